Context: an optimization exercise on an open-source flow, tuned for small area and a short achievable clock period. The choices shown serve that exercise and are no tape-out recipe.
Where RTL was checked, it was by simulation tests only, not by an equivalence proof against the original.
Order is by start time. A run may have started before the one above it ended, and the first run may already hold edits.
Some runs may be left out. An edit can pass the tests and still lose a function that they never use.
Only the layout flow was run in runs 3 and 4; the RTL was not checked for function there.
Power is estimated from default activity; no workload was simulated.

[design.v]
module omt_pe #(
    parameter MEM_BITS = 16,
    parameter AW       = 4
) (
    input  wire          clk,
    input  wire          rst,
    input  wire          exec,         
    input  wire          pwrite,       
    input  wire [AW-1:0] a_addr,
    input  wire [AW-1:0] b_addr,
    input  wire [AW-1:0] w_addr,
    input  wire [2:0]    b_src,
    input  wire [1:0]    k_src,
    input  wire [7:0]    tt_r,
    input  wire [7:0]    tt_c,
    input  wire [2:0]    dest,
    input  wire          carry_en,
    input  wire          mask_mode,
    input  wire          b_const,      
    input  wire [4:0]    plane_sel,
    input  wire          plane_wbit,
    input  wire          nbr_n,
    input  wire          nbr_e,
    input  wire          nbr_s,
    input  wire          nbr_w,
    output wire          own_b,
    output reg           plane_rbit,
    output wire          f_out,
    output wire          m_out
);
    reg [MEM_BITS-1:0] mem;
    reg c_r, m_r, f_r, x_r, y_r;
    wire a_bit = mem[a_addr];
    assign own_b = mem[b_addr];
    reg b_bit;
    always @(*) begin
        case (b_src)
            3'd0: b_bit = own_b;
            3'd1: b_bit = nbr_n;
            3'd2: b_bit = nbr_e;
            3'd3: b_bit = nbr_s;
            3'd4: b_bit = nbr_w;
            3'd6: b_bit = b_const;
            default: b_bit = 1'b0;
        endcase
    end
    reg k_bit;
    always @(*) begin
        case (k_src)
            2'd0: k_bit = c_r;
            2'd1: k_bit = f_r;
            2'd2: k_bit = x_r;
            default: k_bit = y_r;
        endcase
    end
    wire [2:0] idx = {a_bit, b_bit, k_bit};
    wire r  = tt_r[idx];
    wire g  = tt_c[idx];
    wire en = mask_mode | m_r;
    always @(posedge clk) begin
        if (rst) begin
            mem <= {MEM_BITS{1'b0}};
            c_r <= 1'b0;
            m_r <= 1'b1;
            f_r <= 1'b0;
            x_r <= 1'b0;
            y_r <= 1'b0;
        end else if (exec) begin
            if (dest == 3'd5)
                m_r <= r;
            else if (en) begin
                case (dest)
                    3'd1: mem[w_addr] <= r;
                    3'd2: f_r <= r;
                    3'd3: x_r <= r;
                    3'd4: y_r <= r;
                    default: ;
                endcase
            end
            if (en && carry_en)
                c_r <= g;
        end else if (pwrite) begin
            if (plane_sel < MEM_BITS)
                mem[plane_sel[AW-1:0]] <= plane_wbit;
            else begin
                case (plane_sel)
                    5'd16: c_r <= plane_wbit;
                    5'd17: m_r <= plane_wbit;
                    5'd18: f_r <= plane_wbit;
                    5'd19: x_r <= plane_wbit;
                    5'd20: y_r <= plane_wbit;
                    default: ;
                endcase
            end
        end
    end
    always @(*) begin
        if (plane_sel < MEM_BITS)
            plane_rbit = mem[plane_sel[AW-1:0]];
        else begin
            case (plane_sel)
                5'd16: plane_rbit = c_r;
                5'd17: plane_rbit = m_r;
                5'd18: plane_rbit = f_r;
                5'd19: plane_rbit = x_r;
                5'd20: plane_rbit = y_r;
                default: plane_rbit = 1'b0;
            endcase
        end
    end
    assign f_out = f_r;
    assign m_out = m_r;
endmodule
module omt_beacon #(
    parameter NPE = 64,
    parameter CW  = 7,    
    parameter IW  = 6     
) (
    input  wire           clk,
    input  wire           rst,
    input  wire           req,         
    input  wire [NPE-1:0] f,
    input  wire [NPE-1:0] m,
    output reg            valid,
    output reg            res_or,
    output reg  [CW-1:0]  count,
    output reg  [IW-1:0]  first,
    output reg            none
);
    wire [NPE-1:0] resp = f & m;
    reg [CW-1:0] cnt_c;
    reg [IW-1:0] first_c;
    integer i;
    always @(*) begin
        cnt_c = {CW{1'b0}};
        for (i = 0; i < NPE; i = i + 1)
            cnt_c = cnt_c + {{(CW-1){1'b0}}, resp[i]};
    end
    always @(*) begin
        first_c = {IW{1'b0}};
        for (i = NPE - 1; i >= 0; i = i - 1)
            if (resp[i])
                first_c = i[IW-1:0];
    end
    always @(posedge clk) begin
        if (rst) begin
            valid <= 1'b0;
        end else begin
            valid <= req;
        end
        res_or <= |resp;
        count  <= cnt_c;
        first  <= first_c;
        none   <= ~|resp;
    end
endmodule
module omt_pe_tile (
    input  wire         clk,
    input  wire         rst,
    input  wire         cmd_valid,
    input  wire [1:0]   cmd_op,
    input  wire [3:0]   a_addr,
    input  wire [3:0]   b_addr,
    input  wire [3:0]   w_addr,
    input  wire [2:0]   b_src,
    input  wire [1:0]   k_src,
    input  wire [7:0]   tt_r,
    input  wire [7:0]   tt_c,
    input  wire [2:0]   dest,
    input  wire         carry_en,
    input  wire         mask_mode,
    input  wire [1:0]   bcn_req,
    input  wire [7:0]   edge_mode,     
    input  wire [15:0]  b_const,
    input  wire [4:0]   plane_sel,
    input  wire [63:0]  plane_wdata,
    output reg          rd_valid,
    output reg  [63:0]  rd_data,
    output wire         bcn_valid,
    output wire         bcn_or,
    output wire [6:0]   bcn_count,
    output wire [5:0]   bcn_first,
    output wire         bcn_none
);
    localparam ROWS = 8;
    localparam COLS = 8;
    localparam NPE  = ROWS * COLS;
    localparam EDGE_ZERO    = 2'd0;
    localparam EDGE_WRAP    = 2'd1;
    localparam EDGE_REFLECT = 2'd2;
    wire exec   = cmd_valid && (cmd_op == 2'd0);
    wire pwrite = cmd_valid && (cmd_op == 2'd1);
    wire pread  = cmd_valid && (cmd_op == 2'd2);
    wire [1:0] mode_n = edge_mode[1:0];
    wire [1:0] mode_e = edge_mode[3:2];
    wire [1:0] mode_s = edge_mode[5:4];
    wire [1:0] mode_w = edge_mode[7:6];
    wire b_const_bit = b_const[b_addr];
    wire [NPE-1:0] own_b;
    wire [NPE-1:0] f_all;
    wire [NPE-1:0] m_all;
    wire [NPE-1:0] rbit;
    genvar r, c;
    generate
        for (r = 0; r < ROWS; r = r + 1) begin : g_row
            for (c = 0; c < COLS; c = c + 1) begin : g_col
                localparam P = r * COLS + c;
                wire nn, ne, ns, nw;
                if (r > 0)        assign nn = own_b[P - COLS];
                else              assign nn = (mode_n == EDGE_WRAP) ? own_b[(ROWS-1)*COLS + c] : (mode_n == EDGE_REFLECT) ? own_b[P] : 1'b0;
                if (c < COLS - 1) assign ne = own_b[P + 1];
                else              assign ne = (mode_e == EDGE_WRAP) ? own_b[r*COLS] : (mode_e == EDGE_REFLECT) ? own_b[P] : 1'b0;
                if (r < ROWS - 1) assign ns = own_b[P + COLS];
                else              assign ns = (mode_s == EDGE_WRAP) ? own_b[c] : (mode_s == EDGE_REFLECT) ? own_b[P] : 1'b0;
                if (c > 0)        assign nw = own_b[P - 1];
                else              assign nw = (mode_w == EDGE_WRAP) ? own_b[r*COLS + COLS - 1] : (mode_w == EDGE_REFLECT) ? own_b[P] : 1'b0;
                omt_pe #(.MEM_BITS(16), .AW(4)) u_pe (
                    .clk        (clk),
                    .rst        (rst),
                    .exec       (exec),
                    .pwrite     (pwrite),
                    .a_addr     (a_addr),
                    .b_addr     (b_addr),
                    .w_addr     (w_addr),
                    .b_src      (b_src),
                    .k_src      (k_src),
                    .tt_r       (tt_r),
                    .tt_c       (tt_c),
                    .dest       (dest),
                    .carry_en   (carry_en),
                    .mask_mode  (mask_mode),
                    .b_const    (b_const_bit),
                    .plane_sel  (plane_sel),
                    .plane_wbit (plane_wdata[P]),
                    .nbr_n      (nn),
                    .nbr_e      (ne),
                    .nbr_s      (ns),
                    .nbr_w      (nw),
                    .own_b      (own_b[P]),
                    .plane_rbit (rbit[P]),
                    .f_out      (f_all[P]),
                    .m_out      (m_all[P])
                );
            end
        end
    endgenerate
    always @(posedge clk) begin
        if (rst)
            rd_valid <= 1'b0;
        else
            rd_valid <= pread;
        if (pread)
            rd_data <= rbit;
    end
    reg bcn_pend;
    always @(posedge clk) begin
        if (rst)
            bcn_pend <= 1'b0;
        else
            bcn_pend <= exec && (bcn_req == 2'd1 || bcn_req == 2'd2);
    end
    omt_beacon #(.NPE(NPE), .CW(7), .IW(6)) u_beacon (
        .clk   (clk),
        .rst   (rst),
        .req   (bcn_pend),
        .f     (f_all),
        .m     (m_all),
        .valid (bcn_valid),
        .res_or(bcn_or),
        .count (bcn_count),
        .first (bcn_first),
        .none  (bcn_none)
    );
endmodule
[run.sh]
#!/bin/bash
# synth_recipe.tcl (not shown) runs the flow's synth.tcl, then flattens the netlist and writes it again
# the make line also repeats each setting of config.mk as NAME=value (left out here)
make -C /OpenROAD-flow-scripts/flow DESIGN_CONFIG=/design/flow/config.mk WORK_HOME=/design/flow/orfs CLKGATE_MAP_FILE= SYNTH_SCRIPT=/design/flow/synth_recipe.tcl finish
[config.mk]
export PLATFORM = sky130hd
export DESIGN_NAME = omt_pe_tile
export DESIGN_NICKNAME = omt_pe_tile
export VERILOG_FILES = /design/flow/design.v
export SDC_FILE = /design/flow/constraint.sdc
export NUM_CORES = 8
export LEC_CHECK = 0
export CAP_MARGIN = 20
export CORE_MARGIN = 2
export CORE_UTILIZATION = 30
export PLACE_DENSITY = 0.45
export SLEW_MARGIN = 20
[constraint.sdc]
create_clock -name core_clock -period 8.0 [get_ports {clk}]
set_input_delay 1.6000 -clock core_clock [delete_from_list [all_inputs] [get_ports {clk}]]
set_output_delay 1.6000 -clock core_clock [all_outputs]
set_load 0.01 [all_outputs]
==> flow_metrics.env, run 1 <==
export IMPL_status="finished clean"
export IMPL_fp_dieW_um=626
export IMPL_finalClockSkew_ns=0.106
export IMPL_area_delta_synth_final_pct=13.2
export IMPL_final_layout_size_suffix_gt1_share_pct=19.5
export IMPL_grt_pass1_wl_mm=1120
export IMPL_tns_ns=0
export IMPL_r2r_start="g_row[3].g_col[4].u_pe.m_r$_SDFFE_PP1P_"
export IMPL_ant_nets=0
export IMPL_synth_most_common_cell="nand2_1"
export IMPL_synth_area_leader_cell="dfxtp_1"
export IMPL_dp_hpwl_mm=550
export IMPL_rrSetupSlack_ns=0.90
export IMPL_netlist_area_um2=116000
export IMPL_drt_iter0_markers=27000
export IMPL_port_buffers=218
export IMPL_placed_cell_area_um2=125000
export IMPL_antenna_found_initial=85
export IMPL_ios=219
export IMPL_grt_setup_unrepaired="no"
export IMPL_cts_resized_gates=0
export IMPL_cts_root_buf="clkbuf_16"
export IMPL_synth_seq_cells=1426
export IMPL_rows=228
export IMPL_post_route_period_util_pct=88.8
export IMPL_vias_per_cell=7.58
export IMPL_synth_distinct_cells=110
export IMPL_min_period_ns=7.10
export IMPL_cts_setup_buffers=0
export IMPL_leakagePower_nw=40.9
export IMPL_track_usage_pct=41.5
export IMPL_cts_sinks=1426
export IMPL_grt_overflow_total=0
export IMPL_crit_arrival_ns=7.97
export IMPL_fmax_mhz=141
export IMPL_crit_path_end_kind="flop"
export IMPL_postCtsHoldBufs=0
export IMPL_ys_flop_type="dfxtp_1"
export IMPL_grt_pass1_vias=124000
export IMPL_holdPathEnd="u_beacon.valid$_SDFF_PP0_"
export IMPL_p_comb_share_pct=21.7
export IMPL_maxCapViolCount=0
export IMPL_switching_share_pct=35.7
export IMPL_htree_levels=4
export IMPL_wl_per_cell_um=47.3
export IMPL_synth_warnings=3
export IMPL_gp_congestion=1.05
export IMPL_n_fill_cell=39000
export IMPL_required_ns=8.87
export IMPL_synth_top_area_share_pct=23.5
export IMPL_pwr_share_seq_pct=34.5
export IMPL_vias=136000
export IMPL_start_util_pct=30.1
export IMPL_slew_viol_final=0
export IMPL_relSlewSlack_pct=7.41
export IMPL_worstSkewPairLatency_ns=1.02
export IMPL_grt_max_degree=179
export IMPL_drc_errors=0
export IMPL_cts_buffer_depth=4
export IMPL_hold_path_depth=1
export IMPL_clkTransAtPathRegs_ns=0.06
export IMPL_fin_nets=12800
export IMPL_worst_r2r_cell_count=19
export IMPL_crit_fanout=6
export IMPL_wl_mm=850
export IMPL_die_area_um2=392000
export IMPL_netlist_top_cells_area="dfxtp_1 (24%), mux4_2 (22%), o21ai_0 (5.8%), nand2_1 (5.1%), a22oi_1 (5.0%)"
export IMPL_max_slew_worst_pin_slew_ns=1.39
export IMPL_synth_async_reset_ratio_pct=0
export IMPL_p_per_area_nw_per_um2=164
export IMPL_hold_viol=0
export IMPL_synth_edf_count=64
export IMPL_drt_pass1_iterations=13
export IMPL_peakVddDrop_mv=0.174
export IMPL_core_um2=385000
export IMPL_critPathLaunch="g_row[3].g_col[4].u_pe.m_r$_SDFFE_PP1P_"
export IMPL_rr_endpoint="u_beacon.count[6]$_DFF_P_"
export IMPL_synthCells=13200
export IMPL_syn_avg_cell_area_um2=8.81
export IMPL_synth_top_cells_by_count="nand2_1 (1573), dfxtp_1 (1362), o21ai_0 (1337), clkbuf_1 (1332), mux4_2 (1108)"
export IMPL_synth_nets=13400
export IMPL_yosysSeqAreaShare_pct=25.2
export IMPL_fin_area_um2=131000
export IMPL_hold_class="reg -> reg"
export IMPL_p_sw_w=0.00771
export IMPL_path_class="reg -> reg"
export IMPL_chipHeight_um=626
export IMPL_clock_power_share_pct=43.8
export IMPL_intPower_w=0.0139
export IMPL_worst_setup_path_start_kind="flop"
export IMPL_setup_viol=0
export IMPL_cts_tree="done"
export IMPL_numCtsBuffers=189
export IMPL_worstHoldStart="bcn_pend$_SDFF_PP0_"
## how the worst max path moves through the flow
stage | to | slack, ns | cells past startpoint
after floorplan | u_beacon.count[6]$_DFF_P_ | 1.78 | 21
after global placement | u_beacon.count[6]$_DFF_P_ | 0.83 | 19
after detailed placement | g_row[3].g_col[3].u_pe.mem[12]$_SDFFE_PP0P_ | 0.90 | 15
after CTS | u_beacon.count[6]$_DFF_P_ | 0.96 | 19
after global routing | u_beacon.count[6]$_DFF_P_ | 0.71 | 19
final | u_beacon.count[6]$_DFF_P_ | 0.90 | 19
## sequential cells by signal, indices dropped and copies added, names as in the netlist, 6 cells and up
| register | cells |
|---|---|
| rd_data | 64 |
| g_row.g_col.u_pe.mem | 1024 |
| g_row.g_col.u_pe.y_r | 64 |
| u_beacon.count | 7 |
| g_row.g_col.u_pe.x_r | 64 |
| g_row.g_col.u_pe.f_r | 64 |
| g_row.g_col.u_pe.m_r | 64 |
| g_row.g_col.u_pe.c_r | 64 |
| u_beacon.first | 6 |
## power by group through the flow
stage	clock [W]	sequential (W)	combinational (W)
floorplan	0	0.00754	0.00224
global placement	0	0.00757	0.00431
detailed placement	0	0.00759	0.00435
CTS	0.00942	0.00743	0.00436
global route	0.00967	0.00745	0.00461
finish	0.00947	0.00744	0.00468
## area by class of cell
class	count	area (um2)	share of cell area, %
Multi-Input combinational cell	10000	80600	61.4
Sequential cell	1426	29200	22.2
Timing Repair Buffer	851	8030	6.12
Tap cell	5175	6470	4.93
Clock buffer	268	5510	4.20
Clock inverter	70	951	0.724
Inverter	92	357	0.272
Antenna cell	76	190	0.145
## through the flow
step / hold slack [ns] / setup slack (ns) / util, % / total power, W / instances
2_1_floorplan: 0.414 / 1.78 / - / 0.00978 / 13200
3_3_place_gp: 0.432 / 0.835 / 32.3 / 0.0119 / 17600
3_5_place_dp: 0.439 / 0.900 / 32.3 / 0.0119 / 17600
4_1_cts: 0.451 / 0.958 / 34.0 / 0.0212 / 17900
5_1_grt: 0.469 / 0.706 / 34.0 / 0.0217 / 17900
6_report: 0.445 / 0.897 / 34.1 / 0.0216 / 18000
## metal layers
layer | share of wire (%) | global-route usage (%) | wire [um]
met1 | 35 | 50.3 | 301000
met2 | 39 | 55.4 | 328000
met3 | 17 | 21.2 | 145000
met4 | 8.9 | 30.7 | 75900
met5 | 0.11 | 1.40 | 956
## critical path, cell delays in order, from the launching register on
cell	delay, ns
dfxtp_1	0.48
nand2_1	0.46
fa_1	0.68
inv_1	0.07
fa_1	0.51
fa_1	0.53
inv_1	0.07
fa_1	0.55
fa_1	0.44
fa_1	0.51
fa_1	0.45
fa_1	0.50
inv_1	0.06
fa_1	0.42
fa_1	0.47
a21o_1	0.18
a21oi_1	0.24
nor2b_1	0.09
o21ai_0	0.20
nand2b_1	0.08
## cells in the final DEF (no fill, tap or decap), drive strengths merged, types with 30 or more instances in the layout
master / n
o31ai: 32
mux2i: 422
a22oi: 767
and2: 101
a211oi: 260
o21ai: 1371
clkinv: 42
o221ai: 67
mux4: 1109
or3: 59
nor3: 815
inv: 96
a21oi: 714
clkdlybuf4s50: 186
nor2b: 51
o22ai: 65
a31oi: 84
a221oi: 715
nand2: 1574
nor4: 69
a222oi: 68
a22o: 58
o211ai: 65
nand4: 37
diode: 76
fa: 54
and3: 66
edfxtp: 64
nor2: 596
nand2b: 85
buf: 665
o311ai: 31
nand3: 237
mux2: 71
dfxtp: 1362
a221o: 30
a2111oi: 51
clkbuf: 268
## kinds of logic after synthesis
logic type                 synth area share [%]
AOI/OAI and AO/OA                          26.9
DFF                                        25.2
buffers and inverters                      6.10
adders and majority gates                  1.22
xor gates and xnor gates                 0.0453
and+or+nand+nor                            14.7
muxes                                      25.9
==> run 2: changes to the inputs <==
==> design.v (replaced) <==
module omt_pe (
    input  wire        clk,
    input  wire        rst_q,       
    input  wire        pwrite_q,    
    input  wire [15:0] wmem,        
    input  wire [20:0] pw,          
    input  wire        wc,          
    input  wire        wm,          
    input  wire        wf,          
    input  wire        wx,          
    input  wire        wy,          
    input  wire        mask_mode,
    input  wire [20:0] asel,        
    input  wire [15:0] bsel,        
    input  wire [3:0]  ksel,        
    input  wire        sel_own,     
    input  wire        sel_n,       
    input  wire        sel_e,
    input  wire        sel_s,
    input  wire        sel_w,
    input  wire        bconst,      
    input  wire [7:0]  tt_r,
    input  wire [7:0]  tt_c,
    input  wire        wbit,        
    input  wire        src_n,       
    input  wire        src_e,
    input  wire        src_s,
    input  wire        src_w,
    output wire        own_b,
    output wire        rbit,
    output wire        f_out,
    output wire        m_out
);
    reg [15:0] mem;
    reg c_r, m_r, f_r, x_r, y_r;
    wire a_bit = |(asel[15:0] & mem);
    assign own_b = |(bsel & mem);
    assign rbit = a_bit | (asel[16] & c_r) | (asel[17] & m_r) |
                  (asel[18] & f_r) | (asel[19] & x_r) | (asel[20] & y_r);
    wire b_bit = (sel_own & own_b) | (sel_n & src_n) | (sel_e & src_e) |
                 (sel_s & src_s) | (sel_w & src_w) | bconst;
    wire k_bit = (ksel[0] & c_r) | (ksel[1] & f_r) | (ksel[2] & x_r) |
                 (ksel[3] & y_r);
    wire [2:0] idx = {a_bit, b_bit, k_bit};
    wire r  = tt_r[idx];
    wire g  = tt_c[idx];
    wire en = mask_mode | m_r;
    wire d  = rst_q ? 1'b0 : pwrite_q ? wbit : r;
    wire dc = rst_q ? 1'b0 : pwrite_q ? wbit : g;
    wire dm = rst_q ? 1'b1 : pwrite_q ? wbit : r;
    integer j;
    always @(posedge clk) begin
        for (j = 0; j < 16; j = j + 1)
            if (rst_q | pw[j] | (wmem[j] & en))
                mem[j] <= d;
        if (rst_q | pw[16] | (wc & en)) c_r <= dc;
        if (rst_q | pw[17] | wm)        m_r <= dm;
        if (rst_q | pw[18] | (wf & en)) f_r <= d;
        if (rst_q | pw[19] | (wx & en)) x_r <= d;
        if (rst_q | pw[20] | (wy & en)) y_r <= d;
    end
    assign f_out = f_r;
    assign m_out = m_r;
endmodule
module omt_beacon (
    input  wire        clk,
    input  wire        rst,
    input  wire        req,         
    input  wire [63:0] f,
    input  wire [63:0] m,
    output reg         valid,
    output reg         res_or,
    output reg  [6:0]  count,
    output reg  [5:0]  first,
    output reg         none
);
    wire [63:0] resp = f & m;
    reg [3:0] rcnt [0:7];
    reg [2:0] rfst [0:7];
    reg       v1;
    integer r, i;
    reg [3:0] c8;
    reg [2:0] f8;
    always @(posedge clk) begin
        v1 <= req & ~rst;
        for (r = 0; r < 8; r = r + 1) begin
            c8 = 4'd0;
            f8 = 3'd0;
            for (i = 0; i < 8; i = i + 1)
                c8 = c8 + {3'd0, resp[8*r+i]};
            for (i = 7; i >= 0; i = i - 1)
                if (resp[8*r+i]) f8 = i[2:0];
            rcnt[r] <= c8;
            rfst[r] <= f8;
        end
    end
    reg [5:0] hcnt [0:1];
    reg [4:0] hfst [0:1];
    reg       hany [0:1];
    reg       v2;
    integer h;
    reg [5:0] c32;
    reg [4:0] f32;
    reg       a32;
    always @(posedge clk) begin
        v2 <= v1 & ~rst;
        for (h = 0; h < 2; h = h + 1) begin
            c32 = 6'd0;
            f32 = 5'd0;
            a32 = 1'b0;
            for (i = 0; i < 4; i = i + 1)
                c32 = c32 + {2'd0, rcnt[4*h+i]};
            for (i = 3; i >= 0; i = i - 1)
                if (|rcnt[4*h+i]) begin
                    f32 = {i[1:0], rfst[4*h+i]};
                    a32 = 1'b1;
                end
            hcnt[h] <= c32;
            hfst[h] <= f32;
            hany[h] <= a32;
        end
    end
    always @(posedge clk) begin
        valid  <= v2 & ~rst;
        res_or <= hany[0] | hany[1];
        none   <= ~(hany[0] | hany[1]);
        count  <= {1'b0, hcnt[0]} + {1'b0, hcnt[1]};
        first  <= hany[0] ? {1'b0, hfst[0]} : {1'b1, hfst[1]};
    end
endmodule
module omt_pe_tile (
    input  wire         clk,
    input  wire         rst,
    input  wire         cmd_valid,
    input  wire [1:0]   cmd_op,
    input  wire [3:0]   a_addr,
    input  wire [3:0]   b_addr,
    input  wire [3:0]   w_addr,
    input  wire [2:0]   b_src,
    input  wire [1:0]   k_src,
    input  wire [7:0]   tt_r,
    input  wire [7:0]   tt_c,
    input  wire [2:0]   dest,
    input  wire         carry_en,
    input  wire         mask_mode,
    input  wire [1:0]   bcn_req,
    input  wire [7:0]   edge_mode,     
    input  wire [15:0]  b_const,
    input  wire [4:0]   plane_sel,
    input  wire [63:0]  plane_wdata,
    output reg          rd_valid,
    output reg  [63:0]  rd_data,
    output wire         bcn_valid,
    output wire         bcn_or,
    output wire [6:0]   bcn_count,
    output wire [5:0]   bcn_first,
    output wire         bcn_none
);
    localparam ROWS = 8;
    localparam COLS = 8;
    localparam NPE  = ROWS * COLS;
    wire v      = cmd_valid & ~rst;
    wire exec   = v && (cmd_op == 2'd0);
    wire pwrite = v && (cmd_op == 2'd1);
    wire pread  = v && (cmd_op == 2'd2);
    wire [4:0] a_sel5 = (cmd_op == 2'd2) ? plane_sel : {1'b0, a_addr};
    wire bs_own = exec && (b_src == 3'd0);
    wire bs_n   = exec && (b_src == 3'd1);
    wire bs_e   = exec && (b_src == 3'd2);
    wire bs_s   = exec && (b_src == 3'd3);
    wire bs_w   = exec && (b_src == 3'd4);
    wire n_wrap = bs_n && (edge_mode[1:0] == 2'd1);
    wire n_refl = bs_n && (edge_mode[1:0] == 2'd2);
    wire e_wrap = bs_e && (edge_mode[3:2] == 2'd1);
    wire e_refl = bs_e && (edge_mode[3:2] == 2'd2);
    wire s_wrap = bs_s && (edge_mode[5:4] == 2'd1);
    wire s_refl = bs_s && (edge_mode[5:4] == 2'd2);
    wire w_wrap = bs_w && (edge_mode[7:6] == 2'd1);
    wire w_refl = bs_w && (edge_mode[7:6] == 2'd2);
    reg         rst_q, pwrite_q, pread_q, bcn_q, mask_q;
    reg  [15:0] wmem_q;
    reg  [20:0] pw_q;
    reg         wc_q, wm_q, wf_q, wx_q, wy_q;
    reg  [20:0] asel_q;
    reg  [15:0] bsel_q;
    reg  [3:0]  ksel_q;
    reg         bs_n_q, bs_e_q, bs_s_q, bs_w_q;
    reg         n_wrap_q, e_wrap_q, s_wrap_q, w_wrap_q;
    reg         own_q, own_n_q, own_e_q, own_s_q, own_w_q;
    reg         own_ne_q, own_nw_q, own_se_q, own_sw_q;
    reg         bconst_q;
    reg  [7:0]  ttr_q, ttc_q;
    reg  [63:0] wdata_q;
    integer j;
    always @(posedge clk) begin
        rst_q    <= rst;
        pwrite_q <= pwrite;
        pread_q  <= pread;
        bcn_q    <= exec && (bcn_req == 2'd1 || bcn_req == 2'd2);
        mask_q   <= mask_mode;
        for (j = 0; j < 16; j = j + 1)
            wmem_q[j] <= exec && (dest == 3'd1) && (w_addr == j);
        for (j = 0; j < 21; j = j + 1)
            pw_q[j] <= pwrite && (plane_sel == j);
        wc_q <= exec && carry_en;
        wm_q <= exec && (dest == 3'd5);
        wf_q <= exec && (dest == 3'd2);
        wx_q <= exec && (dest == 3'd3);
        wy_q <= exec && (dest == 3'd4);
        for (j = 0; j < 21; j = j + 1)
            asel_q[j] <= (a_sel5 == j);
        for (j = 0; j < 16; j = j + 1)
            bsel_q[j] <= (b_addr == j);
        for (j = 0; j < 4; j = j + 1)
            ksel_q[j] <= (k_src == j);
        bs_n_q   <= bs_n;
        bs_e_q   <= bs_e;
        bs_s_q   <= bs_s;
        bs_w_q   <= bs_w;
        n_wrap_q <= n_wrap;
        e_wrap_q <= e_wrap;
        s_wrap_q <= s_wrap;
        w_wrap_q <= w_wrap;
        own_q    <= bs_own;
        own_n_q  <= bs_own | n_refl;
        own_e_q  <= bs_own | e_refl;
        own_s_q  <= bs_own | s_refl;
        own_w_q  <= bs_own | w_refl;
        own_ne_q <= bs_own | n_refl | e_refl;
        own_nw_q <= bs_own | n_refl | w_refl;
        own_se_q <= bs_own | s_refl | e_refl;
        own_sw_q <= bs_own | s_refl | w_refl;
        bconst_q <= exec && (b_src == 3'd6) && b_const[b_addr];
        ttr_q    <= tt_r;
        ttc_q    <= tt_c;
        wdata_q  <= plane_wdata;
    end
    wire [NPE-1:0] own_b;
    wire [NPE-1:0] f_all;
    wire [NPE-1:0] m_all;
    wire [NPE-1:0] rbit;
    genvar r, c;
    generate
        for (r = 0; r < ROWS; r = r + 1) begin : g_row
            for (c = 0; c < COLS; c = c + 1) begin : g_col
                localparam P = r * COLS + c;
                wire sn, se, ss, sw, so, xn, xe, xs, xw;
                assign sn = (r > 0) ? bs_n_q : n_wrap_q;
                assign xn = (r > 0) ? own_b[P - COLS] : own_b[(ROWS-1)*COLS + c];
                assign se = (c < COLS-1) ? bs_e_q : e_wrap_q;
                assign xe = (c < COLS-1) ? own_b[P + 1] : own_b[r*COLS];
                assign ss = (r < ROWS-1) ? bs_s_q : s_wrap_q;
                assign xs = (r < ROWS-1) ? own_b[P + COLS] : own_b[c];
                assign sw = (c > 0) ? bs_w_q : w_wrap_q;
                assign xw = (c > 0) ? own_b[P - 1] : own_b[r*COLS + COLS-1];
                assign so = (r == 0 && c == COLS-1) ? own_ne_q :
                            (r == 0 && c == 0)      ? own_nw_q :
                            (r == ROWS-1 && c == COLS-1) ? own_se_q :
                            (r == ROWS-1 && c == 0) ? own_sw_q :
                            (r == 0)        ? own_n_q :
                            (c == COLS-1)   ? own_e_q :
                            (r == ROWS-1)   ? own_s_q :
                            (c == 0)        ? own_w_q : own_q;
                omt_pe u_pe (
                    .clk       (clk),
                    .rst_q     (rst_q),
                    .pwrite_q  (pwrite_q),
                    .wmem      (wmem_q),
                    .pw        (pw_q),
                    .wc        (wc_q),
                    .wm        (wm_q),
                    .wf        (wf_q),
                    .wx        (wx_q),
                    .wy        (wy_q),
                    .mask_mode (mask_q),
                    .asel      (asel_q),
                    .bsel      (bsel_q),
                    .ksel      (ksel_q),
                    .sel_own   (so),
                    .sel_n     (sn),
                    .sel_e     (se),
                    .sel_s     (ss),
                    .sel_w     (sw),
                    .bconst    (bconst_q),
                    .tt_r      (ttr_q),
                    .tt_c      (ttc_q),
                    .wbit      (wdata_q[P]),
                    .src_n     (xn),
                    .src_e     (xe),
                    .src_s     (xs),
                    .src_w     (xw),
                    .own_b     (own_b[P]),
                    .rbit      (rbit[P]),
                    .f_out     (f_all[P]),
                    .m_out     (m_all[P])
                );
            end
        end
    endgenerate
    always @(posedge clk) begin
        rd_valid <= pread_q & ~rst;
        rd_data  <= rbit;
    end
    reg bcn_q2;
    always @(posedge clk)
        bcn_q2 <= bcn_q & ~rst;
    omt_beacon u_beacon (
        .clk   (clk),
        .rst   (rst),
        .req   (bcn_q2),
        .f     (f_all),
        .m     (m_all),
        .valid (bcn_valid),
        .res_or(bcn_or),
        .count (bcn_count),
        .first (bcn_first),
        .none  (bcn_none)
    );
endmodule
==> run 2 against run 1 <==
Against the previous run:
- utilization up 0.25 points
- setup slack improved by 2.2 ns
- sequential cell count rose by 268
- final cell count fell by 33%
- wire length shrank 40%
- first-iteration DRC count shrank 51%
- fmax is 46% higher
- largest cell class is now registers
- sequential share of layout area up 23 points
- non-clock buffer count down 436
- via count shrank 41%
- largest power group is now sequential cells
- global-route usage shrank 10 points
==> flow_metrics.env, run 2 <==
export IMPL_most_common_layout_cells="edfxtp_1 (1344), a21o_1 (1291), a22oi_1 (838)"
export IMPL_register_area_um2=47700
export IMPL_port_buffers=218
export IMPL_synth_top_area_share_pct=43.5
export IMPL_cts_resized_gates=0
export IMPL_area_delta_synth_final_pct=13.9
export IMPL_netlist_area_um2=92900
export IMPL_max_slew_worst_pin_slew_ns=1.28
export IMPL_cts_setup_buffers=0
export IMPL_grt_pass1_vias=77700
export IMPL_cpLargestDelayFamily="compound AO/OA/AOI/OAI gates"
export IMPL_crit_path_end_kind="flop"
export IMPL_fin_area_um2=106000
export IMPL_drt_iter0_markers=13300
export IMPL_cts_root_buf="clkbuf_16"
export IMPL_track_usage_pct=31.3
export IMPL_n_fill_cell=30500
export IMPL_rows=204
export IMPL_setup_viol=0
export IMPL_synth_seq_cells=1694
export IMPL_slowest_delay_ns=1.01
export IMPL_synth_edf_count=1344
export IMPL_chipHeight_um=560
export IMPL_path_class="reg -> reg"
export IMPL_cts_tree="done"
export IMPL_holdWs_ns=0.423
export IMPL_synthCells=8033
export IMPL_grt_max_degree=83
export IMPL_drc_errors=0
export IMPL_syn_avg_cell_area_um2=11.6
export IMPL_tns_ns=0
export IMPL_vias_per_cell=6.69
export IMPL_hold_class="reg -> reg"
export IMPL_die_area_um2=314000
export IMPL_ys_flop_type="edfxtp_1"
export IMPL_worst_setup_path_start_kind="flop"
export IMPL_synth_distinct_cells=51
export IMPL_drt_pass1_iterations=9
export IMPL_ant_nets=0
export IMPL_vias=80600
export IMPL_placed_cell_area_um2=98700
export IMPL_synth_warnings=8
export IMPL_dp_hpwl_mm=302
export IMPL_wl_mm=513
export IMPL_total_power_w=0.0269
export IMPL_fp_dieW_um=560
export IMPL_ios=219
export IMPL_status="finished clean"
export IMPL_finalClockSkew_ns=0.0766
export IMPL_gp_congestion=0.940
export IMPL_hold_viol=0
export IMPL_peakVddDrop_mv=0.220
export IMPL_relSlewSlack_pct=14.9
export IMPL_postCtsHoldBufs=0
export IMPL_slowest_stage="a22oi_1"
export IMPL_synth_area_leader_cell="edfxtp_1"
export IMPL_core_um2=308000
export IMPL_netlist_top_cells_area="edfxtp_1 (43%), a21o_1 (10%), dfxtp_1 (7.5%), a22oi_1 (6.8%), mux2i_1 (4.8%)"
export IMPL_cts_sinks=1694
export IMPL_clkTransAtPathRegs_ns=0.06
export IMPL_layout_commonest_cell="edfxtp_1"
export IMPL_wl_per_cell_um=42.6
export IMPL_leakagePower_nw=43.7
export IMPL_multi_input_area_um2=41800
export IMPL_cp_num_buf_inv=1
export IMPL_htree_levels=4
export IMPL_fmax_mhz=205
export IMPL_synth_top_cells_by_count="edfxtp_1 (1344), a21o_1 (1291), a22oi_1 (838), clkbuf_1 (674), mux2i_1 (448)"
export IMPL_yosysSeqAreaShare_pct=51.0
export IMPL_grt_pass1_wl_mm=684
export IMPL_worstSkewPairLatency_ns=0.93
export IMPL_start_util_pct=30.1
export IMPL_synth_nets=8270
export IMPL_final_layout_size_suffix_gt1_share_pct=15.9
export IMPL_post_route_period_util_pct=60.9
export IMPL_required_ns=8.56
export IMPL_crit_chain="buf_4, a22o_1, a221oi_2, nand4_1, a22oi_1, a41oi_1, o21a_1, nor3_4"
export IMPL_maxCapViolCount=0
export IMPL_crit_arrival_ns=5.43
export IMPL_fin_nets=7980
export IMPL_synth_async_reset_ratio_pct=0
export IMPL_min_period_ns=4.87
export IMPL_grt_setup_unrepaired="no"
export IMPL_largest_register="g_row.g_col.u_pe.mem"
export IMPL_largest_reg_flops=1024
export IMPL_slew_viol_final=0
export IMPL_antenna_found_initial=49
export IMPL_grt_overflow_total=0
export IMPL_cts_buffer_depth=4
export IMPL_crit_fanout=24
export IMPL_synth_most_common_cell="edfxtp_1"
export IMPL_p_per_area_nw_per_um2=255
export IMPL_numCtsBuffers=202
==> run 2: cell count changes in the layout (fill, tap and decap cells not counted), moves of 617 or more <==
| cell | previous run | this run |
|---|---|---|
| a21o_1 | 6 | 1291 |
| a221oi_1 | 650 | 33 |
| dfxtp_1 | 1362 | 263 |
| edfxtp_1 | 64 | 1344 |
| mux4_2 | 1108 | 5 |
| nand2_1 | 1539 | 407 |
| nor3_1 | 797 | 31 |
| o21ai_0 | 1326 | 147 |
==> run 2: layer usage <==
layer	track usage [%]	vias up	wire length [um]
met5	0.331	-	211
met1	39.3	40900	191000
li1	-	30900	-
met2	47.7	6958	222000
met3	8.66	1866	62400
met4	19.2	20	37300
==> run 2: power by group <==
part           leakage (nW)  total, W  switching [W]  internal, W
clock                  3.30   0.00968        0.00407      0.00560
sequential             16.7    0.0117       0.000918       0.0108
combinational          23.7   0.00556        0.00365      0.00191
==> run 2: area by class of cell <==
type,instances,share of cell area [%]
sequential,1694,45.1
multi-input combinational,5294,39.5
clock buffer,263,5.28
tap,4120,4.87
timing repair buffer,415,3.65
clock inverter,106,1.11
inverter,136,0.487
antenna,25,0.0591
==> run 2: worst register-to-register path: cells and delay by family (launching register included) <==
kind / cells / cell delay (ns)
AO/OA/AOI/OAI: 5 / 1.99
AND/OR/NAND/NOR: 2 / 1.45
buffers and inverters: 1 / 0.55
flip-flops: 1 / 0.52
==> run 2: cell families (layout without fill, tap and decap cells) <==
| family | Yosys count | in the layout | share of synthesized area, % |
|---|---|---|---|
| buffers and inverters | 1045 | 920 | 4.65 |
| xor gates and xnor gates | 21 | 21 | 0.198 |
| adders and majority gates | 99 | 99 | 1.70 |
| other | 0 | 25 | 0 |
| and+or+nand+nor | 1224 | 1224 | 6.77 |
| DFF | 1694 | 1694 | 51.0 |
| AOI/OAI and AO/OA | 3294 | 3294 | 28.3 |
| muxes | 656 | 656 | 7.41 |
==> run 2: path summary, 6_finish.rpt <==
| check | startpoint | to | slack (ns) | cells past startpoint |
|---|---|---|---|---|
| worst min register to register | u_beacon.hany[1]$_SDFF_PP1_ | u_beacon.res_or$_DFF_P_ | 0.42 | 1 |
| worst min-delay path | u_beacon.hany[1]$_SDFF_PP1_ | u_beacon.res_or$_DFF_P_ | 0.42 | 1 |
| worst max-delay path | bsel_q[4]$_DFF_P_ | g_row[6].g_col[4].u_pe.mem[3]$_DFFE_PP_ | 3.13 | 8 |
| worst max register to register | bsel_q[4]$_DFF_P_ | g_row[6].g_col[4].u_pe.mem[3]$_DFFE_PP_ | 3.13 | 8 |
==> run 2: per-stage QoR <==
step | cells | utilization [%] | setup slack (ns)
3_3_place_gp | 11700 | 32.0 | 3.09
5_1_grt | 12000 | 34.3 | 3.20
2_1_floorplan | 8033 | - | 4.84
6_report | 12100 | 34.3 | 3.13
3_5_place_dp | 11700 | 32.0 | 3.24
4_1_cts | 12000 | 34.2 | 3.20
==> run 3: changes to the inputs <==
--- a/design.v
+++ b/design.v
@@ -3,6 +3,7 @@
     input  wire        rst_q,       
     input  wire        pwrite_q,    
-    input  wire [15:0] wmem,        
-    input  wire [20:0] pw,          
+    input  wire [15:0] wmem_e,      
+    input  wire [15:0] wsel,        
+    input  wire [20:16] pw,         
     input  wire        wc,          
     input  wire        wm,          
@@ -42,4 +43,5 @@
     wire k_bit = (ksel[0] & c_r) | (ksel[1] & f_r) | (ksel[2] & x_r) |
                  (ksel[3] & y_r);
+    wire old_w = |(wsel & mem);
     wire [2:0] idx = {a_bit, b_bit, k_bit};
     wire r  = tt_r[idx];
@@ -47,4 +49,5 @@
     wire en = mask_mode | m_r;
     wire d  = rst_q ? 1'b0 : pwrite_q ? wbit : r;
+    wire dw = rst_q ? 1'b0 : pwrite_q ? wbit : en ? r : old_w;
     wire dc = rst_q ? 1'b0 : pwrite_q ? wbit : g;
     wire dm = rst_q ? 1'b1 : pwrite_q ? wbit : r;
@@ -52,11 +55,11 @@
     always @(posedge clk) begin
         for (j = 0; j < 16; j = j + 1)
-            if (rst_q | pw[j] | (wmem[j] & en))
-                mem[j] <= d;
-        if (rst_q | pw[16] | (wc & en)) c_r <= dc;
-        if (rst_q | pw[17] | wm)        m_r <= dm;
-        if (rst_q | pw[18] | (wf & en)) f_r <= d;
-        if (rst_q | pw[19] | (wx & en)) x_r <= d;
-        if (rst_q | pw[20] | (wy & en)) y_r <= d;
+            if (wmem_e[j])
+                mem[j] <= dw;
+        if (pw[16] | (wc & en)) c_r <= dc;
+        if (pw[17] | wm)        m_r <= dm;
+        if (pw[18] | (wf & en)) f_r <= d;
+        if (pw[19] | (wx & en)) x_r <= d;
+        if (pw[20] | (wy & en)) y_r <= d;
     end
     assign f_out = f_r;
@@ -179,6 +182,6 @@
     wire w_refl = bs_w && (edge_mode[7:6] == 2'd2);
     reg         rst_q, pwrite_q, pread_q, bcn_q, mask_q;
-    reg  [15:0] wmem_q;
-    reg  [20:0] pw_q;
+    reg  [15:0] wmem_q, wsel_q;
+    reg  [20:16] pw_q;
     reg         wc_q, wm_q, wf_q, wx_q, wy_q;
     reg  [20:0] asel_q;
@@ -200,7 +203,10 @@
         mask_q   <= mask_mode;
         for (j = 0; j < 16; j = j + 1)
-            wmem_q[j] <= exec && (dest == 3'd1) && (w_addr == j);
-        for (j = 0; j < 21; j = j + 1)
-            pw_q[j] <= pwrite && (plane_sel == j);
+            wmem_q[j] <= rst || (pwrite && (plane_sel == j)) ||
+                         (exec && (dest == 3'd1) && (w_addr == j));
+        for (j = 0; j < 16; j = j + 1)
+            wsel_q[j] <= (w_addr == j);
+        for (j = 16; j < 21; j = j + 1)
+            pw_q[j] <= rst || (pwrite && (plane_sel == j));
         wc_q <= exec && carry_en;
         wm_q <= exec && (dest == 3'd5);
@@ -266,5 +272,6 @@
                     .rst_q     (rst_q),
                     .pwrite_q  (pwrite_q),
-                    .wmem      (wmem_q),
+                    .wmem_e    (wmem_q),
+                    .wsel      (wsel_q),
                     .pw        (pw_q),
                     .wc        (wc_q),
--- a/config.mk
+++ b/config.mk
@@ -6,7 +6,9 @@
 export NUM_CORES = 8
 export LEC_CHECK = 0
+export ABC_CLOCK_PERIOD_IN_PS = 3000
 export CAP_MARGIN = 20
 export CORE_MARGIN = 2
-export CORE_UTILIZATION = 30
-export PLACE_DENSITY = 0.45
+export CORE_UTILIZATION = 50
+export PLACE_DENSITY = 0.6
+export SETUP_SLACK_MARGIN = 4.5
 export SLEW_MARGIN = 20
==> run 3 against run 2 <==
Against the previous run:
- still clean
- synthesized cell count is 0.21% higher
- combinational power is 9.0% higher
- power is 0.28% higher
- sequential share of layout area is 0.73 points higher
==> flow_metrics.env, run 3 <==
export IMPL_synth_area_leader_cell="edfxtp_1"
export IMPL_final_cells=10600
export IMPL_grt_setup_unrepaired="no"
export IMPL_synth_seq_cells=1694
export IMPL_synth_warnings=8
export IMPL_netlist_area_um2=93400
export IMPL_htree_levels=4
export IMPL_layout_commonest_cell="edfxtp_1"
export IMPL_status="finished clean"
export IMPL_p_per_area_nw_per_um2=259
export IMPL_cts_tree="done"
export IMPL_intPower_w=0.0181
export IMPL_top_layer="met5"
export IMPL_synth_distinct_cells=72
export IMPL_path_class="reg -> reg"
export IMPL_slew_viol_final=0
export IMPL_syn_avg_cell_area_um2=11.6
export IMPL_setup_viol=0
export IMPL_port_buffers=218
export IMPL_max_slew_worst_pin_slew_ns=1.25
export IMPL_postCtsHoldBufs=0
export IMPL_synth_nets=8287
export IMPL_worst_setup_path_start_kind="flop"
export IMPL_chipHeight_um=436
export IMPL_p_comb_share_pct=22.4
export IMPL_area_delta_synth_final_pct=11.6
export IMPL_drc_errors=0
export IMPL_cts_root_buf="clkbuf_16"
export IMPL_grt_pass1_vias=78300
export IMPL_relSlewSlack_pct=16.3
export IMPL_wl_per_cell_um=45.0
export IMPL_p_sw_w=0.00891
export IMPL_hold_viol=0
export IMPL_crit_fanout=33
export IMPL_placed_cell_area_um2=96700
export IMPL_fmax_mhz=264
export IMPL_rr_endpoint="g_row[5].g_col[5].u_pe.mem[7]$_DFFE_PP_"
export IMPL_ios=219
export IMPL_drt_pass1_iterations=14
export IMPL_start_util_pct=50.4
export IMPL_core_um2=185000
export IMPL_leakagePower_nw=38.1
export IMPL_r2r_start="wsel_q[5]$_DFF_P_"
export IMPL_holdPathEnd="u_beacon.v1$_DFF_P_"
export IMPL_total_power_w=0.0270
export IMPL_clock_power_share_pct=32.5
export IMPL_maxCapViolCount=0
export IMPL_synthCells=8050
export IMPL_fp_dieW_um=436
export IMPL_min_period_ns=3.79
export IMPL_dpl_cell_count=10100
export IMPL_die_area_um2=190000
export IMPL_final_layout_size_suffix_gt1_share_pct=17.2
export IMPL_rrSetupSlack_ns=4.21
export IMPL_post_route_period_util_pct=47.4
export IMPL_yosysSeqAreaShare_pct=50.7
export IMPL_grt_pass1_wl_mm=637
export IMPL_vias=85500
export IMPL_largest_register="g_row.g_col.u_pe.mem"
export IMPL_gp_congestion=1.03
export IMPL_clkTransAtPathRegs_ns=0.06
export IMPL_met2_wirelength_mm=185
export IMPL_grt_max_degree=115
export IMPL_crit_path_end_kind="flop"
export IMPL_most_common_layout_cells="edfxtp_1 (1344), a22o_1 (646), a221oi_1 (520)"
export IMPL_wl_met3_mm=89.4
export IMPL_synth_top_area_share_pct=43.2
export IMPL_worstHoldStart="bcn_q2$_DFF_P_"
export IMPL_tns_ns=0
export IMPL_hold_class="reg -> reg"
export IMPL_required_ns=8.67
export IMPL_wl_met1_mm=163
export IMPL_drt_iter0_markers=19300
export IMPL_antenna_found_initial=30
export IMPL_pwr_share_seq_pct=45.1
export IMPL_track_usage_pct=47.8
export IMPL_cts_buffer_depth=3
export IMPL_grt_overflow_total=0
export IMPL_cts_sinks=1694
export IMPL_fin_area_um2=104000
export IMPL_vias_per_cell=8.08
export IMPL_synth_top_cells_by_count="edfxtp_1 (1344), a22o_1 (646), a221oi_1 (520), a22oi_1 (514), clkbuf_1 (490)"
export IMPL_peakVddDrop_mv=0.266
export IMPL_worst_r2r_cell_count=7
export IMPL_ant_nets=0
export IMPL_largest_reg_flops=1024
export IMPL_synth_most_common_cell="edfxtp_1"
export IMPL_ys_flop_type="edfxtp_1"
export IMPL_switching_share_pct=33.0
export IMPL_synth_async_reset_ratio_pct=0
export IMPL_worstSkewPairLatency_ns=0.89
export IMPL_finalClockSkew_ns=0.0451
export IMPL_crit_arrival_ns=4.45
export IMPL_numCtsBuffers=182
export IMPL_netlist_top_cells_area="edfxtp_1 (43%), dfxtp_1 (7.5%), a22o_1 (6.1%), a221oi_1 (4.9%), a22oi_1 (4.1%)"
export IMPL_fin_nets=8169
export IMPL_synth_edf_count=1344
export IMPL_wl_mm=477
export IMPL_hold_path_depth=1
export IMPL_rows=158
export IMPL_dp_hpwl_mm=289
run 3: cell types whose count changed after synthesis, sizes merged, moves of 184 or more:
cell	change
clkbuf	-184
a21o	-1028
a22oi	-320
nand3	+237
a22o	+384
a21oi	+248
a221oi	+384
run 3: logic make-up (layout without fill, tap and decap cells):
family | Yosys count | count (layout) | share of synthesized area [%]
compound gates | 3086 | 3086 | 26.5
flops | 1694 | 1694 | 50.7
mux | 602 | 602 | 6.84
fa+ha+maj | 99 | 99 | 1.69
other cells | 0 | 15 | 0
simple gates | 1531 | 1531 | 8.61
xor+xnor | 21 | 21 | 0.197
buf+inv | 1017 | 1052 | 5.40
run 3: power by group through the flow:
stage               logic (W)  registers [W]  clock network, W
floorplan             0.00344         0.0118                 0
global placement      0.00541         0.0123                 0
detailed placement    0.00551         0.0123                 0
CTS                   0.00566         0.0121           0.00875
global route          0.00632         0.0122           0.00908
finish                0.00606         0.0122           0.00877
run 3: timing repair:
action                                  CTS  global route
setup buffers                            57            34
pin swaps                                34            18
gates resized for setup                  36            64
endpoints found under the setup margin  944           968
run 3: worst max-delay path, cell delays in order, from the launching register on:
cell      delay [ns]
dfxtp_4         0.97
buf_4           0.77
a22o_1          0.26
a221oi_1        0.06
nand4_1         0.20
o21ai_0         0.46
a211oi_1        0.43
buf_4           0.32
run 3: routing by layer:
layer,GRT usage [%],vias to the layer above
li1,-,32400
met1,59.3,41500
met2,65.0,8971
met4,27.5,24
met5,1.79,-
met3,25.9,2567
run 3: final cells by class:
type                            instances  area (um2)
Fill cell                           15500       81200
Sequential cell                      1694       47700
Multi-Input combinational cell       5339       41500
Timing Repair Buffer                  538        5060
Clock buffer                          223        4980
Tap cell                             2480        3100
Clock inverter                        114        1110
Inverter                              177         669
Antenna cell                           15        37.5
run 3: worst max path at each step:
stage | endpoint | depth (start not counted) | startpoint | slack (ns)
after global routing | g_row[4].g_col[3].u_pe.mem[5]$_DFFE_PP_ | 9 | bsel_q[15]$_DFF_P_ | 4.49
after floorplan | bconst_q$_DFF_P_ | 4 | b_addr[0] | 4.84
after detailed placement | g_row[6].g_col[3].u_pe.mem[15]$_DFFE_PP_ | 7 | bsel_q[0]$_DFF_P_ | 3.64
after CTS | g_row[7].g_col[4].u_pe.mem[15]$_DFFE_PP_ | 9 | asel_q[3]$_DFF_P_ | 4.50
final | g_row[5].g_col[5].u_pe.mem[7]$_DFFE_PP_ | 7 | wsel_q[5]$_DFF_P_ | 4.21
after global placement | g_row[0].g_col[6].u_pe.mem[2]$_DFFE_PP_ | 9 | bsel_q[15]$_DFF_P_ | 3.70
run 3: per-stage QoR:
step           setup WS, ns  utilization, %  hold WS (ns)
2_1_floorplan          4.84               -         0.403
3_3_place_gp           3.70            52.1         0.421
3_5_place_dp           3.64            52.1         0.429
4_1_cts                4.50            55.8         0.443
5_1_grt                4.49            56.2         0.452
6_report               4.21            56.2         0.439
==> run 4: changes to the inputs <==
==> design.v (replaced) <==
module omt_pe (
    input  wire        clk,
    input  wire [15:0] asel,        
    input  wire [15:0] bsel,        
    input  wire [15:0] wsel,        
    input  wire        fwd_a,       
    input  wire        fwd_b,
    input  wire        fwd_w,
    input  wire        pwrite_a,    
    input  wire        wbit,        
    input  wire        rst_b,       
    input  wire        use_w,       
    input  wire [15:0] wmem,        
    input  wire [20:16] pw,         
    input  wire        wc,          
    input  wire        wm,          
    input  wire        wf,          
    input  wire        wx,
    input  wire        wy,
    input  wire        mask_mode,
    input  wire [20:16] rsel,       
    input  wire [3:0]  ksel,        
    input  wire        sel_own,     
    input  wire        sel_n,       
    input  wire        sel_e,
    input  wire        sel_s,
    input  wire        sel_w,
    input  wire        bconst,      
    input  wire [7:0]  tt_r,
    input  wire [7:0]  tt_c,
    input  wire        src_n,       
    input  wire        src_e,
    input  wire        src_s,
    input  wire        src_w,
    output reg         b_raw,
    output wire        rbit,
    output wire        f_out,
    output wire        m_out
);
    reg [15:0] mem;
    reg c_r, m_r, f_r, x_r, y_r;
    reg a_raw, w_raw;
    wire dw;
    wire rd_a = |(asel & mem);
    wire rd_b = |(bsel & mem);
    wire rd_w = |(wsel & mem);
    always @(posedge clk) begin
        a_raw <= fwd_a ? dw : rd_a;
        b_raw <= fwd_b ? dw : rd_b;
        w_raw <= pwrite_a ? wbit : fwd_w ? dw : rd_w;
    end
    wire b_bit = (sel_own & b_raw) | (sel_n & src_n) | (sel_e & src_e) |
                 (sel_s & src_s) | (sel_w & src_w) | bconst;
    wire k_bit = (ksel[0] & c_r) | (ksel[1] & f_r) | (ksel[2] & x_r) |
                 (ksel[3] & y_r);
    wire [2:0] idx = {a_raw, b_bit, k_bit};
    wire r  = tt_r[idx];
    wire g  = tt_c[idx];
    wire en = mask_mode | m_r;
    assign dw = (use_w | ~en) ? w_raw : r;
    wire dc = use_w ? w_raw : g;
    wire dm = rst_b | (use_w ? w_raw : r);
    integer j;
    always @(posedge clk) begin
        for (j = 0; j < 16; j = j + 1)
            if (wmem[j])
                mem[j] <= dw;
        if (pw[16] | (wc & en)) c_r <= dc;
        if (pw[17] | wm)        m_r <= dm;
        if (pw[18] | (wf & en)) f_r <= dw;
        if (pw[19] | (wx & en)) x_r <= dw;
        if (pw[20] | (wy & en)) y_r <= dw;
    end
    assign rbit = a_raw | (rsel[16] & c_r) | (rsel[17] & m_r) |
                  (rsel[18] & f_r) | (rsel[19] & x_r) | (rsel[20] & y_r);
    assign f_out = f_r;
    assign m_out = m_r;
endmodule
module omt_beacon (
    input  wire        clk,
    input  wire        rst,
    input  wire        req,         
    input  wire [63:0] f,
    input  wire [63:0] m,
    output reg         valid,
    output reg         res_or,
    output reg  [6:0]  count,
    output reg  [5:0]  first,
    output reg         none
);
    wire [63:0] resp = f & m;
    reg [3:0] rcnt [0:7];
    reg [2:0] rfst [0:7];
    reg       v1;
    integer r, i;
    reg [3:0] c8;
    reg [2:0] f8;
    always @(posedge clk) begin
        v1 <= req & ~rst;
        for (r = 0; r < 8; r = r + 1) begin
            c8 = 4'd0;
            f8 = 3'd0;
            for (i = 0; i < 8; i = i + 1)
                c8 = c8 + {3'd0, resp[8*r+i]};
            for (i = 7; i >= 0; i = i - 1)
                if (resp[8*r+i]) f8 = i[2:0];
            rcnt[r] <= c8;
            rfst[r] <= f8;
        end
    end
    reg [5:0] hcnt [0:1];
    reg [4:0] hfst [0:1];
    reg       hany [0:1];
    reg       v2;
    integer h;
    reg [5:0] c32;
    reg [4:0] f32;
    reg       a32;
    always @(posedge clk) begin
        v2 <= v1 & ~rst;
        for (h = 0; h < 2; h = h + 1) begin
            c32 = 6'd0;
            f32 = 5'd0;
            a32 = 1'b0;
            for (i = 0; i < 4; i = i + 1)
                c32 = c32 + {2'd0, rcnt[4*h+i]};
            for (i = 3; i >= 0; i = i - 1)
                if (|rcnt[4*h+i]) begin
                    f32 = {i[1:0], rfst[4*h+i]};
                    a32 = 1'b1;
                end
            hcnt[h] <= c32;
            hfst[h] <= f32;
            hany[h] <= a32;
        end
    end
    always @(posedge clk) begin
        valid  <= v2 & ~rst;
        res_or <= hany[0] | hany[1];
        none   <= ~(hany[0] | hany[1]);
        count  <= {1'b0, hcnt[0]} + {1'b0, hcnt[1]};
        first  <= hany[0] ? {1'b0, hfst[0]} : {1'b1, hfst[1]};
    end
endmodule
module omt_pe_tile (
    input  wire         clk,
    input  wire         rst,
    input  wire         cmd_valid,
    input  wire [1:0]   cmd_op,
    input  wire [3:0]   a_addr,
    input  wire [3:0]   b_addr,
    input  wire [3:0]   w_addr,
    input  wire [2:0]   b_src,
    input  wire [1:0]   k_src,
    input  wire [7:0]   tt_r,
    input  wire [7:0]   tt_c,
    input  wire [2:0]   dest,
    input  wire         carry_en,
    input  wire         mask_mode,
    input  wire [1:0]   bcn_req,
    input  wire [7:0]   edge_mode,     
    input  wire [15:0]  b_const,
    input  wire [4:0]   plane_sel,
    input  wire [63:0]  plane_wdata,
    output reg          rd_valid,
    output reg  [63:0]  rd_data,
    output wire         bcn_valid,
    output wire         bcn_or,
    output wire [6:0]   bcn_count,
    output wire [5:0]   bcn_first,
    output wire         bcn_none
);
    localparam ROWS = 8;
    localparam COLS = 8;
    localparam NPE  = ROWS * COLS;
    wire v      = cmd_valid & ~rst;
    wire exec   = v && (cmd_op == 2'd0);
    wire pwrite = v && (cmd_op == 2'd1);
    wire pread  = v && (cmd_op == 2'd2);
    wire [4:0] a_row = pread ? plane_sel : {1'b0, a_addr};
    reg         rst_c, exec_c, pwrite_c, pread_c, bcn_c, mask_c, carry_c;
    reg  [3:0]  w_addr_c;
    reg  [2:0]  dest_c, b_src_c;
    reg  [1:0]  k_src_c;
    reg  [7:0]  edge_c, ttr_c, ttc_c;
    reg  [4:0]  plane_c;
    reg         bconst_c;
    reg  [15:0] asel_c, bsel_c, wsel_c;
    reg         fwd_a_c, fwd_b_c, fwd_w_c;
    reg  [63:0] wdata_c;
    function writes_row;
        input [4:0] x;
        begin
            writes_row = rst_c ||
                (exec_c && (dest_c == 3'd1) && ({1'b0, w_addr_c} == x)) ||
                (pwrite_c && (plane_c == x));
        end
    endfunction
    integer j;
    always @(posedge clk) begin
        rst_c    <= rst;
        exec_c   <= exec;
        pwrite_c <= pwrite;
        pread_c  <= pread;
        bcn_c    <= exec && (bcn_req == 2'd1 || bcn_req == 2'd2);
        mask_c   <= mask_mode;
        carry_c  <= carry_en;
        w_addr_c <= w_addr;
        dest_c   <= dest;
        b_src_c  <= b_src;
        k_src_c  <= k_src;
        edge_c   <= edge_mode;
        ttr_c    <= tt_r;
        ttc_c    <= tt_c;
        plane_c  <= plane_sel;
        bconst_c <= b_const[b_addr];
        for (j = 0; j < 16; j = j + 1) begin
            asel_c[j] <= (exec || pread) && (a_row == j);
            bsel_c[j] <= exec && (b_addr == j);
            wsel_c[j] <= exec && (w_addr == j);
        end
        fwd_a_c  <= (exec || pread) && !a_row[4] && writes_row(a_row);
        fwd_b_c  <= exec && writes_row({1'b0, b_addr});
        fwd_w_c  <= exec && writes_row({1'b0, w_addr});
        wdata_c  <= plane_wdata;
    end
    wire bs_own = exec_c && (b_src_c == 3'd0);
    wire bs_n   = exec_c && (b_src_c == 3'd1);
    wire bs_e   = exec_c && (b_src_c == 3'd2);
    wire bs_s   = exec_c && (b_src_c == 3'd3);
    wire bs_w   = exec_c && (b_src_c == 3'd4);
    wire n_wrap = bs_n && (edge_c[1:0] == 2'd1);
    wire n_refl = bs_n && (edge_c[1:0] == 2'd2);
    wire e_wrap = bs_e && (edge_c[3:2] == 2'd1);
    wire e_refl = bs_e && (edge_c[3:2] == 2'd2);
    wire s_wrap = bs_s && (edge_c[5:4] == 2'd1);
    wire s_refl = bs_s && (edge_c[5:4] == 2'd2);
    wire w_wrap = bs_w && (edge_c[7:6] == 2'd1);
    wire w_refl = bs_w && (edge_c[7:6] == 2'd2);
    reg         rst_b, use_w_b, pread_b, bcn_b, mask_b;
    reg  [15:0] wmem_b;
    reg  [20:16] pw_b, rsel_b;
    reg         wc_b, wm_b, wf_b, wx_b, wy_b;
    reg  [3:0]  ksel_b;
    reg         bs_n_b, bs_e_b, bs_s_b, bs_w_b;
    reg         n_wrap_b, e_wrap_b, s_wrap_b, w_wrap_b;
    reg         own_b, own_n_b, own_e_b, own_s_b, own_w_b;
    reg         own_ne_b, own_nw_b, own_se_b, own_sw_b;
    reg         bconst_b;
    reg  [7:0]  ttr_b, ttc_b;
    always @(posedge clk) begin
        rst_b   <= rst_c;
        use_w_b <= rst_c || pwrite_c;
        pread_b <= pread_c && !rst;
        bcn_b   <= bcn_c && !rst;
        mask_b  <= mask_c;
        for (j = 0; j < 16; j = j + 1)
            wmem_b[j] <= writes_row(j);
        for (j = 16; j < 21; j = j + 1) begin
            pw_b[j]   <= rst_c || (pwrite_c && (plane_c == j));
            rsel_b[j] <= pread_c && (plane_c == j);
        end
        wc_b <= exec_c && carry_c;
        wm_b <= exec_c && (dest_c == 3'd5);
        wf_b <= exec_c && (dest_c == 3'd2);
        wx_b <= exec_c && (dest_c == 3'd3);
        wy_b <= exec_c && (dest_c == 3'd4);
        for (j = 0; j < 4; j = j + 1)
            ksel_b[j] <= (k_src_c == j);
        bs_n_b   <= bs_n;
        bs_e_b   <= bs_e;
        bs_s_b   <= bs_s;
        bs_w_b   <= bs_w;
        n_wrap_b <= n_wrap;
        e_wrap_b <= e_wrap;
        s_wrap_b <= s_wrap;
        w_wrap_b <= w_wrap;
        own_b    <= bs_own;
        own_n_b  <= bs_own | n_refl;
        own_e_b  <= bs_own | e_refl;
        own_s_b  <= bs_own | s_refl;
        own_w_b  <= bs_own | w_refl;
        own_ne_b <= bs_own | n_refl | e_refl;
        own_nw_b <= bs_own | n_refl | w_refl;
        own_se_b <= bs_own | s_refl | e_refl;
        own_sw_b <= bs_own | s_refl | w_refl;
        bconst_b <= exec_c && (b_src_c == 3'd6) && bconst_c;
        ttr_b    <= ttr_c;
        ttc_b    <= ttc_c;
    end
    wire [NPE-1:0] braw;
    wire [NPE-1:0] f_all;
    wire [NPE-1:0] m_all;
    wire [NPE-1:0] rbit;
    genvar r, c;
    generate
        for (r = 0; r < ROWS; r = r + 1) begin : g_row
            for (c = 0; c < COLS; c = c + 1) begin : g_col
                localparam P = r * COLS + c;
                wire sn, se, ss, sw, so, xn, xe, xs, xw;
                assign sn = (r > 0) ? bs_n_b : n_wrap_b;
                assign xn = (r > 0) ? braw[P - COLS] : braw[(ROWS-1)*COLS + c];
                assign se = (c < COLS-1) ? bs_e_b : e_wrap_b;
                assign xe = (c < COLS-1) ? braw[P + 1] : braw[r*COLS];
                assign ss = (r < ROWS-1) ? bs_s_b : s_wrap_b;
                assign xs = (r < ROWS-1) ? braw[P + COLS] : braw[c];
                assign sw = (c > 0) ? bs_w_b : w_wrap_b;
                assign xw = (c > 0) ? braw[P - 1] : braw[r*COLS + COLS-1];
                assign so = (r == 0 && c == COLS-1) ? own_ne_b :
                            (r == 0 && c == 0)      ? own_nw_b :
                            (r == ROWS-1 && c == COLS-1) ? own_se_b :
                            (r == ROWS-1 && c == 0) ? own_sw_b :
                            (r == 0)        ? own_n_b :
                            (c == COLS-1)   ? own_e_b :
                            (r == ROWS-1)   ? own_s_b :
                            (c == 0)        ? own_w_b : own_b;
                omt_pe u_pe (
                    .clk       (clk),
                    .asel      (asel_c),
                    .bsel      (bsel_c),
                    .wsel      (wsel_c),
                    .fwd_a     (fwd_a_c),
                    .fwd_b     (fwd_b_c),
                    .fwd_w     (fwd_w_c),
                    .pwrite_a  (pwrite_c),
                    .wbit      (wdata_c[P]),
                    .rst_b     (rst_b),
                    .use_w     (use_w_b),
                    .wmem      (wmem_b),
                    .pw        (pw_b),
                    .wc        (wc_b),
                    .wm        (wm_b),
                    .wf        (wf_b),
                    .wx        (wx_b),
                    .wy        (wy_b),
                    .mask_mode (mask_b),
                    .rsel      (rsel_b),
                    .ksel      (ksel_b),
                    .sel_own   (so),
                    .sel_n     (sn),
                    .sel_e     (se),
                    .sel_s     (ss),
                    .sel_w     (sw),
                    .bconst    (bconst_b),
                    .tt_r      (ttr_b),
                    .tt_c      (ttc_b),
                    .src_n     (xn),
                    .src_e     (xe),
                    .src_s     (xs),
                    .src_w     (xw),
                    .b_raw     (braw[P]),
                    .rbit      (rbit[P]),
                    .f_out     (f_all[P]),
                    .m_out     (m_all[P])
                );
            end
        end
    endgenerate
    always @(posedge clk) begin
        rd_valid <= pread_b & ~rst;
        rd_data  <= rbit;
    end
    reg bcn_q2;
    always @(posedge clk)
        bcn_q2 <= bcn_b & ~rst;
    omt_beacon u_beacon (
        .clk   (clk),
        .rst   (rst),
        .req   (bcn_q2),
        .f     (f_all),
        .m     (m_all),
        .valid (bcn_valid),
        .res_or(bcn_or),
        .count (bcn_count),
        .first (bcn_first),
        .none  (bcn_none)
    );
endmodule
--- a/config.mk
+++ b/config.mk
@@ -9,6 +9,6 @@
 export CAP_MARGIN = 20
 export CORE_MARGIN = 2
-export CORE_UTILIZATION = 50
-export PLACE_DENSITY = 0.6
-export SETUP_SLACK_MARGIN = 4.5
+export CORE_UTILIZATION = 40
+export PLACE_DENSITY = 0.55
+export SETUP_SLACK_MARGIN = 5
 export SLEW_MARGIN = 20
==> run 4 against run 3 <==
Against the previous run:
- critical path depth decreased by 2
- clock power increased by 15%
- setup slack improved by 0.47 ns
- power about the same
- sequential power increased by 7%
- fmax increased by 14%
- register-to-register slack improved by 0.47 ns
- critical path type unchanged
- critical endpoint is now g_row[4].g_col[0].u_pe.b_raw$_DFF_P_
- largest cell class unchanged
- largest power group unchanged
==> flow_metrics.env, run 4 <==
export IMPL_largest_register="g_row.g_col.u_pe.mem"
export IMPL_placed_cell_area_um2=101000
export IMPL_grt_pass1_wl_mm=699
export IMPL_register_area_um2=52600
export IMPL_vias=88200
export IMPL_p_comb_share_pct=14.0
export IMPL_slew_viol_final=0
export IMPL_die_area_um2=242000
export IMPL_netlist_top_cells_area="edfxtp_1 (42%), dfxtp_1 (12%), a22oi_1 (10%), mux2i_1 (6.1%), mux4_2 (3.1%)"
export IMPL_p_per_area_nw_per_um2=245
export IMPL_crit_arrival_ns=4.03
export IMPL_setup_viol=0
export IMPL_crit_path_end_kind="flop"
export IMPL_layout_commonest_cell="edfxtp_1"
export IMPL_netlist_area_um2=95400
export IMPL_final_layout_size_suffix_gt1_share_pct=16.3
export IMPL_fmax_mhz=301
export IMPL_fin_area_um2=110000
export IMPL_status="finished clean"
export IMPL_cts_tree="done"
export IMPL_syn_avg_cell_area_um2=12.0
export IMPL_pwr_share_seq_pct=48.5
export IMPL_numCtsBuffers=205
export IMPL_grt_pass1_vias=81400
export IMPL_fp_dieW_um=492
export IMPL_min_period_ns=3.32
export IMPL_ys_flop_type="edfxtp_1"
export IMPL_core_um2=237000
export IMPL_area_delta_synth_final_pct=15.4
export IMPL_n_fill_cell=21200
export IMPL_grt_max_degree=65
export IMPL_dp_slack_ns=3.78
export IMPL_synth_seq_cells=1938
export IMPL_track_usage_pct=41.5
export IMPL_synthCells=7925
export IMPL_relSlewSlack_pct=10.8
export IMPL_chipHeight_um=492
export IMPL_synth_warnings=8
export IMPL_path_class="reg -> reg"
export IMPL_fin_nets=8118
export IMPL_clock_power_share_pct=37.5
export IMPL_crit_chain="buf_4, a22oi_1, nand4_1, o32ai_2, a31oi_1"
export IMPL_antenna_found_initial=37
export IMPL_slowest_delay_ns=0.95
export IMPL_synth_nets=8162
export IMPL_worstSkewPairLatency_ns=0.92
export IMPL_hold_class="reg -> reg"
export IMPL_cpLargestDelayFamily="compound AO/OA/AOI/OAI gates"
export IMPL_drc_errors=0
export IMPL_cts_buffer_depth=3
export IMPL_rows=179
export IMPL_clkTransAtPathRegs_ns=0.06
export IMPL_crit_fanout=38
export IMPL_grt_overflow_total=0
export IMPL_drt_iter0_markers=19900
export IMPL_htree_levels=4
export IMPL_hold_viol=0
export IMPL_synth_async_reset_ratio_pct=0
export IMPL_leakagePower_nw=39.1
export IMPL_cts_root_buf="clkbuf_16"
export IMPL_fin_ws_ns=4.68
export IMPL_switching_share_pct=29.4
export IMPL_finalClockSkew_ns=0.0446
export IMPL_gp_congestion=1.06
export IMPL_drt_pass1_iterations=14
export IMPL_start_util_pct=40.2
export IMPL_synth_top_cells_by_count="edfxtp_1 (1344), a22oi_1 (1280), dfxtp_1 (594), mux2i_1 (580), clkbuf_1 (534)"
export IMPL_synth_most_common_cell="edfxtp_1"
export IMPL_wl_mm=528
export IMPL_p_sw_w=0.00794
export IMPL_vias_per_cell=7.83
export IMPL_port_buffers=218
export IMPL_tns_ns=0
export IMPL_dp_hpwl_mm=313
export IMPL_wl_per_cell_um=46.9
export IMPL_holdWs_ns=0.326
export IMPL_yosysSeqAreaShare_pct=54.8
export IMPL_cp_num_buf_inv=1
export IMPL_intPower_w=0.0191
export IMPL_required_ns=8.71
export IMPL_peakVddDrop_mv=0.259
export IMPL_worst_setup_path_start_kind="flop"
export IMPL_synth_top_area_share_pct=42.3
export IMPL_synth_edf_count=1344
export IMPL_post_route_period_util_pct=41.5
export IMPL_slowest_stage="buf_4"
export IMPL_grt_setup_unrepaired="yes"
export IMPL_cts_sinks=1938
export IMPL_max_slew_worst_pin_slew_ns=1.30
export IMPL_maxCapViolCount=0
export IMPL_synth_area_leader_cell="edfxtp_1"
export IMPL_ant_nets=0
export IMPL_largest_reg_flops=1024
export IMPL_ios=219
export IMPL_multi_input_area_um2=40400
export IMPL_synth_distinct_cells=62
export IMPL_most_common_layout_cells="edfxtp_1 (1344), a22oi_1 (1279), mux2i_1 (579)"
-- run 4: changes by cell type after synthesis, moves of 235 or more --
| cell | delta |
|---|---|
| a22o_1 | -518 |
| a221oi_1 | -390 |
| dfxtp_1 | +244 |
| mux2_2 | -235 |
| a22oi_1 | +766 |
| nand2_1 | -237 |
-- run 4: path summary, 6_finish.rpt --
| check | cells after the start | from | endpoint | slack (ns) |
|---|---|---|---|---|
| worst max-delay path | 5 | bsel_c[10]$_DFF_P_ | g_row[4].g_col[0].u_pe.b_raw$_DFF_P_ | 4.68 |
| worst min-delay path | 0 | ttr_c[0]$_DFF_P_ | ttr_b[0]$_DFF_P_ | 0.33 |
| worst max register to register | 5 | bsel_c[10]$_DFF_P_ | g_row[4].g_col[0].u_pe.b_raw$_DFF_P_ | 4.68 |
| worst min register to register | 0 | ttr_c[0]$_DFF_P_ | ttr_b[0]$_DFF_P_ | 0.33 |
-- run 4: logic make-up after synthesis --
logic type | count (synthesis) | synth area share [%]
simple gates | 1170 | 6.51
flops | 1938 | 54.8
buf+inv | 998 | 4.19
mux | 719 | 9.30
xor+xnor | 45 | 0.413
fa+ha+maj | 99 | 1.65
compound gates | 2956 | 23.2
-- run 4: layout make-up --
| class | count | area share (%) |
|---|---|---|
| diodes | 33 | 0.0750 |
| clock buffers | 288 | 5.37 |
| clock inverters | 102 | 1.08 |
| inverters | 201 | 0.706 |
| multi-input cells | 4990 | 36.7 |
| flip-flops and latches | 1938 | 47.8 |
| well taps | 3167 | 3.60 |
| repair buffers | 545 | 4.62 |
-- run 4: routing by layer --
layer  wire [um]  share of wire (%)  vias up  global-route usage [%]
li1            -                  -    32300                       -
met1      180000                 34    43100                    51.5
met2      206000                 39     9935                    57.1
met3       96800                 18     2830                    21.3
met4       44700                8.5       38                    24.7
met5         955               0.18        -                   0.391
-- run 4: repair_timing --
action / in CTS / in global routing
resized for setup: 454 / 85
endpoints found under the hold margin: 0 / 0
pin swaps: 14 / 36
hold buffers: 0 / 0
setup endpoints to repair: 1427 / 712
gates cloned: 1 / 0
setup buffers: 39 / 44
-- run 4: power by group through the flow --
| stage | Combinational, W | Sequential, W | Clock, W |
|---|---|---|---|
| finish | 0.00379 | 0.0131 | 0.0101 |
| global route | 0.00396 | 0.0131 | 0.0105 |
| CTS | 0.00353 | 0.0130 | 0.0101 |
| detailed placement | 0.00341 | 0.0132 | 0 |
| global placement | 0.00332 | 0.0132 | 0 |
| floorplan | 0.00203 | 0.0128 | 0 |
-- run 4: metrics by stage --
step | total power, W | instances | utilization [%]
global placement | 0.0166 | 10800 | 42.4
global route | 0.0276 | 11200 | 46.3
detailed placement | 0.0166 | 10800 | 42.5
finish | 0.0270 | 11300 | 46.4
CTS | 0.0267 | 11200 | 45.8
floorplan | 0.0148 | 7925 | -
==> run 5: changes to the inputs <==
--- a/design.v
+++ b/design.v
@@ -19,5 +19,6 @@
     input  wire        wy,
     input  wire        mask_mode,
-    input  wire [20:16] rsel,       
+    input  wire        rsel_k,      
+    input  wire        rsel_m,      
     input  wire [3:0]  ksel,        
     input  wire        sel_own,     
@@ -72,6 +73,5 @@
         if (pw[20] | (wy & en)) y_r <= dw;
     end
-    assign rbit = a_raw | (rsel[16] & c_r) | (rsel[17] & m_r) |
-                  (rsel[18] & f_r) | (rsel[19] & x_r) | (rsel[20] & y_r);
+    assign rbit = a_raw | (rsel_k & k_bit) | (rsel_m & m_r);
     assign f_out = f_r;
     assign m_out = m_r;
@@ -240,5 +240,6 @@
     reg         rst_b, use_w_b, pread_b, bcn_b, mask_b;
     reg  [15:0] wmem_b;
-    reg  [20:16] pw_b, rsel_b;
+    reg  [20:16] pw_b;
+    reg         rsel_k_b, rsel_m_b;
     reg         wc_b, wm_b, wf_b, wx_b, wy_b;
     reg  [3:0]  ksel_b;
@@ -259,6 +260,8 @@
         for (j = 16; j < 21; j = j + 1) begin
             pw_b[j]   <= rst_c || (pwrite_c && (plane_c == j));
-            rsel_b[j] <= pread_c && (plane_c == j);
         end
+        rsel_k_b <= pread_c && (plane_c == 5'd16 || plane_c == 5'd18 ||
+                                plane_c == 5'd19 || plane_c == 5'd20);
+        rsel_m_b <= pread_c && (plane_c == 5'd17);
         wc_b <= exec_c && carry_c;
         wm_b <= exec_c && (dest_c == 3'd5);
@@ -266,6 +269,13 @@
         wx_b <= exec_c && (dest_c == 3'd3);
         wy_b <= exec_c && (dest_c == 3'd4);
-        for (j = 0; j < 4; j = j + 1)
-            ksel_b[j] <= (k_src_c == j);
+        if (pread_c) begin
+            ksel_b[0] <= (plane_c == 5'd16);
+            ksel_b[1] <= (plane_c == 5'd18);
+            ksel_b[2] <= (plane_c == 5'd19);
+            ksel_b[3] <= (plane_c == 5'd20);
+        end else begin
+            for (j = 0; j < 4; j = j + 1)
+                ksel_b[j] <= (k_src_c == j);
+        end
         bs_n_b   <= bs_n;
         bs_e_b   <= bs_e;
@@ -335,5 +345,6 @@
                     .wy        (wy_b),
                     .mask_mode (mask_b),
-                    .rsel      (rsel_b),
+                    .rsel_k    (rsel_k_b),
+                    .rsel_m    (rsel_m_b),
                     .ksel      (ksel_b),
                     .sel_own   (so),
--- a/config.mk
+++ b/config.mk
@@ -10,4 +10,6 @@
 export CORE_MARGIN = 2
 export CORE_UTILIZATION = 40
+export CTS_CLUSTER_DIAMETER = 100
+export CTS_CLUSTER_SIZE = 25
 export PLACE_DENSITY = 0.55
 export SETUP_SLACK_MARGIN = 5
==> run 5 against run 4 <==
Against the previous run:
- still clean
- utilization down 2.1 points
- clock power is 44% lower
- count of clock-buffer cells in the layout decreased by 131
- via count fell by 5.1%
- combinational power decreased by 8.7%
- non-clock buffer count decreased by 77
- sequential power is essentially flat
- critical path type unchanged
- critical endpoint is now g_row[1].g_col[1].u_pe.w_raw$_DFF_P_
- largest cell class unchanged
- largest power group unchanged
- highest routed layer unchanged
==> flow_metrics.env, run 5 <==
export IMPL_status="finished clean"
export IMPL_ios=219
export IMPL_largest_reg_flops=1024
export IMPL_drc_errors=0
export IMPL_synth_seq_cells=1935
export IMPL_dp_hpwl_mm=278
export IMPL_synth_most_common_cell="edfxtp_1"
export IMPL_total_power_w=0.0221
export IMPL_path_depth=5
export IMPL_antenna_found_initial=44
export IMPL_drt_pass1_iterations=17
export IMPL_slew_viol_final=0
export IMPL_rows=177
export IMPL_tns_ns=0
export IMPL_fp_dieW_um=488
export IMPL_gp_congestion=0.978
export IMPL_hold_viol=0
export IMPL_synth_area_leader_cell="edfxtp_1"
export IMPL_setup_viol=0
export IMPL_cts_buffer_depth=3
export IMPL_synth_top_area_share_pct=43.0
export IMPL_hold_class="reg -> reg"
export IMPL_clock_power_share_pct=25.6
export IMPL_synth_distinct_cells=63
export IMPL_crit_fanout=32
export IMPL_switching_share_pct=30.1
export IMPL_worstSkewPairLatency_ns=0.83
export IMPL_required_ns=8.73
export IMPL_start_util_pct=40.3
export IMPL_critPathLaunch="fwd_w_c$_DFF_P_"
export IMPL_cp_num_buf_inv=2
export IMPL_fin_area_um2=103000
export IMPL_worstHoldStart="mask_c$_DFF_P_"
export IMPL_min_period_ns=3.20
export IMPL_fin_nets=7576
export IMPL_p_comb_share_pct=15.6
export IMPL_slowest_delay_ns=0.79
export IMPL_fmax_mhz=313
export IMPL_die_area_um2=239000
export IMPL_relSlewSlack_pct=9.30
export IMPL_hold_path_depth=0
export IMPL_grt_setup_unrepaired="yes"
export IMPL_ys_flop_type="edfxtp_1"
export IMPL_intPower_w=0.0155
export IMPL_ant_nets=0
export IMPL_worst_setup_path_start_kind="flop"
export IMPL_post_route_period_util_pct=39.9
export IMPL_r2r_start="fwd_w_c$_DFF_P_"
export IMPL_placed_cell_area_um2=99100
export IMPL_slowest_stage="dfxtp_2"
export IMPL_maxCapViolCount=0
export IMPL_p_sw_w=0.00667
export IMPL_syn_avg_cell_area_um2=12.6
export IMPL_n_fill_cell=21100
export IMPL_rrSetupSlack_ns=4.80
export IMPL_area_delta_synth_final_pct=9.79
export IMPL_cts_tree="done"
export IMPL_htree_levels=3
export IMPL_synthCells=7480
export IMPL_cpLargestDelayFamily="buffers and inverters"
export IMPL_synth_edf_count=1344
export IMPL_worst_r2r_cell_count=5
export IMPL_most_common_layout_cells="edfxtp_1 (1344), a22oi_1 (1158), mux2i_1 (578)"
export IMPL_path_class="reg -> reg"
export IMPL_grt_pass1_vias=78000
export IMPL_port_buffers=218
export IMPL_crit_path_end_kind="flop"
export IMPL_use_met1_pct=48.2
export IMPL_synth_async_reset_ratio_pct=0
export IMPL_crit_arrival_ns=3.93
export IMPL_synth_warnings=8
export IMPL_vias_per_cell=7.89
export IMPL_yosysSeqAreaShare_pct=55.6
export IMPL_netlist_area_um2=93900
export IMPL_core_um2=233000
export IMPL_peakVddDrop_mv=0.185
export IMPL_grt_overflow_total=0
export IMPL_grt_pass1_wl_mm=668
export IMPL_synth_top_cells_by_count="edfxtp_1 (1344), a22oi_1 (1158), dfxtp_1 (591), mux2i_1 (580), clkbuf_1 (516)"
export IMPL_netlist_top_cells_area="edfxtp_1 (43%), dfxtp_1 (13%), a22oi_1 (9.3%), mux2i_1 (6.2%), mux4_2 (3.2%)"
export IMPL_leakagePower_nw=36.5
export IMPL_p_per_area_nw_per_um2=215
export IMPL_largest_register="g_row.g_col.u_pe.mem"
export IMPL_layout_commonest_cell="edfxtp_1"
export IMPL_cts_root_buf="clkbuf_16"
export IMPL_pwr_share_seq_pct=58.8
export IMPL_final_layout_size_suffix_gt1_share_pct=14.1
export IMPL_vias=83700
export IMPL_postCtsHoldBufs=0
export IMPL_drt_iter0_markers=19500
export IMPL_crit_chain="or2_4, buf_4, a2111oi_0, dlymetal6s2s_1, a311oi_1"
export IMPL_busiest_layer="met2"
export IMPL_cts_sinks=1935
export IMPL_max_slew_worst_pin_slew_ns=1.33
export IMPL_track_usage_pct=40.6
export IMPL_synth_nets=7717
export IMPL_clkTransAtPathRegs_ns=0.11
export IMPL_numCtsBuffers=89
export IMPL_wl_per_cell_um=47.2
export IMPL_chipHeight_um=488
export IMPL_holdWs_ns=0.320
export IMPL_grt_max_degree=74
export IMPL_finalClockSkew_ns=0.0395
export IMPL_grt_use_met3_pct=20.5
export IMPL_wl_mm=501
export IMPL_met2_usage_pct=56.6
-- run 5: cell count changes after synthesis, sizes merged, moves of 69 or more --
cell,change
o32ai,-128
nand2,+124
a22oi,-122
a31oi,-137
nor2,-86
a21oi,-118
nand3,-190
buf,-75
mux2,+69
a2111oi,+128
-- run 5: metal layers --
metal  routed length, um  vias to the layer above
met5                 816                        -
met4               45500                       36
met3               88800                     3082
met2              199000                     9722
met1              167000                    40700
li1                    -                    30200
-- run 5: repair_timing --
action	in CTS	in global routing
endpoints found under the hold margin	0	0
setup buffers	28	9
gates cloned	3	0
setup endpoints to repair	1495	894
pin swaps	1	15
gates resized for setup	292	91
-- run 5: logic make-up (layout without fill, tap and decap cells) --
family | after synthesis | after routing | share of synthesized area (%)
mux | 788 | 788 | 10.4
buf+inv | 956 | 889 | 4.18
simple gates | 1014 | 1016 | 6.00
other cells | 0 | 66 | 0
flops | 1935 | 1935 | 55.6
fa+ha+maj | 99 | 99 | 1.68
xor+xnor | 44 | 44 | 0.410
compound gates | 2644 | 2644 | 21.7
-- run 5: path summary, 6_finish.rpt --
| check | endpoint |
|---|---|
| hold / removal | mask_b$_DFF_P_ |
| hold reg to reg | mask_b$_DFF_P_ |
| setup reg to reg | g_row[1].g_col[1].u_pe.w_raw$_DFF_P_ |
| setup / recovery | g_row[1].g_col[1].u_pe.w_raw$_DFF_P_ |
-- run 5: area by class of cell --
class / count / area (um2) / area share (%)
antenna: 66 / 165 / 0.160
clock buffer: 157 / 2580 / 2.50
clock inverter: 10 / 95.1 / 0.0923
inverter: 254 / 1200 / 1.16
multi-input combinational: 4591 / 38100 / 37.0
sequential: 1935 / 52600 / 51.0
tap: 3132 / 3920 / 3.80
timing repair buffer: 468 / 4450 / 4.31
-- run 5: power groups by stage --
stage / logic (W) / registers [W] / clock network (W)
after floorplan: 0.00199 / 0.0127 / 0
after global placement: 0.00309 / 0.0132 / 0
after CTS: 0.00327 / 0.0129 / 0.00564
after detailed placement: 0.00315 / 0.0132 / 0
final: 0.00346 / 0.0130 / 0.00566
after global routing: 0.00365 / 0.0131 / 0.00598
-- run 5: per-stage QoR --
| stage | worst slack [ns] | util [%] | std cells |
|---|---|---|---|
| after floorplan | 5.02 | - | 7480 |
| after global placement | 3.79 | 42.5 | 10300 |
| after detailed placement | 3.86 | 42.5 | 10300 |
| after CTS | 5.00 | 44.0 | 10500 |
| after global routing | 4.91 | 44.2 | 10600 |
| final | 4.80 | 44.2 | 10600 |
==> run 6: changes to the inputs <==
--- a/design.v
+++ b/design.v
@@ -47,7 +47,7 @@
     wire rd_w = |(wsel & mem);
     always @(posedge clk) begin
-        a_raw <= fwd_a ? dw : rd_a;
-        b_raw <= fwd_b ? dw : rd_b;
-        w_raw <= pwrite_a ? wbit : fwd_w ? dw : rd_w;
+        a_raw <= rd_a | (fwd_a & dw);
+        b_raw <= rd_b | (fwd_b & dw);
+        w_raw <= rd_w | (fwd_w & dw) | (pwrite_a & wbit);
     end
     wire b_bit = (sel_own & b_raw) | (sel_n & src_n) | (sel_e & src_e) |
@@ -216,7 +216,7 @@
         bconst_c <= b_const[b_addr];
         for (j = 0; j < 16; j = j + 1) begin
-            asel_c[j] <= (exec || pread) && (a_row == j);
-            bsel_c[j] <= exec && (b_addr == j);
-            wsel_c[j] <= exec && (w_addr == j);
+            asel_c[j] <= (exec || pread) && (a_row == j) && !writes_row(j);
+            bsel_c[j] <= exec && (b_addr == j) && !writes_row(j);
+            wsel_c[j] <= exec && (w_addr == j) && !writes_row(j);
         end
         fwd_a_c  <= (exec || pread) && !a_row[4] && writes_row(a_row);
==> flow/run.sh (new file) <==
#!/bin/bash
# Layout flow: the standard ORFS flow (standard.sh), with two changes to
# how the layout is made:
#  - synthesis maps the logic with an area-oriented ABC script
#    (flow/abc_area_nf.script) in place of ORFS's abc_speed.script; the
#    rest of the synthesis (registers included) is the standard one;
#  - ports are buffered with sky130_fd_sc_hd__buf_1 (resized later by the
#    timing repair where needed).
# Each tool's output is in the ORFS logs under orfs/logs/; make's own output
# is in flow_make.log.
set -euo pipefail
W=$(pwd)
rm -rf "$W/flow_scripts"
cp -r "$FLOW_HOME/scripts" "$W/flow_scripts"
cp "$W/flow/abc_area_nf.script" "$W/flow_scripts/abc_speed.script"
bash "$W/standard.sh" SCRIPTS_DIR="$W/flow_scripts" \
    BUFFER_PORTS_ARGS="-buffer_cell sky130_fd_sc_hd__buf_1" finish \
    > "$W/flow_make.log" 2>&1
==> flow/abc_area_nf.script (new file) <==
&get -n
&st
&dch -f
&nf -R 1000 -a
&put
==> standard.sh (new file) <==
#!/bin/bash
# synth_recipe.tcl (not shown) runs the flow's synth.tcl, then flattens the netlist and writes it again
# the make line also repeats each setting of config.mk as NAME=value (left out here)
make -C /OpenROAD-flow-scripts/flow DESIGN_CONFIG=/design/flow/config.mk WORK_HOME=/design/flow/orfs CLKGATE_MAP_FILE= SYNTH_SCRIPT=/design/flow/synth_recipe.tcl "${@:-finish}"
==> config.mk (replaced) <==
export PLATFORM = sky130hd
export DESIGN_NAME = omt_pe_tile
export DESIGN_NICKNAME = omt_pe_tile
export VERILOG_FILES = /design/flow/design.v
export SDC_FILE = /design/flow/constraint.sdc
export NUM_CORES = 8
export LEC_CHECK = 0
export CAP_MARGIN = 35
export CORE_MARGIN = 2
export CORE_UTILIZATION = 30
export CTS_CLUSTER_DIAMETER = 80
export CTS_CLUSTER_SIZE = 22
export PLACE_DENSITY = 0.45
export SETUP_SLACK_MARGIN = 4.8
export SLEW_MARGIN = 20
removed: run.sh
==> run 6 against run 5 <==
Against the previous run:
- largest cell class unchanged
- final area decreased by 1.0%
- critical endpoint is now g_row[6].g_col[5].u_pe.w_raw$_DFF_P_
- count of clock-buffer cells in the layout is 25 higher
- sequential power about the same
==> flow_metrics.env, run 6 <==
export IMPL_dp_hpwl_mm=287
export IMPL_crit_path_end_kind="flop"
export IMPL_drc_errors=0
export IMPL_p_sw_w=0.00710
export IMPL_vias_per_cell=6.80
export IMPL_leakagePower_nw=36.9
export IMPL_grt_pass1_wl_mm=629
export IMPL_finalClockSkew_ns=0.0735
export IMPL_clock_power_share_pct=34.5
export IMPL_holdWs_ns=0.328
export IMPL_yosysSeqAreaShare_pct=59.3
export IMPL_setup_viol=0
export IMPL_synth_top_cells_by_count="edfxtp_1 (1344), a222oi_1 (847), nand2_1 (698), dfxtp_1 (591), mux2i_1 (516)"
export IMPL_port_buffers=218
export IMPL_wl_mm=472
export IMPL_synthCells=6519
export IMPL_rr_endpoint="g_row[6].g_col[5].u_pe.w_raw$_DFF_P_"
export IMPL_grt_overflow_total=0
export IMPL_min_period_ns=3.23
export IMPL_netlist_top_cells_area="edfxtp_1 (46%), dfxtp_1 (13%), a222oi_1 (9.6%), mux2i_1 (5.9%), mux4_2 (3.4%)"
export IMPL_p_per_area_nw_per_um2=235
export IMPL_largest_register="g_row.g_col.u_pe.mem"
export IMPL_path_class="reg -> reg"
export IMPL_synth_most_common_cell="edfxtp_1"
export IMPL_drt_iter0_markers=16800
export IMPL_antenna_found_initial=31
export IMPL_synth_seq_cells=1935
export IMPL_intPower_w=0.0168
export IMPL_n_fill_cell=28300
export IMPL_holdPathEnd="ttc_b[7]$_DFF_P_"
export IMPL_status="finished clean"
export IMPL_wl_per_cell_um=42.2
export IMPL_syn_avg_cell_area_um2=13.5
export IMPL_grt_pass1_vias=73000
export IMPL_netlist_area_um2=88000
export IMPL_crit_arrival_ns=3.96
export IMPL_numCtsBuffers=147
export IMPL_clkTransAtPathRegs_ns=0.09
export IMPL_tns_ns=0
export IMPL_largest_reg_flops=1024
export IMPL_vias=76100
export IMPL_layout_commonest_cell="edfxtp_1"
export IMPL_grt_max_degree=128
export IMPL_fmax_mhz=310
export IMPL_track_usage_pct=30.2
export IMPL_required_ns=8.73
export IMPL_maxCapViolCount=0
export IMPL_post_route_period_util_pct=40.4
export IMPL_synth_edf_count=1344
export IMPL_hold_path_depth=0
export IMPL_start_util_pct=30.2
export IMPL_slew_viol_final=0
export IMPL_core_um2=291000
export IMPL_htree_levels=4
export IMPL_most_common_layout_cells="edfxtp_1 (1344), a222oi_1 (847), nand2_1 (673)"
export IMPL_peakVddDrop_mv=0.146
export IMPL_relSlewSlack_pct=27.4
export IMPL_rows=198
export IMPL_ys_flop_type="edfxtp_1"
export IMPL_cts_sinks=1935
export IMPL_gp_congestion=0.913
export IMPL_r2r_start="wsel_c[1]$_DFF_P_"
export IMPL_cts_tree="done"
export IMPL_area_delta_synth_final_pct=15.9
export IMPL_utilization_pct=35.0
export IMPL_hold_class="reg -> reg"
export IMPL_cts_root_buf="clkbuf_16"
export IMPL_p_comb_share_pct=12.4
export IMPL_chipHeight_um=546
export IMPL_fin_nets=7394
export IMPL_final_layout_size_suffix_gt1_share_pct=11.3
export IMPL_fp_dieW_um=546
export IMPL_synth_nets=6756
export IMPL_die_area_um2=298000
export IMPL_synth_warnings=8
export IMPL_ant_nets=0
export IMPL_synth_top_area_share_pct=45.8
export IMPL_worst_setup_path_start_kind="flop"
export IMPL_synth_area_leader_cell="edfxtp_1"
export IMPL_cts_buffer_depth=4
export IMPL_drt_pass1_iterations=22
export IMPL_ios=219
export IMPL_crit_fanout=24
export IMPL_worst_r2r_cell_count=7
export IMPL_synth_async_reset_ratio_pct=0
export IMPL_max_slew_worst_pin_slew_ns=1.09
export IMPL_synth_distinct_cells=43
export IMPL_grt_setup_unrepaired="no"
export IMPL_rrSetupSlack_ns=4.77
export IMPL_hold_viol=0
export IMPL_pwr_share_seq_pct=53.1
export IMPL_worstSkewPairLatency_ns=0.91
export IMPL_switching_share_pct=29.6
export IMPL_worstHoldStart="ttc_c[7]$_DFF_P_"
[run 6: kinds of logic after synthesis]
kind of cell / synth area share (%)
flip-flops: 59.3
multiplexers: 9.31
AO/OA/AOI/OAI: 20.6
adder cells (fa/ha/maj): 1.79
XOR/XNOR: 0.438
buffers and inverters: 0.661
AND/OR/NAND/NOR: 7.94
[run 6: metal layers]
layer	vias up	track usage (%)	wire, um
li1	29600	-	-
met1	38000	37.5	171000
met2	6770	45.9	204000
met3	1675	10.8	67300
met4	14	16.3	30300
met5	-	0	88
[run 6: worst max path at each step]
stage	to	startpoint	cells past startpoint
detailed placement	g_row[4].g_col[4].u_pe.mem[9]$_DFFE_PP_	ksel_b[1]$_DFF_P_	6
finish	g_row[6].g_col[5].u_pe.w_raw$_DFF_P_	wsel_c[1]$_DFF_P_	7
floorplan	fwd_a_c$_DFF_P_	rst	8
global placement	g_row[7].g_col[3].u_pe.mem[5]$_DFFE_PP_	ksel_b[1]$_DFF_P_	6
CTS	g_row[3].g_col[1].u_pe.b_raw$_DFF_P_	ksel_b[1]$_DFF_P_	9
global route	g_row[0].g_col[0].u_pe.w_raw$_DFF_P_	ksel_b[1]$_DFF_P_	9
[run 6: area by class of cell]
cell class | count | area (um2) | area share, %
repair buffers | 489 | 3370 | 3.31
flip-flops and latches | 1935 | 52500 | 51.5
clock buffers | 182 | 4000 | 3.92
multi-input cells | 4429 | 35500 | 34.8
well taps | 3900 | 4880 | 4.78
clock inverters | 86 | 1100 | 1.08
diodes | 14 | 35.0 | 0.0343
inverters | 155 | 582 | 0.570
[run 6: critical path, cell delays in order, from the launching register on]
cell,delay [ns]
dfxtp_4,0.57
buf_4,0.45
buf_4,0.38
a222oi_1,0.42
and4_1,0.24
nand2_1,0.05
a221oi_1,0.81
nand2_1,0.15
[run 6: repair_timing]
| action | CTS | global route |
|---|---|---|
| cloned | 0 | 1 |
| hold buffers | 0 | 0 |
| pin swaps | 3 | 14 |
| resized for setup | 48 | 50 |
| setup buffers | 5 | 19 |
| setup endpoints to repair | 1053 | 276 |
[run 6: power by group through the flow]
stage	Clock, W	Sequential, W	Combinational [W]
after global placement	0	0.0129	0.00276
final	0.00826	0.0127	0.00297
after CTS	0.00838	0.0127	0.00290
after floorplan	0	0.0126	0.00172
after global routing	0.00871	0.0128	0.00320
after detailed placement	0	0.0129	0.00287
[run 6: metrics by stage]
step	total power (W)	setup WS, ns	cells	instance area [um2]
after floorplan	0.0144	4.82	6519	88100
after global placement	0.0157	4.03	10900	95800
after detailed placement	0.0158	4.15	10900	96300
after CTS	0.0240	4.80	11200	102000
after global routing	0.0247	4.80	11200	102000
final	0.0239	4.77	11200	102000
==> run 7: changes to the inputs <==
--- a/design.v
+++ b/design.v
@@ -3,13 +3,11 @@
     input  wire [15:0] asel,        
     input  wire [15:0] bsel,        
-    input  wire [15:0] wsel,        
     input  wire        fwd_a,       
     input  wire        fwd_b,
-    input  wire        fwd_w,
     input  wire        pwrite_a,    
     input  wire        wbit,        
     input  wire        rst_b,       
     input  wire        use_w,       
-    input  wire [15:0] wmem,        
+    input  wire [15:0] wmem_n,      
     input  wire [20:16] pw,         
     input  wire        wc,          
@@ -41,13 +39,12 @@
     reg [15:0] mem;
     reg c_r, m_r, f_r, x_r, y_r;
-    reg a_raw, w_raw;
+    reg a_raw;
     wire dw;
+    wire wr_en;    
     wire rd_a = |(asel & mem);
     wire rd_b = |(bsel & mem);
-    wire rd_w = |(wsel & mem);
     always @(posedge clk) begin
-        a_raw <= rd_a | (fwd_a & dw);
-        b_raw <= rd_b | (fwd_b & dw);
-        w_raw <= rd_w | (fwd_w & dw) | (pwrite_a & wbit);
+        a_raw <= pwrite_a ? wbit : (fwd_a & wr_en) ? dw : rd_a;
+        b_raw <= (fwd_b & wr_en) ? dw : rd_b;
     end
     wire b_bit = (sel_own & b_raw) | (sel_n & src_n) | (sel_e & src_e) |
@@ -59,11 +56,12 @@
     wire g  = tt_c[idx];
     wire en = mask_mode | m_r;
-    assign dw = (use_w | ~en) ? w_raw : r;
-    wire dc = use_w ? w_raw : g;
-    wire dm = rst_b | (use_w ? w_raw : r);
+    assign wr_en = en | use_w;
+    assign dw = use_w ? a_raw : r;
+    wire dc = use_w ? a_raw : g;
+    wire dm = rst_b | (use_w ? a_raw : r);
     integer j;
     always @(posedge clk) begin
         for (j = 0; j < 16; j = j + 1)
-            if (wmem[j])
+            if (!wmem_n[j] & wr_en)
                 mem[j] <= dw;
         if (pw[16] | (wc & en)) c_r <= dc;
@@ -186,6 +184,6 @@
     reg  [4:0]  plane_c;
     reg         bconst_c;
-    reg  [15:0] asel_c, bsel_c, wsel_c;
-    reg         fwd_a_c, fwd_b_c, fwd_w_c;
+    reg  [15:0] asel_c, bsel_c;
+    reg         fwd_a_c, fwd_b_c;
     reg  [63:0] wdata_c;
     function writes_row;
@@ -216,11 +214,9 @@
         bconst_c <= b_const[b_addr];
         for (j = 0; j < 16; j = j + 1) begin
-            asel_c[j] <= (exec || pread) && (a_row == j) && !writes_row(j);
-            bsel_c[j] <= exec && (b_addr == j) && !writes_row(j);
-            wsel_c[j] <= exec && (w_addr == j) && !writes_row(j);
+            asel_c[j] <= (exec || pread) && (a_row == j);
+            bsel_c[j] <= exec && (b_addr == j);
         end
         fwd_a_c  <= (exec || pread) && !a_row[4] && writes_row(a_row);
         fwd_b_c  <= exec && writes_row({1'b0, b_addr});
-        fwd_w_c  <= exec && writes_row({1'b0, w_addr});
         wdata_c  <= plane_wdata;
     end
@@ -239,5 +235,5 @@
     wire w_refl = bs_w && (edge_c[7:6] == 2'd2);
     reg         rst_b, use_w_b, pread_b, bcn_b, mask_b;
-    reg  [15:0] wmem_b;
+    reg  [15:0] wmem_nb;    
     reg  [20:16] pw_b;
     reg         rsel_k_b, rsel_m_b;
@@ -257,5 +253,5 @@
         mask_b  <= mask_c;
         for (j = 0; j < 16; j = j + 1)
-            wmem_b[j] <= writes_row(j);
+            wmem_nb[j] <= !writes_row(j);
         for (j = 16; j < 21; j = j + 1) begin
             pw_b[j]   <= rst_c || (pwrite_c && (plane_c == j));
@@ -329,13 +325,11 @@
                     .asel      (asel_c),
                     .bsel      (bsel_c),
-                    .wsel      (wsel_c),
                     .fwd_a     (fwd_a_c),
                     .fwd_b     (fwd_b_c),
-                    .fwd_w     (fwd_w_c),
                     .pwrite_a  (pwrite_c),
                     .wbit      (wdata_c[P]),
                     .rst_b     (rst_b),
                     .use_w     (use_w_b),
-                    .wmem      (wmem_b),
+                    .wmem_n    (wmem_nb),
                     .pw        (pw_b),
                     .wc        (wc_b),
--- a/config.mk
+++ b/config.mk
@@ -9,7 +9,7 @@
 export CORE_MARGIN = 2
 export CORE_UTILIZATION = 30
-export CTS_CLUSTER_DIAMETER = 80
-export CTS_CLUSTER_SIZE = 22
-export PLACE_DENSITY = 0.45
+export CTS_CLUSTER_DIAMETER = 90
+export CTS_CLUSTER_SIZE = 24
+export PLACE_DENSITY = 0.65
 export SETUP_SLACK_MARGIN = 4.8
 export SLEW_MARGIN = 20
==> run 7 against run 6 <==
Against the previous run:
- critical path type unchanged
- worst hold slack improved by 0.0016 ns
- count of clock-buffer cells in the layout fell by 31
- combinational power increased by 21%
- largest cell class unchanged
- global-route usage shrank 3.9 points
- power decreased by 6.1%
- final cell count up 2.5%
- final area fell by 3.7%
- highest routed layer unchanged
- clock skew down 0.00067 ns
==> flow_metrics.env, run 7 <==
export IMPL_synth_distinct_cells=46
export IMPL_total_power_w=0.0225
export IMPL_synth_nets=7227
export IMPL_core_um2=285000
export IMPL_vias_per_cell=6.68
export IMPL_n_fill_cell=28000
export IMPL_tns_ns=0
export IMPL_path_depth=7
export IMPL_cts_root_buf="clkbuf_16"
export IMPL_die_area_um2=290000
export IMPL_drt_iter0_markers=17700
export IMPL_multi_input_area_um2=35300
export IMPL_dp_hpwl_mm=236
export IMPL_yosysSeqAreaShare_pct=58.9
export IMPL_area_delta_synth_final_pct=14.5
export IMPL_wl_per_cell_um=35.1
export IMPL_synth_edf_count=1344
export IMPL_largest_register="g_row.g_col.u_pe.mem"
export IMPL_cts_tree="done"
export IMPL_track_usage_pct=26.3
export IMPL_crit_chain="buf_6, mux2i_1, mux4_2, o21ai_4, buf_4, nor2_1, a21oi_2"
export IMPL_most_common_layout_cells="edfxtp_1 (1344), nor2_1 (1201), nand2_1 (628)"
export IMPL_cts_buffer_depth=4
export IMPL_synth_async_reset_ratio_pct=0
export IMPL_post_route_period_util_pct=41.4
export IMPL_synthCells=6990
export IMPL_grt_pass1_wl_mm=548
export IMPL_numCtsBuffers=106
export IMPL_drt_pass1_iterations=16
export IMPL_synth_most_common_cell="edfxtp_1"
export IMPL_peakVddDrop_mv=0.186
export IMPL_path_class="reg -> reg"
export IMPL_netlist_top_cells_area="edfxtp_1 (47%), dfxtp_1 (12%), a222oi_1 (6.3%), mux2i_1 (6.0%), nor2_1 (5.3%)"
export IMPL_crit_end="g_row[0].g_col[7].u_pe.b_raw$_DFF_P_"
export IMPL_min_period_ns=3.31
export IMPL_synth_seq_cells=1854
export IMPL_largest_reg_flops=1024
export IMPL_start_util_pct=30.1
export IMPL_ys_flop_type="edfxtp_1"
export IMPL_register_area_um2=50900
export IMPL_fmax_mhz=302
export IMPL_worst_r2r_cell_count=7
export IMPL_p_per_area_nw_per_um2=229
export IMPL_critPathLaunch="ttr_b[6]$_DFF_P_"
export IMPL_hold_class="reg -> reg"
export IMPL_grt_overflow_total=0
export IMPL_layout_commonest_cell="edfxtp_1"
export IMPL_crit_arrival_ns=4.09
export IMPL_fp_dieW_um=539
export IMPL_slowest_stage="dfxtp_4"
export IMPL_slew_viol_final=0
export IMPL_antenna_found_initial=40
export IMPL_grt_setup_unrepaired="yes"
export IMPL_fin_area_um2=98300
export IMPL_synth_top_cells_by_count="edfxtp_1 (1344), nor2_1 (1201), nand2_1 (659), a222oi_1 (544), mux2i_1 (516)"
export IMPL_final_cells=11500
export IMPL_synth_top_area_share_pct=47.0
export IMPL_chipHeight_um=539
export IMPL_ios=219
export IMPL_synth_area_leader_cell="edfxtp_1"
export IMPL_drc_errors=0
export IMPL_synth_warnings=8
export IMPL_final_layout_size_suffix_gt1_share_pct=9.56
export IMPL_ant_nets=0
export IMPL_dpl_cell_count=11200
export IMPL_setup_viol=0
export IMPL_grt_max_degree=169
export IMPL_status="finished clean"
export IMPL_cpLargestDelayFamily="buffers and inverters"
export IMPL_gp_congestion=0.992
export IMPL_grt_pass1_vias=72500
export IMPL_rr_endpoint="g_row[0].g_col[7].u_pe.b_raw$_DFF_P_"
export IMPL_utilization_pct=34.5
export IMPL_cts_sinks=1854
export IMPL_syn_avg_cell_area_um2=12.3
export IMPL_cp_num_buf_inv=2
export IMPL_relSlewSlack_pct=24.5
export IMPL_worstSkewPairLatency_ns=0.94
export IMPL_leakagePower_nw=34.8
export IMPL_rows=196
export IMPL_hold_viol=0
export IMPL_rrSetupSlack_ns=4.69
export IMPL_crit_fanout=36
export IMPL_fin_nets=7816
export IMPL_max_slew_worst_pin_slew_ns=1.13
export IMPL_wl_mm=402
export IMPL_netlist_area_um2=85800
export IMPL_required_ns=8.78
export IMPL_maxCapViolCount=0
export IMPL_r2r_start="ttr_b[6]$_DFF_P_"
export IMPL_worst_setup_path_start_kind="flop"
export IMPL_slowest_delay_ns=0.78
export IMPL_htree_levels=3
export IMPL_placed_cell_area_um2=93600
export IMPL_clkTransAtPathRegs_ns=0.10
export IMPL_vias=76600
export IMPL_finalClockSkew_ns=0.0728
export IMPL_port_buffers=218
export IMPL_crit_path_end_kind="flop"
-- run 7: through the flow --
stage	hold slack [ns]	setup slack, ns
5_1_grt	0.340	4.66
4_1_cts	0.332	4.75
3_3_place_gp	0.318	3.91
3_5_place_dp	0.312	4.05
6_report	0.330	4.69
2_1_floorplan	0.310	4.81
-- run 7: final cells by class --
cell class              count  area share, %
multi-input cells        5023           36.0
repair buffers            473           3.29
well taps                3762           4.79
clock inverters            43          0.672
flip-flops and latches   1854           51.8
diodes                     41          0.104
inverters                 121          0.462
clock buffers             151           2.96
-- run 7: cell families (layout without fill, tap and decap cells) --
group | count (synthesis) | in the layout | share of synthesized area, %
and+or+nand+nor | 2408 | 2408 | 12.2
DFF | 1854 | 1854 | 58.9
AOI/OAI and AO/OA | 1822 | 1830 | 16.7
muxes | 654 | 654 | 9.51
buffers and inverters | 121 | 788 | 0.529
adders and majority gates | 99 | 99 | 1.84
xor gates and xnor gates | 32 | 32 | 0.327
other | 0 | 41 | 0
-- run 7: where the power goes --
part | internal (W) | leakage [nW] | switching [W]
Sequential | 0.0116 | 17.7 | 0.000887
Combinational | 0.00131 | 15.3 | 0.00229
Clock | 0.00285 | 1.72 | 0.00358
-- run 7: layer usage --
layer | vias to the layer above | part of all wire [%] | global-route usage, %
met5 | - | 0.063 | 0.773
met4 | 23 | 8.6 | 18.1
met3 | 2014 | 19 | 12.2
met2 | 8159 | 39 | 35.9
met1 | 37100 | 33 | 32.6
li1 | 29400 | - | -
-- run 7: worst min-delay path by stage --
| stage | from | end | slack [ns] | cells after the start |
|---|---|---|---|---|
| after global routing | ttc_c[4]$_DFF_P_ | ttc_b[4]$_DFF_P_ | 0.34 | 0 |
| after floorplan | ttr_c[0]$_DFF_P_ | ttr_b[0]$_DFF_P_ | 0.31 | 0 |
| after detailed placement | ttc_c[3]$_DFF_P_ | ttc_b[3]$_DFF_P_ | 0.31 | 0 |
| after CTS | ttc_c[6]$_DFF_P_ | ttc_b[6]$_DFF_P_ | 0.33 | 0 |
| final | ttc_c[6]$_DFF_P_ | ttc_b[6]$_DFF_P_ | 0.33 | 0 |
| after global placement | ttc_c[7]$_DFF_P_ | ttc_b[7]$_DFF_P_ | 0.32 | 0 |
-- run 7: repair_timing --
action | CTS | global route
resized for setup | 55 | 82
pin swaps | 2 | 18
setup buffers | 8 | 9
gates cloned | 2 | 6
endpoints found under the setup margin | 1047 | 576
hold buffers | 0 | 0
==> run 8: changes to the inputs <==
--- a/design.v
+++ b/design.v
@@ -10,10 +10,10 @@
     input  wire        use_w,       
     input  wire [15:0] wmem_n,      
-    input  wire [20:16] pw,         
-    input  wire        wc,          
-    input  wire        wm,          
-    input  wire        wf,          
-    input  wire        wx,
-    input  wire        wy,
+    input  wire [20:16] pw_n,       
+    input  wire        wc_n,        
+    input  wire        wm_n,        
+    input  wire        wf_n,        
+    input  wire        wx_n,
+    input  wire        wy_n,
     input  wire        mask_mode,
     input  wire        rsel_k,      
@@ -65,9 +65,9 @@
             if (!wmem_n[j] & wr_en)
                 mem[j] <= dw;
-        if (pw[16] | (wc & en)) c_r <= dc;
-        if (pw[17] | wm)        m_r <= dm;
-        if (pw[18] | (wf & en)) f_r <= dw;
-        if (pw[19] | (wx & en)) x_r <= dw;
-        if (pw[20] | (wy & en)) y_r <= dw;
+        if (!(pw_n[16] & (wc_n | ~en))) c_r <= dc;
+        if (!(pw_n[17] & wm_n))          m_r <= dm;
+        if (!(pw_n[18] & (wf_n | ~en))) f_r <= dw;
+        if (!(pw_n[19] & (wx_n | ~en))) x_r <= dw;
+        if (!(pw_n[20] & (wy_n | ~en))) y_r <= dw;
     end
     assign rbit = a_raw | (rsel_k & k_bit) | (rsel_m & m_r);
@@ -236,7 +236,7 @@
     reg         rst_b, use_w_b, pread_b, bcn_b, mask_b;
     reg  [15:0] wmem_nb;    
-    reg  [20:16] pw_b;
+    reg  [20:16] pw_nb;     
     reg         rsel_k_b, rsel_m_b;
-    reg         wc_b, wm_b, wf_b, wx_b, wy_b;
+    reg         wc_nb, wm_nb, wf_nb, wx_nb, wy_nb;     
     reg  [3:0]  ksel_b;
     reg         bs_n_b, bs_e_b, bs_s_b, bs_w_b;
@@ -255,14 +255,14 @@
             wmem_nb[j] <= !writes_row(j);
         for (j = 16; j < 21; j = j + 1) begin
-            pw_b[j]   <= rst_c || (pwrite_c && (plane_c == j));
+            pw_nb[j]  <= !(rst_c || (pwrite_c && (plane_c == j)));
         end
         rsel_k_b <= pread_c && (plane_c == 5'd16 || plane_c == 5'd18 ||
                                 plane_c == 5'd19 || plane_c == 5'd20);
         rsel_m_b <= pread_c && (plane_c == 5'd17);
-        wc_b <= exec_c && carry_c;
-        wm_b <= exec_c && (dest_c == 3'd5);
-        wf_b <= exec_c && (dest_c == 3'd2);
-        wx_b <= exec_c && (dest_c == 3'd3);
-        wy_b <= exec_c && (dest_c == 3'd4);
+        wc_nb <= !(exec_c && carry_c);
+        wm_nb <= !(exec_c && (dest_c == 3'd5));
+        wf_nb <= !(exec_c && (dest_c == 3'd2));
+        wx_nb <= !(exec_c && (dest_c == 3'd3));
+        wy_nb <= !(exec_c && (dest_c == 3'd4));
         if (pread_c) begin
             ksel_b[0] <= (plane_c == 5'd16);
@@ -332,10 +332,10 @@
                     .use_w     (use_w_b),
                     .wmem_n    (wmem_nb),
-                    .pw        (pw_b),
-                    .wc        (wc_b),
-                    .wm        (wm_b),
-                    .wf        (wf_b),
-                    .wx        (wx_b),
-                    .wy        (wy_b),
+                    .pw_n      (pw_nb),
+                    .wc_n      (wc_nb),
+                    .wm_n      (wm_nb),
+                    .wf_n      (wf_nb),
+                    .wx_n      (wx_nb),
+                    .wy_n      (wy_nb),
                     .mask_mode (mask_b),
                     .rsel_k    (rsel_k_b),
--- a/config.mk
+++ b/config.mk
@@ -11,5 +11,5 @@
 export CTS_CLUSTER_DIAMETER = 90
 export CTS_CLUSTER_SIZE = 24
-export PLACE_DENSITY = 0.65
+export PLACE_DENSITY = 0.45
 export SETUP_SLACK_MARGIN = 4.8
 export SLEW_MARGIN = 20
==> run 8 against run 7 <==
Against the previous run:
- register-to-register slack better by 0.097 ns
- wire length up 6.8%
- critical path type unchanged
- synthesized cell count about the same
- die area down 0.85%
- highest routed layer unchanged
==> flow_metrics.env, run 8 <==
export IMPL_status="finished clean"
export IMPL_ys_flop_type="edfxtp_1"
export IMPL_die_area_um2=288000
export IMPL_final_layout_size_suffix_gt1_share_pct=10.2
export IMPL_synth_area_leader_cell="edfxtp_1"
export IMPL_synth_distinct_cells=45
export IMPL_synthCells=6992
export IMPL_dp_slack_ns=4.34
export IMPL_rows=195
export IMPL_p_per_area_nw_per_um2=239
export IMPL_grt_pass1_wl_mm=578
export IMPL_ant_nets=0
export IMPL_crit_arrival_ns=4.05
export IMPL_htree_levels=3
export IMPL_wl_per_cell_um=37.3
export IMPL_cts_root_buf="clkbuf_16"
export IMPL_fmax_mhz=311
export IMPL_dp_hpwl_mm=259
export IMPL_core_um2=282000
export IMPL_yosysSeqAreaShare_pct=59.4
export IMPL_track_usage_pct=28.7
export IMPL_max_slew_worst_pin_slew_ns=1.05
export IMPL_vias=74000
export IMPL_crit_path_end_kind="flop"
export IMPL_synth_seq_cells=1854
export IMPL_netlist_top_cells_area="edfxtp_1 (47%), dfxtp_1 (12%), a222oi_1 (6.4%), mux2i_1 (6.1%), nor2_1 (5.3%)"
export IMPL_n_fill_cell=28000
export IMPL_synth_top_cells_by_count="edfxtp_1 (1344), nor2_1 (1210), nand2_1 (659), a222oi_1 (541), o21ai_0 (525)"
export IMPL_syn_avg_cell_area_um2=12.2
export IMPL_largest_reg_flops=1024
export IMPL_fin_ws_ns=4.79
export IMPL_synth_top_area_share_pct=47.4
export IMPL_port_buffers=218
export IMPL_drc_errors=0
export IMPL_vias_per_cell=6.43
export IMPL_fp_dieW_um=537
export IMPL_fin_nets=7878
export IMPL_crit_chain="buf_4, a222oi_1, nand2_2, mux2i_1, mux4_2, o21ai_2, buf_4, o21ai_0, o21ai_0"
export IMPL_post_route_period_util_pct=40.1
export IMPL_grt_pass1_vias=70200
export IMPL_critPathLaunch="ksel_b[0]$_DFF_P_"
export IMPL_postCtsHoldBufs=0
export IMPL_cts_sinks=1854
export IMPL_slowest_delay_ns=0.65
export IMPL_leakagePower_nw=33.8
export IMPL_gp_congestion=0.929
export IMPL_hold_class="reg -> reg"
export IMPL_clkTransAtPathRegs_ns=0.10
export IMPL_worst_setup_path_start_kind="flop"
export IMPL_maxCapViolCount=0
export IMPL_slowest_stage="dfxtp_4"
export IMPL_antenna_found_initial=42
export IMPL_start_util_pct=30.1
export IMPL_netlist_area_um2=85100
export IMPL_grt_setup_unrepaired="yes"
export IMPL_min_period_ns=3.21
export IMPL_required_ns=8.84
export IMPL_hold_viol=0
export IMPL_grt_overflow_total=0
export IMPL_drt_iter0_markers=14200
export IMPL_synth_nets=7229
export IMPL_chipHeight_um=537
export IMPL_layout_commonest_cell="edfxtp_1"
export IMPL_r2r_start="ksel_b[0]$_DFF_P_"
export IMPL_worstHoldStart="ttc_c[5]$_DFF_P_"
export IMPL_crit_fanout=19
export IMPL_grt_max_degree=107
export IMPL_relSlewSlack_pct=29.8
export IMPL_synth_warnings=8
export IMPL_cts_buffer_depth=4
export IMPL_tns_ns=0
export IMPL_synth_most_common_cell="edfxtp_1"
export IMPL_largest_register="g_row.g_col.u_pe.mem"
export IMPL_wl_mm=430
export IMPL_most_common_layout_cells="edfxtp_1 (1344), nor2_1 (1210), nand2_1 (634)"
export IMPL_path_class="reg -> reg"
export IMPL_numCtsBuffers=123
export IMPL_drt_pass1_iterations=14
export IMPL_area_delta_synth_final_pct=15.6
export IMPL_setup_viol=0
export IMPL_synth_edf_count=1344
export IMPL_ios=219
export IMPL_cts_tree="done"
export IMPL_slew_viol_final=0
export IMPL_finalClockSkew_ns=0.0690
export IMPL_peakVddDrop_mv=0.235
export IMPL_synth_async_reset_ratio_pct=0
export IMPL_worstSkewPairLatency_ns=0.95
-- run 8: cell count changes after synthesis, sizes merged, moves of 5 or more --
cell,change
a21o,-261
o21ai,+254
or2,-65
nor3,+64
a22oi,-13
and3,-9
nor2,+9
a22o,+8
a221oi,+7
a211oi,+6
a31o,+5
o21a,-5
-- run 8: through the flow --
step | power, W | area [um2] | hold slack (ns) | instances | utilization (%)
floorplan | 0.0144 | 85200 | 0.310 | 6992 | -
global placement | 0.0162 | 93000 | 0.314 | 11200 | 33.0
detailed placement | 0.0162 | 93300 | 0.312 | 11200 | 33.1
CTS | 0.0235 | 97900 | 0.329 | 11500 | 34.7
global route | 0.0242 | 98300 | 0.338 | 11500 | 34.8
finish | 0.0235 | 98300 | 0.327 | 11500 | 34.8
-- run 8: timing repair --
action | 4_1_cts | 5_1_grt
setup buffers | 9 | 20
endpoints found under the setup margin | 245 | 72
hold endpoints to repair | 0 | 0
cloned | 1 | 7
pin swaps | 1 | 14
resized for setup | 34 | 42
-- run 8: kinds of logic after synthesis --
logic type	after synthesis	share of synthesized area (%)
mux	651	9.55
simple gates	2407	12.2
xor+xnor	33	0.340
compound gates	1827	16.1
flops	1854	59.4
fa+ha+maj	99	1.85
buf+inv	121	0.534
-- run 8: path summary, 6_finish.rpt --
kind	to	slack, ns	cells after the start
max reg2reg	g_row[3].g_col[2].u_pe.a_raw$_DFF_P_	4.79	9
max	g_row[3].g_col[2].u_pe.a_raw$_DFF_P_	4.79	9
min	ttc_b[5]$_DFF_P_	0.33	0
min reg2reg	ttc_b[5]$_DFF_P_	0.33	0
-- run 8: final cells by class --
| cell class | instances | area [um2] | share of cell area [%] |
|---|---|---|---|
| Clock buffer | 154 | 3390 | 3.44 |
| Clock inverter | 74 | 986 | 1.00 |
| Multi-Input combinational cell | 5025 | 34400 | 35.0 |
| Sequential cell | 1854 | 50900 | 51.8 |
| Inverter | 121 | 454 | 0.462 |
| Timing Repair Buffer | 516 | 3450 | 3.51 |
| Tap cell | 3743 | 4680 | 4.76 |
| Antenna cell | 25 | 62.6 | 0.0636 |
-- run 8: report_power, final --
part / internal [W] / switching, W
logic: 0.00130 / 0.00240
registers: 0.0116 / 0.000896
clock network: 0.00334 / 0.00397
total: 0.0162 / 0.00727
-- run 8: worst max-delay path: cells and delay by family, from the launching register on --
family / cells / cell delay (ns)
buf+inv: 2 / 0.77
compound gates: 4 / 0.77
flops: 1 / 0.65
mux: 2 / 0.63
simple gates: 1 / 0.28
-- run 8: metal layers --
metal	global-route usage (%)	wire length [um]	up-vias	part of all wire, %
met3	6.40	51100	1135	12
li1	-	-	29600	-
met2	44.0	188000	5547	44
met1	38.2	166000	37700	39
met5	0.428	161	-	0.037
met4	14.2	24300	6	5.6
==> run 9: changes to the inputs <==
--- a/config.mk
+++ b/config.mk
@@ -12,4 +12,4 @@
 export CTS_CLUSTER_SIZE = 24
 export PLACE_DENSITY = 0.45
-export SETUP_SLACK_MARGIN = 4.8
+export SETUP_SLACK_MARGIN = 4.95
 export SLEW_MARGIN = 20
==> run 9 against run 8 <==
Against the previous run:
- synthesized cell count unchanged
- utilization grew 0.24 points
- sequential power barely moved
- die area stayed put
- fmax grew 0.29%
- still clean on timing, DRC and antenna
- critical path type unchanged
- critical path depth stayed put
- highest routed layer unchanged
==> flow_metrics.env, run 9 <==
export IMPL_cts_sinks=1854
export IMPL_post_route_period_util_pct=40.0
export IMPL_p_comb_share_pct=15.9
export IMPL_synth_warnings=8
export IMPL_synth_edf_count=1344
export IMPL_largest_register="g_row.g_col.u_pe.mem"
export IMPL_synth_comb_area_leader="compound AO/OA/AOI/OAI gates"
export IMPL_setup_viol=0
export IMPL_dp_slack_ns=4.38
export IMPL_ant_nets=0
export IMPL_synth_seq_cells=1854
export IMPL_crit_arrival_ns=4.11
export IMPL_rows=195
export IMPL_grt_setup_unrepaired="yes"
export IMPL_gp_congestion=0.932
export IMPL_slowest_delay_ns=1.03
export IMPL_synth_top_area_share_pct=47.4
export IMPL_vias_per_cell=6.53
export IMPL_grt_pass1_wl_mm=609
export IMPL_synth_most_common_cell="edfxtp_1"
export IMPL_crit_chain="buf_6, a222oi_1, nand2_1, buf_4, mux4_2, o21ai_4, buf_4, a31oi_1, o21ai_0"
export IMPL_relSlewSlack_pct=22.8
export IMPL_synth_distinct_cells=45
export IMPL_status="finished clean"
export IMPL_synth_async_reset_ratio_pct=0
export IMPL_synth_xor_area_share_pct=0.340
export IMPL_layout_commonest_cell="edfxtp_1"
export IMPL_slew_viol_final=0
export IMPL_core_um2=282000
export IMPL_hold_viol=0
export IMPL_tns_ns=0
export IMPL_clock_power_share_pct=31.0
export IMPL_chipHeight_um=537
export IMPL_most_common_layout_cells="edfxtp_1 (1344), nor2_1 (1209), nand2_1 (586)"
export IMPL_switching_share_pct=31.1
export IMPL_syn_avg_cell_area_um2=12.2
export IMPL_worstSkewPairLatency_ns=0.98
export IMPL_hold_class="reg -> reg"
export IMPL_yosysSeqAreaShare_pct=59.4
export IMPL_path_class="reg -> reg"
export IMPL_fin_area_um2=99000
export IMPL_grt_pass1_vias=71500
export IMPL_post_synth_and_or_nand_nor_area_fraction_pct=12.2
export IMPL_area_delta_synth_final_pct=16.4
export IMPL_crit_path_end_kind="flop"
export IMPL_pwr_share_seq_pct=53.1
export IMPL_crit_fanout=37
export IMPL_netlist_area_um2=85100
export IMPL_required_ns=8.91
export IMPL_largest_reg_flops=1024
export IMPL_dp_hpwl_mm=263
export IMPL_maxCapViolCount=0
export IMPL_synth_nets=7229
export IMPL_p_per_area_nw_per_um2=236
export IMPL_final_layout_size_suffix_gt1_share_pct=12.9
export IMPL_drt_iter0_markers=14800
export IMPL_fin_ws_ns=4.80
export IMPL_synth_compound_area_share_pct=16.1
export IMPL_synth_top_cells_by_count="edfxtp_1 (1344), nor2_1 (1210), nand2_1 (659), a222oi_1 (541), o21ai_0 (525)"
export IMPL_htree_levels=3
export IMPL_register_area_um2=50900
export IMPL_cts_tree="done"
export IMPL_max_slew_worst_pin_slew_ns=1.16
export IMPL_synthMuxAreaShare_pct=9.55
export IMPL_final_cells=11600
export IMPL_numCtsBuffers=122
export IMPL_synth_area_leader_cell="edfxtp_1"
export IMPL_slowest_stage="a222oi_1"
export IMPL_finalClockSkew_ns=0.0905
export IMPL_die_area_um2=288000
export IMPL_fmax_mhz=312
export IMPL_clkTransAtPathRegs_ns=0.10
export IMPL_start_util_pct=30.1
export IMPL_drt_pass1_iterations=14
export IMPL_ios=219
export IMPL_min_period_ns=3.20
export IMPL_dpl_cell_count=11200
export IMPL_grt_overflow_total=0
export IMPL_drc_errors=0
export IMPL_ys_flop_type="edfxtp_1"
export IMPL_multi_input_area_um2=34600
export IMPL_leakagePower_nw=34.3
export IMPL_wl_mm=457
export IMPL_synth_fa_ha_area_share_pct=1.85
export IMPL_track_usage_pct=30.6
export IMPL_fin_nets=7923
export IMPL_antenna_found_initial=35
export IMPL_synthCells=6992
export IMPL_n_fill_cell=27900
export IMPL_cts_root_buf="clkbuf_16"
export IMPL_cts_buffer_depth=4
export IMPL_netlist_top_cells_area="edfxtp_1 (47%), dfxtp_1 (12%), a222oi_1 (6.4%), mux2i_1 (6.1%), nor2_1 (5.3%)"
export IMPL_fp_dieW_um=537
export IMPL_vias=75500
export IMPL_intPower_w=0.0161
export IMPL_placed_cell_area_um2=93600
export IMPL_worst_setup_path_start_kind="flop"
export IMPL_p_sw_w=0.00727
export IMPL_grt_max_degree=141
export IMPL_peakVddDrop_mv=0.174
export IMPL_path_common_cell="buf_4"
export IMPL_port_buffers=218
export IMPL_wl_per_cell_um=39.5
-- run 9: cell counts after synthesis --
No cell type changed its count.
-- run 9: final cells by class --
type / count / share of cell area (%)
Antenna cell: 22 / 0.0556
Clock buffer: 147 / 3.37
Clock inverter: 80 / 0.988
Inverter: 121 / 0.468
Multi-Input combinational cell: 5019 / 34.9
Sequential cell: 1854 / 51.4
Tap cell: 3743 / 4.73
Timing Repair Buffer: 568 / 4.06
-- run 9: kinds of logic (layout without fill, tap and decap cells) --
logic type,Yosys count,after routing
other,0,22
muxes,651,651
adders and majority gates,99,99
AOI/OAI and AO/OA,1827,1828
and+or+nand+nor,2407,2408
DFF,1854,1854
buffers and inverters,121,916
xor gates and xnor gates,33,33
-- run 9: power groups by stage --
stage | clock network, W | logic [W] | registers (W)
after detailed placement | 0 | 0.00351 | 0.0126
after floorplan | 0 | 0.00201 | 0.0124
after global placement | 0 | 0.00341 | 0.0126
final | 0.00726 | 0.00371 | 0.0124
after CTS | 0.00736 | 0.00358 | 0.0124
after global routing | 0.00769 | 0.00398 | 0.0125
-- run 9: per-stage QoR --
stage	util (%)	hold slack, ns	power, W
final	35.1	0.330	0.0234
after global placement	33.1	0.319	0.0160
after CTS	34.9	0.331	0.0233
after floorplan	-	0.310	0.0144
after global routing	35.1	0.341	0.0242
after detailed placement	33.2	0.313	0.0161
-- run 9: final timing paths --
path	start	to	slack, ns	depth (start not counted)
max reg2reg	bs_e_b$_DFF_P_	g_row[3].g_col[3].u_pe.a_raw$_DFF_P_	4.80	9
min reg2reg	ttc_c[4]$_DFF_P_	ttc_b[4]$_DFF_P_	0.33	0
min	ttc_c[4]$_DFF_P_	ttc_b[4]$_DFF_P_	0.33	0
max	bs_e_b$_DFF_P_	g_row[3].g_col[3].u_pe.a_raw$_DFF_P_	4.80	9
-- run 9: timing repair --
item | in CTS | in global routing
hold buffers | 0 | 0
gates cloned | 0 | 2
endpoints found under the setup margin | 201 | 113
resized for setup | 157 | 67
pin swaps | 6 | 52
setup buffers | 16 | 46
-- run 9: per-layer routing --
metal	vias to the layer above	GRT usage [%]	part of all wire [%]
met5	-	0	0.012
met4	8	18.4	6.8
met3	1375	8.23	12
met2	5883	46.2	44
met1	38500	39.0	37
li1	29700	-	-
-- run 9: critical path: cells and delay by family (launching register included) --
family	cells	cell delay, ns
AO/OA/AOI/OAI	4	1.52
AND/OR/NAND/NOR	1	0.14
buffers and inverters	3	0.69
flip-flops	1	0.46
multiplexers	1	0.31
==> run 10: changes to the inputs <==
--- a/design.v
+++ b/design.v
@@ -52,7 +52,9 @@
     wire k_bit = (ksel[0] & c_r) | (ksel[1] & f_r) | (ksel[2] & x_r) |
                  (ksel[3] & y_r);
-    wire [2:0] idx = {a_raw, b_bit, k_bit};
-    wire r  = tt_r[idx];
-    wire g  = tt_c[idx];
+    wire [3:0] tr_a = a_raw ? tt_r[7:4] : tt_r[3:0];
+    wire [3:0] tc_a = a_raw ? tt_c[7:4] : tt_c[3:0];
+    wire [1:0] bk   = {b_bit, k_bit};
+    wire r  = tr_a[bk];
+    wire g  = tc_a[bk];
     wire en = mask_mode | m_r;
     assign wr_en = en | use_w;
==> run 10 against run 9 <==
Against the previous run:
- still clean on timing, DRC and antenna
- register-to-register slack better by 0.02 ns
- sequential power is essentially flat
- clock power barely moved
- non-clock buffer count decreased by 98
- critical path type unchanged
- critical endpoint is now g_row[1].g_col[3].u_pe.a_raw$_DFF_P_
- largest cell class unchanged
- highest routed layer unchanged
==> flow_metrics.env, run 10 <==
export IMPL_status="finished clean"
export IMPL_vias=77900
export IMPL_synthMuxAreaShare_pct=4.77
export IMPL_synth_nets=7734
export IMPL_p_comb_share_pct=15.0
export IMPL_path_class="reg -> reg"
export IMPL_netlist_area_um2=86000
export IMPL_p_sw_w=0.00732
export IMPL_largest_register="g_row.g_col.u_pe.mem"
export IMPL_drt_iter0_markers=16000
export IMPL_synth_top_area_share_pct=46.9
export IMPL_cts_sinks=1854
export IMPL_area_delta_synth_final_pct=15.3
export IMPL_synth_compound_area_share_pct=20.4
export IMPL_numCtsBuffers=123
export IMPL_worst_setup_path_start_kind="flop"
export IMPL_crit_path_end_kind="flop"
export IMPL_layout_commonest_cell="edfxtp_1"
export IMPL_synth_distinct_cells=43
export IMPL_postCtsHoldBufs=0
export IMPL_rr_endpoint="g_row[1].g_col[3].u_pe.a_raw$_DFF_P_"
export IMPL_synth_edf_count=1344
export IMPL_required_ns=8.92
export IMPL_cts_root_buf="clkbuf_16"
export IMPL_grt_setup_unrepaired="yes"
export IMPL_crit_chain="buf_4, buf_6, a222oi_1, nand4_1, a211oi_1, a311oi_1, a21o_1"
export IMPL_synth_async_reset_ratio_pct=0
export IMPL_finalClockSkew_ns=0.0759
export IMPL_fmax_mhz=315
export IMPL_fp_dieW_um=540
export IMPL_peakVddDrop_mv=0.223
export IMPL_drc_errors=0
export IMPL_rows=196
export IMPL_crit_end="g_row[1].g_col[3].u_pe.a_raw$_DFF_P_"
export IMPL_post_synth_and_or_nand_nor_area_fraction_pct=13.2
export IMPL_synth_top_cells_by_count="edfxtp_1 (1344), nor2_1 (1281), nand2_1 (576), o21ai_0 (536), a222oi_1 (535)"
export IMPL_cts_buffer_depth=4
export IMPL_antenna_found_initial=47
export IMPL_dp_hpwl_mm=266
export IMPL_r2r_start="asel_c[0]$_DFF_P_"
export IMPL_vias_per_cell=6.49
export IMPL_tns_ns=0
export IMPL_ant_nets=0
export IMPL_slew_viol_final=0
export IMPL_synth_most_common_cell="edfxtp_1"
export IMPL_wl_per_cell_um=38.0
export IMPL_final_cells=12000
export IMPL_die_area_um2=291000
export IMPL_placed_cell_area_um2=93900
export IMPL_slowest_stage="buf_4"
export IMPL_synth_area_leader_cell="edfxtp_1"
export IMPL_synth_fa_ha_area_share_pct=1.83
export IMPL_drt_pass1_iterations=12
export IMPL_gp_congestion=0.920
export IMPL_rrSetupSlack_ns=4.82
export IMPL_hold_class="reg -> reg"
export IMPL_core_um2=285000
export IMPL_ios=219
export IMPL_grt_overflow_total=0
export IMPL_synthCells=7497
export IMPL_setup_viol=0
export IMPL_grt_pass1_vias=71800
export IMPL_worstHoldStart="ttr_c[3]$_DFF_P_"
export IMPL_grt_max_degree=118
export IMPL_switching_share_pct=31.4
export IMPL_chipHeight_um=540
export IMPL_crit_fanout=26
export IMPL_pwr_share_seq_pct=53.8
export IMPL_wl_mm=456
export IMPL_hold_viol=0
export IMPL_synth_xor_area_share_pct=0.336
export IMPL_ys_flop_type="edfxtp_1"
export IMPL_maxCapViolCount=0
export IMPL_max_slew_worst_pin_slew_ns=1.08
export IMPL_clock_power_share_pct=31.2
export IMPL_yosysSeqAreaShare_pct=58.8
export IMPL_relSlewSlack_pct=27.9
export IMPL_largest_reg_flops=1024
export IMPL_critPathLaunch="asel_c[0]$_DFF_P_"
export IMPL_min_period_ns=3.18
export IMPL_worst_r2r_cell_count=7
export IMPL_worstSkewPairLatency_ns=0.97
export IMPL_fin_area_um2=99200
export IMPL_grt_pass1_wl_mm=607
export IMPL_post_route_period_util_pct=39.7
export IMPL_htree_levels=3
export IMPL_port_buffers=218
export IMPL_cts_tree="done"
export IMPL_fin_nets=8329
export IMPL_synth_comb_area_leader="compound AO/OA/AOI/OAI gates"
export IMPL_p_per_area_nw_per_um2=235
export IMPL_final_layout_size_suffix_gt1_share_pct=9.08
export IMPL_synth_warnings=8
export IMPL_track_usage_pct=29.9
export IMPL_crit_arrival_ns=4.10
export IMPL_netlist_top_cells_area="edfxtp_1 (47%), dfxtp_1 (12%), a222oi_1 (6.2%), nor2_1 (5.6%), o21ai_0 (3.1%)"
export IMPL_intPower_w=0.0160
export IMPL_clkTransAtPathRegs_ns=0.10
export IMPL_syn_avg_cell_area_um2=11.5
export IMPL_most_common_layout_cells="edfxtp_1 (1344), nor2_1 (1281), nand2_1 (566)"
export IMPL_start_util_pct=30.2
export IMPL_slowest_delay_ns=0.74
export IMPL_dpl_cell_count=11700
export IMPL_synth_seq_cells=1854
export IMPL_leakagePower_nw=33.6
[run 10: worst min path at each step]
stage | endpoint | slack, ns | cells after the start
floorplan | mask_b$_DFF_P_ | 0.31 | 0
global placement | ttr_b[3]$_DFF_P_ | 0.31 | 0
detailed placement | ttc_b[3]$_DFF_P_ | 0.31 | 0
CTS | ttr_b[3]$_DFF_P_ | 0.33 | 0
global route | ttc_b[4]$_DFF_P_ | 0.35 | 0
finish | ttr_b[3]$_DFF_P_ | 0.33 | 0
[run 10: cell families after synthesis]
group,Yosys count
compound gates,2373
xor+xnor,33
simple gates,2572
fa+ha+maj,99
flops,1854
mux,393
buf+inv,173
[run 10: worst max-delay path, delay by kind of cell, from the launching register on]
family	cells	cell delay, ns
AND/OR/NAND/NOR	1	0.16
AO/OA/AOI/OAI	4	1.05
buffers and inverters	2	1.33
flip-flops	1	0.57
[run 10: cell type report]
class,instances,area [um2]
fill,28400,186000
multi-input combinational,5470,35000
sequential,1854,50900
antenna,39,97.6
timing repair buffer,470,3430
clock inverter,84,1060
clock buffer,144,3250
tap,3762,4710
inverter,173,764
[run 10: per-stage QoR]
stage                     setup WS, ns  utilization (%)  total power (W)  hold slack (ns)
after floorplan                   4.89                -           0.0143            0.310
after global placement            4.42             32.8           0.0159            0.314
after detailed placement          4.38             32.9           0.0160            0.312
after CTS                         4.92             34.6           0.0233            0.333
after global routing              4.83             34.8           0.0241            0.345
final                             4.82             34.8           0.0233            0.330
[run 10: layer usage]
metal | global-route usage (%) | share of wire (%) | vias up
li1 | - | - | 31400
met1 | 39.5 | 39 | 39400
met2 | 44.9 | 43 | 5858
met3 | 7.35 | 12 | 1224
met4 | 16.0 | 6.1 | 10
met5 | 0 | 0.014 | -
[run 10: timing repair]
| item | in CTS | in global routing |
|---|---|---|
| endpoints found under the setup margin | 996 | 688 |
| pin swaps | 0 | 29 |
| resized for setup | 168 | 77 |
| setup buffers | 10 | 24 |
| gates cloned | 0 | 0 |
[run 10: power by group through the flow]
stage / combinational [W] / sequential [W] / clock [W]
CTS: 0.00335 / 0.0125 / 0.00739
global placement: 0.00321 / 0.0127 / 0
finish: 0.00349 / 0.0125 / 0.00727
global route: 0.00377 / 0.0126 / 0.00769
detailed placement: 0.00329 / 0.0127 / 0
floorplan: 0.00191 / 0.0124 / 0
==> run 11: changes to the inputs <==
--- a/design.v
+++ b/design.v
@@ -52,9 +52,7 @@
     wire k_bit = (ksel[0] & c_r) | (ksel[1] & f_r) | (ksel[2] & x_r) |
                  (ksel[3] & y_r);
-    wire [3:0] tr_a = a_raw ? tt_r[7:4] : tt_r[3:0];
-    wire [3:0] tc_a = a_raw ? tt_c[7:4] : tt_c[3:0];
-    wire [1:0] bk   = {b_bit, k_bit};
-    wire r  = tr_a[bk];
-    wire g  = tc_a[bk];
+    wire [2:0] idx = {a_raw, b_bit, k_bit};
+    wire r  = tt_r[idx];
+    wire g  = tt_c[idx];
     wire en = mask_mode | m_r;
     assign wr_en = en | use_w;
==> flow/run.sh (replaced) <==
#!/bin/bash
# Layout flow: the standard ORFS flow (standard.sh), with these changes
# to how the layout is made:
#  - synthesis maps the logic with an area-oriented ABC script
#    (flow/abc_area_nf.script) in place of ORFS's abc_speed.script; the
#    rest of the synthesis (registers included) is the standard one;
#  - sky130_fd_sc_hd__a222oi_1 is added to the platform's don't-use cells
#    (it has no stronger size, so the timing repair cannot fix it when it
#    ends up driving a long wire);
#  - ports are buffered with sky130_fd_sc_hd__buf_1 (resized later by the
#    timing repair where needed).
# Each tool's output is in the ORFS logs under orfs/logs/; make's own output
# is in flow_make.log.
set -euo pipefail
W=$(pwd)
rm -rf "$W/flow_scripts"
cp -r "$FLOW_HOME/scripts" "$W/flow_scripts"
cp "$W/flow/abc_area_nf.script" "$W/flow_scripts/abc_speed.script"
DU="$(sed -n '/DONT_USE_CELLS/,/^$/p' "$FLOW_HOME/platforms/sky130hd/config.mk" \
      | grep -o 'sky130_fd_sc_hd__[a-z0-9_]*' | tr '\n' ' ')sky130_fd_sc_hd__a222oi_1"
echo "DONT_USE_CELLS=$DU" > "$W/flow_dont_use.txt"
bash "$W/standard.sh" SCRIPTS_DIR="$W/flow_scripts" \
    BUFFER_PORTS_ARGS="-buffer_cell sky130_fd_sc_hd__buf_1" \
    DONT_USE_CELLS="$DU" finish \
    > "$W/flow_make.log" 2>&1
==> run 11 against run 10 <==
Against the previous run:
- critical endpoint is now g_row[1].g_col[5].u_pe.b_raw$_DFF_P_
- fmax increased by 0.31%
- via count is 3.3% lower
- final area up 0.73%
- utilization rose by 0.22 points
- combinational power rose by 8.0%
- clock power down 2%
- power grew 0.10%
- synthesized cell count is 4.1% lower
- final cell count is 2.2% lower
- critical path type unchanged
- global-route usage down 0.59 points
==> flow_metrics.env, run 11 <==
export IMPL_synth_seq_cells=1854
export IMPL_synth_edf_count=1344
export IMPL_synth_warnings=8
export IMPL_vias=75300
export IMPL_p_comb_share_pct=16.2
export IMPL_switching_share_pct=31.0
export IMPL_gp_congestion=0.906
export IMPL_slew_viol_final=0
export IMPL_drt_iter0_markers=11700
export IMPL_yosysSeqAreaShare_pct=58.7
export IMPL_ys_flop_type="edfxtp_1"
export IMPL_numCtsBuffers=119
export IMPL_finalClockSkew_ns=0.0753
export IMPL_layout_commonest_cell="edfxtp_1"
export IMPL_maxCapViolCount=0
export IMPL_ios=219
export IMPL_area_delta_synth_final_pct=16.0
export IMPL_worst_setup_path_start_kind="flop"
export IMPL_max_slew_worst_pin_slew_ns=1.08
export IMPL_tns_ns=0
export IMPL_intPower_w=0.0161
export IMPL_synthCells=7191
export IMPL_netlist_top_cells_area="edfxtp_1 (47%), dfxtp_1 (12%), a22oi_1 (8.0%), mux2i_1 (6.0%), nor2_1 (5.2%)"
export IMPL_hold_class="reg -> reg"
export IMPL_port_buffers=218
export IMPL_antenna_found_initial=33
export IMPL_synth_top_area_share_pct=46.9
export IMPL_fin_nets=8089
export IMPL_die_area_um2=291000
export IMPL_crit_arrival_ns=3.95
export IMPL_dp_hpwl_mm=259
export IMPL_fp_dieW_um=540
export IMPL_n_fill_cell=28500
export IMPL_drc_errors=0
export IMPL_post_route_period_util_pct=39.6
export IMPL_setup_viol=0
export IMPL_hold_viol=0
export IMPL_required_ns=8.78
export IMPL_cts_root_buf="clkbuf_16"
export IMPL_synth_most_common_cell="edfxtp_1"
export IMPL_largest_reg_flops=1024
export IMPL_ant_nets=0
export IMPL_grt_max_degree=148
export IMPL_min_period_ns=3.17
export IMPL_grt_overflow_total=0
export IMPL_fmax_mhz=316
export IMPL_peakVddDrop_mv=0.191
export IMPL_synth_top_cells_by_count="edfxtp_1 (1344), nor2_1 (1195), a22oi_1 (916), mux2i_1 (516), dfxtp_1 (510)"
export IMPL_cts_sinks=1854
export IMPL_holdWs_ns=0.330
export IMPL_status="finished clean"
export IMPL_grt_pass1_wl_mm=598
export IMPL_postCtsHoldBufs=0
export IMPL_synth_distinct_cells=45
export IMPL_vias_per_cell=6.42
export IMPL_chipHeight_um=540
export IMPL_grt_pass1_vias=71600
export IMPL_cts_tree="done"
export IMPL_leakagePower_nw=34.2
export IMPL_syn_avg_cell_area_um2=12.0
export IMPL_synth_async_reset_ratio_pct=0
export IMPL_p_sw_w=0.00724
export IMPL_wl_mm=446
export IMPL_relSlewSlack_pct=28.0
export IMPL_cts_buffer_depth=4
export IMPL_start_util_pct=30.2
export IMPL_most_common_layout_cells="edfxtp_1 (1344), nor2_1 (1194), a22oi_1 (916)"
export IMPL_crit_path_end_kind="flop"
export IMPL_wl_per_cell_um=38.0
export IMPL_p_per_area_nw_per_um2=234
export IMPL_pwr_share_seq_pct=53.3
export IMPL_synth_area_leader_cell="edfxtp_1"
export IMPL_netlist_area_um2=86100
export IMPL_largest_register="g_row.g_col.u_pe.mem"
export IMPL_worstSkewPairLatency_ns=0.94
export IMPL_path_class="reg -> reg"
export IMPL_rows=196
export IMPL_htree_levels=3
export IMPL_crit_fanout=26
export IMPL_clkTransAtPathRegs_ns=0.09
export IMPL_drt_pass1_iterations=8
export IMPL_core_um2=285000
export IMPL_final_layout_size_suffix_gt1_share_pct=11.9
export IMPL_clock_power_share_pct=30.5
export IMPL_synth_nets=7428
export IMPL_track_usage_pct=29.3
export IMPL_grt_setup_unrepaired="yes"
-- run 11: cell types whose count changed in the layout (fill, tap and decap cells not counted), sizes merged, moves of 109 or more --
cell,before,now
a22oi,222,916
a222oi,535,0
mux2i,260,516
nor2b,149,23
a21oi,276,161
nand3,42,164
mux2,133,5
nand2,576,405
mux4,0,128
a22o,79,188
a211oi,322,15
-- run 11: power by group through the flow --
stage	Combinational (W)	Sequential [W]	Clock [W]
after floorplan	0.00199	0.0124	0
after global placement	0.00348	0.0127	0
after detailed placement	0.00358	0.0126	0
after CTS	0.00369	0.0124	0.00723
after global routing	0.00403	0.0125	0.00754
final	0.00377	0.0124	0.00713
-- run 11: path summary, 6_finish.rpt --
| check | to | slack (ns) | from | depth (start not counted) |
|---|---|---|---|---|
| setup / recovery | g_row[1].g_col[5].u_pe.b_raw$_DFF_P_ | 4.83 | bsel_c[15]$_DFF_P_ | 6 |
| hold / removal | mask_b$_DFF_P_ | 0.33 | mask_c$_DFF_P_ | 0 |
| setup reg to reg | g_row[1].g_col[5].u_pe.b_raw$_DFF_P_ | 4.83 | bsel_c[15]$_DFF_P_ | 6 |
| hold reg to reg | mask_b$_DFF_P_ | 0.33 | mask_c$_DFF_P_ | 0 |
-- run 11: area by class of cell --
type                            instances  area [um2]  area share [%]
Antenna cell                           20        50.0          0.0501
Clock buffer                          148        3280            3.28
Clock inverter                         72         930           0.930
Inverter                              119         457           0.457
Multi-Input combinational cell       5218       35500            35.6
Sequential cell                      1854       50900            51.0
Tap cell                             3762        4710            4.71
Timing Repair Buffer                  540        4040            4.04
-- run 11: cell families (layout without fill, tap and decap cells) --
kind of cell / count (synthesis) / after routing / share of synthesized area [%]
flops: 1854 / 1854 / 58.7
mux: 649 / 649 / 9.41
other cells: 0 / 20 / 0
simple gates: 2262 / 2262 / 11.5
xor+xnor: 33 / 33 / 0.336
buf+inv: 119 / 879 / 0.519
fa+ha+maj: 99 / 99 / 1.83
compound gates: 2175 / 2175 / 17.7
-- run 11: critical path, stage by stage (launching register included) --
cell and delay [ns]:
dfxtp_4 0.74, buf_4 0.67, buf_4 0.70, a22oi_1 0.17, nand4_1 0.17, o21ai_0 0.12, nand2_1 0.26
-- run 11: through the flow --
step                      cells  setup slack [ns]  area (um2)  total power (W)  utilization (%)
after floorplan            7191              4.87       86400           0.0144                -
after global placement    11400              4.35       94300           0.0161             33.0
after detailed placement  11400              4.30       94600           0.0162             33.2
after CTS                 11700              4.88       99400           0.0233             34.8
after global routing      11700              4.87       99900           0.0241             35.0
final                     11700              4.83       99900           0.0233             35.0
-- run 11: what timing repair did --
item	CTS	global route
setup endpoints to repair	1109	69
setup buffers	27	21
pin swaps	9	32
cloned	0	3
gates resized for setup	150	49
-- run 11: routing by layer --
metal  vias to the layer above  part of all wire [%]  track usage (%)
met2                      5378                    43             44.2
met4                        20                   6.7             16.5
met5                         -                 0.028                0
met3                      1245                    11             6.65
met1                     38700                    39             38.6
li1                      30000                     -                -
==> run 12: changes to the inputs <==
--- a/design.v
+++ b/design.v
@@ -52,7 +52,9 @@
     wire k_bit = (ksel[0] & c_r) | (ksel[1] & f_r) | (ksel[2] & x_r) |
                  (ksel[3] & y_r);
-    wire [2:0] idx = {a_raw, b_bit, k_bit};
-    wire r  = tt_r[idx];
-    wire g  = tt_c[idx];
+    wire [3:0] tr_a = a_raw ? tt_r[7:4] : tt_r[3:0];
+    wire [3:0] tc_a = a_raw ? tt_c[7:4] : tt_c[3:0];
+    wire [1:0] bk   = {b_bit, k_bit};
+    wire r  = tr_a[bk];
+    wire g  = tc_a[bk];
     wire en = mask_mode | m_r;
     assign wr_en = en | use_w;
==> run 12 against run 11 <==
Against the previous run:
- largest power group unchanged
- highest routed layer unchanged
- clock skew decreased by 0.0019 ns
- die area up 0.83%
- sequential power barely moved
- largest cell class unchanged
- power down 0.34%
- critical path depth up 1
- critical endpoint is now g_row[0].g_col[3].u_pe.b_raw$_DFF_P_
- final area rose by 0.16%
- synthesized cell count rose by 6.8%
- wire length is 1.4% higher
- still clean on timing, DRC and antenna
- worst hold slack got worse by 0.00064 ns
- count of clock-buffer cells in the layout increased by 3
- setup slack improved by 0.10 ns
==> flow_metrics.env, run 12 <==
export IMPL_status="finished clean"
export IMPL_cts_tree="done"
export IMPL_tns_ns=0
export IMPL_synth_edf_count=1344
export IMPL_rrSetupSlack_ns=4.94
export IMPL_ios=219
export IMPL_drt_pass1_iterations=6
export IMPL_slowest_stage="a22oi_1"
export IMPL_fp_dieW_um=542
export IMPL_largest_register="g_row.g_col.u_pe.mem"
export IMPL_grt_max_degree=109
export IMPL_rr_endpoint="g_row[0].g_col[3].u_pe.b_raw$_DFF_P_"
export IMPL_wl_per_cell_um=37.1
export IMPL_min_period_ns=3.06
export IMPL_synth_async_reset_ratio_pct=0
export IMPL_p_per_area_nw_per_um2=232
export IMPL_synth_most_common_cell="edfxtp_1"
export IMPL_placed_cell_area_um2=94800
export IMPL_relSlewSlack_pct=30.8
export IMPL_synthCells=7682
export IMPL_ant_nets=0
export IMPL_postCtsHoldBufs=0
export IMPL_area_delta_synth_final_pct=15.3
export IMPL_worst_r2r_cell_count=7
export IMPL_gp_congestion=0.941
export IMPL_cts_root_buf="clkbuf_16"
export IMPL_fin_area_um2=100000
export IMPL_largest_reg_flops=1024
export IMPL_synth_distinct_cells=43
export IMPL_worst_setup_path_start_kind="flop"
export IMPL_layout_commonest_cell="edfxtp_1"
export IMPL_setup_viol=0
export IMPL_required_ns=8.76
export IMPL_die_area_um2=294000
export IMPL_core_um2=288000
export IMPL_crit_end="g_row[0].g_col[3].u_pe.b_raw$_DFF_P_"
export IMPL_slew_viol_final=0
export IMPL_cts_buffer_depth=4
export IMPL_netlist_top_cells_area="edfxtp_1 (46%), dfxtp_1 (12%), a22oi_1 (8.6%), nor2_1 (5.0%), mux2i_1 (4.5%)"
export IMPL_clkTransAtPathRegs_ns=0.09
export IMPL_port_buffers=218
export IMPL_synth_top_area_share_pct=46.5
export IMPL_worstSkewPairLatency_ns=0.95
export IMPL_slowest_delay_ns=0.61
export IMPL_vias=78200
export IMPL_maxCapViolCount=0
export IMPL_synth_top_cells_by_count="edfxtp_1 (1344), nor2_1 (1158), a22oi_1 (996), o21ai_0 (588), dfxtp_1 (510)"
export IMPL_final_layout_size_suffix_gt1_share_pct=8.80
export IMPL_drt_iter0_markers=12100
export IMPL_fmax_mhz=326
export IMPL_critPathLaunch="g_row[0].g_col[3].u_pe.b_raw$_DFF_P_"
export IMPL_utilization_pct=34.8
export IMPL_vias_per_cell=6.41
export IMPL_dp_hpwl_mm=273
export IMPL_ys_flop_type="edfxtp_1"
export IMPL_path_class="reg -> reg"
export IMPL_cts_sinks=1854
export IMPL_r2r_start="g_row[0].g_col[3].u_pe.b_raw$_DFF_P_"
export IMPL_fin_nets=8528
export IMPL_grt_pass1_wl_mm=612
export IMPL_most_common_layout_cells="edfxtp_1 (1344), nor2_1 (1158), a22oi_1 (993)"
export IMPL_max_slew_worst_pin_slew_ns=1.04
export IMPL_numCtsBuffers=123
export IMPL_finalClockSkew_ns=0.0734
export IMPL_crit_fanout=5
export IMPL_hold_class="reg -> reg"
export IMPL_track_usage_pct=29.7
export IMPL_grt_setup_unrepaired="yes"
export IMPL_drc_errors=0
export IMPL_wl_mm=452
export IMPL_start_util_pct=30.2
export IMPL_chipHeight_um=542
export IMPL_crit_arrival_ns=3.83
export IMPL_post_route_period_util_pct=38.3
export IMPL_grt_overflow_total=0
export IMPL_synth_seq_cells=1854
export IMPL_peakVddDrop_mv=0.190
export IMPL_leakagePower_nw=33.3
export IMPL_grt_pass1_vias=74000
export IMPL_synth_area_leader_cell="edfxtp_1"
export IMPL_hold_viol=0
export IMPL_synth_warnings=8
export IMPL_antenna_found_initial=44
export IMPL_crit_chain="a22oi_1, and3_1, o21ai_0, a21oi_1, a21oi_1, o21a_1, o21ai_0"
export IMPL_synth_nets=7919
export IMPL_syn_avg_cell_area_um2=11.3
export IMPL_crit_path_end_kind="flop"
export IMPL_rows=197
export IMPL_netlist_area_um2=86800
export IMPL_htree_levels=3
export IMPL_yosysSeqAreaShare_pct=58.2
## run 12: cell types whose count changed after synthesis, sizes merged, moves of 80 or more
cell	change
mux4	-128
mux2	+128
o21ai	+85
a22oi	+80
a31oi	+122
a21oi	+217
mux2i	-128
## run 12: repair_timing
| action | 4_1_cts | 5_1_grt |
|---|---|---|
| pin swaps | 0 | 24 |
| resized for setup | 143 | 84 |
| setup buffers | 12 | 20 |
| endpoints found under the setup margin | 818 | 632 |
| gates cloned | 0 | 3 |
## run 12: cell type report
| type | count | area (um2) |
|---|---|---|
| timing repair buffer | 481 | 3460 |
| clock buffer | 151 | 3300 |
| multi-input combinational | 5665 | 35800 |
| clock inverter | 78 | 1000 |
| tap | 3781 | 4730 |
| antenna | 22 | 55.1 |
| inverter | 163 | 759 |
| fill | 28900 | 188000 |
| timing repair inverter | 3 | 20.0 |
| sequential | 1854 | 50900 |
## run 12: worst max-delay path: cells and delay by family (launching register included)
kind            cells  cell delay (ns)
compound gates      6             1.75
flops               1             0.56
simple gates        1             0.56
## run 12: cells by family (layout without fill, tap and decap cells)
group	Yosys count	after routing	share of synthesized area [%]
xor gates and xnor gates	33	33	0.333
adders and majority gates	99	99	1.82
and+or+nand+nor	2287	2287	11.5
buffers and inverters	163	876	0.705
muxes	521	521	6.20
other	0	22	0
AOI/OAI and AO/OA	2725	2725	21.2
DFF	1854	1854	58.2
## run 12: through the flow
step | cells | hold WS (ns) | total power [W] | setup slack (ns)
after global routing | 12200 | 0.338 | 0.0240 | 4.83
after floorplan | 7682 | 0.310 | 0.0143 | 4.81
after global placement | 11900 | 0.312 | 0.0159 | 4.42
after detailed placement | 11900 | 0.314 | 0.0160 | 4.45
after CTS | 12200 | 0.331 | 0.0232 | 4.91
final | 12200 | 0.329 | 0.0233 | 4.94
## run 12: how the worst min path moves through the flow
stage	slack [ns]	endpoint	depth (start not counted)	startpoint
6_report	0.33	ttc_b[0]$_DFF_P_	0	ttc_c[0]$_DFF_P_
5_1_grt	0.34	ttc_b[1]$_DFF_P_	0	ttc_c[1]$_DFF_P_
4_1_cts	0.33	ttc_b[0]$_DFF_P_	0	ttc_c[0]$_DFF_P_
3_5_place_dp	0.31	ttc_b[1]$_DFF_P_	0	ttc_c[1]$_DFF_P_
3_3_place_gp	0.31	ttc_b[1]$_DFF_P_	0	ttc_c[1]$_DFF_P_
2_1_floorplan	0.31	mask_b$_DFF_P_	0	mask_c$_DFF_P_
## run 12: metal layers
layer  track usage, %  up-vias  wire length [um]
met5                0        -                49
met1             39.3    39500            179000
met4             17.3        6             30700
li1                 -    31700                 -
met2             45.0     5676            194000
met3             5.90     1292             48700
## run 12: power by group
part	total [W]	switching (W)	internal, W
clock	0.00723	0.00401	0.00321
combinational	0.00346	0.00233	0.00113
sequential	0.0126	0.000976	0.0116
total	0.0233	0.00732	0.0159
==> run 13: changes to the inputs <==
--- a/config.mk
+++ b/config.mk
@@ -8,5 +8,5 @@
 export CAP_MARGIN = 35
 export CORE_MARGIN = 2
-export CORE_UTILIZATION = 30
+export CORE_UTILIZATION = 35
 export CTS_CLUSTER_DIAMETER = 90
 export CTS_CLUSTER_SIZE = 24
==> run 13 against run 12 <==
Against the previous run:
- non-clock buffer count fell by 10
- critical path type unchanged
- setup slack got worse by 0.084 ns
- critical endpoint is now g_row[0].g_col[3].u_pe.a_raw$_DFF_P_
- synthesized cell count did not move
- highest routed layer unchanged
==> flow_metrics.env, run 13 <==
export IMPL_status="finished clean"
export IMPL_htree_levels=3
export IMPL_synth_area_leader_cell="edfxtp_1"
export IMPL_wl_per_cell_um=38.1
export IMPL_fin_nets=8517
export IMPL_yosysSeqAreaShare_pct=58.2
export IMPL_switching_share_pct=31.3
export IMPL_crit_chain="buf_6, buf_4, a22oi_1, nand3_1, a211oi_1, a311oi_1, a21o_1"
export IMPL_rows=182
export IMPL_fin_area_um2=99000
export IMPL_grt_pass1_wl_mm=605
export IMPL_fp_dieW_um=502
export IMPL_largest_reg_flops=1024
export IMPL_busiest_layer="met2"
export IMPL_rrSetupSlack_ns=4.85
export IMPL_antenna_found_initial=48
export IMPL_track_usage_pct=34.3
export IMPL_gp_congestion=0.960
export IMPL_fmax_mhz=318
export IMPL_core_um2=246000
export IMPL_synth_seq_cells=1854
export IMPL_start_util_pct=35.2
export IMPL_synth_nets=7919
export IMPL_hold_class="reg -> reg"
export IMPL_ios=219
export IMPL_p_per_area_nw_per_um2=234
export IMPL_tns_ns=0
export IMPL_pwr_share_seq_pct=54.4
export IMPL_holdWs_ns=0.330
export IMPL_peakVddDrop_mv=0.210
export IMPL_syn_avg_cell_area_um2=11.3
export IMPL_drc_errors=0
export IMPL_max_slew_worst_pin_slew_ns=1.09
export IMPL_utilization_pct=40.2
export IMPL_intPower_w=0.0159
export IMPL_synth_async_reset_ratio_pct=0
export IMPL_synthCells=7682
export IMPL_cts_sinks=1854
export IMPL_netlist_top_cells_area="edfxtp_1 (46%), dfxtp_1 (12%), a22oi_1 (8.6%), nor2_1 (5.0%), mux2i_1 (4.5%)"
export IMPL_finalClockSkew_ns=0.0402
export IMPL_crit_arrival_ns=3.92
export IMPL_dp_hpwl_mm=271
export IMPL_grt_use_met3_pct=7.47
export IMPL_clock_power_share_pct=30.8
export IMPL_synth_edf_count=1344
export IMPL_dpl_cell_count=11400
export IMPL_final_layout_size_suffix_gt1_share_pct=7.80
export IMPL_die_area_um2=252000
export IMPL_hold_path_depth=0
export IMPL_slew_viol_final=0
export IMPL_slowest_delay_ns=0.87
export IMPL_vias_per_cell=6.64
export IMPL_r2r_start="asel_c[14]$_DFF_P_"
export IMPL_crit_path_end_kind="flop"
export IMPL_grt_setup_unrepaired="yes"
export IMPL_cpLargestDelayFamily="buffers and inverters"
export IMPL_drt_pass1_iterations=9
export IMPL_use_met1_pct=45.9
export IMPL_worstSkewPairLatency_ns=0.85
export IMPL_relSlewSlack_pct=27.5
export IMPL_leakagePower_nw=32.8
export IMPL_slowest_stage="dfxtp_4"
export IMPL_rr_endpoint="g_row[0].g_col[3].u_pe.a_raw$_DFF_P_"
export IMPL_wl_mm=446
export IMPL_synth_warnings=8
export IMPL_met2_usage_pct=52.1
export IMPL_ant_nets=0
export IMPL_grt_overflow_total=0
export IMPL_synth_top_cells_by_count="edfxtp_1 (1344), nor2_1 (1158), a22oi_1 (996), o21ai_0 (588), dfxtp_1 (510)"
export IMPL_clkTransAtPathRegs_ns=0.10
export IMPL_synth_top_area_share_pct=46.5
export IMPL_hold_viol=0
export IMPL_grt_pass1_vias=73700
export IMPL_chipHeight_um=502
export IMPL_maxCapViolCount=0
export IMPL_p_sw_w=0.00724
export IMPL_worst_r2r_cell_count=7
export IMPL_cts_root_buf="clkbuf_16"
export IMPL_holdPathEnd="mask_b$_DFF_P_"
export IMPL_p_comb_share_pct=14.8
export IMPL_grt_max_degree=149
export IMPL_layout_commonest_cell="edfxtp_1"
export IMPL_required_ns=8.77
export IMPL_drt_iter0_markers=12500
export IMPL_vias=77800
export IMPL_cts_buffer_depth=3
export IMPL_port_buffers=218
export IMPL_cp_num_buf_inv=2
export IMPL_placed_cell_area_um2=94100
export IMPL_area_delta_synth_final_pct=14.0
export IMPL_crit_fanout=25
export IMPL_min_period_ns=3.15
export IMPL_postCtsHoldBufs=0
export IMPL_path_class="reg -> reg"
export IMPL_ys_flop_type="edfxtp_1"
export IMPL_worst_setup_path_start_kind="flop"
export IMPL_n_fill_cell=24200
export IMPL_critPathLaunch="asel_c[14]$_DFF_P_"
export IMPL_most_common_layout_cells="edfxtp_1 (1344), nor2_1 (1158), a22oi_1 (993)"
export IMPL_cts_tree="done"
export IMPL_final_cells=11700
export IMPL_setup_viol=0
export IMPL_synth_most_common_cell="edfxtp_1"
export IMPL_netlist_area_um2=86800
export IMPL_worstHoldStart="mask_c$_DFF_P_"
export IMPL_largest_register="g_row.g_col.u_pe.mem"
export IMPL_numCtsBuffers=119
export IMPL_post_route_period_util_pct=39.4
export IMPL_synth_distinct_cells=43
run 13: what timing repair did:
action,CTS,global route
cloned,0,6
setup buffers,13,14
resized for setup,51,72
pin swaps,0,18
endpoints found under the setup margin,733,694
run 13: cells by family (layout without fill, tap and decap cells):
kind of cell	Yosys count	after routing	share of synthesized area [%]
DFF	1854	1854	58.2
and+or+nand+nor	2287	2287	11.5
other	0	16	0
AOI/OAI and AO/OA	2725	2725	21.2
adders and majority gates	99	99	1.82
muxes	521	521	6.20
buffers and inverters	163	862	0.705
xor gates and xnor gates	33	33	0.333
run 13: worst reg2reg max path, delay by kind of cell (launching register included):
family          cells  cell delay (ns)
simple gates        1             0.12
buf+inv             2             1.15
flops               1             0.87
compound gates      4             0.95
run 13: worst max-delay path by stage:
stage / to / slack, ns / depth (start not counted)
2_1_floorplan: g_row[6].g_col[3].u_pe.m_r$_DFFE_PN_ / 4.81 / 2
5_1_grt: u_beacon.rcnt[2][1]$_DFF_P_ / 4.92 / 9
6_report: g_row[0].g_col[3].u_pe.a_raw$_DFF_P_ / 4.85 / 7
3_3_place_gp: fwd_a_c$_DFF_P_ / 4.46 / 9
3_5_place_dp: g_row[3].g_col[7].u_pe.a_raw$_DFF_P_ / 4.41 / 9
4_1_cts: u_beacon.rcnt[4][1]$_DFF_P_ / 4.95 / 11
run 13: power groups by stage:
stage          clock, W  combinational [W]  sequential [W]
2_1_floorplan         0            0.00188          0.0124
3_3_place_gp          0            0.00315          0.0128
3_5_place_dp          0            0.00322          0.0128
4_1_cts         0.00722            0.00327          0.0125
5_1_grt         0.00755            0.00371          0.0127
6_report        0.00712            0.00343          0.0126
run 13: final cells by class:
cell class	instances	area, um2	share of cell area, %
repair inverters	6	32.5	0.0329
diodes	16	40.0	0.0405
repair buffers	471	3080	3.11
inverters	163	756	0.764
clock inverters	87	1070	1.09
clock buffers	135	3130	3.17
multi-input cells	5665	35800	36.2
well taps	3312	4140	4.19
flip-flops and latches	1854	50900	51.4
run 13: per-stage QoR:
stage | setup slack [ns] | total power, W
after floorplan | 4.81 | 0.0143
after global placement | 4.46 | 0.0159
after detailed placement | 4.41 | 0.0160
after CTS | 4.95 | 0.0230
after global routing | 4.92 | 0.0239
final | 4.85 | 0.0231
run 13: metal layers:
layer  vias to the layer above  share of wire, %  wire length (um)
met4                        22               6.0             26700
met2                      5281                43            193000
met1                     39600                40            178000
li1                      31700                 -                 -
met5                         -             0.037               163
met3                      1186                11             48000
==> run 14: changes to the inputs <==
--- a/config.mk
+++ b/config.mk
@@ -8,8 +8,8 @@
 export CAP_MARGIN = 35
 export CORE_MARGIN = 2
-export CORE_UTILIZATION = 35
+export CORE_UTILIZATION = 30
 export CTS_CLUSTER_DIAMETER = 90
 export CTS_CLUSTER_SIZE = 24
 export PLACE_DENSITY = 0.45
-export SETUP_SLACK_MARGIN = 4.95
+export SETUP_SLACK_MARGIN = 5.0
 export SLEW_MARGIN = 20
==> run 14 against run 13 <==
Against the previous run:
- synthesized area unchanged
- utilization shrank 5.2 points
- fmax up 4.1%
- sequential power hardly changed
- critical path type unchanged
- critical endpoint is now g_row[1].g_col[5].u_pe.a_raw$_DFF_P_
- largest power group unchanged
- highest routed layer unchanged
==> flow_metrics.env, run 14 <==
export IMPL_status="finished clean"
export IMPL_chipHeight_um=542
export IMPL_relSlewSlack_pct=21.9
export IMPL_p_per_area_nw_per_um2=232
export IMPL_holdWs_ns=0.328
export IMPL_final_layout_size_suffix_gt1_share_pct=9.91
export IMPL_antenna_found_initial=38
export IMPL_clkTransAtPathRegs_ns=0.09
export IMPL_cts_tree="done"
export IMPL_cts_root_buf="clkbuf_16"
export IMPL_setup_viol=0
export IMPL_peakVddDrop_mv=0.224
export IMPL_synth_warnings=8
export IMPL_synth_edf_count=1344
export IMPL_drt_pass1_iterations=9
export IMPL_layout_commonest_cell="edfxtp_1"
export IMPL_post_route_period_util_pct=37.8
export IMPL_syn_avg_cell_area_um2=11.3
export IMPL_track_usage_pct=30.1
export IMPL_area_delta_synth_final_pct=15.8
export IMPL_synthCells=7682
export IMPL_netlist_area_um2=86800
export IMPL_tns_ns=0
export IMPL_worst_setup_path_start_kind="flop"
export IMPL_synth_top_cells_by_count="edfxtp_1 (1344), nor2_1 (1158), a22oi_1 (996), o21ai_0 (588), dfxtp_1 (510)"
export IMPL_synth_distinct_cells=43
export IMPL_fin_nets=8544
export IMPL_synth_seq_cells=1854
export IMPL_drt_iter0_markers=11900
export IMPL_slowest_stage="dfxtp_4"
export IMPL_maxCapViolCount=0
export IMPL_netlist_top_cells_area="edfxtp_1 (46%), dfxtp_1 (12%), a22oi_1 (8.6%), nor2_1 (5.0%), mux2i_1 (4.5%)"
export IMPL_start_util_pct=30.2
export IMPL_leakagePower_nw=33.5
export IMPL_fin_ws_ns=4.98
export IMPL_crit_arrival_ns=3.87
export IMPL_final_cells=12200
export IMPL_most_common_layout_cells="edfxtp_1 (1344), nor2_1 (1158), a22oi_1 (996)"
export IMPL_port_buffers=218
export IMPL_vias=78300
export IMPL_wl_per_cell_um=37.6
export IMPL_slew_viol_final=0
export IMPL_fp_dieW_um=542
export IMPL_cts_sinks=1854
export IMPL_slowest_delay_ns=0.82
export IMPL_min_period_ns=3.02
export IMPL_synth_most_common_cell="edfxtp_1"
export IMPL_worstSkewPairLatency_ns=0.95
export IMPL_cts_buffer_depth=4
export IMPL_ys_flop_type="edfxtp_1"
export IMPL_largest_register="g_row.g_col.u_pe.mem"
export IMPL_crit_fanout=25
export IMPL_core_um2=288000
export IMPL_ant_nets=0
export IMPL_synth_nets=7919
export IMPL_max_slew_worst_pin_slew_ns=1.17
export IMPL_grt_setup_unrepaired="yes"
export IMPL_largest_reg_flops=1024
export IMPL_hold_viol=0
export IMPL_dp_hpwl_mm=272
export IMPL_synth_area_leader_cell="edfxtp_1"
export IMPL_yosysSeqAreaShare_pct=58.2
export IMPL_synth_top_area_share_pct=46.5
export IMPL_wl_mm=460
export IMPL_fmax_mhz=331
export IMPL_crit_path_end_kind="flop"
export IMPL_dpl_cell_count=11900
export IMPL_required_ns=8.85
export IMPL_dp_slack_ns=4.44
export IMPL_grt_overflow_total=0
export IMPL_placed_cell_area_um2=94900
export IMPL_htree_levels=3
export IMPL_path_class="reg -> reg"
export IMPL_grt_pass1_vias=73900
export IMPL_rows=197
export IMPL_fin_area_um2=101000
export IMPL_drc_errors=0
export IMPL_synth_async_reset_ratio_pct=0
export IMPL_hold_class="reg -> reg"
export IMPL_ios=219
export IMPL_grt_max_degree=141
export IMPL_gp_congestion=0.950
export IMPL_cpLargestDelayFamily="buffers and inverters"
export IMPL_die_area_um2=294000
export IMPL_numCtsBuffers=121
export IMPL_cp_num_buf_inv=2
export IMPL_grt_pass1_wl_mm=617
export IMPL_crit_chain="buf_6, buf_4, a22oi_1, nand4_1, a211oi_1, a311oi_1, a21o_1"
export IMPL_finalClockSkew_ns=0.0556
export IMPL_vias_per_cell=6.41
==> run 14: cell counts after synthesis <==
Identical to the previous run, type by type.
==> run 14: worst paths after layout <==
check | from | end | slack [ns] | depth (start not counted)
worst max-delay path | asel_c[13]$_DFF_P_ | g_row[1].g_col[5].u_pe.a_raw$_DFF_P_ | 4.98 | 7
worst min-delay path | ttc_c[0]$_DFF_P_ | ttc_b[0]$_DFF_P_ | 0.33 | 0
worst max register to register | asel_c[13]$_DFF_P_ | g_row[1].g_col[5].u_pe.a_raw$_DFF_P_ | 4.98 | 7
worst min register to register | ttc_c[0]$_DFF_P_ | ttc_b[0]$_DFF_P_ | 0.33 | 0
==> run 14: cells by family (layout without fill, tap and decap cells) <==
| logic type | after synthesis | in the layout | share of synthesized area (%) |
|---|---|---|---|
| AO/OA/AOI/OAI | 2725 | 2725 | 21.2 |
| XOR/XNOR | 33 | 33 | 0.333 |
| adder cells (fa/ha/maj) | 99 | 99 | 1.82 |
| buffers and inverters | 163 | 889 | 0.705 |
| flip-flops | 1854 | 1854 | 58.2 |
| multiplexers | 521 | 521 | 6.20 |
| other | 0 | 20 | 0 |
| AND/OR/NAND/NOR | 2287 | 2287 | 11.5 |
==> run 14: layout make-up <==
class | count | area [um2]
Multi-Input combinational cell | 5665 | 35900
Sequential cell | 1854 | 51000
Timing Repair Buffer | 497 | 3940
Inverter | 163 | 766
Tap cell | 3781 | 4730
Antenna cell | 20 | 50.0
Fill cell | 28800 | 187000
Clock buffer | 138 | 3160
Clock inverter | 86 | 1040
Timing Repair inverter | 5 | 30.0
==> run 14: power by group <==
group / switching (W) / internal, W
clock: 0.00400 / 0.00319
sequential: 0.000937 / 0.0116
combinational: 0.00237 / 0.00118
==> run 14: layer usage <==
layer / wire length [um] / global-route usage (%) / up-vias / part of all wire [%]
met2: 198000 / 45.8 / 5435 / 43
met4: 32800 / 17.5 / 10 / 7.1
met1: 178000 / 39.0 / 39800 / 39
li1: - / - / 31800 / -
met3: 50100 / 6.85 / 1319 / 11
met5: 59 / 0.0493 / - / 0.013
==> run 14: per-stage QoR <==
| stage | power [W] | util, % |
|---|---|---|
| floorplan | 0.0143 | - |
| global placement | 0.0159 | 32.8 |
| detailed placement | 0.0160 | 33.0 |
| CTS | 0.0232 | 34.7 |
| global route | 0.0241 | 34.9 |
| finish | 0.0233 | 34.9 |
==> run 14: repair_timing <==
action	CTS	global route
setup buffers	20	22
endpoints found under the setup margin	932	765
gates resized for setup	221	132
gates cloned	0	5
pin swaps	0	33
hold buffers	0	0
==> run 15: changes to the inputs <==
==> flow/abc_area_nf.script (replaced) <==
&get -n
&st
&dch -f
&nf -R 1000 -a
&st
&dch -f
&nf -R 1000 -a
&put
--- a/config.mk
+++ b/config.mk
@@ -12,4 +12,4 @@
 export CTS_CLUSTER_SIZE = 24
 export PLACE_DENSITY = 0.45
-export SETUP_SLACK_MARGIN = 5.0
+export SETUP_SLACK_MARGIN = 4.95
 export SLEW_MARGIN = 20
==> run 15 against run 14 <==
Against the previous run:
- still clean
- sequential cell count did not move
- combinational power up 3%
- power up 1.2%
- clock power up 2.8%
- synthesized cell count decreased by 10%
- clock skew grew 0.038 ns
- setup slack worse by 0.20 ns
- via count shrank 3.2%
- fmax fell by 6.1%
- sequential share of layout area rose by 0.78 points
- worst hold slack worse by 0.011 ns
- register-to-register slack lost 0.20 ns
- critical endpoint is now g_row[4].g_col[3].u_pe.b_raw$_DFF_P_
- largest power group unchanged
==> flow_metrics.env, run 15 <==
export IMPL_most_common_layout_cells="edfxtp_1 (1344), nor2_1 (1166), a22oi_1 (852)"
export IMPL_synth_top_cells_by_count="edfxtp_1 (1344), nor2_1 (1166), a22oi_1 (852), dfxtp_1 (510), o21ai_0 (418)"
export IMPL_drc_errors=0
export IMPL_setup_viol=0
export IMPL_syn_avg_cell_area_um2=12.4
export IMPL_die_area_um2=289000
export IMPL_track_usage_pct=30.9
export IMPL_total_power_w=0.0236
export IMPL_largest_register="g_row.g_col.u_pe.mem"
export IMPL_fin_area_um2=98900
export IMPL_slew_viol_final=0
export IMPL_synth_distinct_cells=41
export IMPL_post_route_period_util_pct=40.2
export IMPL_grt_max_degree=121
export IMPL_fmax_mhz=311
export IMPL_crit_path_end_kind="flop"
export IMPL_vias_per_cell=6.66
export IMPL_rows=195
export IMPL_switching_share_pct=31.0
export IMPL_numCtsBuffers=124
export IMPL_drt_pass1_iterations=8
export IMPL_netlist_top_cells_area="edfxtp_1 (47%), dfxtp_1 (12%), a22oi_1 (7.5%), mux4_2 (6.7%), nor2_1 (5.1%)"
export IMPL_intPower_w=0.0162
export IMPL_area_delta_synth_final_pct=15.8
export IMPL_grt_pass1_wl_mm=617
export IMPL_tns_ns=0
export IMPL_ios=219
export IMPL_relSlewSlack_pct=28.3
export IMPL_synth_warnings=8
export IMPL_yosysSeqAreaShare_pct=59.2
export IMPL_synth_top_area_share_pct=47.2
export IMPL_required_ns=8.76
export IMPL_synth_async_reset_ratio_pct=0
export IMPL_multi_input_area_um2=34400
export IMPL_grt_setup_unrepaired="yes"
export IMPL_maxCapViolCount=0
export IMPL_drt_iter0_markers=14400
export IMPL_pwr_share_seq_pct=53.1
export IMPL_crit_fanout=40
export IMPL_final_layout_size_suffix_gt1_share_pct=13.2
export IMPL_dp_hpwl_mm=265
export IMPL_n_fill_cell=27900
export IMPL_synth_most_common_cell="edfxtp_1"
export IMPL_status="finished clean"
export IMPL_cts_tree="done"
export IMPL_clock_power_share_pct=31.4
export IMPL_wl_per_cell_um=40.4
export IMPL_htree_levels=3
export IMPL_cts_sinks=1854
export IMPL_core_um2=283000
export IMPL_ant_nets=0
export IMPL_synth_area_leader_cell="edfxtp_1"
export IMPL_antenna_found_initial=51
export IMPL_p_comb_share_pct=15.5
export IMPL_synth_seq_cells=1854
export IMPL_port_buffers=218
export IMPL_start_util_pct=30.2
export IMPL_fp_dieW_um=538
export IMPL_p_sw_w=0.00731
export IMPL_cts_root_buf="clkbuf_16"
export IMPL_leakagePower_nw=33.0
export IMPL_grt_pass1_vias=72200
export IMPL_cts_buffer_depth=4
export IMPL_vias=75800
export IMPL_p_per_area_nw_per_um2=238
export IMPL_synthCells=6910
export IMPL_grt_overflow_total=0
export IMPL_max_slew_worst_pin_slew_ns=1.08
export IMPL_hold_viol=0
export IMPL_min_period_ns=3.22
export IMPL_clkTransAtPathRegs_ns=0.10
export IMPL_ys_flop_type="edfxtp_1"
export IMPL_path_class="reg -> reg"
export IMPL_netlist_area_um2=85400
export IMPL_layout_commonest_cell="edfxtp_1"
export IMPL_crit_arrival_ns=3.98
export IMPL_placed_cell_area_um2=93400
export IMPL_synth_edf_count=1344
export IMPL_register_area_um2=50900
export IMPL_fin_nets=7759
export IMPL_worstSkewPairLatency_ns=0.97
export IMPL_chipHeight_um=538
export IMPL_wl_mm=460
export IMPL_peakVddDrop_mv=0.293
export IMPL_worst_setup_path_start_kind="flop"
export IMPL_utilization_pct=35.0
export IMPL_gp_congestion=0.915
export IMPL_finalClockSkew_ns=0.0936
export IMPL_hold_class="reg -> reg"
export IMPL_largest_reg_flops=1024
export IMPL_synth_nets=7147
[run 15: cell types whose count changed in the layout (fill, tap and decap cells not counted), moves of 106 or more]
cell      change
a21oi_1     -292
a221oi_1    +106
a22oi_1     -144
mux2_1      -128
mux2i_1     -254
mux4_2      +256
nand2_1     -119
o21ai_0     -161
[run 15: path summary, 6_finish.rpt]
| check | depth (start not counted) | slack (ns) | from | end |
|---|---|---|---|---|
| setup / recovery | 6 | 4.78 | ttr_b[7]$_DFF_P_ | g_row[4].g_col[3].u_pe.b_raw$_DFF_P_ |
| hold / removal | 0 | 0.32 | ttr_c[2]$_DFF_P_ | ttr_b[2]$_DFF_P_ |
| setup reg to reg | 6 | 4.78 | ttr_b[7]$_DFF_P_ | g_row[4].g_col[3].u_pe.b_raw$_DFF_P_ |
| hold reg to reg | 0 | 0.32 | ttr_c[2]$_DFF_P_ | ttr_b[2]$_DFF_P_ |
[run 15: layout make-up]
class                   instances  share of cell area, %
flip-flops and latches       1854                   51.5
multi-input cells            4880                   34.8
clock inverters                82                   1.02
clock buffers                 149                   3.47
repair buffers                486                   3.69
inverters                     176                  0.798
diodes                         20                 0.0506
well taps                    3743                   4.74
[run 15: per-layer routing]
layer	wire, um	vias to the layer above	global-route usage, %	part of all wire [%]
li1	-	29100	-	-
met1	171000	38500	40.1	37
met5	100	-	0	0.022
met4	31300	14	18.0	6.8
met3	60900	1588	8.54	13
met2	197000	6606	46.1	43
[run 15: critical path: stages, from the launching register on]
cell and delay (ns):
dfxtp_2 0.32, buf_4 0.68, buf_4 0.70, mux4_2 0.38, mux2i_1 0.07, o21a_1 0.24, o21ai_0 0.54
[run 15: kinds of logic (layout without fill, tap and decap cells)]
family          count (synthesis)  count (layout)  synth area share, %
simple gates                 2193            2193                 11.2
mux                           393             393                 8.36
other cells                     0              20                    0
compound gates               2165            2165                 18.3
flops                        1854            1854                 59.2
buf+inv                       176             893                0.773
fa+ha+maj                      99              99                 1.85
xor+xnor                       30              30                0.308
[run 15: power groups by stage]
stage	Clock, W	Combinational (W)	Sequential, W
global placement	0	0.00334	0.0127
CTS	0.00751	0.00353	0.0125
floorplan	0	0.00192	0.0124
detailed placement	0	0.00344	0.0127
finish	0.00740	0.00364	0.0125
global route	0.00782	0.00387	0.0126
[run 15: stage by stage]
step,instances,worst slack (ns),hold slack (ns)
2_1_floorplan,6910,4.79,0.309
3_3_place_gp,11100,4.16,0.315
3_5_place_dp,11100,4.24,0.312
4_1_cts,11400,4.91,0.319
5_1_grt,11400,4.88,0.317
6_report,11400,4.78,0.317
[run 15: timing repair]
item,CTS,global route
hold endpoints to repair,0,0
setup buffers,29,15
resized for setup,141,77
setup endpoints to repair,1396,593
hold buffers,0,0
pin swaps,1,26

-- separate check: timing with driven ports --
No port has a modelled driver above. Below, the same layouts with a new extraction and two added sets of constraints.
Step 1 sets driving cells, clkbuf_16 on the clock port and buf_2 on the other inputs (assumed; they add their load-dependent delay and slew).
Step 2 adds t to the input delays and takes it off the output delays; t is the mean of the earliest and latest rising clock arrival at the registers after step 1. Input paths then give back, and output paths get back, about the clock's delay inside the block.
Three values: no drivers, after step 1, after step 2; two values: the first two.
| run | shift t [ns] | setup WS [ns] | hold WS [ns] |
|---|---|---|---|
| run 1 | 1.078 | 0.897 / 0.897 / 0.447 | 0.445 / 0.445 / 0.445 |
| run 2 | 0.994 | 3.131 / 3.131 / 3.131 | 0.423 / 0.423 / 0.423 |
| run 3 | 0.957 | 4.211 / 4.211 / 4.192 | 0.439 / 0.439 / 0.439 |
| run 4 | 0.997 | 4.678 / 4.678 / 4.191 | 0.326 / 0.326 / 0.326 |
| run 5 | 0.913 | 4.805 / 4.805 / 4.323 | 0.320 / 0.320 / 0.320 |
| run 6 | 0.961 | 4.769 / 4.769 / 4.180 | 0.328 / 0.328 / 0.328 |
| run 7 | 1.009 | 4.692 / 4.692 / 4.259 | 0.330 / 0.330 / 0.330 |
| run 8 | 1.014 | 4.788 / 4.724 / 4.317 | 0.327 / 0.327 / 0.327 |
| run 9 | 1.032 | 4.797 / 4.797 / 4.451 | 0.330 / 0.330 / 0.330 |
| run 10 | 1.042 | 4.822 / 4.822 / 4.321 | 0.330 / 0.330 / 0.330 |
| run 11 | 1.019 | 4.831 / 4.831 / 4.445 | 0.330 / 0.330 / 0.330 |
| run 12 | 1.013 | 4.935 / 4.871 / 4.447 | 0.329 / 0.329 / 0.329 |
| run 13 | 0.921 | 4.851 / 4.851 / 4.393 | 0.330 / 0.330 / 0.330 |
| run 14 | 1.021 | 4.977 / 4.907 / 4.464 | 0.328 / 0.328 / 0.328 |
| run 15 | 1.018 | 4.781 / 4.781 / 4.302 | 0.317 / 0.317 / 0.317 |
After both steps setup and hold are still met in every run listed. For run 6, which loses most, drivers alone change the setup slack by 0.000 ns; drivers and shift together by -0.589 ns.
